This is an optimization exercise on Yosys and OpenROAD, whose aim is small area, a short achievable clock period and few clock cycles per item, not a production implementation.
At most, simulation tests tie the RTL to the original design; equivalence was not proved.
The runs stand in the order in which they began. Some may have run side by side, so a run need not build on the results above it, and the first need not be the original design.
Some runs may be left out. An edit can pass the tests and still lose a function that they never use.
Function not checked in runs 2 and 19: the RTL went through the layout flow alone.
The clock cells of runs 12 to 24 come from the design's own scripts or RTL, not from TritonCTS.
The flow treats the clock pin as an ideal source. Dropping or thinning the clock tree relies on that and would not hold on a real chip.
Power figures rest on the tool's default switching activity, not on a simulated workload.

<file path="design.v">
module h16_bfly (
    input  wire        clk,
    input  wire        rst,
    input  wire        in_valid,
    input  wire [15:0] in_a,
    input  wire [15:0] in_b,
    input  wire        in_half,
    output reg         out_valid,
    output reg  [15:0] out_sum,
    output reg  [15:0] out_diff
);
    function automatic [15:0] h16_add(input [15:0] a, input [15:0] b, input half);
        reg        sa, sb, sx, sy, a_nan, b_nan, a_inf, b_inf;
        reg [7:0]  ea, eb, xa, xb, xx, xy, ma, mb, mx, my, d;
        reg [11:0] opx, opy, r, n, m;
        reg        sticky, eff_sub, rnd, stk, up;
        reg [3:0]  p;
        reg signed [10:0] e;
        reg [4:0]  sh;
        reg [15:0] enc;
        integer    k;
        begin
            sa = a[15];  ea = a[14:7];
            sb = b[15];  eb = b[14:7];
            a_nan = (ea == 8'hFF) && (a[6:0] != 0);
            b_nan = (eb == 8'hFF) && (b[6:0] != 0);
            a_inf = (ea == 8'hFF) && (a[6:0] == 0);
            b_inf = (eb == 8'hFF) && (b[6:0] == 0);
            ma = {ea != 0, a[6:0]};
            mb = {eb != 0, b[6:0]};
            xa = (ea == 0) ? 8'd1 : ea;
            xb = (eb == 0) ? 8'd1 : eb;
            if (a_nan || b_nan || (a_inf && b_inf && sa != sb)) begin
                h16_add = 16'h7FC0;
            end else if (a_inf) begin
                h16_add = a;
            end else if (b_inf) begin
                h16_add = b;
            end else begin
                if ({xb, mb} > {xa, ma}) begin
                    sx = sb; xx = xb; mx = mb;
                    sy = sa; xy = xa; my = ma;
                end else begin
                    sx = sa; xx = xa; mx = ma;
                    sy = sb; xy = xb; my = mb;
                end
                d = xx - xy;
                eff_sub = sx != sy;
                opx = {1'b0, mx, 3'b000};
                if (d > 8'd10) begin
                    opy = {11'd0, my != 0};
                end else begin
                    opy = {1'b0, my, 3'b000} >> d;
                    sticky = 1'b0;
                    for (k = 0; k < 8; k = k + 1)
                        if (k + 3 < d && my[k]) sticky = 1'b1;
                    opy[0] = opy[0] | sticky;
                end
                r = eff_sub ? opx - opy : opx + opy;
                if (r == 0) begin
                    h16_add = {sa & sb, 15'd0};
                end else begin
                    p = 4'd0;
                    for (k = 0; k < 12; k = k + 1)
                        if (r[k]) p = k[3:0];
                    n = r << (4'd11 - p);
                    e = $signed({3'b000, xx}) + $signed({7'd0, p}) - 11'sd10 - (half ? 11'sd1 : 11'sd0);
                    if (e >= 1) begin
                        m = n;
                        enc = {1'b0, e[7:0], n[10:4]};
                        if (e > 254) enc = 16'h7F80;
                    end else begin
                        sh = (e < -10) ? 5'd12 : 5'd1 - e[4:0];
                        m = n >> sh;
                        stk = 1'b0;
                        for (k = 0; k < 12; k = k + 1)
                            if (k < sh && n[k]) stk = 1'b1;
                        m[0] = m[0] | stk;
                        enc = {8'd0, m[11:4]};
                    end
                    if (enc == 16'h7F80) begin
                        h16_add = {sx, 15'h7F80};
                    end else begin
                        rnd = m[3];
                        stk = m[2:0] != 0;
                        up  = rnd && (stk || m[4]);
                        enc = enc + {15'd0, up};
                        h16_add = {sx, enc[14:0]};
                    end
                end
            end
        end
    endfunction
    always @(posedge clk) begin
        if (rst) begin
            out_valid <= 1'b0;
        end else begin
            out_valid <= in_valid;
            if (in_valid) begin
                out_sum  <= h16_add(in_a, in_b, in_half);
                out_diff <= h16_add(in_a, {~in_b[15], in_b[14:0]}, in_half);
            end
        end
    end
endmodule
</file>
<file path="run.sh">
#!/bin/bash
# synth_recipe.tcl (not shown) runs the flow's synth.tcl, then flattens the netlist and writes it again
# the make line also repeats each setting of config.mk as NAME=value (left out here)
make -C /OpenROAD-flow-scripts/flow DESIGN_CONFIG=/design/flow/config.mk WORK_HOME=/design/flow/orfs CLKGATE_MAP_FILE= SYNTH_SCRIPT=/design/flow/synth_recipe.tcl finish
</file>
<file path="config.mk">
export PLATFORM = sky130hd
export DESIGN_NAME = h16_bfly
export DESIGN_NICKNAME = h16_bfly
export VERILOG_FILES = /design/flow/design.v
export SDC_FILE = /design/flow/constraint.sdc
export NUM_CORES = 4
export LEC_CHECK = 0
export CAP_MARGIN = 20
export CORE_MARGIN = 2
export CORE_UTILIZATION = 40
export SLEW_MARGIN = 20
</file>
<file path="constraint.sdc">
create_clock -name core_clock -period 20.0 [get_ports {clk}]
set_input_delay 4.0000 -clock core_clock [delete_from_list [all_inputs] [get_ports {clk}]]
set_output_delay 4.0000 -clock core_clock [all_outputs]
set_load 0.01 [all_outputs]
</file>
==> results of run 1 <==
-- power groups by stage --
stage | combinational (uW) | clock, uW | sequential, uW
final | 1360 | 85.8 | 113
after floorplan | 968 | 0 | 125
after global routing | 1500 | 89.8 | 115
after CTS | 1330 | 87.7 | 114
after detailed placement | 1320 | 0 | 115
after global placement | 1320 | 0 | 115
-- cell families (layout without fill, tap and decap cells) --
kind of cell / count (synthesis) / after routing / share of synthesized area (%)
buf+inv: 165 / 193 / 5.995
fa+ha+maj: 71 / 71 / 8.361
compound gates: 573 / 573 / 37.11
xor+xnor: 51 / 51 / 4.169
simple gates: 723 / 723 / 32.25
mux: 27 / 27 / 3.112
flops: 33 / 33 / 9.004
-- cell usage in the layout (no fill, tap or decap), types with 13 or more instances in the layout --
cell type / instances
o22ai_1: 13
nand3_1: 68
or2_2: 13
inv_1: 81
a21o_1: 21
nor2_1: 203
o211ai_1: 38
nor3_1: 46
and3_1: 18
nand2b_1: 16
or3_1: 18
nand2_1: 195
xnor2_1: 32
xor2_1: 18
and2_1: 17
a21oi_1: 116
clkdlybuf4s50_1: 68
o21ai_0: 106
ha_1: 67
a211oi_1: 28
edfxtp_1: 32
o31ai_1: 25
mux2i_1: 17
nand4_1: 33
buf_4: 29
or4_1: 14
a31oi_1: 29
nor2b_1: 13
-- final timing paths --
check	startpoint	to	slack, ps	cells after the start
max	in_b[8]	out_sum[11]	1060	62
min	rst	out_valid	4310	2
-- repair_timing --
action                     4_1_cts  5_1_grt
resized for setup                0       14
hold endpoints to repair         0        0
setup endpoints to repair        0       25
-- routing by layer --
metal	global-route usage, %	vias to the layer above	wire length, um
met5	0	-	0
met4	7.878	0	964
met3	2.525	71	2668
met2	45.96	554	18840
met1	37.66	6233	18070
li1	-	6333	-
-- per-stage QoR --
stage	cells	setup slack [ps]	power [uW]
after floorplan	1643	2504	1093
after global placement	2004	187.3	1440
after detailed placement	2004	147.6	1433
after CTS	2012	386.3	1527
after global routing	2012	70.72	1704
final	2012	1062	1562
-- state kept, by name (all words and copies together), names as in the netlist --
signal and count:
out_diff 16, out_valid 1, out_sum 16
-- area by class of cell --
type	instances	area (sq um)
clock buffer	5	125.1
clock inverter	3	41.29
fill	2851	14750
inverter	88	332.8
multi-input combinational	1445	9324
sequential	33	980.9
tap	341	426.7
timing repair buffer	97	898.4
==> flow_metrics.py, run 1 <==
metrics = {
    "status": {
        "status": "finished clean",
    },
    "sta": {
        "hold_slack_ps": 4314,
        "relSlewSlack_pct": 27.66,
        "period_needed_ps": 18940,
        "finalCritPeriodShare_pct": 94.69,
        "fmax_ghz": 0.05280,
        "grt_setup_unrepaired": "no",
        "setup_violations": 0,
        "fin_setup_tns_ps": 0,
        "report.final.slew_viol_count": 0,
        "hold_violations": 0,
        "tightest_slew_ps": 1082,
    },
    "critical_path": {
        "critPathSlowestCell": "ha_1",
        "worstPathRequired_ps": 20020,
        "cp-start-kind": "input pin",
        "slowest_delay_ps": 670,
        "critPathTopFamily": "simple AND/OR/NAND/NOR gates",
        "worstSetupEndpointType": "flip-flop",
        "worstSetupPathType": "in -> reg",
        "critPathMaxFanout": 15,
        "cp_data_arrival_time_ps": 18960,
        "path_buf_inv": 8,
        "crit_path_frequent_cell": "a21oi_1",
    },
    "floorplan": {
        "die_w_um": 169.0,
        "start_util_pct": 40.54,
        "io_pins": 69,
        "dieArea_sq_mm": 0.02857,
        "die_y_um": 169.0,
        "coreArea_sq_mm": 0.02688,
        "row_count": 60,
    },
    "clock_network": {
        "cts_setup_buffers": 0,
        "cts_max_level": 2,
        "root_buffer": "clkbuf_16",
        "clk_pin_slew_ps": 50,
        "clock_path_buffers": 2,
        "cts_tree": "built",
        "hold_buffers": 0,
        "clock_sinks": 33,
        "cts_made_buffers": 5,
    },
    "yosys": {
        "syn_area_sq_mm": 0.01089,
        "syn_inst": 1643,
        "synth_area_leaders": "edfxtp_1, ha_1, nor2_1",
        "synth_cell_types": 109,
        "synth.avg_cell_area_sq_um": 6.631,
        "yosys_warnings": 1,
        "synthArstFlopShare_pct": 0,
        "synth_top_area_share_pct": 8.820,
        "synth_most_common_cell": "nor2_1",
        "yosysSeqAreaShare_pct": 9.004,
        "synth-seq-cells": 33,
        "synthFlopType": "edfxtp_1",
        "yosysTopAreaCell": "edfxtp_1",
        "synth_enable_flop_cells": 32,
        "synth_common_cells": "nor2_1, nand2_1, a21oi_1",
        "syn-num-nets": 1750,
    },
    "place": {
        "place_area_sq_mm": 0.01190,
        "gp_congestion": 1.007,
        "port_buffers": 68,
        "dpl.hpwl_um": 32310,
    },
    "global_route": {
        "grt_first_pass_wirelength_um": 64780,
        "grt_overflow_total": 0,
        "grt_pass1_vias": 11870,
        "antenna_found_initial": 0,
        "grt_usage_pct": 27.46,
        "grt_max_degree": 59,
    },
    "drt": {
        "drt_iter0_markers": 1465,
        "routed_wl_um": 40540,
        "vias_per_cell": 6.556,
        "vias": 13190,
        "wl_per_cell_um": 20.15,
        "antenna_left": 0,
        "firstDrtPassIters": 5,
        "route.detailed.drc": 0,
    },
    "finish": {
        "drive_above_1_share_pct": 6.822,
        "post-route-util_pct": 45.13,
        "areaGrowthSynthToFinish_pct": 11.34,
        "layout.nets": 1777,
        "antenna_cells": 0,
        "final_area_sq_mm": 0.01213,
    },
    "power_and_ir_drop": {
        "p_sw_uw": 922.9,
        "cellPowerDensity_mw_per_mm2": 128.8,
        "leakagePower_uw": 0.004725,
        "ir_drop_mv": 0.04753,
        "combPwrFrac_pct": 87.3,
        "swShare_pct": 59.09,
        "p_clk_share_pct": 5.5,
        "seq_power_share_pct": 7.2,
        "intPower_uw": 638.8,
    },
    "job": {
        "drv_cap": 0,
    },
    "hold_path": {
        "hold_class": "in -> reg",
    },
}
Testbench counts, summed over its fixed seeds: cycles 24,008, items 24,000.
==> run 2, diff against run 1 <==
==> design.v (replaced) <==
module h16_bfly (
    input  wire        clk,
    input  wire        rst,
    input  wire        in_valid,
    input  wire [15:0] in_a,
    input  wire [15:0] in_b,
    input  wire        in_half,
    output reg         out_valid,
    output reg  [15:0] out_sum,
    output reg  [15:0] out_diff
);
    localparam [1:0] K_NUM = 2'd0, K_ZERO = 2'd1, K_INF = 2'd2, K_NAN = 2'd3;
    reg        v0, h0;
    reg [15:0] a0, b0;
    always @(posedge clk) begin
        a0 <= in_a;
        b0 <= in_b;
        h0 <= in_half;
        v0 <= in_valid & ~rst;
    end
    wire       sa = a0[15], sb = b0[15];
    wire [7:0] ea = a0[14:7], eb = b0[14:7];
    wire       a_sub = ea == 8'd0, b_sub = eb == 8'd0;
    wire       a_max = &ea, b_max = &eb;
    wire       a_nan = a_max && (a0[6:0] != 7'd0);
    wire       b_nan = b_max && (b0[6:0] != 7'd0);
    wire       a_inf = a_max && (a0[6:0] == 7'd0);
    wire       b_inf = b_max && (b0[6:0] == 7'd0);
    wire [7:0] ma = {~a_sub, a0[6:0]}, mb = {~b_sub, b0[6:0]};
    wire [7:0] xa = {ea[7:1], ea[0] | a_sub}, xb = {eb[7:1], eb[0] | b_sub};
    wire       swap = b0[14:0] > a0[14:0];
    wire       same = b0[14:0] == a0[14:0];
    wire       zz   = (a0[14:0] == 15'd0) && (b0[14:0] == 15'd0);
    wire [8:0] dab  = {1'b0, xa} - {1'b0, xb};
    wire [7:0] dba  = xb - xa;
    wire [7:0] d    = dab[8] ? dba : dab[7:0];
    wire [3:0] ds   = (d > 8'd15) ? 4'd15 : d[3:0];
    wire [7:0] mx   = swap ? mb : ma;
    wire [7:0] my   = swap ? ma : mb;
    wire [7:0] xx   = swap ? xb : xa;
    wire [21:0] sh  = {my, 3'b000, 11'd0} >> ds;
    wire [11:0] opy = {1'b0, sh[21:12], sh[11] | (sh[10:0] != 11'd0)};
    wire [7:0]  lim = xx - {7'd0, h0};
    wire       add_sum = sa == sb;
    wire       s_sgn = swap ? sb : sa;
    wire       d_sgn = swap ? ~sb : sa;
    wire       nan_in = a_nan | b_nan;
    reg  [1:0] s_kind, d_kind;
    reg        s_sg, d_sg;
    always @* begin
        s_sg = s_sgn;
        d_sg = d_sgn;
        if (nan_in || (a_inf && b_inf && !add_sum)) begin
            s_kind = K_NAN;  s_sg = 1'b0;
        end else if (a_inf) begin
            s_kind = K_INF;  s_sg = sa;
        end else if (b_inf) begin
            s_kind = K_INF;  s_sg = sb;
        end else if (zz || (same && !add_sum)) begin
            s_kind = K_ZERO; s_sg = sa & sb;
        end else begin
            s_kind = K_NUM;
        end
        if (nan_in || (a_inf && b_inf && add_sum)) begin
            d_kind = K_NAN;  d_sg = 1'b0;
        end else if (a_inf) begin
            d_kind = K_INF;  d_sg = sa;
        end else if (b_inf) begin
            d_kind = K_INF;  d_sg = ~sb;
        end else if (zz || (same && add_sum)) begin
            d_kind = K_ZERO; d_sg = sa & ~sb;
        end else begin
            d_kind = K_NUM;
        end
    end
    reg        v1, add_sum1, s_sg1, d_sg1;
    reg [1:0]  s_kind1, d_kind1;
    reg [7:0]  mx1, lim1;
    reg [11:0] opy1;
    always @(posedge clk) begin
        v1 <= v0 & ~rst;
        add_sum1 <= add_sum;
        s_sg1 <= s_sg;  d_sg1 <= d_sg;
        s_kind1 <= s_kind;  d_kind1 <= d_kind;
        mx1 <= mx;  lim1 <= lim;  opy1 <= opy;
    end
    wire [11:0] opx = {1'b0, mx1, 3'b000};
    wire [11:0] ra  = opx + opy1;
    wire [11:0] rs  = opx - opy1;
    function automatic [15:0] rnd_enc(input [8:0] em1, input [11:0] n);
        reg up;
        reg [15:0] e;
        begin
            up = n[3] & (n[4] | (n[2:0] != 3'd0));
            e = {em1 + {8'd0, n[11]}, n[10:4]} + {15'd0, up};
            rnd_enc = e;
        end
    endfunction
    wire        la   = ~ra[11] & (lim1 != 8'd0);
    wire [11:0] na   = la ? {ra[10:0], 1'b0} : ra;
    wire [15:0] enca = rnd_enc({1'b0, lim1} - {8'd0, la}, na);
    wire [11:0] mk   = (lim1 > 8'd11) ? 12'd0 : (12'h800 >> lim1[3:0]);
    wire [11:0] rm   = rs | mk;
    reg  [3:0]  ls;
    integer k;
    always @* begin
        ls = 4'd0;
        for (k = 0; k < 12; k = k + 1)
            if (rm[k]) ls = 4'd11 - k[3:0];
    end
    wire [11:0] ns   = rs << ls;
    wire [15:0] encs = rnd_enc({1'b0, lim1} - {5'd0, ls}, ns);
    function automatic [15:0] fin(input [1:0] kind, input sg, input [15:0] enc);
        begin
            case (kind)
                K_ZERO:  fin = {sg, 15'd0};
                K_INF:   fin = {sg, 15'h7F80};
                K_NAN:   fin = 16'h7FC0;
                default: fin = (enc[15:7] >= 9'd255) ? {sg, 15'h7F80} : {sg, enc[14:0]};
            endcase
        end
    endfunction
    always @(posedge clk) begin
        if (rst) out_valid <= 1'b0;
        else     out_valid <= v1;
        out_sum  <= fin(s_kind1, s_sg1, add_sum1 ? enca : encs);
        out_diff <= fin(d_kind1, d_sg1, add_sum1 ? encs : enca);
    end
endmodule
==> run 2 against run 1 <==
Still clean on timing, DRC and antenna. Non-clock buffer count fell by 24. Maximum frequency grew to 2.6 times the previous value. Clock power is 100% higher. Global-route usage is 6.8 points lower. Combinational power is 61% lower. Wire length fell by 45%. Total power fell by 39%. Synthesized cell count fell by 36%. First-iteration DRC count fell by 71%. Sequential share of layout area grew 13 points. Final area fell by 21%. Final cell count fell by 31%. Critical path type is now reg -> reg. Largest power group unchanged.
==> flow_metrics.py, run 2 <==
metrics = {
    "power_and_ir_drop": {
        "leakagePower_uw": 0.003974,
        "cellPowerDensity_mw_per_mm2": 99.59,
        "ir_drop_mv": 0.05336,
        "totalPowerFinal_uw": 958.4,
    },
    "yosys": {
        "synth_top_area_share_pct": 24.24,
        "synthFlopType": "dfxtp_1",
        "yosys_warnings": 1,
        "synth-seq-cells": 102,
        "synth_cell_types": 89,
        "synth.avg_cell_area_sq_um": 7.961,
        "synth_area_leaders": "dfxtp_1, ha_1, mux2i_1",
        "synth_enable_flop_cells": 0,
        "yosysTopAreaCell": "dfxtp_1",
        "syn-num-nets": 1170,
        "syn_area_sq_mm": 0.008423,
        "synth_comb_area_leader": "compound AO/OA/AOI/OAI gates",
        "synth_compound_area_share_pct": 23.50,
        "synthArstFlopShare_pct": 0,
        "synthXorXnorAreaFrac_pct": 6.640,
        "synth-simple-area-share_pct": 21.05,
        "synth_mux_area_share_pct": 7.130,
        "synth_most_common_cell": "dfxtp_1",
        "synth_common_cells": "dfxtp_1, nor2_1, nand2_1",
        "yosysSeqAreaShare_pct": 24.24,
        "syn_inst": 1058,
        "synth_fa_ha_area_share_pct": 11.73,
    },
    "sta": {
        "skew_ps": 14.19,
        "setup_violations": 0,
        "hold_violations": 0,
        "hold_slack_ps": 440.4,
        "report.final.slew_viol_count": 0,
        "relSlewSlack_pct": 36.22,
        "fin_setup_tns_ps": 0,
        "period_needed_ps": 7407,
        "finalCritPeriodShare_pct": 37.03,
        "fmax_ghz": 0.1350,
        "grt_setup_unrepaired": "no",
        "tightest_slew_ps": 948.0,
    },
    "finish": {
        "final_cell_mix": "dfxtp_1, nor2_1, nand2_1",
        "layout.nets": 1213,
        "layout_commonest_cell": "dfxtp_1",
        "nFillCells": 2126,
        "areaGrowthSynthToFinish_pct": 14.25,
        "drive_above_1_share_pct": 6.329,
        "antenna_cells": 0,
    },
    "drt": {
        "route.detailed.drc": 0,
        "antenna_left": 0,
        "wl_per_cell_um": 16.28,
        "firstDrtPassIters": 5,
        "routed_wl_um": 22480,
        "drt_iter0_markers": 421,
        "vias_per_cell": 5.577,
        "vias": 7702,
    },
    "job": {
        "drv_cap": 0,
    },
    "clock_network": {
        "cts_made_buffers": 9,
        "clock_latency_ps": 360,
        "cts_max_level": 3,
        "hold_buffers": 0,
        "clock_sinks": 102,
        "clock_path_buffers": 2,
        "cts_tree": "built",
        "cts_setup_buffers": 0,
        "root_buffer": "clkbuf_16",
        "postCtsResizedCells": 0,
        "clk_pin_slew_ps": 80,
    },
    "global_route": {
        "grt_pass1_vias": 7358,
        "antenna_found_initial": 0,
        "grt_first_pass_wirelength_um": 36780,
        "grt_max_degree": 48,
        "grt_overflow_total": 0,
        "grt_usage_pct": 20.64,
    },
    "floorplan": {
        "dieArea_sq_mm": 0.02223,
        "start_util_pct": 40.45,
        "coreArea_sq_mm": 0.02082,
        "io_pins": 69,
        "die_y_um": 149.1,
        "die_w_um": 149.1,
        "row_count": 53,
    },
    "critical_path": {
        "worstSetupPathType": "reg -> reg",
        "worstPathRequired_ps": 20240,
        "slowest_delay_ps": 580,
        "critPathMaxFanout": 13,
        "cp_data_arrival_time_ps": 7650,
        "cp-start-kind": "flip-flop",
        "critPathSlowestCell": "dfxtp_1",
        "worstSetupEndpointType": "flip-flop",
    },
    "place": {
        "gp_congestion": 0.9277,
        "dpl.hpwl_um": 18140,
        "port_buffers": 68,
    },
    "status": {
        "status": "finished clean",
    },
    "hold_path": {
        "hold_class": "reg -> reg",
    },
}
[run 2: cell count changes after synthesis, moves of 25 or more]
cell	change
nand3_1	-41
clkbuf_1	-32
a21oi_1	-50
mux2i_1	+25
edfxtp_1	-32
o21ai_0	-66
nor2_1	-111
nand2_1	-107
dfxtp_1	+101
[run 2: cells by family after synthesis]
logic type / after synthesis
buffers and inverters: 123
multiplexers: 56
adder cells (fa/ha/maj): 76
AND/OR/NAND/NOR: 354
AO/OA/AOI/OAI: 284
XOR/XNOR: 63
flip-flops: 102
[run 2: path summary, 6_finish.rpt]
path | startpoint | endpoint | slack, ps | cells past startpoint
max | opy1[0] | out_sum[6] | 12590 | 29
max reg2reg | opy1[0] | out_sum[6] | 12590 | 29
min | v0 | v1 | 440 | 1
min reg2reg | v0 | v1 | 440 | 1
[run 2: routing by layer]
layer	global-route usage, %	wire length, um	vias to the layer above
met1	26.32	10160	3505
met2	33.80	10280	249
met5	0	0	-
met4	9.857	988	0
li1	-	-	3888
met3	3.639	1054	60
[run 2: metrics by stage]
step           instances  setup WS [ps]  utilization [%]  area, sq um
6_report            1381          12590            46.21         9623
4_1_cts             1381          12670            46.21         9623
5_1_grt             1381          11910            46.21         9623
3_3_place_gp        1365          12920            44.80         9328
2_1_floorplan       1058          14040                -         8423
3_5_place_dp        1365          12690            44.80         9328
[run 2: area by class of cell]
cell class                 count  area [sq um]  area share, %
clock inverter                 6         56.30         0.5851
sequential                   102          2042          21.22
inverter                      82         307.8          3.199
clock buffer                  10         239.0          2.483
tap                          275         344.1          3.576
multi-input combinational    833          5916          61.47
timing repair buffer          73         718.2          7.463
[run 2: critical path, delay by kind of cell, from the launching register on]
kind,cells,cell delay [ps]
AOI/OAI and AO/OA,17,4310
and+or+nand+nor,5,970
adders and majority gates,3,810
DFF,1,580
xor gates and xnor gates,2,340
buffers and inverters,2,230
[run 2: power breakdown]
part	internal [uW]	leakage, uW	switching, uW	total, uW
logic	227	0.00298	298	525
clock network	89.8	0.000146	83.3	173
registers	241	0.000851	19.6	261
==> run 3, diff against run 2 <==
--- a/design.v
+++ b/design.v
@@ -88,18 +88,8 @@
     wire [11:0] ra  = opx + opy1;
     wire [11:0] rs  = opx - opy1;
-    function automatic [15:0] rnd_enc(input [8:0] em1, input [11:0] n);
-        reg up;
-        reg [15:0] e;
-        begin
-            up = n[3] & (n[4] | (n[2:0] != 3'd0));
-            e = {em1 + {8'd0, n[11]}, n[10:4]} + {15'd0, up};
-            rnd_enc = e;
-        end
-    endfunction
-    wire        la   = ~ra[11] & (lim1 != 8'd0);
-    wire [11:0] na   = la ? {ra[10:0], 1'b0} : ra;
-    wire [15:0] enca = rnd_enc({1'b0, lim1} - {8'd0, la}, na);
-    wire [11:0] mk   = (lim1 > 8'd11) ? 12'd0 : (12'h800 >> lim1[3:0]);
-    wire [11:0] rm   = rs | mk;
+    wire        la  = ~ra[11] & (lim1 != 8'd0);
+    wire [11:0] na  = la ? {ra[10:0], 1'b0} : ra;
+    wire [11:0] mk  = (lim1 > 8'd11) ? 12'd0 : (12'h800 >> lim1[3:0]);
+    wire [11:0] rm  = rs | mk;
     reg  [3:0]  ls;
     integer k;
@@ -109,6 +99,29 @@
             if (rm[k]) ls = 4'd11 - k[3:0];
     end
-    wire [11:0] ns   = rs << ls;
-    wire [15:0] encs = rnd_enc({1'b0, lim1} - {5'd0, ls}, ns);
+    reg        v2, add_sum2, s_sg2, d_sg2, la2;
+    reg [1:0]  s_kind2, d_kind2;
+    reg [7:0]  lim2;
+    reg [9:0]  na2;
+    reg [11:0] rs2;
+    reg [3:0]  ls2;
+    always @(posedge clk) begin
+        v2 <= v1 & ~rst;
+        add_sum2 <= add_sum1;
+        s_sg2 <= s_sg1;  d_sg2 <= d_sg1;
+        s_kind2 <= s_kind1;  d_kind2 <= d_kind1;
+        lim2 <= lim1;  la2 <= la;
+        na2 <= {na[11:3], na[2:0] != 3'd0};
+        rs2 <= rs;  ls2 <= ls;
+    end
+    function automatic [15:0] rnd_enc(input [8:0] em1, input [9:0] n);
+        reg up;
+        begin
+            up = n[1] & (n[2] | n[0]);
+            rnd_enc = {em1 + {8'd0, n[9]}, n[8:2]} + {15'd0, up};
+        end
+    endfunction
+    wire [15:0] enca = rnd_enc({1'b0, lim2} - {8'd0, la2}, na2);
+    wire [11:0] ns   = rs2 << ls2;
+    wire [15:0] encs = rnd_enc({1'b0, lim2} - {5'd0, ls2}, {ns[11:3], ns[2:0] != 3'd0});
     function automatic [15:0] fin(input [1:0] kind, input sg, input [15:0] enc);
         begin
@@ -123,7 +136,7 @@
     always @(posedge clk) begin
         if (rst) out_valid <= 1'b0;
-        else     out_valid <= v1;
-        out_sum  <= fin(s_kind1, s_sg1, add_sum1 ? enca : encs);
-        out_diff <= fin(d_kind1, d_sg1, add_sum1 ? encs : enca);
+        else     out_valid <= v2;
+        out_sum  <= fin(s_kind2, s_sg2, add_sum2 ? enca : encs);
+        out_diff <= fin(d_kind2, d_sg2, add_sum2 ? encs : enca);
     end
 endmodule
--- a/config.mk
+++ b/config.mk
@@ -6,6 +6,7 @@
 export NUM_CORES = 4
 export LEC_CHECK = 0
+export ABC_AREA = 1
 export CAP_MARGIN = 20
 export CORE_MARGIN = 2
-export CORE_UTILIZATION = 40
+export CORE_UTILIZATION = 55
 export SLEW_MARGIN = 20
==> run 3 against run 2 <==
Clock-buffer cell count up 10. Flip-flop and latch count up 43. Maximum frequency up 40%. Clock skew down 2.8 ps. Via count up 8.0%. Synthesized cell count up 26%. Total power up 41%. Final cell count up 18%. Largest cell class unchanged. Highest routed layer unchanged.
==> flow_metrics.py, run 3 <==
metrics = {
    "status": {
        "status": "finished clean",
    },
    "critical_path": {
        "rr_worst_depth": 24,
        "reg2reg_to": "out_diff[1]",
        "r2r_start": "ls2[0]",
        "cp_data_arrival_time_ps": 1290,
        "crit_cells": 1,
        "rrSetupSlack_ps": 15550,
        "cp-start-kind": "flip-flop",
        "critPathSlowestCell": "clkdlybuf4s50_1",
        "path_buf_inv": 1,
        "critPathTopFamily": "buffers and inverters",
        "critPathMaxFanout": 1,
        "worstPathRequired_ps": 16000,
        "worstSetupPathType": "reg -> out",
        "worstSetupEndpointType": "output port",
        "slowest_delay_ps": 560,
        "path_cells": "clkdlybuf4s50_1",
    },
    "clock_network": {
        "cts_setup_buffers": 0,
        "root_buffer": "clkbuf_16",
        "cts_max_level": 4,
        "clock_latency_ps": 420,
        "postCtsResizedCells": 0,
        "clock_path_buffers": 2,
        "cts_tree": "built",
        "clock_sinks": 145,
        "clk_pin_slew_ps": 60,
        "hold_buffers": 0,
        "cts_made_buffers": 17,
    },
    "yosys": {
        "synth.avg_cell_area_sq_um": 6.939,
        "synth_enable_flop_cells": 0,
        "synth_common_cells": "nand2_1, inv_1, dfxtp_1",
        "synthFlopType": "dfxtp_1",
        "yosysSeqAreaShare_pct": 31.29,
        "synth_cell_types": 52,
        "yosysTopAreaCell": "dfxtp_1",
        "synth_top_area_share_pct": 31.29,
        "synth-seq-cells": 145,
        "syn_inst": 1337,
        "syn_area_sq_mm": 0.009278,
        "synth_area_leaders": "dfxtp_1, nand2_1, ha_1",
        "yosys_warnings": 1,
        "synth_most_common_cell": "nand2_1",
        "syn-num-nets": 1444,
        "synthArstFlopShare_pct": 0,
    },
    "global_route": {
        "antenna_found_initial": 0,
        "grt_pass1_vias": 7882,
        "grt_first_pass_wirelength_um": 35770,
        "grt_overflow_total": 0,
        "grt_max_degree": 39,
        "grt_usage_pct": 24.61,
    },
    "finish": {
        "antenna_cells": 0,
        "layout.nets": 1503,
        "drive_above_1_share_pct": 7.594,
        "layout_commonest_cell": "nand2_1",
        "final_cell_mix": "nand2_1, inv_1, dfxtp_1",
        "areaGrowthSynthToFinish_pct": 15.10,
    },
    "power_and_ir_drop": {
        "seq_power_share_pct": 27.7,
        "leakagePower_uw": 0.005259,
        "intPower_uw": 790.1,
        "ir_drop_mv": 0.07593,
        "p_clk_share_pct": 23.9,
        "combPwrFrac_pct": 48.4,
        "cellPowerDensity_mw_per_mm2": 126.6,
        "p_sw_uw": 561.9,
        "swShare_pct": 41.56,
    },
    "drt": {
        "wirelength_met1_um": 9414,
        "routed_wl_um": 21060,
        "firstDrtPassIters": 5,
        "drt_iter0_markers": 453,
        "dr_wl_met2_um": 10400,
        "wl_met3_um": 673,
        "route.detailed.drc": 0,
        "vias": 8318,
        "antenna_left": 0,
        "vias_per_cell": 5.106,
        "routed.top_layer": "met4",
        "wl_per_cell_um": 12.93,
    },
    "floorplan": {
        "coreArea_sq_mm": 0.01652,
        "start_util_pct": 56.14,
        "dieArea_sq_mm": 0.01792,
        "row_count": 47,
        "io_pins": 69,
        "die_w_um": 133.9,
        "die_y_um": 133.9,
    },
    "hold_path": {
        "min_to": "d_sg2",
        "hold_path_depth": 0,
        "hold_class": "reg -> reg",
        "hp-start": "d_sg1",
    },
    "job": {
        "drv_cap": 0,
    },
    "sta": {
        "setup_violations": 0,
        "grt_setup_unrepaired": "no",
        "fmax_ghz": 0.1890,
        "skew_ps": 11.44,
        "period_needed_ps": 5292,
        "hold_slack_ps": 327.1,
        "hold_violations": 0,
        "relSlewSlack_pct": 24.26,
        "tightest_slew_ps": 1126,
        "finalCritPeriodShare_pct": 26.46,
        "report.final.slew_viol_count": 0,
        "fin_setup_tns_ps": 0,
    },
    "place": {
        "dpl.hpwl_um": 16950,
        "port_buffers": 68,
        "gp_congestion": 0.8966,
    },
}
[run 3: routing by layer]
| metal | vias up | global-route usage, % |
|---|---|---|
| met5 | - | 0 |
| met1 | 3679 | 29.47 |
| met3 | 42 | 4.384 |
| met2 | 163 | 43.76 |
| met4 | 0 | 9.634 |
| li1 | 4434 | - |
[run 3: worst max-delay path by stage]
stage / startpoint / to / slack, ps
global route: out_sum[15] / out_sum[15] / 14680
finish: out_sum[15] / out_sum[15] / 14710
floorplan: out_diff[0] / out_diff[0] / 15670
detailed placement: out_diff[11] / out_diff[11] / 15160
global placement: out_diff[14] / out_diff[14] / 15190
CTS: out_sum[15] / out_sum[15] / 14690
[run 3: cells by family after synthesis]
kind of cell / count (synthesis) / share of synthesized area (%)
AOI/OAI and AO/OA: 175 / 10.73
xor gates and xnor gates: 48 / 4.531
adders and majority gates: 71 / 9.980
buffers and inverters: 221 / 9.683
DFF: 145 / 31.29
and+or+nand+nor: 677 / 33.78
[run 3: power by group through the flow]
stage               logic, uW  registers [uW]  clock network (uW)
floorplan                 489             382                   0
finish                    654             375                 323
detailed placement        652             382                   0
global placement          645             380                   0
global route              748             381                 343
CTS                       657             376                 330
[run 3: area by class of cell]
cell class              instances  area [sq um]
flip-flops and latches        145          2903
clock buffers                  20         446.7
multi-input cells             971          5483
inverters                     191         719.4
clock inverters                12         156.4
well taps                     220         275.3
repair buffers                 70         695.7
fillers                      1559          5846
[run 3: per-stage QoR]
step                      total power (uW)  area, sq um  setup slack [ps]  utilization [%]  instances
after floorplan                      871.6         9278             15670                -       1337
after global placement                1025        10070             15190            60.94       1597
after detailed placement              1034        10070             15160            60.94       1597
after CTS                             1362        10670             14690            64.59       1629
after global routing                  1472        10680             14680            64.62       1629
final                                 1352        10680             14710            64.62       1629
Testbench counts for the RTL of run 3, summed over its fixed seeds: cycles 24,032, items 24,000.
==> run 4, diff against run 3 <==
--- a/design.v
+++ b/design.v
@@ -19,4 +19,14 @@
         v0 <= in_valid & ~rst;
     end
+    function automatic gtf(input [14:0] x, input [14:0] y);
+        reg [1:0] r;
+        integer i;
+        begin
+            r = 2'b01;
+            for (i = 0; i < 15; i = i + 1)
+                r = {(x[i] & ~y[i]) | (~(x[i] ^ y[i]) & r[1]), ~(x[i] ^ y[i]) & r[0]};
+            gtf = r[1];
+        end
+    endfunction
     wire       sa = a0[15], sb = b0[15];
     wire [7:0] ea = a0[14:7], eb = b0[14:7];
@@ -29,17 +39,14 @@
     wire [7:0] ma = {~a_sub, a0[6:0]}, mb = {~b_sub, b0[6:0]};
     wire [7:0] xa = {ea[7:1], ea[0] | a_sub}, xb = {eb[7:1], eb[0] | b_sub};
-    wire       swap = b0[14:0] > a0[14:0];
+    wire       swap = gtf(b0[14:0], a0[14:0]);
     wire       same = b0[14:0] == a0[14:0];
     wire       zz   = (a0[14:0] == 15'd0) && (b0[14:0] == 15'd0);
-    wire [8:0] dab  = {1'b0, xa} - {1'b0, xb};
-    wire [7:0] dba  = xb - xa;
-    wire [7:0] d    = dab[8] ? dba : dab[7:0];
-    wire [3:0] ds   = (d > 8'd15) ? 4'd15 : d[3:0];
     wire [7:0] mx   = swap ? mb : ma;
     wire [7:0] my   = swap ? ma : mb;
     wire [7:0] xx   = swap ? xb : xa;
-    wire [21:0] sh  = {my, 3'b000, 11'd0} >> ds;
-    wire [11:0] opy = {1'b0, sh[21:12], sh[11] | (sh[10:0] != 11'd0)};
-    wire [7:0]  lim = xx - {7'd0, h0};
+    wire [7:0] xy   = swap ? xa : xb;
+    wire [7:0] d    = xx - xy;
+    wire [3:0] ds   = d[3:0] | {4{d[7:4] != 4'd0}};
+    wire [7:0] lim  = xx - {7'd0, h0};
     wire       add_sum = sa == sb;
     wire       s_sgn = swap ? sb : sa;
@@ -76,6 +83,6 @@
     reg        v1, add_sum1, s_sg1, d_sg1;
     reg [1:0]  s_kind1, d_kind1;
-    reg [7:0]  mx1, lim1;
-    reg [11:0] opy1;
+    reg [7:0]  mx1, my1, lim1;
+    reg [3:0]  ds1;
     always @(posedge clk) begin
         v1 <= v0 & ~rst;
@@ -83,13 +90,15 @@
         s_sg1 <= s_sg;  d_sg1 <= d_sg;
         s_kind1 <= s_kind;  d_kind1 <= d_kind;
-        mx1 <= mx;  lim1 <= lim;  opy1 <= opy;
+        mx1 <= mx;  my1 <= my;  lim1 <= lim;  ds1 <= ds;
     end
+    wire [21:0] sh  = {my1, 3'b000, 11'd0} >> ds1;
+    wire [11:0] opy = {1'b0, sh[21:12], sh[11] | (sh[10:0] != 11'd0)};
     wire [11:0] opx = {1'b0, mx1, 3'b000};
-    wire [11:0] ra  = opx + opy1;
-    wire [11:0] rs  = opx - opy1;
+    wire [11:0] ra  = opx + opy;
+    wire [11:0] rs  = opx - opy;
     wire        la  = ~ra[11] & (lim1 != 8'd0);
     wire [11:0] na  = la ? {ra[10:0], 1'b0} : ra;
     wire [11:0] mk  = (lim1 > 8'd11) ? 12'd0 : (12'h800 >> lim1[3:0]);
-    wire [11:0] rm  = rs | mk;
+    wire [11:0] rm  = {1'b0, rs[10:0]} | mk;
     reg  [3:0]  ls;
     integer k;
@@ -103,5 +112,5 @@
     reg [7:0]  lim2;
     reg [9:0]  na2;
-    reg [11:0] rs2;
+    reg [10:0] rs2;
     reg [3:0]  ls2;
     always @(posedge clk) begin
@@ -112,5 +121,5 @@
         lim2 <= lim1;  la2 <= la;
         na2 <= {na[11:3], na[2:0] != 3'd0};
-        rs2 <= rs;  ls2 <= ls;
+        rs2 <= rs[10:0];  ls2 <= ls;
     end
     function automatic [15:0] rnd_enc(input [8:0] em1, input [9:0] n);
@@ -122,14 +131,13 @@
     endfunction
     wire [15:0] enca = rnd_enc({1'b0, lim2} - {8'd0, la2}, na2);
-    wire [11:0] ns   = rs2 << ls2;
+    wire [11:0] ns   = {1'b0, rs2} << ls2;
     wire [15:0] encs = rnd_enc({1'b0, lim2} - {5'd0, ls2}, {ns[11:3], ns[2:0] != 3'd0});
     function automatic [15:0] fin(input [1:0] kind, input sg, input [15:0] enc);
+        reg isnum;
         begin
-            case (kind)
-                K_ZERO:  fin = {sg, 15'd0};
-                K_INF:   fin = {sg, 15'h7F80};
-                K_NAN:   fin = 16'h7FC0;
-                default: fin = (enc[15:7] >= 9'd255) ? {sg, 15'h7F80} : {sg, enc[14:0]};
-            endcase
+            isnum = kind == K_NUM;
+            fin[15]   = sg;
+            fin[14:7] = isnum ? (enc[14:7] | {8{enc[15]}}) : {8{kind[1]}};
+            fin[6:0]  = (enc[6:0] & {7{isnum & ~enc[15] & ~(&enc[14:7])}}) | {kind == K_NAN, 6'd0};
         end
     endfunction
==> flow/run.sh (new file) <==
#!/bin/bash
# The standard layout, with plain buf_2 cells as the port buffers in place of
# the delay buffers the placer picks by default. Every port still gets one.
set -euo pipefail
bash standard.sh synth > synth.log 2>&1
bash standard.sh BUFFER_PORTS_ARGS="-buffer_cell sky130_fd_sc_hd__buf_2" finish > layout.log 2>&1
==> standard.sh (new file) <==
#!/bin/bash
# synth_recipe.tcl (not shown) runs the flow's synth.tcl, then flattens the netlist and writes it again
# the make line also repeats each setting of config.mk as NAME=value (left out here)
make -C /OpenROAD-flow-scripts/flow DESIGN_CONFIG=/design/flow/config.mk WORK_HOME=/design/flow/orfs CLKGATE_MAP_FILE= SYNTH_SCRIPT=/design/flow/synth_recipe.tcl "${@:-finish}"
removed: run.sh
==> run 4 against run 3 <==
Still clean. Maximum frequency is 8.9% higher. Final cell count is 11% lower. Synthesized cell count is 12% lower. Sequential power hardly changed. First-iteration DRC count is 31% lower. Register-to-register slack worse by 20 ps. Wire length is 13% lower. Final area is 11% lower. Global-route usage is 1.2 points lower. Clock power is 13% higher. Flip-flop and latch count stayed put. Critical path type unchanged. Critical endpoint is now out_sum[6]. Largest cell class unchanged.
==> flow_metrics.py, run 4 <==
metrics = {
    "yosys": {
        "yosys_warnings": 1,
        "yosysSeqAreaShare_pct": 34.68,
        "synthFlopType": "dfxtp_1",
        "synthArstFlopShare_pct": 0,
        "synth-seq-cells": 145,
        "synth_common_cells": "nand2_1, inv_1, dfxtp_1",
        "synth_top_area_share_pct": 34.68,
        "synth_area_leaders": "dfxtp_1, nand2_1, ha_1",
        "synth_enable_flop_cells": 0,
        "syn_inst": 1183,
        "synth_most_common_cell": "nand2_1",
        "synth.avg_cell_area_sq_um": 7.076,
        "syn-num-nets": 1281,
        "yosysTopAreaCell": "dfxtp_1",
        "synth_cell_types": 52,
        "syn_area_sq_mm": 0.008371,
    },
    "drt": {
        "firstDrtPassIters": 5,
        "route.detailed.drc": 0,
        "drt_iter0_markers": 314,
        "antenna_left": 0,
        "routed_wl_um": 18350,
        "wl_per_cell_um": 12.65,
        "vias_per_cell": 5.101,
        "vias": 7397,
    },
    "sta": {
        "report.final.slew_viol_count": 0,
        "period_needed_ps": 4859,
        "setup_violations": 0,
        "tightest_slew_ps": 871.3,
        "fin_setup_tns_ps": 0,
        "grt_setup_unrepaired": "no",
        "hold_violations": 0,
        "finalCritPeriodShare_pct": 24.30,
        "skew_ps": 6.995,
        "fmax_ghz": 0.2058,
        "relSlewSlack_pct": 41.85,
    },
    "clock_network": {
        "clock_latency_ps": 420,
        "cts_made_buffers": 17,
        "hold_buffers": 0,
        "cts_setup_buffers": 0,
        "postCtsResizedCells": 0,
        "clk_pin_slew_ps": 60,
        "root_buffer": "clkbuf_16",
        "cts_max_level": 4,
        "clock_path_buffers": 2,
        "clock_sinks": 145,
        "cts_tree": "built",
    },
    "floorplan": {
        "start_util_pct": 55.68,
        "dieArea_sq_mm": 0.01622,
        "die_w_um": 127.4,
        "row_count": 45,
        "coreArea_sq_mm": 0.01503,
        "die_y_um": 127.4,
        "io_pins": 69,
    },
    "critical_path": {
        "path_buf_inv": 1,
        "critPathTopFamily": "flip-flops",
        "crit_path_start": "out_sum[6]",
        "cp-start-kind": "flip-flop",
        "path_cells": "buf_2",
        "worstSetupEndpointType": "output port",
        "rr_worst_depth": 29,
        "crit_cells": 1,
        "r2r_start": "a0[2]",
        "critPathMaxFanout": 1,
        "cp_data_arrival_time_ps": 860,
        "worstPathRequired_ps": 16000,
        "worstSetupPathType": "reg -> out",
        "slowest_delay_ps": 310,
        "critPathSlowestCell": "dfxtp_1",
    },
    "finish": {
        "layout_commonest_cell": "nand2_1",
        "post-route-util_pct": 63.36,
        "layout.nets": 1347,
        "nFillCells": 1452,
        "areaGrowthSynthToFinish_pct": 13.80,
        "drive_above_1_share_pct": 13.47,
        "final_cell_mix": "nand2_1, inv_1, dfxtp_1",
        "antenna_cells": 0,
        "final_cells": 1450,
    },
    "hold_path": {
        "hp-start": "s_sg1",
        "hold_path_depth": 0,
        "hold_class": "reg -> reg",
    },
    "place": {
        "port_buffers": 68,
        "dpl.hpwl_um": 14690,
        "gp_congestion": 0.8863,
        "dpl.cell_count": 1418,
    },
    "global_route": {
        "grt_pass1_vias": 6765,
        "grt_max_degree": 42,
        "grt_overflow_total": 0,
        "grt_usage_pct": 23.38,
        "grt_first_pass_wirelength_um": 30330,
        "antenna_found_initial": 0,
    },
    "job": {
        "drv_cap": 0,
    },
    "power_and_ir_drop": {
        "leakagePower_uw": 0.004789,
        "cellPowerDensity_mw_per_mm2": 136.5,
        "ir_drop_mv": 0.07210,
    },
    "status": {
        "status": "finished clean",
    },
}
run 4: cells by family after synthesis:
| logic type | count (synthesis) | synth area share, % |
|---|---|---|
| and+or+nand+nor | 544 | 28.54 |
| buffers and inverters | 190 | 8.834 |
| AOI/OAI and AO/OA | 189 | 12.84 |
| DFF | 145 | 34.68 |
| adders and majority gates | 62 | 9.537 |
| xor gates and xnor gates | 51 | 5.336 |
| muxes | 2 | 0.2392 |
run 4: final timing paths:
check | slack (ps) | endpoint
max | 15140 | out_sum[6]
max reg2reg | 15530 | ds1[1]
min | 320 | s_sg2
min reg2reg | 320 | s_sg2
run 4: cell type report:
cell class              instances  area [sq um]  area share, %
clock buffers                  17         425.4          4.466
clock inverters                15         255.2          2.680
inverters                     168         630.6          6.620
multi-input cells             848          4728          49.64
flip-flops and latches        145          2903          30.47
well taps                     188         235.2          2.469
repair buffers                 69         347.8          3.652
run 4: metrics by stage:
step	worst slack [ps]	total power (uW)	instance area (sq um)	hold WS [ps]
CTS	15110	1305	9525	324.8
detailed placement	15570	938.3	8845	312.1
finish	15140	1300	9525	323.9
global placement	15550	935.3	8845	310.3
global route	14900	1405	9525	329.8
floorplan	15670	810.3	8371	309.6
run 4: report_power, final:
group,internal [uW],switching [uW],total (uW),leakage (uW)
Sequential,347,29.9,377,0.00121
Combinational,200,359,558,0.00325
Clock,236,129,364,0.000321
run 4: metal layers:
metal	routed length, um	up-vias	GRT usage [%]
met5	0	-	0
met4	325	0	7.175
met3	697	27	4.523
met2	9086	144	42.40
met1	8239	3296	27.91
li1	-	3930	-
Testbench counts for the RTL of run 4, summed over its fixed seeds: cycles 24,032, items 24,000.
==> run 5, diff against run 4 <==
--- a/config.mk
+++ b/config.mk
@@ -10,3 +10,4 @@
 export CORE_MARGIN = 2
 export CORE_UTILIZATION = 55
+export CTS_BUF_LIST = sky130_fd_sc_hd__clkbuf_8
 export SLEW_MARGIN = 20
==> run 5 against run 4 <==
Still clean. Total power shrank 6.6%. Critical path depth is the same. Register-to-register slack is essentially flat. Synthesized cell count is the same. Maximum frequency shrank 0.70%. Worst setup slack lost 34 ps. First-iteration DRC count grew 2.5%. Largest power group unchanged. Highest routed layer unchanged.
==> flow_metrics.py, run 5 <==
metrics = {
    "clock_network": {
        "postCtsResizedCells": 0,
        "cts_setup_buffers": 0,
        "cts_max_level": 4,
        "clock_latency_ps": 450,
        "clock_sinks": 145,
        "cts_made_buffers": 17,
        "clk_pin_slew_ps": 80,
        "clock_path_buffers": 2,
        "cts_tree": "built",
        "hold_buffers": 0,
        "root_buffer": "clkbuf_8",
    },
    "sta": {
        "report.final.slew_viol_count": 0,
        "tightest_slew_ps": 871.8,
        "fin_setup_tns_ps": 0,
        "fmax_ghz": 0.2044,
        "hold_slack_ps": 329.6,
        "finalCritPeriodShare_pct": 24.47,
        "grt_setup_unrepaired": "no",
        "relSlewSlack_pct": 41.82,
        "hold_violations": 0,
        "setup_violations": 0,
        "skew_ps": 10.82,
        "period_needed_ps": 4894,
    },
    "critical_path": {
        "path_cells": "buf_2",
        "crit_cells": 1,
        "reg2reg_to": "ds1[1]",
        "rrSetupSlack_ps": 15530,
        "critPathSlowestCell": "dfxtp_1",
        "cp-endpoint": "out_diff[6]",
        "rr_worst_depth": 29,
        "worstSetupEndpointType": "output port",
        "worstSetupPathType": "reg -> out",
        "critPathTopFamily": "flip-flops",
        "slowest_delay_ps": 320,
        "crit_path_start": "out_diff[6]",
        "r2r_start": "a0[2]",
        "cp-start-kind": "flip-flop",
        "path_buf_inv": 1,
        "critPathMaxFanout": 1,
        "cp_data_arrival_time_ps": 890,
        "worstPathRequired_ps": 16000,
    },
    "floorplan": {
        "row_count": 45,
        "dieArea_sq_mm": 0.01622,
        "coreArea_sq_mm": 0.01503,
        "io_pins": 69,
        "die_y_um": 127.4,
        "start_util_pct": 55.68,
        "die_w_um": 127.4,
    },
    "drt": {
        "drt_iter0_markers": 322,
        "wl_per_cell_um": 12.49,
        "vias": 7376,
        "firstDrtPassIters": 5,
        "route.detailed.drc": 0,
        "routed_wl_um": 18110,
        "antenna_left": 0,
        "vias_per_cell": 5.087,
    },
    "global_route": {
        "grt_max_degree": 42,
        "grt_first_pass_wirelength_um": 30070,
        "grt_pass1_vias": 6726,
        "antenna_found_initial": 0,
        "grt_usage_pct": 23.13,
        "grt_overflow_total": 0,
    },
    "power_and_ir_drop": {
        "leakagePower_uw": 0.004702,
        "ir_drop_mv": 0.04951,
        "cellPowerDensity_mw_per_mm2": 130.1,
    },
    "finish": {
        "antenna_cells": 0,
        "areaGrowthSynthToFinish_pct": 11.51,
        "layout.nets": 1347,
        "layout_commonest_cell": "nand2_1",
        "nFillCells": 1484,
        "final_cell_mix": "nand2_1, inv_1, dfxtp_1",
        "drive_above_1_share_pct": 13.47,
    },
    "place": {
        "port_buffers": 68,
        "dpl.hpwl_um": 14690,
        "gp_congestion": 0.8863,
    },
    "yosys": {
        "synth_top_area_share_pct": 34.68,
        "synthFlopType": "dfxtp_1",
        "synth-seq-cells": 145,
        "syn_area_sq_mm": 0.008371,
        "synth_common_cells": "nand2_1, inv_1, dfxtp_1",
        "synth_area_leaders": "dfxtp_1, nand2_1, ha_1",
        "yosysSeqAreaShare_pct": 34.68,
        "yosysTopAreaCell": "dfxtp_1",
        "synth_enable_flop_cells": 0,
        "syn_inst": 1183,
        "synthArstFlopShare_pct": 0,
        "yosys_warnings": 1,
        "syn-num-nets": 1281,
        "synth_cell_types": 52,
        "synth_most_common_cell": "nand2_1",
        "synth.avg_cell_area_sq_um": 7.076,
    },
    "job": {
        "drv_cap": 0,
    },
    "hold_path": {
        "hold_path_depth": 0,
        "hold_class": "reg -> reg",
        "hp-start": "s_sg2",
    },
    "status": {
        "status": "finished clean",
    },
}
## run 5: area by class of cell
cell class                      instances  area, sq um  area share (%)
Tap cell                              188        235.2           2.520
Clock inverter                         15        255.2           2.735
Sequential cell                       145         2903           31.10
Inverter                              168        630.6           6.756
Multi-Input combinational cell        848         4728           50.66
Timing Repair Buffer                   69        347.8           3.727
Clock buffer                           17        234.0           2.507
## run 5: metal layers
metal	GRT usage [%]	vias to the layer above	part of all wire (%)
met5	0	-	0
met1	27.57	3282	46
met4	9.438	0	2.6
met2	41.43	131	49
met3	3.727	32	3.3
li1	-	3931	-
## run 5: kinds of logic (layout without fill, tap and decap cells)
family	Yosys count	count (layout)	share of synthesized area (%)
adders and majority gates	62	62	9.537
AOI/OAI and AO/OA	189	189	12.84
xor gates and xnor gates	51	51	5.336
buffers and inverters	190	269	8.834
muxes	2	2	0.2392
and+or+nand+nor	544	544	28.54
DFF	145	145	34.68
## run 5: metrics by stage
stage          std cells  instance area, sq um  total power (uW)  utilization (%)  setup slack, ps
2_1_floorplan       1183                  8371             810.3                -            15670
3_3_place_gp        1418                  8845             935.3            58.83            15550
3_5_place_dp        1418                  8845             938.3            58.83            15570
4_1_cts             1450                  9334              1220            62.09            15070
5_1_grt             1450                  9334              1320            62.09            14900
6_report            1450                  9334              1214            62.09            15110
## run 5: worst min path at each step
stage	to	slack, ps
6_report	out_sum[15]	330
5_1_grt	out_sum[15]	340
4_1_cts	out_sum[15]	330
3_5_place_dp	s_sg2	310
3_3_place_gp	d_sg2	310
2_1_floorplan	add_sum2	310
## run 5: power by group
group	leakage [uW]	internal (uW)	total [uW]	switching (uW)
combinational	0.00325	200	557	358
sequential	0.00121	347	377	29.9
clock	0.000233	163	280	117
==> run 6, diff against run 5 <==
--- a/config.mk
+++ b/config.mk
@@ -9,5 +9,6 @@
 export CAP_MARGIN = 20
 export CORE_MARGIN = 2
-export CORE_UTILIZATION = 55
+export CORE_UTILIZATION = 70
 export CTS_BUF_LIST = sky130_fd_sc_hd__clkbuf_8
+export PLACE_DENSITY = 0.78
 export SLEW_MARGIN = 20
==> run 6 against run 5 <==
Utilization rose by 18 points. Clock power is essentially flat. Clock-buffer cell count grew 4. Clock skew up 1.5 ps. Final cell count fell by 3.2%. Non-clock buffer count stayed put. Die area decreased by 21%. Register-to-register slack lost 140 ps. Sequential share of layout area is 0.18 points higher. Synthesized cell count unchanged.
==> flow_metrics.py, run 6 <==
metrics = {
    "status": {
        "status": "finished clean",
    },
    "finish": {
        "drive_above_1_share_pct": 13.40,
        "post-route-util_pct": 80.26,
        "layout_commonest_cell": "nand2_1",
        "final_area_sq_mm": 0.009281,
        "nFillCells": 850,
        "final_cell_mix": "nand2_1, inv_1, dfxtp_1",
        "final_cells": 1404,
        "layout.nets": 1347,
        "antenna_cells": 0,
        "areaGrowthSynthToFinish_pct": 10.88,
    },
    "yosys": {
        "synth_area_leaders": "dfxtp_1, nand2_1, ha_1",
        "synth_top_area_share_pct": 34.68,
        "synth_cell_types": 52,
        "synthArstFlopShare_pct": 0,
        "syn-num-nets": 1281,
        "synthFlopType": "dfxtp_1",
        "synth-seq-cells": 145,
        "synth_enable_flop_cells": 0,
        "yosysSeqAreaShare_pct": 34.68,
        "synth.avg_cell_area_sq_um": 7.076,
        "yosys_warnings": 1,
        "synth_most_common_cell": "nand2_1",
        "yosysTopAreaCell": "dfxtp_1",
        "syn_inst": 1183,
        "syn_area_sq_mm": 0.008371,
        "synth_common_cells": "nand2_1, inv_1, dfxtp_1",
    },
    "global_route": {
        "grt_usage_pct": 30.35,
        "antenna_found_initial": 0,
        "grt_overflow_total": 0,
        "grt_max_degree": 42,
        "grt_first_pass_wirelength_um": 31420,
        "grt_pass1_vias": 7354,
    },
    "floorplan": {
        "dieArea_sq_mm": 0.01285,
        "row_count": 39,
        "io_pins": 69,
        "start_util_pct": 72.38,
        "die_w_um": 113.4,
        "die_y_um": 113.4,
        "coreArea_sq_mm": 0.01156,
    },
    "critical_path": {
        "cp_data_arrival_time_ps": 900,
        "slowest_delay_ps": 320,
        "path_buf_inv": 1,
        "worstSetupPathType": "reg -> out",
        "path_cells": "buf_2",
        "crit_cells": 1,
        "critPathTopFamily": "flip-flops",
        "worstPathRequired_ps": 16000,
        "r2r_start": "a0[4]",
        "cp-start-kind": "flip-flop",
        "rrSetupSlack_ps": 15390,
        "critPathSlowestCell": "dfxtp_1",
        "crit_path_start": "out_diff[9]",
        "worstSetupEndpointType": "output port",
        "critPathMaxFanout": 1,
        "rr_worst_depth": 29,
    },
    "power_and_ir_drop": {
        "leakagePower_uw": 0.004720,
        "totalPowerFinal_uw": 1222,
        "cellPowerDensity_mw_per_mm2": 131.7,
        "ir_drop_mv": 0.08067,
    },
    "clock_network": {
        "cts_max_level": 4,
        "cts_made_buffers": 17,
        "clock_path_buffers": 2,
        "postCtsResizedCells": 0,
        "cts_setup_buffers": 0,
        "clock_latency_ps": 460,
        "clk_pin_slew_ps": 80,
        "clock_sinks": 145,
        "hold_buffers": 0,
        "cts_tree": "built",
        "root_buffer": "clkbuf_8",
    },
    "drt": {
        "drt_iter0_markers": 497,
        "vias_per_cell": 5.556,
        "route.detailed.drc": 0,
        "antenna_left": 0,
        "routed_wl_um": 18620,
        "firstDrtPassIters": 6,
        "vias": 7800,
        "wl_per_cell_um": 13.26,
    },
    "sta": {
        "period_needed_ps": 4898,
        "fmax_ghz": 0.2041,
        "report.final.slew_viol_count": 0,
        "finalCritPeriodShare_pct": 24.49,
        "fin_setup_tns_ps": 0,
        "skew_ps": 12.34,
        "setup_violations": 0,
        "tightest_slew_ps": 815.2,
        "grt_setup_unrepaired": "no",
        "hold_violations": 0,
        "relSlewSlack_pct": 45.60,
    },
    "place": {
        "dpl.cell_count": 1373,
        "place_area_sq_mm": 0.008788,
        "dpl.hpwl_um": 14260,
        "port_buffers": 68,
        "gp_congestion": 0.9828,
    },
    "hold_path": {
        "hp-start": "add_sum1",
        "hold_class": "reg -> reg",
        "hold_path_depth": 0,
    },
    "job": {
        "drv_cap": 0,
    },
}
==> run 6: cell count changes in the layout (fill, tap and decap cells not counted), sizes merged <==
| cell | previous run | this run |
|---|---|---|
| clkbuf | 17 | 21 |
| clkinv | 8 | 9 |
| clkinvlp | 3 | 0 |
| inv | 166 | 163 |
==> run 6: final timing paths <==
kind	to
setup / recovery	out_diff[9]
hold reg to reg	add_sum2
hold / removal	add_sum2
setup reg to reg	ds1[1]
==> run 6: per-layer routing <==
layer	track usage (%)	wire length, um
met2	54.25	9074
met1	33.67	7506
met3	6.213	1229
met5	0	0
met4	16.67	805
==> run 6: logic make-up after synthesis <==
logic type,count (synthesis),share of synthesized area (%)
buffers and inverters,190,8.834
muxes,2,0.2392
and+or+nand+nor,544,28.54
DFF,145,34.68
adders and majority gates,62,9.537
xor gates and xnor gates,51,5.336
AOI/OAI and AO/OA,189,12.84
==> run 6: cell type report <==
cell class | count | area (sq um) | area share, %
timing repair buffer | 69 | 347.8 | 3.748
inverter | 168 | 630.6 | 6.794
tap | 143 | 178.9 | 1.928
clock buffer | 21 | 289.0 | 3.114
clock inverter | 10 | 203.9 | 2.197
sequential | 145 | 2903 | 31.28
multi-input combinational | 848 | 4728 | 50.94
==> run 6: per-stage QoR <==
stage	hold WS, ps	worst slack [ps]
floorplan	309.6	15670
global placement	310.7	15600
detailed placement	312.1	15580
CTS	329.8	15080
global route	333.1	14910
finish	327.8	15100
==> run 6: power by group <==
group	internal (uW)	switching [uW]
clock network	173	105
registers	347	30.8
logic	200	366
==> run 7, diff against run 6 <==
==> flow/run.sh (replaced) <==
#!/bin/bash
# The standard layout, with plain buf_2 cells as the port buffers in place of
# the delay buffers the placer picks by default (every port still gets one),
# and a clock tree of clkbuf_8 cells (clkbuf_16 at the root) without dummy loads.
set -euo pipefail
bash standard.sh synth > synth.log 2>&1
bash standard.sh \
  BUFFER_PORTS_ARGS="-buffer_cell sky130_fd_sc_hd__buf_2" \
  CTS_ARGS="-sink_clustering_enable -repair_clock_nets -dont_use_dummy_load -buf_list sky130_fd_sc_hd__clkbuf_8 -root_buf sky130_fd_sc_hd__clkbuf_16 -sink_clustering_size 30" \
  finish > layout.log 2>&1
--- a/config.mk
+++ b/config.mk
@@ -9,6 +9,4 @@
 export CAP_MARGIN = 20
 export CORE_MARGIN = 2
-export CORE_UTILIZATION = 70
-export CTS_BUF_LIST = sky130_fd_sc_hd__clkbuf_8
-export PLACE_DENSITY = 0.78
+export CORE_UTILIZATION = 55
 export SLEW_MARGIN = 20
==> run 7 against run 6 <==
Clock power down 39%. Critical path depth is the same. Critical path type unchanged. Register-to-register slack better by 170 ps. Non-clock buffer count stayed put. Flip-flop and latch count unchanged. Largest power group unchanged. Still clean. Sequential share of layout area is 0.66 points higher. Total power down 9.6%. Final area shrank 2.1%. Largest cell class unchanged. Combinational power shrank 2%. Wire length shrank 3.6%. Clock skew rose by 10 ps. Worst setup slack improved by 100 ps.
==> flow_metrics.py, run 7 <==
metrics = {
    "yosys": {
        "yosysSeqAreaShare_pct": 34.68,
        "synth_enable_flop_cells": 0,
        "syn-num-nets": 1281,
        "synth_top_area_share_pct": 34.68,
        "synthArstFlopShare_pct": 0,
        "synth.avg_cell_area_sq_um": 7.076,
        "synth_most_common_cell": "nand2_1",
        "synth_cell_types": 52,
        "yosysTopAreaCell": "dfxtp_1",
        "yosys_warnings": 1,
        "syn_area_sq_mm": 0.008371,
        "synth_common_cells": "nand2_1, inv_1, dfxtp_1",
        "synthFlopType": "dfxtp_1",
        "synth-seq-cells": 145,
        "syn_inst": 1183,
        "synth_area_leaders": "dfxtp_1, nand2_1, ha_1",
    },
    "power_and_ir_drop": {
        "ir_drop_mv": 0.05718,
        "intPower_uw": 627.3,
        "seq_power_share_pct": 34.1,
        "p_clk_share_pct": 15.5,
        "swShare_pct": 43.24,
        "cellPowerDensity_mw_per_mm2": 121.6,
        "leakagePower_uw": 0.004596,
        "p_sw_uw": 477.8,
        "combPwrFrac_pct": 50.4,
        "totalPowerFinal_uw": 1105,
    },
    "global_route": {
        "grt_first_pass_wirelength_um": 29850,
        "grt_pass1_vias": 6721,
        "grt_usage_pct": 22.96,
        "grt_max_degree": 42,
        "grt_overflow_total": 0,
        "antenna_found_initial": 0,
    },
    "critical_path": {
        "slowest_delay_ps": 300,
        "worstSetupPathType": "reg -> out",
        "cp_data_arrival_time_ps": 800,
        "critPathSlowestCell": "dfxtp_1",
        "worstSetupEndpointType": "output port",
        "path_cells": "buf_2",
        "critPathMaxFanout": 1,
        "crit_cells": 1,
        "worstPathRequired_ps": 16000,
        "path_buf_inv": 1,
        "rr_worst_depth": 29,
        "critPathTopFamily": "flip-flops",
        "cp-start-kind": "flip-flop",
    },
    "finish": {
        "drive_above_1_share_pct": 12.43,
        "final_cell_mix": "nand2_1, inv_1, dfxtp_1",
        "post-route-util_pct": 60.47,
        "layout.nets": 1347,
        "areaGrowthSynthToFinish_pct": 8.595,
        "layout_commonest_cell": "nand2_1",
        "final_area_sq_mm": 0.009090,
        "antenna_cells": 0,
        "nFillCells": 1503,
    },
    "clock_network": {
        "clock_latency_ps": 370,
        "clk_pin_slew_ps": 80,
        "clock_sinks": 145,
        "cts_max_level": 4,
        "postCtsResizedCells": 0,
        "cts_setup_buffers": 0,
        "root_buffer": "clkbuf_16",
        "clock_path_buffers": 2,
        "cts_made_buffers": 17,
        "hold_buffers": 0,
        "cts_tree": "built",
    },
    "floorplan": {
        "die_w_um": 127.4,
        "coreArea_sq_mm": 0.01503,
        "io_pins": 69,
        "dieArea_sq_mm": 0.01622,
        "row_count": 45,
        "die_y_um": 127.4,
        "start_util_pct": 55.68,
    },
    "sta": {
        "skew_ps": 22.76,
        "period_needed_ps": 4797,
        "finalCritPeriodShare_pct": 23.99,
        "fmax_ghz": 0.2084,
        "grt_setup_unrepaired": "no",
        "tightest_slew_ps": 865.7,
        "hold_slack_ps": 325.9,
        "report.final.slew_viol_count": 0,
        "relSlewSlack_pct": 42.23,
        "hold_violations": 0,
        "setup_violations": 0,
        "fin_setup_tns_ps": 0,
    },
    "status": {
        "status": "finished clean",
    },
    "drt": {
        "drt_iter0_markers": 306,
        "vias": 7333,
        "route.detailed.drc": 0,
        "antenna_left": 0,
        "routed_wl_um": 17950,
        "wl_per_cell_um": 12.51,
        "firstDrtPassIters": 5,
        "vias_per_cell": 5.110,
    },
    "hold_path": {
        "hold_path_depth": 0,
        "hold_class": "reg -> reg",
    },
    "job": {
        "drv_cap": 0,
    },
    "place": {
        "place_area_sq_mm": 0.008845,
        "gp_congestion": 0.8863,
        "port_buffers": 68,
        "dpl.hpwl_um": 14690,
    },
}
[run 7: cell counts after synthesis]
No cell type changed its count.
[run 7: power groups by stage]
stage | Sequential, uW | Clock [uW] | Combinational (uW)
after global routing | 384 | 186 | 640
after floorplan | 391 | 0 | 420
after global placement | 383 | 0 | 552
final | 377 | 171 | 557
after CTS | 378 | 177 | 557
after detailed placement | 384 | 0 | 554
[run 7: stage by stage]
step	std cells	worst slack [ps]
2_1_floorplan	1183	15670
3_3_place_gp	1418	15550
3_5_place_dp	1418	15570
4_1_cts	1435	15180
5_1_grt	1435	14900
6_report	1435	15200
[run 7: path summary, 6_finish.rpt]
| kind | start | slack [ps] | endpoint |
|---|---|---|---|
| max reg2reg | a0[2] | 15560 | ds1[3] |
| min | s_sg2 | 330 | out_sum[15] |
| max | out_valid | 15200 | out_valid |
| min reg2reg | s_sg2 | 330 | out_sum[15] |
[run 7: area by class of cell]
type	instances	area, sq um	share of cell area [%]
repair buffers	69	347.8	3.827
clock buffers	17	245.2	2.698
multi-input cells	848	4728	52.02
flip-flops and latches	145	2903	31.93
well taps	188	235.2	2.588
inverters	168	630.6	6.937
[run 7: cell families (layout without fill, tap and decap cells)]
family	count (synthesis)	after routing	synth area share, %
AOI/OAI and AO/OA	189	189	12.84
xor gates and xnor gates	51	51	5.336
adders and majority gates	62	62	9.537
buffers and inverters	190	254	8.834
DFF	145	145	34.68
muxes	2	2	0.2392
and+or+nand+nor	544	544	28.54
[run 7: routing by layer]
metal	global-route usage [%]	share of wire, %
met1	27.41	45
met2	41.11	49
met3	4.104	3.6
met4	8.662	2.4
met5	0	0
==> run 8, diff against run 7 <==
==> flow/run.sh (replaced) <==
#!/bin/bash
# The standard layout, with plain buf_2 cells as the port buffers in place of
# the delay buffers the placer picks by default (every port still gets one),
# and a clock tree of clkbuf_8 cells without dummy loads.
set -euo pipefail
bash standard.sh synth > synth.log 2>&1
bash standard.sh \
  BUFFER_PORTS_ARGS="-buffer_cell sky130_fd_sc_hd__buf_2" \
  CTS_ARGS="-sink_clustering_enable -repair_clock_nets -dont_use_dummy_load -buf_list sky130_fd_sc_hd__clkbuf_8" \
  finish > layout.log 2>&1
==> run 8 against run 7 <==
Flip-flop and latch count stayed put. Wire length hardly changed. Global-route usage hardly changed. Critical path depth stayed put. Critical path type unchanged. Critical endpoint unchanged. Largest power group unchanged.
==> flow_metrics.py, run 8 <==
metrics = {
    "drt": {
        "routed_wl_um": 17930,
        "vias": 7332,
        "wl_per_cell_um": 12.49,
        "antenna_left": 0,
        "vias_per_cell": 5.109,
        "drt_iter0_markers": 297,
        "firstDrtPassIters": 5,
        "route.detailed.drc": 0,
    },
    "clock_network": {
        "hold_buffers": 0,
        "cts_made_buffers": 17,
        "postCtsResizedCells": 0,
        "clk_pin_slew_ps": 80,
        "root_buffer": "clkbuf_8",
        "clock_latency_ps": 440,
        "cts_tree": "built",
        "clock_sinks": 145,
        "cts_setup_buffers": 0,
        "cts_max_level": 4,
        "clock_path_buffers": 2,
    },
    "sta": {
        "relSlewSlack_pct": 42.30,
        "fmax_ghz": 0.2054,
        "setup_violations": 0,
        "report.final.slew_viol_count": 0,
        "fin_setup_tns_ps": 0,
        "hold_slack_ps": 326.2,
        "hold_violations": 0,
        "tightest_slew_ps": 864.5,
        "period_needed_ps": 4869,
        "grt_setup_unrepaired": "no",
        "finalCritPeriodShare_pct": 24.34,
        "skew_ps": 22.85,
    },
    "yosys": {
        "synthArstFlopShare_pct": 0,
        "synth_area_leaders": "dfxtp_1, nand2_1, ha_1",
        "yosysSeqAreaShare_pct": 34.68,
        "syn_inst": 1183,
        "synth_cell_types": 52,
        "yosysTopAreaCell": "dfxtp_1",
        "synth_top_area_share_pct": 34.68,
        "synth-seq-cells": 145,
        "syn_area_sq_mm": 0.008371,
        "synthFlopType": "dfxtp_1",
        "syn-num-nets": 1281,
        "synth_most_common_cell": "nand2_1",
        "synth_enable_flop_cells": 0,
        "synth_common_cells": "nand2_1, inv_1, dfxtp_1",
        "synth.avg_cell_area_sq_um": 7.076,
        "yosys_warnings": 1,
    },
    "critical_path": {
        "cp_data_arrival_time_ps": 870,
        "worstPathRequired_ps": 16000,
        "worstSetupPathType": "reg -> out",
        "path_cells": "buf_2",
        "path_buf_inv": 1,
        "critPathSlowestCell": "dfxtp_1",
        "cp-start-kind": "flip-flop",
        "slowest_delay_ps": 300,
        "critPathTopFamily": "flip-flops",
        "critPathMaxFanout": 1,
        "worstSetupEndpointType": "output port",
    },
    "job": {
        "drv_cap": 0,
    },
    "finish": {
        "drive_above_1_share_pct": 12.43,
        "layout.nets": 1347,
        "register_area_sq_mm": 0.002903,
        "nFillCells": 1505,
        "antenna_cells": 0,
        "final_cell_mix": "nand2_1, inv_1, dfxtp_1",
        "layout_commonest_cell": "nand2_1",
        "areaGrowthSynthToFinish_pct": 8.460,
        "multiInputGateArea_sq_mm": 0.004728,
    },
    "power_and_ir_drop": {
        "leakagePower_uw": 0.004591,
        "ir_drop_mv": 0.04859,
        "cellPowerDensity_mw_per_mm2": 121.1,
        "p_sw_uw": 477.8,
        "combPwrFrac_pct": 50.6,
        "intPower_uw": 622.0,
        "seq_power_share_pct": 34.3,
        "swShare_pct": 43.45,
        "p_clk_share_pct": 15.1,
    },
    "place": {
        "dpl.hpwl_um": 14690,
        "port_buffers": 68,
        "gp_congestion": 0.8863,
    },
    "floorplan": {
        "row_count": 45,
        "start_util_pct": 55.68,
        "die_y_um": 127.4,
        "die_w_um": 127.4,
        "io_pins": 69,
        "dieArea_sq_mm": 0.01622,
        "coreArea_sq_mm": 0.01503,
    },
    "global_route": {
        "grt_overflow_total": 0,
        "grt_first_pass_wirelength_um": 29800,
        "grt_max_degree": 42,
        "grt_usage_pct": 22.92,
        "antenna_found_initial": 0,
        "grt_pass1_vias": 6705,
    },
    "status": {
        "status": "finished clean",
    },
    "hold_path": {
        "hold_class": "reg -> reg",
    },
}
## run 8: cell counts after synthesis
Identical to the previous run, type by type.
## run 8: path summary, 6_finish.rpt
check,start,endpoint,slack [ps],depth (start not counted)
max,out_valid,out_valid,15130,1
min,s_sg2,out_sum[15],330,0
max reg2reg,a0[2],ds1[1],15550,29
min reg2reg,s_sg2,out_sum[15],330,0
## run 8: final cells by class
type	count	area share, %
Tap cell	188	2.591
Inverter	168	6.946
Sequential cell	145	31.97
Timing Repair Buffer	69	3.831
Clock buffer	17	2.577
Multi-Input combinational cell	848	52.08
## run 8: worst reg2reg max path, delay by kind of cell, from the launching register on
kind | cells | cell delay, ps
buf+inv | 4 | 590
simple gates | 21 | 2340
compound gates | 1 | 390
flops | 1 | 320
fa+ha+maj | 3 | 660
## run 8: cells by family after synthesis
family | share of synthesized area [%]
buffers and inverters | 8.834
AO/OA/AOI/OAI | 12.84
multiplexers | 0.2392
AND/OR/NAND/NOR | 28.54
flip-flops | 34.68
XOR/XNOR | 5.336
adder cells (fa/ha/maj) | 9.537
## run 8: metal layers
metal | share of wire [%] | global-route usage [%]
met5 | 0 | 0
met4 | 2.5 | 8.662
met3 | 3.6 | 4.104
met2 | 48 | 41.02
met1 | 45 | 27.38
## run 8: power groups by stage
| stage | clock, uW | combinational, uW | sequential [uW] |
|---|---|---|---|
| 2_1_floorplan | 0 | 420 | 391 |
| 3_3_place_gp | 0 | 552 | 383 |
| 3_5_place_dp | 0 | 554 | 384 |
| 4_1_cts | 172 | 557 | 378 |
| 5_1_grt | 181 | 640 | 384 |
| 6_report | 166 | 557 | 377 |
## run 8: through the flow
stage / total power (uW) / worst slack (ps) / util [%] / area [sq um] / instances
6_report: 1100 / 15130 / 60.39 / 9079 / 1435
5_1_grt: 1205 / 14900 / 60.39 / 9079 / 1435
4_1_cts: 1106 / 15100 / 60.39 / 9079 / 1435
3_5_place_dp: 938.3 / 15570 / 58.83 / 8845 / 1418
3_3_place_gp: 935.3 / 15550 / 58.83 / 8845 / 1418
2_1_floorplan: 810.3 / 15670 / - / 8371 / 1183
==> run 9, diff against run 8 <==
==> flow/run.sh (replaced) <==
#!/bin/bash
# The standard layout, with plain buf_2 cells as the port buffers in place of
# the delay buffers the placer picks by default (every port still gets one),
# and a shallow clock tree without dummy loads.
set -euo pipefail
bash standard.sh synth > synth.log 2>&1
bash standard.sh \
  BUFFER_PORTS_ARGS="-buffer_cell sky130_fd_sc_hd__buf_2" \
  CTS_ARGS="-sink_clustering_enable -repair_clock_nets -dont_use_dummy_load -buf_list sky130_fd_sc_hd__clkbuf_16 -root_buf sky130_fd_sc_hd__clkbuf_16 -sink_clustering_size 40 -sink_clustering_max_diameter 200" \
  finish > layout.log 2>&1
==> run 9 against run 8 <==
Via count is essentially flat. Synthesized cell count did not move. First-iteration DRC count grew 18%. Critical path type unchanged.
==> flow_metrics.py, run 9 <==
metrics = {
    "sta": {
        "relSlewSlack_pct": 41.87,
        "grt_setup_unrepaired": "no",
        "hold_slack_ps": 323.6,
        "fmax_ghz": 0.2065,
        "tightest_slew_ps": 871.0,
        "period_needed_ps": 4843,
        "skew_ps": 16.33,
        "report.final.slew_viol_count": 0,
        "fin_setup_tns_ps": 0,
        "finalCritPeriodShare_pct": 24.22,
        "setup_violations": 0,
        "hold_violations": 0,
    },
    "place": {
        "port_buffers": 68,
        "gp_congestion": 0.8863,
        "dpl.hpwl_um": 14690,
        "place_area_sq_mm": 0.008845,
    },
    "floorplan": {
        "die_w_um": 127.4,
        "coreArea_sq_mm": 0.01503,
        "io_pins": 69,
        "row_count": 45,
        "dieArea_sq_mm": 0.01622,
        "start_util_pct": 55.68,
        "die_y_um": 127.4,
    },
    "yosys": {
        "synth_area_leaders": "dfxtp_1, nand2_1, ha_1",
        "syn-num-nets": 1281,
        "synth_mux_area_share_pct": 0.2392,
        "synth_comb_area_leader": "simple AND/OR/NAND/NOR gates",
        "syn_area_sq_mm": 0.008371,
        "synth-simple-area-share_pct": 28.54,
        "synth_fa_ha_area_share_pct": 9.537,
        "yosysTopAreaCell": "dfxtp_1",
        "synthFlopType": "dfxtp_1",
        "synth-seq-cells": 145,
        "yosys_warnings": 1,
        "syn_inst": 1183,
        "synth_cell_types": 52,
        "synthXorXnorAreaFrac_pct": 5.336,
        "synth_common_cells": "nand2_1, inv_1, dfxtp_1",
        "yosysSeqAreaShare_pct": 34.68,
        "synth.avg_cell_area_sq_um": 7.076,
        "synthArstFlopShare_pct": 0,
        "synth_enable_flop_cells": 0,
        "synth_compound_area_share_pct": 12.84,
        "synth_top_area_share_pct": 34.68,
        "synth_most_common_cell": "nand2_1",
    },
    "clock_network": {
        "cts_tree": "built",
        "cts_made_buffers": 17,
        "cts_setup_buffers": 0,
        "root_buffer": "clkbuf_16",
        "postCtsResizedCells": 0,
        "clk_pin_slew_ps": 50,
        "clock_sinks": 145,
        "clock_latency_ps": 420,
        "hold_buffers": 0,
        "cts_max_level": 4,
        "clock_path_buffers": 2,
    },
    "drt": {
        "antenna_left": 0,
        "wl_per_cell_um": 12.59,
        "routed_wl_um": 18060,
        "vias": 7330,
        "vias_per_cell": 5.108,
        "drt_iter0_markers": 351,
        "firstDrtPassIters": 5,
        "route.detailed.drc": 0,
    },
    "critical_path": {
        "reg2reg_to": "ds1[1]",
        "worstSetupPathType": "reg -> out",
        "worstPathRequired_ps": 16000,
        "slowest_delay_ps": 310,
        "cp-start-kind": "flip-flop",
        "cp-endpoint": "out_diff[6]",
        "r2r_start": "a0[2]",
        "worstSetupEndpointType": "output port",
        "cp_data_arrival_time_ps": 840,
        "path_buf_inv": 1,
        "crit_cells": 1,
        "rrSetupSlack_ps": 15570,
        "path_cells": "buf_2",
        "critPathMaxFanout": 1,
        "critPathSlowestCell": "dfxtp_1",
        "rr_worst_depth": 29,
        "critPathTopFamily": "flip-flops",
        "crit_path_start": "out_diff[6]",
    },
    "global_route": {
        "grt_max_degree": 42,
        "antenna_found_initial": 0,
        "grt_pass1_vias": 6741,
        "grt_overflow_total": 0,
        "grt_first_pass_wirelength_um": 29990,
        "grt_usage_pct": 23.14,
    },
    "power_and_ir_drop": {
        "leakagePower_uw": 0.004678,
        "ir_drop_mv": 0.07198,
        "cellPowerDensity_mw_per_mm2": 127.6,
    },
    "finish": {
        "drive_above_1_share_pct": 12.43,
        "register_area_sq_mm": 0.002903,
        "nFillCells": 1477,
        "layout_commonest_cell": "nand2_1",
        "antenna_cells": 0,
        "multiInputGateArea_sq_mm": 0.004728,
        "layout.nets": 1347,
        "areaGrowthSynthToFinish_pct": 10.75,
        "final_cell_mix": "nand2_1, inv_1, dfxtp_1",
        "final_area_sq_mm": 0.009270,
    },
    "status": {
        "status": "finished clean",
    },
    "job": {
        "drv_cap": 0,
    },
    "hold_path": {
        "hold_class": "reg -> reg",
    },
}
[run 9: cell types whose count changed in the layout (fill, tap and decap cells not counted)]
cell       delta
clkbuf_16    +17
clkbuf_8     -17
[run 9: final cells by class]
| type | count | share of cell area [%] |
|---|---|---|
| multi-input cells | 848 | 51.01 |
| flip-flops and latches | 145 | 31.31 |
| inverters | 168 | 6.803 |
| clock buffers | 17 | 4.589 |
| repair buffers | 69 | 3.752 |
| well taps | 188 | 2.537 |
[run 9: logic make-up after synthesis]
group,after synthesis
compound gates,189
xor+xnor,51
fa+ha+maj,62
buf+inv,190
flops,145
mux,2
simple gates,544
[run 9: routing by layer]
layer / part of all wire (%) / up-vias / GRT usage [%]
met5: 0 / - / 0
met1: 45 / 3249 / 27.46
li1: - / 3918 / -
met4: 2.1 / 0 / 8.080
met2: 49 / 137 / 41.65
met3: 3.8 / 26 / 4.523
[run 9: through the flow]
| step | worst slack (ps) | cells | total power (uW) | utilization (%) |
|---|---|---|---|---|
| 2_1_floorplan | 15670 | 1183 | 810.3 | - |
| 3_3_place_gp | 15550 | 1418 | 935.3 | 58.83 |
| 3_5_place_dp | 15570 | 1418 | 938.3 | 58.83 |
| 4_1_cts | 15140 | 1435 | 1189 | 61.66 |
| 5_1_grt | 14910 | 1435 | 1289 | 61.66 |
| 6_report | 15160 | 1435 | 1183 | 61.66 |
[run 9: worst min-delay path by stage]
stage,start,cells past startpoint,endpoint
finish,s_sg2,0,out_sum[15]
global route,s_kind1[0],0,s_kind2[0]
CTS,s_sg1,0,s_sg2
detailed placement,s_sg1,0,s_sg2
global placement,d_sg1,0,d_sg2
floorplan,add_sum1,0,add_sum2
[run 9: where the power goes]
group | internal, uW | switching [uW]
clock | 147 | 101
combinational | 200 | 358
sequential | 348 | 29.7
total | 694 | 488
==> run 10, diff against run 9 <==
--- a/flow/run.sh
+++ b/flow/run.sh
@@ -7,4 +7,4 @@
 bash standard.sh \
   BUFFER_PORTS_ARGS="-buffer_cell sky130_fd_sc_hd__buf_2" \
-  CTS_ARGS="-sink_clustering_enable -repair_clock_nets -dont_use_dummy_load -buf_list sky130_fd_sc_hd__clkbuf_16 -root_buf sky130_fd_sc_hd__clkbuf_16 -sink_clustering_size 40 -sink_clustering_max_diameter 200" \
+  CTS_ARGS="-sink_clustering_enable -repair_clock_nets -dont_use_dummy_load -buf_list sky130_fd_sc_hd__clkbuf_8 -root_buf sky130_fd_sc_hd__clkbuf_16 -sink_clustering_size 20 -sink_clustering_max_diameter 150" \
   finish > layout.log 2>&1
==> run 10 against run 9 <==
Still clean. Final area is 1.9% lower. Critical path depth stayed put. Wire length is 0.64% lower. Total power is 6.6% lower. Clock-buffer cell count stayed put. Via count hardly changed. Global-route usage is 0.18 points lower. Combinational power hardly changed. Sequential share of layout area is 0.62 points higher. Sequential power hardly changed. Largest cell class unchanged. Largest power group unchanged.
==> flow_metrics.py, run 10 <==
metrics = {
    "yosys": {
        "synth_cell_types": 52,
        "synth.avg_cell_area_sq_um": 7.076,
        "synth_most_common_cell": "nand2_1",
        "synthFlopType": "dfxtp_1",
        "synth_area_leaders": "dfxtp_1, nand2_1, ha_1",
        "synth_common_cells": "nand2_1, inv_1, dfxtp_1",
        "synth_enable_flop_cells": 0,
        "yosysTopAreaCell": "dfxtp_1",
        "yosys_warnings": 1,
        "synth_top_area_share_pct": 34.68,
        "synth-seq-cells": 145,
        "syn_area_sq_mm": 0.008371,
        "syn_inst": 1183,
        "syn-num-nets": 1281,
        "yosysSeqAreaShare_pct": 34.68,
        "synthArstFlopShare_pct": 0,
    },
    "finish": {
        "drive_above_1_share_pct": 12.43,
        "nFillCells": 1503,
        "final_cell_mix": "nand2_1, inv_1, dfxtp_1",
        "final_cells": 1435,
        "post-route-util_pct": 60.47,
        "layout_commonest_cell": "nand2_1",
        "layout.nets": 1347,
        "areaGrowthSynthToFinish_pct": 8.595,
        "antenna_cells": 0,
        "final_area_sq_mm": 0.009090,
    },
    "drt": {
        "antenna_left": 0,
        "wl_per_cell_um": 12.51,
        "route.detailed.drc": 0,
        "vias_per_cell": 5.110,
        "routed_wl_um": 17950,
        "drt_iter0_markers": 306,
        "vias": 7333,
        "firstDrtPassIters": 5,
    },
    "critical_path": {
        "critPathMaxFanout": 1,
        "worstPathRequired_ps": 16000,
        "path_cells": "buf_2",
        "critPathSlowestCell": "dfxtp_1",
        "cp_data_arrival_time_ps": 800,
        "worstSetupPathType": "reg -> out",
        "cp-start-kind": "flip-flop",
        "worstSetupEndpointType": "output port",
        "r2r_start": "a0[2]",
        "path_buf_inv": 1,
        "slowest_delay_ps": 300,
        "critPathTopFamily": "flip-flops",
        "crit_path_start": "out_valid",
    },
    "global_route": {
        "grt_pass1_vias": 6721,
        "grt_overflow_total": 0,
        "grt_first_pass_wirelength_um": 29850,
        "grt_max_degree": 42,
        "antenna_found_initial": 0,
        "grt_usage_pct": 22.96,
    },
    "clock_network": {
        "cts_setup_buffers": 0,
        "root_buffer": "clkbuf_16",
        "clock_latency_ps": 370,
        "hold_buffers": 0,
        "clock_sinks": 145,
        "postCtsResizedCells": 0,
        "clk_pin_slew_ps": 80,
        "clock_path_buffers": 2,
        "cts_max_level": 4,
        "cts_made_buffers": 17,
        "cts_tree": "built",
    },
    "place": {
        "port_buffers": 68,
        "gp_congestion": 0.8863,
        "place_area_sq_mm": 0.008845,
        "dpl.hpwl_um": 14690,
        "dpl.cell_count": 1418,
    },
    "sta": {
        "tightest_slew_ps": 865.7,
        "fmax_ghz": 0.2084,
        "grt_setup_unrepaired": "no",
        "setup_violations": 0,
        "hold_violations": 0,
        "skew_ps": 22.76,
        "finalCritPeriodShare_pct": 23.99,
        "fin_setup_tns_ps": 0,
        "period_needed_ps": 4797,
        "relSlewSlack_pct": 42.23,
        "hold_slack_ps": 325.9,
        "report.final.slew_viol_count": 0,
    },
    "hold_path": {
        "hold_class": "reg -> reg",
        "hp-start": "s_sg2",
    },
    "floorplan": {
        "dieArea_sq_mm": 0.01622,
        "start_util_pct": 55.68,
        "die_w_um": 127.4,
        "die_y_um": 127.4,
        "io_pins": 69,
        "coreArea_sq_mm": 0.01503,
        "row_count": 45,
    },
    "job": {
        "drv_cap": 0,
    },
    "power_and_ir_drop": {
        "cellPowerDensity_mw_per_mm2": 121.6,
        "leakagePower_uw": 0.004596,
        "ir_drop_mv": 0.05718,
    },
    "status": {
        "status": "finished clean",
    },
}
-- run 10: worst reg2reg max path, delay by kind of cell (launching register included) --
family	cells	cell delay, ps
AO/OA/AOI/OAI	2	670
adder cells (fa/ha/maj)	3	660
buffers and inverters	4	580
flip-flops	1	320
AND/OR/NAND/NOR	20	2070
-- run 10: path summary, 6_finish.rpt --
path / to / slack [ps] / cells after the start
worst max-delay path: out_valid / 15200 / 1
worst min register to register: out_sum[15] / 330 / 0
worst min-delay path: out_sum[15] / 330 / 0
worst max register to register: ds1[3] / 15560 / 29
-- run 10: final cells by class --
cell class | count | area (sq um) | area share, %
flip-flops and latches | 145 | 2903 | 31.93
inverters | 168 | 630.6 | 6.937
repair buffers | 69 | 347.8 | 3.827
clock buffers | 17 | 245.2 | 2.698
multi-input cells | 848 | 4728 | 52.02
well taps | 188 | 235.2 | 2.588
-- run 10: through the flow --
step / setup slack [ps] / power [uW]
3_3_place_gp: 15550 / 935.3
2_1_floorplan: 15670 / 810.3
6_report: 15200 / 1105
4_1_cts: 15180 / 1111
5_1_grt: 14900 / 1210
3_5_place_dp: 15570 / 938.3
-- run 10: kinds of logic (layout without fill, tap and decap cells) --
logic type / Yosys count / in the layout / synth area share (%)
compound gates: 189 / 189 / 12.84
xor+xnor: 51 / 51 / 5.336
fa+ha+maj: 62 / 62 / 9.537
buf+inv: 190 / 254 / 8.834
flops: 145 / 145 / 34.68
mux: 2 / 2 / 0.2392
simple gates: 544 / 544 / 28.54
-- run 10: power breakdown --
group | internal [uW] | total [uW] | switching (uW) | leakage, uW
combinational | 200 | 557 | 357 | 0.00325
sequential | 347 | 377 | 29.7 | 0.00121
clock | 80.1 | 171 | 91.1 | 0.000127
-- run 10: routing by layer --
| layer | vias to the layer above | GRT usage (%) | routed length, um |
|---|---|---|---|
| met5 | - | 0 | 0 |
| met4 | 0 | 8.662 | 432 |
| met3 | 28 | 4.104 | 654 |
| met2 | 147 | 41.11 | 8719 |
| met1 | 3244 | 27.41 | 8140 |
| li1 | 3914 | - | - |
==> run 11, diff against run 10 <==
--- a/design.v
+++ b/design.v
@@ -123,14 +123,28 @@
         rs2 <= rs[10:0];  ls2 <= ls;
     end
-    function automatic [15:0] rnd_enc(input [8:0] em1, input [9:0] n);
+    function automatic [8:0] inc9(input [8:0] x, input c);
+        reg [8:0] p;
+        integer i;
+        begin
+            p[0] = 1'b1;
+            for (i = 1; i < 9; i = i + 1)
+                p[i] = p[i-1] & x[i-1];
+            inc9 = x ^ (p & {9{c}});
+        end
+    endfunction
+    function automatic [15:0] rnd_enc(input [8:0] e, input [8:0] n);
         reg up;
+        reg [8:0] f;
         begin
             up = n[1] & (n[2] | n[0]);
-            rnd_enc = {em1 + {8'd0, n[9]}, n[8:2]} + {15'd0, up};
+            f  = inc9({1'b0, n[8:2], 1'b1}, up);
+            rnd_enc = {e + {8'd0, f[8]}, f[7:1]};
         end
     endfunction
-    wire [15:0] enca = rnd_enc({1'b0, lim2} - {8'd0, la2}, na2);
+    wire [8:0]  exa  = {1'b0, lim2} + {{8{la2 & ~na2[9]}}, la2 ^ na2[9]};
+    wire [15:0] enca = rnd_enc(exa, na2[8:0]);
     wire [11:0] ns   = {1'b0, rs2} << ls2;
-    wire [15:0] encs = rnd_enc({1'b0, lim2} - {5'd0, ls2}, {ns[11:3], ns[2:0] != 3'd0});
+    wire [8:0]  exs  = ({1'b0, lim2} + 9'd1 - {5'd0, ls2}) & {9{ns[11]}};
+    wire [15:0] encs = rnd_enc(exs, {ns[10:3], ns[2:0] != 3'd0});
     function automatic [15:0] fin(input [1:0] kind, input sg, input [15:0] enc);
         reg isnum;
==> flow/run.sh (replaced) <==
#!/bin/bash
# The standard layout, with plain buf_2 cells as the port buffers in place of
# the delay buffers the placer picks by default (every port still gets one),
# and a clock tree of clkbuf_8 cells (clkbuf_16 at the root) without dummy loads.
set -euo pipefail
bash standard.sh synth > synth.log 2>&1
bash standard.sh \
  BUFFER_PORTS_ARGS="-buffer_cell sky130_fd_sc_hd__buf_2" \
  CTS_ARGS="-sink_clustering_enable -repair_clock_nets -dont_use_dummy_load -buf_list sky130_fd_sc_hd__clkbuf_8 -root_buf sky130_fd_sc_hd__clkbuf_16 -sink_clustering_size 30" \
  finish > layout.log 2>&1
==> run 11 against run 10 <==
Combinational power decreased by 18%. Critical endpoint unchanged. Critical path type unchanged. Still clean on timing, DRC and antenna. Via count decreased by 2.1%. Clock power decreased by 2%. Maximum frequency decreased by 0.17%.
==> flow_metrics.py, run 11 <==
metrics = {
    "status": {
        "status": "finished clean",
    },
    "yosys": {
        "synth_common_cells": "nand2_1, inv_1, dfxtp_1",
        "synth_top_area_share_pct": 34.82,
        "synthArstFlopShare_pct": 0,
        "synth_cell_types": 51,
        "yosysSeqAreaShare_pct": 34.82,
        "synth.avg_cell_area_sq_um": 7.089,
        "syn-num-nets": 1275,
        "synth_enable_flop_cells": 0,
        "yosysTopAreaCell": "dfxtp_1",
        "synth_most_common_cell": "nand2_1",
        "syn_area_sq_mm": 0.008337,
        "synth_area_leaders": "dfxtp_1, nand2_1, ha_1",
        "synthFlopType": "dfxtp_1",
        "yosys_warnings": 1,
        "syn_inst": 1176,
        "synth-seq-cells": 145,
    },
    "power_and_ir_drop": {
        "seq_power_share_pct": 37.6,
        "leakagePower_uw": 0.004715,
        "p_clk_share_pct": 16.7,
        "p_sw_uw": 406.3,
        "intPower_uw": 593.7,
        "combPwrFrac_pct": 45.7,
        "totalPowerFinal_uw": 1000,
        "cellPowerDensity_mw_per_mm2": 110.3,
        "ir_drop_mv": 0.05424,
        "swShare_pct": 40.63,
    },
    "sta": {
        "report.final.slew_viol_count": 0,
        "grt_setup_unrepaired": "no",
        "fmax_ghz": 0.2081,
        "hold_violations": 0,
        "finalCritPeriodShare_pct": 24.03,
        "period_needed_ps": 4806,
        "relSlewSlack_pct": 44.70,
        "setup_violations": 0,
        "tightest_slew_ps": 828.6,
        "skew_ps": 25.66,
        "fin_setup_tns_ps": 0,
    },
    "critical_path": {
        "cp-endpoint": "out_valid",
        "rr_worst_depth": 24,
        "cp_data_arrival_time_ps": 810,
        "worstSetupPathType": "reg -> out",
        "crit_path_start": "out_valid",
        "slowest_delay_ps": 300,
        "reg2reg_to": "out_diff[4]",
        "critPathMaxFanout": 1,
        "worstSetupEndpointType": "output port",
        "rrSetupSlack_ps": 16070,
        "critPathTopFamily": "flip-flops",
        "path_cells": "buf_2",
        "path_buf_inv": 1,
        "cp-start-kind": "flip-flop",
        "worstPathRequired_ps": 16000,
        "r2r_start": "ls2[0]",
        "crit_cells": 1,
        "critPathSlowestCell": "dfxtp_1",
    },
    "place": {
        "port_buffers": 68,
        "gp_congestion": 0.9124,
        "dpl.hpwl_um": 13790,
    },
    "floorplan": {
        "coreArea_sq_mm": 0.01464,
        "start_util_pct": 56.93,
        "io_pins": 69,
        "row_count": 44,
        "dieArea_sq_mm": 0.01616,
        "die_y_um": 127.1,
        "die_w_um": 127.1,
    },
    "drt": {
        "vias_per_cell": 5.039,
        "routed_wl_um": 16930,
        "vias": 7181,
        "firstDrtPassIters": 5,
        "route.detailed.drc": 0,
        "antenna_left": 0,
        "wl_per_cell_um": 11.88,
        "drt_iter0_markers": 417,
    },
    "finish": {
        "post-route-util_pct": 61.92,
        "drive_above_1_share_pct": 11.44,
        "antenna_cells": 0,
        "areaGrowthSynthToFinish_pct": 8.765,
        "layout_commonest_cell": "nand2_1",
        "layout.nets": 1342,
        "final_cell_mix": "nand2_1, inv_1, dfxtp_1",
    },
    "global_route": {
        "antenna_found_initial": 0,
        "grt_max_degree": 42,
        "grt_first_pass_wirelength_um": 29360,
        "grt_overflow_total": 0,
        "grt_usage_pct": 22.30,
        "grt_pass1_vias": 6624,
    },
    "job": {
        "drv_cap": 0,
    },
    "clock_network": {
        "clk_pin_slew_ps": 80,
        "postCtsResizedCells": 0,
        "hold_buffers": 0,
        "clock_sinks": 145,
        "cts_tree": "built",
        "clock_path_buffers": 2,
        "cts_made_buffers": 17,
        "cts_max_level": 4,
        "clock_latency_ps": 380,
        "root_buffer": "clkbuf_16",
        "cts_setup_buffers": 0,
    },
    "hold_path": {
        "hp-start": "s_sg2",
        "hold_class": "reg -> reg",
    },
}
==> run 11: cell types whose count changed in the layout (fill, tap and decap cells not counted), sizes merged, moves of 9 or more <==
cell   change
a21oi     +18
o21ai     -17
inv       +13
nor2       -9
xor2       -9
==> run 11: through the flow <==
stage / instances / hold WS [ps] / setup WS [ps] / instance area [sq um]
CTS: 1425 / 310.8 / 15180 / 9067
floorplan: 1176 / 309.6 / 15670 / 8337
finish: 1425 / 310.4 / 15190 / 9067
detailed placement: 1408 / 312.1 / 15590 / 8822
global route: 1425 / 314.6 / 15160 / 9067
global placement: 1408 / 310.2 / 15600 / 8822
==> run 11: how the worst min path moves through the flow <==
stage	cells after the start	endpoint
after floorplan	0	add_sum2
final	0	out_sum[15]
after detailed placement	0	s_kind2[0]
after global placement	0	s_sg2
after global routing	0	out_sum[15]
after CTS	0	out_sum[15]
==> run 11: kinds of logic (layout without fill, tap and decap cells) <==
group	count (synthesis)	after routing	share of synthesized area, %
and+or+nand+nor	534	534	28.64
buffers and inverters	201	266	9.260
AOI/OAI and AO/OA	191	191	13.01
DFF	145	145	34.82
adders and majority gates	63	63	9.815
xor gates and xnor gates	39	39	4.097
muxes	3	3	0.3602
==> run 11: power by group through the flow <==
stage | logic (uW) | clock network, uW | registers (uW)
2_1_floorplan | 340 | 0 | 391
3_3_place_gp | 453 | 0 | 382
3_5_place_dp | 455 | 0 | 383
4_1_cts | 457 | 174 | 376
5_1_grt | 527 | 186 | 384
6_report | 457 | 167 | 376
==> run 11: final cells by class <==
type | count | area (sq um)
sequential | 145 | 2903
tap | 184 | 230.2
multi-input combinational | 830 | 4662
timing repair buffer | 70 | 355.3
inverter | 179 | 671.9
fill | 1425 | 5577
clock buffer | 17 | 245.2
==> run 11: per-layer routing <==
metal / routed length (um) / global-route usage, % / vias up
met5: 0 / 0 / -
met4: 287 / 7.240 / 0
met3: 632 / 4.648 / 18
met2: 7994 / 38.61 / 148
met1: 8017 / 27.85 / 3112
li1: - / - / 3903
Testbench counts for the RTL of run 11, summed over its fixed seeds: cycles 24,032, items 24,000.
==> run 12, diff against run 11 <==
==> flow/run.sh (replaced) <==
#!/bin/bash
# The standard layout, with plain buf_2 cells as the port buffers in place of
# the delay buffers the placer picks by default (every port still gets one),
# and, after CTS, a one-level clock tree (flow/mycts.tcl): the clock port
# drives four clkbuf_16 cells, each feeding one cluster of registers.
set -euo pipefail
bash standard.sh synth > synth.log 2>&1
bash standard.sh \
  BUFFER_PORTS_ARGS="-buffer_cell sky130_fd_sc_hd__buf_2" \
  CTS_ARGS="-sink_clustering_enable -repair_clock_nets -dont_use_dummy_load -buf_list sky130_fd_sc_hd__clkbuf_8 -root_buf sky130_fd_sc_hd__clkbuf_16" \
  POST_CTS_TCL="$PWD/flow/mycts.tcl" \
  finish > layout.log 2>&1
==> flow/mycts.tcl (new file) <==
# Replace the clock tree that CTS built with a one-level tree: the clock port
# drives NBUF clkbuf_16 cells, each driving the registers of one cluster
# (k-means on the register locations). All registers get the same tree depth.
set nbuf 4
if {[info exists ::env(MYCTS_NBUF)]} { set nbuf $::env(MYCTS_NBUF) }
set db [ord::get_db]
set block [ord::get_db_block]
set clk [$block findNet clk]
set bufmaster [$db findMaster sky130_fd_sc_hd__clkbuf_16]

# walk the clock network from the port
set sinks {}
set tree_insts {}
set tree_nets {}
set todo [list $clk]
while {[llength $todo] > 0} {
  set net [lindex $todo 0]
  set todo [lrange $todo 1 end]
  foreach it [$net getITerms] {
    if {![$it isInputSignal]} { continue }
    set inst [$it getInst]
    set mname [[$inst getMaster] getName]
    if {[regexp {__df} $mname]} {
      lappend sinks $it
    } elseif {[regexp {__(clkbuf|clkinv|buf|inv)} $mname]} {
      lappend tree_insts $inst
      foreach ot [$inst getITerms] {
        if {[$ot isOutputSignal] && [$ot getNet] ne "NULL"} {
          lappend todo [$ot getNet]
          lappend tree_nets [$ot getNet]
        }
      }
    } else {
      puts "mycts: unexpected clock load [$inst getName] $mname"
      exit 1
    }
  }
}
puts "mycts: [llength $sinks] register clock pins, removing [llength $tree_insts] tree cells"

# register locations
set pts {}
foreach it $sinks {
  set bb [[$it getInst] getBBox]
  lappend pts [list [expr {([$bb xMin] + [$bb xMax]) / 2.0}] [expr {([$bb yMin] + [$bb yMax]) / 2.0}]]
}
# take the tree apart
foreach it $sinks { $it disconnect }
foreach inst $tree_insts { odb::dbInst_destroy $inst }
foreach net $tree_nets { odb::dbNet_destroy $net }

# k-means, seeded along the diagonal of the registers' bounding box
set n [llength $pts]
set xs [lsort -real [lmap p $pts {lindex $p 0}]]
set ys [lsort -real [lmap p $pts {lindex $p 1}]]
set cen {}
for {set k 0} {$k < $nbuf} {incr k} {
  set i [expr {int(($k + 0.5) * $n / $nbuf)}]
  lappend cen [list [lindex $xs $i] [lindex $ys [expr {$n - 1 - $i}]]]
}
set asg [lrepeat $n 0]
for {set iter 0} {$iter < 50} {incr iter} {
  for {set j 0} {$j < $n} {incr j} {
    set p [lindex $pts $j]
    set best 0; set bd 1e30
    for {set k 0} {$k < $nbuf} {incr k} {
      set c [lindex $cen $k]
      set dd [expr {abs([lindex $p 0] - [lindex $c 0]) + abs([lindex $p 1] - [lindex $c 1])}]
      if {$dd < $bd} { set bd $dd; set best $k }
    }
    lset asg $j $best
  }
  for {set k 0} {$k < $nbuf} {incr k} {
    set sx 0; set sy 0; set m 0
    for {set j 0} {$j < $n} {incr j} {
      if {[lindex $asg $j] == $k} {
        set sx [expr {$sx + [lindex $pts $j 0]}]; set sy [expr {$sy + [lindex $pts $j 1]}]; incr m
      }
    }
    if {$m > 0} { lset cen $k [list [expr {$sx / $m}] [expr {$sy / $m}]] }
  }
}

# balance the clusters: give each register, nearest pairs first, to the
# nearest centre that still has room, then move the centres; repeat
set cap [expr {($n + $nbuf - 1) / $nbuf}]
for {set iter 0} {$iter < 10} {incr iter} {
  set pairs {}
  for {set j 0} {$j < $n} {incr j} {
    set p [lindex $pts $j]
    for {set k 0} {$k < $nbuf} {incr k} {
      set c [lindex $cen $k]
      lappend pairs [list [expr {abs([lindex $p 0] - [lindex $c 0]) + abs([lindex $p 1] - [lindex $c 1])}] $j $k]
    }
  }
  set pairs [lsort -real -index 0 $pairs]
  set asg [lrepeat $n -1]
  set cnt [lrepeat $nbuf 0]
  foreach pr $pairs {
    lassign $pr dd j k
    if {[lindex $asg $j] >= 0 || [lindex $cnt $k] >= $cap} { continue }
    lset asg $j $k
    lset cnt $k [expr {[lindex $cnt $k] + 1}]
  }
  for {set k 0} {$k < $nbuf} {incr k} {
    set sx 0; set sy 0; set m 0
    for {set j 0} {$j < $n} {incr j} {
      if {[lindex $asg $j] == $k} {
        set sx [expr {$sx + [lindex $pts $j 0]}]; set sy [expr {$sy + [lindex $pts $j 1]}]; incr m
      }
    }
    if {$m > 0} { lset cen $k [list [expr {$sx / $m}] [expr {$sy / $m}]] }
  }
}

for {set k 0} {$k < $nbuf} {incr k} {
  set inst [odb::dbInst_create $block $bufmaster "clkbuf_leaf_$k"]
  set net [odb::dbNet_create $block "clknet_leaf_$k"]
  $net setSigType CLOCK
  [$inst findITerm A] connect $clk
  [$inst findITerm X] connect $net
  set c [lindex $cen $k]
  $inst setLocation [expr {int([lindex $c 0])}] [expr {int([lindex $c 1])}]
  $inst setPlacementStatus PLACED
  set m 0
  for {set j 0} {$j < $n} {incr j} {
    if {[lindex $asg $j] == $k} { [lindex $sinks $j] connect $net; incr m }
  }
  puts "mycts: clkbuf_leaf_$k drives $m registers"
}
$clk setSigType CLOCK
detailed_placement
check_placement -verbose
estimate_parasitics -placement
report_clock_latency
report_clock_skew
==> run 12 against run 11 <==
Critical endpoint is now out_diff[9]. Critical path type unchanged. Final cell count fell by 0.91%. Combinational power barely moved. Utilization fell by 0.99 points. Area after synthesis did not move. Largest power group unchanged. Clock skew fell by 20 ps. Via count fell by 0.78%. Highest routed layer unchanged. Still clean.
==> flow_metrics.py, run 12 <==
metrics = {
    "status": {
        "status": "finished clean",
    },
    "finish": {
        "final_cells": 1412,
        "layout_commonest_cell": "nand2_1",
        "final_cell_mix": "nand2_1, inv_1, dfxtp_1",
        "areaGrowthSynthToFinish_pct": 7.024,
        "register_area_sq_mm": 0.002903,
        "nFillCells": 1428,
        "layout.nets": 1329,
        "multiInputGateArea_sq_mm": 0.004662,
        "drive_above_1_share_pct": 10.50,
        "antenna_cells": 0,
    },
    "yosys": {
        "synth_top_area_share_pct": 34.82,
        "synth-seq-cells": 145,
        "synth_area_leaders": "dfxtp_1, nand2_1, ha_1",
        "yosysTopAreaCell": "dfxtp_1",
        "synthArstFlopShare_pct": 0,
        "synth_common_cells": "nand2_1, inv_1, dfxtp_1",
        "synth_enable_flop_cells": 0,
        "syn-num-nets": 1275,
        "synthFlopType": "dfxtp_1",
        "syn_area_sq_mm": 0.008337,
        "yosysSeqAreaShare_pct": 34.82,
        "synth.avg_cell_area_sq_um": 7.089,
        "synth_cell_types": 51,
        "synth_most_common_cell": "nand2_1",
        "syn_inst": 1176,
        "yosys_warnings": 1,
    },
    "critical_path": {
        "cp_data_arrival_time_ps": 620,
        "worstSetupEndpointType": "output port",
        "path_cells": "buf_2",
        "critPathMaxFanout": 1,
        "worstPathRequired_ps": 16000,
        "critPathSlowestCell": "dfxtp_1",
        "critPathTopFamily": "flip-flops",
        "path_buf_inv": 1,
        "cp-start-kind": "flip-flop",
        "slowest_delay_ps": 330,
        "worstSetupPathType": "reg -> out",
    },
    "sta": {
        "skew_ps": 5.937,
        "finalCritPeriodShare_pct": 23.12,
        "tightest_slew_ps": 829.1,
        "fmax_ghz": 0.2162,
        "fin_setup_tns_ps": 0,
        "hold_violations": 0,
        "setup_slack_ps": 15380,
        "setup_violations": 0,
        "relSlewSlack_pct": 44.67,
        "period_needed_ps": 4625,
        "report.final.slew_viol_count": 0,
        "hold_slack_ps": 340.7,
        "grt_setup_unrepaired": "no",
    },
    "place": {
        "port_buffers": 68,
        "dpl.cell_count": 1408,
        "pre_cts_ws_ps": 15590,
        "gp_congestion": 0.9124,
        "dpl.hpwl_um": 13790,
    },
    "drt": {
        "wl_per_cell_um": 11.77,
        "antenna_left": 0,
        "firstDrtPassIters": 6,
        "route.detailed.drc": 0,
        "drt_iter0_markers": 366,
        "vias": 7125,
        "routed_wl_um": 16620,
        "vias_per_cell": 5.046,
    },
    "power_and_ir_drop": {
        "intPower_uw": 550.8,
        "combPwrFrac_pct": 48.8,
        "seq_power_share_pct": 40.1,
        "totalPowerFinal_uw": 936.6,
        "p_sw_uw": 385.8,
        "p_clk_share_pct": 11.1,
        "cellPowerDensity_mw_per_mm2": 105.0,
        "ir_drop_mv": 0.06141,
        "swShare_pct": 41.19,
        "leakagePower_uw": 0.004637,
    },
    "global_route": {
        "use_met2_pct": 37.60,
        "antenna_found_initial": 0,
        "use_met3_pct": 2.052,
        "grt_pass1_vias": 6516,
        "grt_overflow_total": 0,
        "grt_usage_pct": 21.48,
        "grt_max_degree": 42,
        "top_usage_layer": "met2",
        "grt_first_pass_wirelength_um": 28900,
        "use_met1_pct": 27.67,
    },
    "floorplan": {
        "io_pins": 69,
        "row_count": 44,
        "coreArea_sq_mm": 0.01464,
        "die_y_um": 127.1,
        "start_util_pct": 56.93,
        "die_w_um": 127.1,
        "dieArea_sq_mm": 0.01616,
    },
    "clock_network": {
        "clock_latency_ps": 180,
        "clk_pin_slew_ps": 120,
        "clock_sinks": 145,
    },
    "hold_path": {
        "hold_class": "reg -> reg",
    },
    "job": {
        "drv_cap": 0,
    },
}
run 12: per-stage QoR:
step | util, % | area (sq um)
after global routing | 60.93 | 8922
final | 60.93 | 8922
after detailed placement | 60.24 | 8822
after floorplan | - | 8337
after global placement | 60.24 | 8822
run 12: cell families (layout without fill, tap and decap cells):
group                    after synthesis  after routing  share of synthesized area [%]
AO/OA/AOI/OAI                        191            191                          13.01
adder cells (fa/ha/maj)               63             63                          9.815
flip-flops                           145            145                          34.82
buffers and inverters                201            253                          9.260
XOR/XNOR                              39             39                          4.097
multiplexers                           3              3                         0.3602
AND/OR/NAND/NOR                      534            534                          28.64
run 12: power groups by stage:
stage	Combinational, uW	Clock [uW]	Sequential, uW
floorplan	340	0	391
finish	457	104	375
global placement	453	0	382
global route	527	118	383
detailed placement	455	0	383
run 12: path summary, 6_finish.rpt:
path / cells past startpoint / to / startpoint / slack, ps
setup / recovery: 1 / out_diff[9] / out_diff[9] / 15380
hold / removal: 0 / out_sum[15] / s_sg2 / 340
setup reg to reg: 24 / out_diff[3] / ls2[0] / 16100
hold reg to reg: 0 / out_sum[15] / s_sg2 / 340
run 12: metal layers:
metal / routed length, um / vias up
met5: 0 / -
met4: 459 / 0
met1: 7993 / 3106
li1: - / 3874
met3: 451 / 24
met2: 7712 / 121
run 12: cell type report:
type | count | area share [%]
Timing Repair Buffer | 70 | 3.983
Tap cell | 184 | 2.580
Buffer | 4 | 1.122
Sequential cell | 145 | 32.53
Multi-Input combinational cell | 830 | 52.25
Inverter | 179 | 7.530
==> run 13, diff against run 12 <==
--- a/design.v
+++ b/design.v
@@ -19,5 +19,5 @@
         v0 <= in_valid & ~rst;
     end
-    function automatic gtf(input [14:0] x, input [14:0] y);
+    function automatic [1:0] gteq(input [14:0] x, input [14:0] y);
         reg [1:0] r;
         integer i;
@@ -26,5 +26,5 @@
             for (i = 0; i < 15; i = i + 1)
                 r = {(x[i] & ~y[i]) | (~(x[i] ^ y[i]) & r[1]), ~(x[i] ^ y[i]) & r[0]};
-            gtf = r[1];
+            gteq = r;
         end
     endfunction
@@ -39,7 +39,8 @@
     wire [7:0] ma = {~a_sub, a0[6:0]}, mb = {~b_sub, b0[6:0]};
     wire [7:0] xa = {ea[7:1], ea[0] | a_sub}, xb = {eb[7:1], eb[0] | b_sub};
-    wire       swap = gtf(b0[14:0], a0[14:0]);
-    wire       same = b0[14:0] == a0[14:0];
-    wire       zz   = (a0[14:0] == 15'd0) && (b0[14:0] == 15'd0);
+    wire [1:0] cmp  = gteq(b0[14:0], a0[14:0]);
+    wire       swap = cmp[1];
+    wire       same = cmp[0];
+    wire       zz   = same && (a0[14:0] == 15'd0);
     wire [7:0] mx   = swap ? mb : ma;
     wire [7:0] my   = swap ? ma : mb;
@@ -144,14 +145,15 @@
     wire [8:0]  exa  = {1'b0, lim2} + {{8{la2 & ~na2[9]}}, la2 ^ na2[9]};
     wire [15:0] enca = rnd_enc(exa, na2[8:0]);
+    wire [14:0] encf = (enca[15] | (&enca[14:7])) ? 15'h7F80 : enca[14:0];
     wire [11:0] ns   = {1'b0, rs2} << ls2;
     wire [8:0]  exs  = ({1'b0, lim2} + 9'd1 - {5'd0, ls2}) & {9{ns[11]}};
     wire [15:0] encs = rnd_enc(exs, {ns[10:3], ns[2:0] != 3'd0});
-    function automatic [15:0] fin(input [1:0] kind, input sg, input [15:0] enc);
+    function automatic [15:0] fin(input [1:0] kind, input sg, input [14:0] enc);
         reg isnum;
         begin
             isnum = kind == K_NUM;
             fin[15]   = sg;
-            fin[14:7] = isnum ? (enc[14:7] | {8{enc[15]}}) : {8{kind[1]}};
-            fin[6:0]  = (enc[6:0] & {7{isnum & ~enc[15] & ~(&enc[14:7])}}) | {kind == K_NAN, 6'd0};
+            fin[14:7] = isnum ? enc[14:7] : {8{kind[1]}};
+            fin[6:0]  = isnum ? enc[6:0] : {kind == K_NAN, 6'd0};
         end
     endfunction
@@ -159,6 +161,6 @@
         if (rst) out_valid <= 1'b0;
         else     out_valid <= v2;
-        out_sum  <= fin(s_kind2, s_sg2, add_sum2 ? enca : encs);
-        out_diff <= fin(d_kind2, d_sg2, add_sum2 ? encs : enca);
+        out_sum  <= fin(s_kind2, s_sg2, add_sum2 ? encf : encs[14:0]);
+        out_diff <= fin(d_kind2, d_sg2, add_sum2 ? encs[14:0] : encf);
     end
 endmodule
==> run 13 against run 12 <==
Wire length down 2.4%. Via count down 6.4%. Area after synthesis down 3.6%. Register-to-register slack worse by 310 ps. Highest routed layer unchanged. Sequential power about the same.
==> flow_metrics.py, run 13 <==
metrics = {
    "hold_path": {
        "hp-start": "d_kind1[1]",
        "min_to": "d_kind2[1]",
        "hold_path_depth": 0,
        "hold_class": "reg -> reg",
    },
    "yosys": {
        "synth.avg_cell_area_sq_um": 7.326,
        "yosys_warnings": 1,
        "synth_common_cells": "nand2_1, dfxtp_1, inv_1",
        "syn_inst": 1097,
        "syn_area_sq_mm": 0.008036,
        "synth-seq-cells": 145,
        "yosysTopAreaCell": "dfxtp_1",
        "yosysSeqAreaShare_pct": 36.12,
        "synthFlopType": "dfxtp_1",
        "synth_area_leaders": "dfxtp_1, nand2_1, ha_1",
        "synth_top_area_share_pct": 36.12,
        "synthArstFlopShare_pct": 0,
        "syn-num-nets": 1195,
        "synth_cell_types": 55,
        "synth_enable_flop_cells": 0,
        "synth_most_common_cell": "nand2_1",
    },
    "sta": {
        "hold_slack_ps": 339.2,
        "skew_ps": 9.520,
        "hold_violations": 0,
        "setup_slack_ps": 15380,
        "grt_setup_unrepaired": "no",
        "report.final.slew_viol_count": 0,
        "fmax_ghz": 0.2162,
        "period_needed_ps": 4625,
        "tightest_slew_ps": 810.6,
        "finalCritPeriodShare_pct": 23.12,
        "setup_violations": 0,
        "relSlewSlack_pct": 45.76,
        "fin_setup_tns_ps": 0,
    },
    "status": {
        "status": "finished clean",
    },
    "drt": {
        "antenna_left": 0,
        "route.detailed.drc": 0,
        "wl_per_cell_um": 12.18,
        "drt_iter0_markers": 351,
        "firstDrtPassIters": 4,
        "vias": 6667,
        "routed_wl_um": 16210,
        "vias_per_cell": 5.009,
    },
    "floorplan": {
        "die_w_um": 124.9,
        "dieArea_sq_mm": 0.01560,
        "row_count": 44,
        "die_y_um": 124.9,
        "io_pins": 69,
        "start_util_pct": 55.72,
        "coreArea_sq_mm": 0.01442,
    },
    "critical_path": {
        "worstPathRequired_ps": 16000,
        "critPathTopFamily": "flip-flops",
        "slowest_delay_ps": 330,
        "r2r_start": "a0[3]",
        "critPathSlowestCell": "dfxtp_1",
        "reg2reg_to": "ds1[3]",
        "path_buf_inv": 1,
        "worstSetupPathType": "reg -> out",
        "rrSetupSlack_ps": 15790,
        "worstSetupEndpointType": "output port",
        "cp_data_arrival_time_ps": 620,
        "critPathMaxFanout": 1,
        "cp-start-kind": "flip-flop",
        "rr_worst_depth": 27,
        "path_cells": "buf_2",
    },
    "finish": {
        "final_cell_mix": "nand2_1, dfxtp_1, inv_1",
        "antenna_cells": 0,
        "layout_commonest_cell": "nand2_1",
        "areaGrowthSynthToFinish_pct": 6.757,
        "layout.nets": 1247,
        "drive_above_1_share_pct": 11.60,
    },
    "place": {
        "dpl.hpwl_um": 13470,
        "pre_cts_ws_ps": 15580,
        "port_buffers": 68,
        "gp_congestion": 0.8866,
    },
    "clock_network": {
        "clock_latency_ps": 180,
        "clock_sinks": 145,
        "clk_pin_slew_ps": 110,
    },
    "global_route": {
        "grt_pass1_vias": 6336,
        "grt_first_pass_wirelength_um": 28320,
        "grt_usage_pct": 21.58,
        "antenna_found_initial": 0,
        "grt_overflow_total": 0,
        "grt_max_degree": 40,
    },
    "power_and_ir_drop": {
        "ir_drop_mv": 0.06532,
        "leakagePower_uw": 0.004310,
        "totalPowerFinal_uw": 893.9,
        "cellPowerDensity_mw_per_mm2": 104.2,
    },
    "job": {
        "drv_cap": 0,
    },
}
-- run 13: cell types whose count changed in the layout (fill, tap and decap cells not counted), moves of 5 or more --
cell / delta
nand2_1: -50
inv_1: -28
nor2_1: +17
nor2_2: -12
nand3_1: -11
nand2_2: +10
o21ai_1: -10
nand4_1: -7
nor3_1: +6
nand3_2: +5
nor4_1: +5
-- run 13: kinds of logic after synthesis --
family                     Yosys count  share of synthesized area, %
xor gates and xnor gates            42                         4.764
and+or+nand+nor                    493                         27.43
AOI/OAI and AO/OA                  179                         12.74
adders and majority gates           62                         10.03
DFF                                145                         36.12
buffers and inverters              176                         8.921
-- run 13: where the power goes --
group | internal (uW) | total, uW | switching, uW
sequential | 348 | 377 | 29.1
combinational | 157 | 412 | 256
clock | 37.6 | 104 | 66.7
-- run 13: per-layer routing --
| metal | wire length (um) | GRT usage (%) | vias up |
|---|---|---|---|
| met5 | 0 | 0 | - |
| met4 | 271 | 5.294 | 0 |
| met3 | 358 | 1.976 | 18 |
| met2 | 8062 | 40.02 | 93 |
| met1 | 7519 | 26.96 | 2904 |
| li1 | - | - | 3652 |
-- run 13: metrics by stage --
step	util [%]	instances	cell area, sq um
2_1_floorplan	-	1097	8036
6_report	59.48	1331	8579
3_3_place_gp	58.79	1327	8479
5_1_grt	59.48	1331	8579
3_5_place_dp	58.79	1327	8479
-- run 13: cell type report --
type	instances	area, sq um
timing repair buffer	69	347.8
sequential	145	2903
multi-input combinational	776	4417
fill	1448	5844
inverter	153	581.8
tap	184	230.2
buffer	4	100.1
-- run 13: worst max path at each step --
stage,depth (start not counted),startpoint,endpoint,slack [ps]
finish,1,out_sum[13],out_sum[13],15380
global route,27,a0[5],ds1[3],15200
detailed placement,1,out_sum[13],out_sum[13],15580
global placement,1,out_diff[0],out_diff[0],15600
floorplan,0,out_diff[0],out_diff[0],15670
-- run 13: worst register-to-register path, delay by kind of cell (launching register included) --
kind / cells / cell delay [ps]
fa+ha+maj: 3 / 660
simple gates: 19 / 2120
compound gates: 1 / 380
flops: 1 / 350
buf+inv: 4 / 570
Testbench counts for the RTL of run 13, summed over its fixed seeds: cycles 24,032, items 24,000.
==> run 14, diff against run 13 <==
==> flow/run.sh (replaced) <==
#!/bin/bash
# Layout flow:
# - synthesis: ORFS's own synthesis script (as standard.sh runs it), but with
#   ABC's area script replaced by flow/area.abc (chained dch/map -a/mfs2
#   passes) and without adder-cell extraction, so ABC maps the arithmetic
#   itself; the registers come out the same as in the standard synthesis;
# - plain buf_2 cells as the port buffers in place of the delay buffers the
#   placer picks by default (every port still gets one);
# - after CTS, a one-level clock tree (flow/mycts.tcl): the clock port drives
#   four clkbuf_16 cells, each feeding one cluster of registers.
set -euo pipefail
rm -rf myscripts
cp -r "$FLOW_HOME/scripts" myscripts
cp flow/area.abc myscripts/abc_area.script
bash standard.sh SCRIPTS_DIR="$PWD/myscripts" ADDER_MAP_FILE= synth > synth.log 2>&1
bash standard.sh \
  BUFFER_PORTS_ARGS="-buffer_cell sky130_fd_sc_hd__buf_2" \
  CTS_ARGS="-sink_clustering_enable -repair_clock_nets -dont_use_dummy_load -buf_list sky130_fd_sc_hd__clkbuf_8 -root_buf sky130_fd_sc_hd__clkbuf_16" \
  POST_CTS_TCL="$PWD/flow/mycts.tcl" \
  finish > layout.log 2>&1
==> flow/area.abc (new file) <==
strash
dch -f
map -a
mfs2
strash
dch -f
map -a
topo
stime -c
buffer -c
upsize -c
dnsize -c
--- a/flow/mycts.tcl
+++ b/flow/mycts.tcl
@@ -3,5 +3,4 @@
 # (k-means on the register locations). All registers get the same tree depth.
 set nbuf 4
-if {[info exists ::env(MYCTS_NBUF)]} { set nbuf $::env(MYCTS_NBUF) }
 set db [ord::get_db]
 set block [ord::get_db_block]
@@ -50,12 +49,27 @@
 foreach net $tree_nets { odb::dbNet_destroy $net }
 
-# k-means, seeded along the diagonal of the registers' bounding box
+# k-means on the register locations, seeded at the quadrant centres of
+# their bounding box (nbuf = 4)
 set n [llength $pts]
 set xs [lsort -real [lmap p $pts {lindex $p 0}]]
 set ys [lsort -real [lmap p $pts {lindex $p 1}]]
+set x0 [lindex $xs 0]; set x1 [lindex $xs end]
+set y0 [lindex $ys 0]; set y1 [lindex $ys end]
 set cen {}
 for {set k 0} {$k < $nbuf} {incr k} {
-  set i [expr {int(($k + 0.5) * $n / $nbuf)}]
-  lappend cen [list [lindex $xs $i] [lindex $ys [expr {$n - 1 - $i}]]]
+  set fx [expr {($k % 2) ? 0.75 : 0.25}]
+  set fy [expr {(($k / 2) % 2) ? 0.75 : 0.25}]
+  lappend cen [list [expr {$x0 + $fx * ($x1 - $x0)}] [expr {$y0 + $fy * ($y1 - $y0)}]]
+}
+proc dist {p c} { expr {abs([lindex $p 0] - [lindex $c 0]) + abs([lindex $p 1] - [lindex $c 1])} }
+proc centres {pts asg nbuf cen} {
+  for {set k 0} {$k < $nbuf} {incr k} {
+    set sx 0; set sy 0; set m 0
+    foreach p $pts a $asg {
+      if {$a == $k} { set sx [expr {$sx + [lindex $p 0]}]; set sy [expr {$sy + [lindex $p 1]}]; incr m }
+    }
+    if {$m > 0} { lset cen $k [list [expr {$sx / $m}] [expr {$sy / $m}]] }
+  }
+  return $cen
 }
 set asg [lrepeat $n 0]
@@ -65,51 +79,31 @@
     set best 0; set bd 1e30
     for {set k 0} {$k < $nbuf} {incr k} {
-      set c [lindex $cen $k]
-      set dd [expr {abs([lindex $p 0] - [lindex $c 0]) + abs([lindex $p 1] - [lindex $c 1])}]
+      set dd [dist $p [lindex $cen $k]]
       if {$dd < $bd} { set bd $dd; set best $k }
     }
     lset asg $j $best
   }
-  for {set k 0} {$k < $nbuf} {incr k} {
-    set sx 0; set sy 0; set m 0
-    for {set j 0} {$j < $n} {incr j} {
-      if {[lindex $asg $j] == $k} {
-        set sx [expr {$sx + [lindex $pts $j 0]}]; set sy [expr {$sy + [lindex $pts $j 1]}]; incr m
-      }
-    }
-    if {$m > 0} { lset cen $k [list [expr {$sx / $m}] [expr {$sy / $m}]] }
-  }
+  set cen [centres $pts $asg $nbuf $cen]
 }
-
-# balance the clusters: give each register, nearest pairs first, to the
-# nearest centre that still has room, then move the centres; repeat
-set cap [expr {($n + $nbuf - 1) / $nbuf}]
-for {set iter 0} {$iter < 10} {incr iter} {
-  set pairs {}
+set cap [expr {($n + $nbuf - 1) / $nbuf + 2}]
+for {set guard 0} {$guard < 1000} {incr guard} {
+  set cnt [lrepeat $nbuf 0]
+  foreach a $asg { lset cnt $a [expr {[lindex $cnt $a] + 1}] }
+  set big -1
+  for {set k 0} {$k < $nbuf} {incr k} { if {[lindex $cnt $k] > $cap} { set big $k; break } }
+  if {$big < 0} { break }
+  set bj -1; set bk -1; set bc 1e30
   for {set j 0} {$j < $n} {incr j} {
+    if {[lindex $asg $j] != $big} { continue }
     set p [lindex $pts $j]
+    set d0 [dist $p [lindex $cen $big]]
     for {set k 0} {$k < $nbuf} {incr k} {
-      set c [lindex $cen $k]
-      lappend pairs [list [expr {abs([lindex $p 0] - [lindex $c 0]) + abs([lindex $p 1] - [lindex $c 1])}] $j $k]
+      if {$k == $big || [lindex $cnt $k] >= $cap} { continue }
+      set c [expr {[dist $p [lindex $cen $k]] - $d0}]
+      if {$c < $bc} { set bc $c; set bj $j; set bk $k }
     }
   }
-  set pairs [lsort -real -index 0 $pairs]
-  set asg [lrepeat $n -1]
-  set cnt [lrepeat $nbuf 0]
-  foreach pr $pairs {
-    lassign $pr dd j k
-    if {[lindex $asg $j] >= 0 || [lindex $cnt $k] >= $cap} { continue }
-    lset asg $j $k
-    lset cnt $k [expr {[lindex $cnt $k] + 1}]
-  }
-  for {set k 0} {$k < $nbuf} {incr k} {
-    set sx 0; set sy 0; set m 0
-    for {set j 0} {$j < $n} {incr j} {
-      if {[lindex $asg $j] == $k} {
-        set sx [expr {$sx + [lindex $pts $j 0]}]; set sy [expr {$sy + [lindex $pts $j 1]}]; incr m
-      }
-    }
-    if {$m > 0} { lset cen $k [list [expr {$sx / $m}] [expr {$sy / $m}]] }
-  }
+  lset asg $bj $bk
+  set cen [centres $pts $asg $nbuf $cen]
 }
 
@@ -135,2 +129,10 @@
 report_clock_latency
 report_clock_skew
+set worst 0
+foreach pin [all_registers -clock_pins -edge_triggered] {
+  foreach edge {rise fall} {
+    set s [sta::time_ui_sta [get_property $pin slew_max_$edge]]
+    if {$s > $worst} { set worst $s }
+  }
+}
+puts "mycts: largest register clock-pin slew (placement estimate) [expr {$worst * 1e12}] ps"
==> run 14 against run 13 <==
Still clean on timing, DRC and antenna. Register-to-register slack got worse by 30 ps. Largest power group is now registers. Total power shrank 19%. Area after synthesis is 12% lower. Wire length fell by 12%. Critical path type unchanged. First-iteration DRC count up 13%. Combinational power decreased by 36%. Via count decreased by 7.2%. Sequential power decreased by 4%. Highest routed layer unchanged. Worst setup slack worse by 2.6 ps. Clock power barely moved. Clock skew rose by 13 ps.
==> flow_metrics.py, run 14 <==
metrics = {
    "drt": {
        "vias": 6189,
        "antenna_left": 0,
        "wl_per_cell_um": 11.44,
        "routed_wl_um": 14310,
        "firstDrtPassIters": 6,
        "drt_iter0_markers": 396,
        "vias_per_cell": 4.947,
        "route.detailed.drc": 0,
    },
    "global_route": {
        "grt_usage_pct": 21.19,
        "grt_pass1_vias": 5453,
        "antenna_found_initial": 0,
        "grt_overflow_total": 0,
        "grt_first_pass_wirelength_um": 24540,
        "grt_max_degree": 48,
    },
    "yosys": {
        "synth-simple-area-share_pct": 26.41,
        "synth_cell_types": 43,
        "synth_most_common_cell": "nand2_1",
        "synth_comb_area_leader": "simple AND/OR/NAND/NOR gates",
        "synthArstFlopShare_pct": 0,
        "synth.avg_cell_area_sq_um": 6.860,
        "yosys_warnings": 1,
        "yosysTopAreaCell": "dfxtp_1",
        "syn_area_sq_mm": 0.007087,
        "synth_compound_area_share_pct": 16.24,
        "synth-seq-cells": 145,
        "synthXorXnorAreaFrac_pct": 5.932,
        "syn_inst": 1033,
        "synth_common_cells": "nand2_1, nor2_1, inv_1",
        "synth_enable_flop_cells": 0,
        "synth_top_area_share_pct": 40.96,
        "yosysSeqAreaShare_pct": 40.96,
        "synth_mux_area_share_pct": 0.8475,
        "synth_area_leaders": "dfxtp_1, nand2_1, nor2_1",
        "synthFlopType": "dfxtp_1",
        "syn-num-nets": 1069,
        "synth_fa_ha_area_share_pct": 0,
    },
    "critical_path": {
        "critPathTopFamily": "flip-flops",
        "worstSetupPathType": "reg -> out",
        "cp-start-kind": "flip-flop",
        "worstSetupEndpointType": "output port",
        "critPathSlowestCell": "dfxtp_1",
        "worstPathRequired_ps": 16000,
        "path_cells": "buf_2",
        "path_buf_inv": 1,
        "slowest_delay_ps": 330,
        "critPathMaxFanout": 1,
        "cp_data_arrival_time_ps": 630,
    },
    "power_and_ir_drop": {
        "cellPowerDensity_mw_per_mm2": 95.32,
        "intPower_uw": 476.8,
        "swShare_pct": 34.52,
        "totalPowerFinal_uw": 728.2,
        "p_sw_uw": 251.4,
        "p_clk_share_pct": 14.2,
        "ir_drop_mv": 0.05524,
        "leakagePower_uw": 0.003812,
        "seq_power_share_pct": 49.9,
        "combPwrFrac_pct": 35.9,
    },
    "sta": {
        "fmax_ghz": 0.2161,
        "setup_slack_ps": 15370,
        "skew_ps": 22.82,
        "relSlewSlack_pct": 39.41,
        "setup_violations": 0,
        "period_needed_ps": 4627,
        "grt_setup_unrepaired": "no",
        "report.final.slew_viol_count": 0,
        "hold_violations": 0,
        "finalCritPeriodShare_pct": 23.14,
        "tightest_slew_ps": 905.5,
        "fin_setup_tns_ps": 0,
    },
    "finish": {
        "final_area_sq_mm": 0.007640,
        "layout_commonest_cell": "nand2_1",
        "areaGrowthSynthToFinish_pct": 7.804,
        "layout.nets": 1117,
        "final_cell_mix": "nand2_1, nor2_1, inv_1",
        "antenna_cells": 0,
        "drive_above_1_share_pct": 8.897,
    },
    "floorplan": {
        "io_pins": 69,
        "row_count": 41,
        "start_util_pct": 56.16,
        "dieArea_sq_mm": 0.01381,
        "die_w_um": 117.5,
        "die_y_um": 117.5,
        "coreArea_sq_mm": 0.01262,
    },
    "place": {
        "gp_congestion": 0.9404,
        "port_buffers": 68,
        "dpl.hpwl_um": 11550,
        "pre_cts_ws_ps": 15580,
        "place_area_sq_mm": 0.007540,
    },
    "job": {
        "drv_cap": 0,
    },
    "clock_network": {
        "clk_pin_slew_ps": 120,
        "clock_sinks": 145,
        "clock_latency_ps": 180,
    },
    "hold_path": {
        "hold_class": "reg -> reg",
    },
    "status": {
        "status": "finished clean",
    },
}
==> run 14: logic make-up (layout without fill, tap and decap cells) <==
| kind of cell | count (synthesis) | count (layout) |
|---|---|---|
| xor gates and xnor gates | 48 | 48 |
| muxes | 6 | 6 |
| and+or+nand+nor | 449 | 449 |
| buffers and inverters | 178 | 224 |
| DFF | 145 | 145 |
| AOI/OAI and AO/OA | 207 | 207 |
==> run 14: metal layers <==
metal / track usage [%] / part of all wire (%) / vias to the layer above
met5: 0 / 0 / -
met1: 26.91 / 47 / 2664
met4: 7.078 / 2.2 / 0
li1: - / - / 3388
met3: 2.083 / 2.9 / 18
met2: 37.76 / 48 / 119
==> run 14: final timing paths <==
check | slack (ps) | depth (start not counted) | to | start
max | 15370 | 1 | out_diff[5] | out_diff[5]
max reg2reg | 15760 | 28 | ds1[2] | a0[1]
min | 340 | 0 | d_sg2 | d_sg1
min reg2reg | 340 | 0 | d_sg2 | d_sg1
==> run 14: through the flow <==
| step | cells | hold WS (ps) | utilization [%] |
|---|---|---|---|
| after global routing | 1251 | 348.4 | 60.54 |
| after global placement | 1247 | 309.7 | 59.75 |
| after floorplan | 1033 | 309.6 | - |
| final | 1251 | 341.3 | 60.54 |
| after detailed placement | 1247 | 312.1 | 59.75 |
==> run 14: power by group through the flow <==
| stage | sequential, uW | clock, uW | combinational, uW |
|---|---|---|---|
| floorplan | 379 | 0 | 183 |
| global placement | 369 | 0 | 259 |
| detailed placement | 370 | 0 | 260 |
| global route | 370 | 117 | 300 |
| finish | 363 | 104 | 262 |
==> run 14: final cells by class <==
cell class	instances	area (sq um)
fillers	1277	4980
multi-input cells	710	3503
flip-flops and latches	145	2903
inverters	150	563.0
repair buffers	70	355.3
well taps	172	215.2
plain buffers	4	100.1
==> run 15, diff against run 14 <==
--- a/flow/run.sh
+++ b/flow/run.sh
@@ -2,11 +2,13 @@
 # Layout flow:
 # - synthesis: ORFS's own synthesis script (as standard.sh runs it), but with
-#   ABC's area script replaced by flow/area.abc (chained dch/map -a/mfs2
-#   passes) and without adder-cell extraction, so ABC maps the arithmetic
-#   itself; the registers come out the same as in the standard synthesis;
+#   ABC's area script replaced by flow/area.abc (AIG resynthesis with
+#   &deepsyn, then chained dch/map -a/mfs2 passes) and without adder-cell
+#   extraction, so ABC maps the arithmetic itself; the registers come out
+#   the same as in the standard synthesis;
 # - plain buf_2 cells as the port buffers in place of the delay buffers the
 #   placer picks by default (every port still gets one);
 # - after CTS, a one-level clock tree (flow/mycts.tcl): the clock port drives
-#   four clkbuf_16 cells, each feeding one cluster of registers.
+#   four clkbuf_16 cells, each feeding one cluster of registers; registers
+#   are moved between clusters while that lowers the largest clock slew.
 set -euo pipefail
 rm -rf myscripts
--- a/flow/area.abc
+++ b/flow/area.abc
@@ -1,3 +1,6 @@
 strash
+&get -n
+&deepsyn -J 300 -T 60
+&put
 dch -f
 map -a
--- a/flow/mycts.tcl
+++ b/flow/mycts.tcl
@@ -125,4 +125,58 @@
 $clk setSigType CLOCK
 detailed_placement
+estimate_parasitics -placement
+
+# the largest clock-pin slew on each leaf net (placement estimate)
+proc leaf_slews {nbuf} {
+  set res {}
+  for {set k 0} {$k < $nbuf} {incr k} {
+    set w 0
+    foreach pin [get_pins -of_objects [get_nets clknet_leaf_$k] -filter "direction==input"] {
+      foreach edge {rise fall} {
+        set s [sta::time_ui_sta [get_property $pin slew_max_$edge]]
+        if {$s > $w} { set w $s }
+      }
+    }
+    lappend res $w
+  }
+  return $res
+}
+# move registers from the leaf with the slowest slew to the one with the
+# fastest, nearest first, while that lowers the largest slew
+set leafnets {}
+for {set k 0} {$k < $nbuf} {incr k} { lappend leafnets [$block findNet clknet_leaf_$k] }
+set sl [leaf_slews $nbuf]
+puts "mycts: leaf slews [lmap v $sl {format %.1f [expr {$v * 1e12}]}] ps"
+for {set step 0} {$step < 40} {incr step} {
+  set hi 0; set lo 0
+  for {set k 1} {$k < $nbuf} {incr k} {
+    if {[lindex $sl $k] > [lindex $sl $hi]} { set hi $k }
+    if {[lindex $sl $k] < [lindex $sl $lo]} { set lo $k }
+  }
+  set bj -1; set bc 1e30
+  for {set j 0} {$j < $n} {incr j} {
+    if {[lindex $asg $j] != $hi} { continue }
+    set p [lindex $pts $j]
+    set c [expr {[dist $p [lindex $cen $lo]] - [dist $p [lindex $cen $hi]]}]
+    if {$c < $bc} { set bc $c; set bj $j }
+  }
+  if {$bj < 0} { break }
+  set it [lindex $sinks $bj]
+  $it disconnect
+  $it connect [lindex $leafnets $lo]
+  lset asg $bj $lo
+  estimate_parasitics -placement
+  set sl2 [leaf_slews $nbuf]
+  if {[tcl::mathfunc::max {*}$sl2] >= [tcl::mathfunc::max {*}$sl]} {
+    # no better: undo and stop
+    $it disconnect
+    $it connect [lindex $leafnets $hi]
+    lset asg $bj $hi
+    estimate_parasitics -placement
+    break
+  }
+  set sl $sl2
+  puts "mycts: moved [[$it getInst] getName] from leaf $hi to leaf $lo; leaf slews [lmap v $sl {format %.1f [expr {$v * 1e12}]}] ps"
+}
 check_placement -verbose
 estimate_parasitics -placement
==> run 15 against run 14 <==
Die area shrank 5.5%. Utilization is essentially flat. Worst setup slack lost 2.5 ps. Critical path depth is the same. Clock power is essentially flat. Final cell count shrank 12%. Synthesized cell count shrank 13%. Global-route usage grew 1.0 points. Combinational power shrank 25%. Flip-flop and latch count is the same. Largest power group unchanged.
==> flow_metrics.py, run 15 <==
metrics = {
    "floorplan": {
        "die_y_um": 114.2,
        "die_w_um": 114.2,
        "start_util_pct": 56.10,
        "coreArea_sq_mm": 0.01191,
        "dieArea_sq_mm": 0.01305,
        "row_count": 40,
        "io_pins": 69,
    },
    "drt": {
        "route.detailed.drc": 0,
        "vias": 5793,
        "firstDrtPassIters": 4,
        "drt_iter0_markers": 285,
        "routed_wl_um": 14060,
        "antenna_left": 0,
        "vias_per_cell": 5.243,
        "wl_per_cell_um": 12.73,
    },
    "clock_network": {
        "clock_sinks": 145,
        "clock_latency_ps": 180,
        "clk_pin_slew_ps": 120,
    },
    "critical_path": {
        "path_cells": "buf_2",
        "rr_worst_depth": 22,
        "worstSetupPathType": "reg -> out",
        "worstPathRequired_ps": 16000,
        "critPathSlowestCell": "dfxtp_1",
        "critPathTopFamily": "flip-flops",
        "rrSetupSlack_ps": 16070,
        "cp_data_arrival_time_ps": 630,
        "slowest_delay_ps": 330,
        "path_buf_inv": 1,
        "r2r_start": "ls2[0]",
        "crit_path_start": "out_diff[3]",
        "cp-start-kind": "flip-flop",
        "worstSetupEndpointType": "output port",
        "crit_cells": 1,
        "reg2reg_to": "out_sum[14]",
        "critPathMaxFanout": 1,
        "cp-endpoint": "out_diff[3]",
    },
    "yosys": {
        "synth_common_cells": "nand2_1, dfxtp_1, nor2_1",
        "synthFlopType": "dfxtp_1",
        "synth.avg_cell_area_sq_um": 7.425,
        "yosysSeqAreaShare_pct": 43.44,
        "synth_enable_flop_cells": 0,
        "yosysTopAreaCell": "dfxtp_1",
        "synth_top_area_share_pct": 43.44,
        "synth-seq-cells": 145,
        "synth_cell_types": 55,
        "syn_inst": 900,
        "yosys_warnings": 1,
        "syn-num-nets": 936,
        "syn_area_sq_mm": 0.006683,
        "synthArstFlopShare_pct": 0,
        "synth_most_common_cell": "nand2_1",
        "synth_area_leaders": "dfxtp_1, nand2_1, nor2_1",
    },
    "sta": {
        "setup_slack_ps": 15370,
        "relSlewSlack_pct": 34.47,
        "hold_slack_ps": 335.1,
        "grt_setup_unrepaired": "no",
        "finalCritPeriodShare_pct": 23.15,
        "tightest_slew_ps": 975.5,
        "skew_ps": 9.582,
        "hold_violations": 0,
        "report.final.slew_viol_count": 0,
        "fin_setup_tns_ps": 0,
        "period_needed_ps": 4630,
        "setup_violations": 0,
        "fmax_ghz": 0.2160,
    },
    "global_route": {
        "grt_pass1_vias": 5466,
        "grt_max_degree": 46,
        "antenna_found_initial": 0,
        "grt_overflow_total": 0,
        "grt_first_pass_wirelength_um": 23720,
        "grt_usage_pct": 22.22,
    },
    "place": {
        "port_buffers": 68,
        "dpl.hpwl_um": 11430,
        "pre_cts_ws_ps": 15580,
        "gp_congestion": 0.8987,
    },
    "finish": {
        "final_cell_mix": "nand2_1, dfxtp_1, nor2_1",
        "layout.nets": 996,
        "areaGrowthSynthToFinish_pct": 7.939,
        "layout_commonest_cell": "nand2_1",
        "antenna_cells": 0,
        "drive_above_1_share_pct": 13.36,
    },
    "status": {
        "status": "finished clean",
    },
    "job": {
        "drv_cap": 0,
    },
    "power_and_ir_drop": {
        "ir_drop_mv": 0.07974,
        "cellPowerDensity_mw_per_mm2": 91.21,
        "leakagePower_uw": 0.003402,
        "totalPowerFinal_uw": 657.9,
    },
    "hold_path": {
        "hold_class": "reg -> reg",
    },
}
[run 15: area by class of cell]
type                            instances  area, sq um
Fill cell                            1103         4698
Multi-Input combinational cell        607         3178
Buffer                                  4        100.1
Sequential cell                       145         2903
Timing Repair Buffer                   69        347.8
Tap cell                              147        183.9
Inverter                              133        500.5
[run 15: stage by stage]
step                instance area, sq um  util (%)  std cells
floorplan                           6683         -        900
global placement                    7113     59.72       1101
detailed placement                  7113     59.72       1101
global route                        7213     60.56       1105
finish                              7213     60.56       1105
[run 15: kinds of logic after synthesis]
family,share of synthesized area (%)
and+or+nand+nor,23.31
AOI/OAI and AO/OA,19.53
buffers and inverters,9.005
DFF,43.44
xor gates and xnor gates,4.718
[run 15: how the worst min path moves through the flow]
stage                         from           to  slack, ps  depth (start not counted)
after global routing         s_sg2  out_sum[15]        350                          0
after global placement       s_sg2  out_sum[15]        310                          0
after floorplan           add_sum1     add_sum2        310                          0
after detailed placement  add_sum1     add_sum2        310                          0
final                     add_sum1     add_sum2        340                          0
[run 15: per-layer routing]
layer | vias up | GRT usage (%) | routed length [um]
li1 | 3060 | - | -
met1 | 2574 | 25.98 | 6185
met2 | 131 | 41.43 | 6930
met3 | 28 | 2.223 | 494
met4 | 0 | 9.106 | 453
met5 | - | 0 | 0
[run 15: power by group]
group	total, uW	internal [uW]	switching, uW	leakage (uW)
sequential	357	333	24.0	0.00121
clock	103	37.5	65.7	0.0000493
combinational	197	75.3	122	0.00214
==> run 16, diff against run 15 <==
--- a/flow/run.sh
+++ b/flow/run.sh
@@ -3,5 +3,5 @@
 # - synthesis: ORFS's own synthesis script (as standard.sh runs it), but with
 #   ABC's area script replaced by flow/area.abc (AIG resynthesis with
-#   &deepsyn, then chained dch/map -a/mfs2 passes) and without adder-cell
+#   &deepsyn, then chained dch/amap/mfs2 passes) and without adder-cell
 #   extraction, so ABC maps the arithmetic itself; the registers come out
 #   the same as in the standard synthesis;
==> flow/area.abc (replaced) <==
strash
&get -n
&deepsyn -J 300 -T 60
&put
dch -f
amap
mfs2
strash
dch -f
amap
topo
stime -c
buffer -c
upsize -c
dnsize -c
==> run 16 against run 15 <==
Critical path type unchanged. Total power up 3.9%. Largest power group unchanged. Utilization up 0.28 points. Worst setup slack about the same. Largest cell class unchanged. Final cell count down 10%. Final area down 4.1%.
==> flow_metrics.py, run 16 <==
metrics = {
    "yosys": {
        "synth.avg_cell_area_sq_um": 8.049,
        "synth-seq-cells": 145,
        "yosys_warnings": 1,
        "synth_enable_flop_cells": 0,
        "synth_area_leaders": "dfxtp_1, nor2_1, o22ai_1",
        "synth_common_cells": "dfxtp_1, nor2_1, inv_1",
        "synthFlopType": "dfxtp_1",
        "yosysTopAreaCell": "dfxtp_1",
        "syn_inst": 795,
        "yosysSeqAreaShare_pct": 45.37,
        "syn-num-nets": 831,
        "synth_most_common_cell": "dfxtp_1",
        "synthArstFlopShare_pct": 0,
        "synth_cell_types": 66,
        "synth_top_area_share_pct": 45.37,
        "syn_area_sq_mm": 0.006399,
    },
    "sta": {
        "period_needed_ps": 4630,
        "setup_slack_ps": 15370,
        "skew_ps": 12.22,
        "relSlewSlack_pct": 28.25,
        "fin_setup_tns_ps": 0,
        "fmax_ghz": 0.2160,
        "setup_violations": 0,
        "hold_slack_ps": 343.9,
        "report.final.slew_viol_count": 0,
        "finalCritPeriodShare_pct": 23.15,
        "tightest_slew_ps": 1049,
        "grt_setup_unrepaired": "no",
        "hold_violations": 0,
    },
    "critical_path": {
        "critPathMaxFanout": 1,
        "critPathSlowestCell": "dfxtp_1",
        "cp-start-kind": "flip-flop",
        "crit_path_start": "out_diff[14]",
        "worstPathRequired_ps": 16000,
        "worstSetupEndpointType": "output port",
        "worstSetupPathType": "reg -> out",
        "slowest_delay_ps": 330,
        "path_buf_inv": 1,
        "critPathTopFamily": "flip-flops",
        "path_cells": "buf_2",
        "cp_data_arrival_time_ps": 630,
        "r2r_start": "a0[1]",
    },
    "hold_path": {
        "hold_class": "reg -> reg",
        "hp-start": "d_sg1",
    },
    "floorplan": {
        "die_w_um": 111.9,
        "die_y_um": 111.9,
        "io_pins": 69,
        "row_count": 39,
        "dieArea_sq_mm": 0.01251,
        "coreArea_sq_mm": 0.01137,
        "start_util_pct": 56.28,
    },
    "global_route": {
        "grt_overflow_total": 0,
        "antenna_found_initial": 0,
        "grt_usage_pct": 23.05,
        "grt_pass1_vias": 5336,
        "grt_max_degree": 40,
        "grt_first_pass_wirelength_um": 24050,
    },
    "drt": {
        "drt_iter0_markers": 395,
        "vias": 5684,
        "routed_wl_um": 14230,
        "route.detailed.drc": 0,
        "antenna_left": 0,
        "firstDrtPassIters": 5,
        "wl_per_cell_um": 14.37,
        "vias_per_cell": 5.741,
    },
    "clock_network": {
        "clk_pin_slew_ps": 120,
        "clock_latency_ps": 180,
        "clock_sinks": 145,
    },
    "finish": {
        "final_cell_mix": "dfxtp_1, nor2_1, inv_1",
        "areaGrowthSynthToFinish_pct": 8.095,
        "layout.nets": 885,
        "nFillCells": 1011,
        "multiInputGateArea_sq_mm": 0.003030,
        "layout_commonest_cell": "dfxtp_1",
        "antenna_cells": 0,
        "drive_above_1_share_pct": 16.41,
        "register_area_sq_mm": 0.002903,
    },
    "power_and_ir_drop": {
        "ir_drop_mv": 0.08404,
        "totalPowerFinal_uw": 683.7,
        "leakagePower_uw": 0.003060,
        "cellPowerDensity_mw_per_mm2": 98.85,
    },
    "place": {
        "gp_congestion": 0.9023,
        "pre_cts_ws_ps": 15590,
        "port_buffers": 68,
        "dpl.hpwl_um": 11300,
    },
    "status": {
        "status": "finished clean",
    },
    "job": {
        "drv_cap": 0,
    },
}
[run 16: cell count changes in the layout (fill, tap and decap cells not counted), moves of 12 or more]
cell,before,now
nand2_1,156,46
o21ai_0,53,41
o22ai_1,16,57
o21ai_1,25,13
xnor2_1,14,0
nand3_1,31,4
xor2_1,22,0
inv_1,115,76
[run 16: logic make-up (layout without fill, tap and decap cells)]
logic type             after synthesis  after routing  synth area share, %
buffers and inverters              115            167                7.274
AO/OA/AOI/OAI                      256            256                26.81
AND/OR/NAND/NOR                    279            279                20.55
flip-flops                         145            145                45.37
[run 16: layer usage]
metal	wire (um)	track usage (%)	share of wire (%)
met5	0	0	0
met4	367	7.490	2.6
met3	678	3.048	4.8
met2	7011	42.18	49
met1	6174	27.94	43
[run 16: report_power, final]
| part | internal, uW | total (uW) | switching [uW] |
|---|---|---|---|
| sequential | 335 | 361 | 26.4 |
| combinational | 86.5 | 219 | 133 |
| clock | 37.5 | 103 | 65.5 |
| total | 459 | 684 | 225 |
[run 16: metrics by stage]
step	utilization (%)	cell area, sq um	instances
floorplan	-	6399	795
global placement	59.95	6817	986
detailed placement	59.95	6817	986
global route	60.83	6917	990
finish	60.83	6917	990
[run 16: worst paths after layout]
kind,cells past startpoint,slack [ps],endpoint
hold / removal,0,340,d_sg2
setup / recovery,1,15370,out_diff[14]
hold reg to reg,0,340,d_sg2
setup reg to reg,19,15670,d_sg1
[run 16: layout make-up]
type,count,share of cell area (%)
Buffer,4,1.447
Timing Repair Buffer,70,5.137
Sequential cell,145,41.97
Inverter,93,5.047
Multi-Input combinational cell,535,43.81
Tap cell,143,2.587
==> run 17, diff against run 16 <==
--- a/design.v
+++ b/design.v
@@ -86,10 +86,10 @@
     reg [7:0]  mx1, my1, lim1;
     reg [3:0]  ds1;
-    always @(posedge clk) begin
-        v1 <= v0 & ~rst;
-        add_sum1 <= add_sum;
-        s_sg1 <= s_sg;  d_sg1 <= d_sg;
-        s_kind1 <= s_kind;  d_kind1 <= d_kind;
-        mx1 <= mx;  my1 <= my;  lim1 <= lim;  ds1 <= ds;
+    always @* begin
+        v1 = v0;
+        add_sum1 = add_sum;
+        s_sg1 = s_sg;  d_sg1 = d_sg;
+        s_kind1 = s_kind;  d_kind1 = d_kind;
+        mx1 = mx;  my1 = my;  lim1 = lim;  ds1 = ds;
     end
     wire [21:0] sh  = {my1, 3'b000, 11'd0} >> ds1;
@@ -98,21 +98,9 @@
     wire [11:0] ra  = opx + opy;
     wire [11:0] rs  = opx - opy;
-    wire        la  = ~ra[11] & (lim1 != 8'd0);
-    wire [11:0] na  = la ? {ra[10:0], 1'b0} : ra;
-    wire [11:0] mk  = (lim1 > 8'd11) ? 12'd0 : (12'h800 >> lim1[3:0]);
-    wire [11:0] rm  = {1'b0, rs[10:0]} | mk;
-    reg  [3:0]  ls;
-    integer k;
-    always @* begin
-        ls = 4'd0;
-        for (k = 0; k < 12; k = k + 1)
-            if (rm[k]) ls = 4'd11 - k[3:0];
-    end
-    reg        v2, add_sum2, s_sg2, d_sg2, la2;
+    reg        v2, add_sum2, s_sg2, d_sg2;
     reg [1:0]  s_kind2, d_kind2;
     reg [7:0]  lim2;
-    reg [9:0]  na2;
+    reg [10:0] ra2;
     reg [10:0] rs2;
-    reg [3:0]  ls2;
     always @(posedge clk) begin
         v2 <= v1 & ~rst;
@@ -120,7 +108,19 @@
         s_sg2 <= s_sg1;  d_sg2 <= d_sg1;
         s_kind2 <= s_kind1;  d_kind2 <= d_kind1;
-        lim2 <= lim1;  la2 <= la;
-        na2 <= {na[11:3], na[2:0] != 3'd0};
-        rs2 <= rs[10:0];  ls2 <= ls;
+        lim2 <= lim1;
+        ra2 <= {ra[11:2], ra[1:0] != 2'd0};
+        rs2 <= rs[10:0];
+    end
+    wire        la2 = ~ra2[10] & (lim2 != 8'd0);
+    wire [10:0] nax = la2 ? {ra2[9:0], 1'b0} : ra2;
+    wire [9:0]  na2 = {nax[10:2], nax[1:0] != 2'd0};
+    wire [11:0] mk  = (lim2 > 8'd11) ? 12'd0 : (12'h800 >> lim2[3:0]);
+    wire [11:0] rm  = {1'b0, rs2[10:0]} | mk;
+    reg  [3:0]  ls2;
+    integer k;
+    always @* begin
+        ls2 = 4'd0;
+        for (k = 0; k < 12; k = k + 1)
+            if (rm[k]) ls2 = 4'd11 - k[3:0];
     end
     function automatic [8:0] inc9(input [8:0] x, input c);
--- a/flow/run.sh
+++ b/flow/run.sh
@@ -3,5 +3,5 @@
 # - synthesis: ORFS's own synthesis script (as standard.sh runs it), but with
 #   ABC's area script replaced by flow/area.abc (AIG resynthesis with
-#   &deepsyn, then chained dch/amap/mfs2 passes) and without adder-cell
+#   &deepsyn, then chained dch/map/mfs2 passes aimed at 2.7 ns) and without adder-cell
 #   extraction, so ABC maps the arithmetic itself; the registers come out
 #   the same as in the standard synthesis;
==> flow/area.abc (replaced) <==
strash
&get -n
&deepsyn -J 300 -T 60
&put
dch -f
map -D 2700
mfs2
strash
dch -f
map -D 2700
topo
stime -c
buffer -c
upsize -c -D 2700
dnsize -c -D 2700
==> run 17 against run 16 <==
Via count grew 3.4%. Area after synthesis is 6.2% lower. Flip-flop and latch count decreased by 40. Critical endpoint is now out_sum[11]. Utilization is 0.69 points higher. Synthesized cell count up 8.9%. Die area fell by 6.0%. Sequential share of layout area shrank 10 points. Largest cell class unchanged. Hold slack gained 0.82 ps.
==> flow_metrics.py, run 17 <==
metrics = {
    "sta": {
        "fin_setup_tns_ps": 0,
        "fmax_ghz": 0.2167,
        "hold_violations": 0,
        "period_needed_ps": 4614,
        "skew_ps": 7.052,
        "relSlewSlack_pct": 42.25,
        "report.final.slew_viol_count": 0,
        "tightest_slew_ps": 859.7,
        "finalCritPeriodShare_pct": 23.07,
        "grt_setup_unrepaired": "no",
        "setup_violations": 0,
    },
    "finish": {
        "final_cell_mix": "nand2_1, inv_1, nor2_1",
        "antenna_cells": 0,
        "final_area_sq_mm": 0.006611,
        "layout.nets": 970,
        "drive_above_1_share_pct": 13.30,
        "nFillCells": 1046,
        "areaGrowthSynthToFinish_pct": 10.20,
        "post-route-util_pct": 61.53,
        "layout_commonest_cell": "nand2_1",
        "final_cells": 1072,
    },
    "global_route": {
        "antenna_found_initial": 0,
        "grt_max_degree": 51,
        "grt_overflow_total": 0,
        "grt_first_pass_wirelength_um": 25130,
        "grt_pass1_vias": 5347,
        "grt_usage_pct": 26.64,
    },
    "critical_path": {
        "crit_cells": 1,
        "rr_worst_depth": 27,
        "path_cells": "buf_2",
        "critPathSlowestCell": "dfxtp_1",
        "worstPathRequired_ps": 16000,
        "worstSetupEndpointType": "output port",
        "worstSetupPathType": "reg -> out",
        "critPathMaxFanout": 1,
        "cp-start-kind": "flip-flop",
        "cp_data_arrival_time_ps": 610,
        "slowest_delay_ps": 330,
        "critPathTopFamily": "flip-flops",
        "path_buf_inv": 1,
    },
    "place": {
        "place_area_sq_mm": 0.006484,
        "dpl.cell_count": 1067,
        "dpl.hpwl_um": 12460,
        "gp_congestion": 0.9702,
        "port_buffers": 68,
    },
    "floorplan": {
        "row_count": 38,
        "io_pins": 69,
        "start_util_pct": 55.83,
        "die_y_um": 108.4,
        "die_w_um": 108.4,
        "dieArea_sq_mm": 0.01176,
        "coreArea_sq_mm": 0.01075,
    },
    "drt": {
        "drt_iter0_markers": 335,
        "wl_per_cell_um": 14.32,
        "firstDrtPassIters": 6,
        "route.detailed.drc": 0,
        "antenna_left": 0,
        "vias": 5879,
        "routed_wl_um": 15350,
        "vias_per_cell": 5.484,
    },
    "yosys": {
        "syn-num-nets": 902,
        "synth-seq-cells": 105,
        "syn_area_sq_mm": 0.006000,
        "synth_most_common_cell": "nand2_1",
        "synthArstFlopShare_pct": 0,
        "synth_common_cells": "nand2_1, inv_1, nor2_1",
        "synth_top_area_share_pct": 35.04,
        "yosys_warnings": 1,
        "synth.avg_cell_area_sq_um": 6.928,
        "synth_cell_types": 60,
        "synth_enable_flop_cells": 0,
        "synth_area_leaders": "dfxtp_1, nand2_1, inv_1",
        "yosysSeqAreaShare_pct": 35.04,
        "yosysTopAreaCell": "dfxtp_1",
        "synthFlopType": "dfxtp_1",
        "syn_inst": 866,
    },
    "hold_path": {
        "hold_class": "reg -> reg",
        "hold_path_depth": 0,
    },
    "clock_network": {
        "clock_latency_ps": 160,
        "clk_pin_slew_ps": 100,
        "clock_sinks": 105,
    },
    "power_and_ir_drop": {
        "ir_drop_mv": 0.07885,
        "cellPowerDensity_mw_per_mm2": 111.1,
        "leakagePower_uw": 0.003169,
    },
    "job": {
        "drv_cap": 0,
    },
    "status": {
        "status": "finished clean",
    },
}
run 17: changes by cell type after synthesis, sizes merged, moves of 19 or more:
cell	before	now
dfxtp	145	105
inv	91	131
nand2	61	167
nand3	4	44
nor2	140	121
o22ai	60	21
xor2	0	23
run 17: through the flow:
step	setup WS (ps)	hold WS, ps	total power [uW]
floorplan	15670	309.6	550.0
global placement	15340	310.2	639.9
detailed placement	15160	330.3	645.8
global route	14810	355.3	795.1
finish	15390	344.7	734.4
run 17: path summary, 6_finish.rpt:
check,endpoint,from,slack (ps)
setup reg to reg,ra2[9],b0[2],15460
hold / removal,out_diff[15],d_sg2,340
hold reg to reg,out_diff[15],d_sg2,340
setup / recovery,out_sum[11],out_sum[11],15390
run 17: cell families after synthesis:
kind of cell	count (synthesis)	synth area share, %
AND/OR/NAND/NOR	374	27.92
buffers and inverters	140	9.051
XOR/XNOR	38	5.547
flip-flops	105	35.04
AO/OA/AOI/OAI	209	22.44
run 17: power breakdown:
group	total [uW]	switching, uW	internal, uW
clock network	87.5	50.7	36.8
registers	288	28.3	260
logic	359	227	132
total	734	306	429
run 17: metal layers:
metal / routed length (um) / vias to the layer above / GRT usage [%] / part of all wire (%)
met3: 913 / 19 / 3.556 / 5.9
met1: 6717 / 2662 / 34.78 / 44
li1: - / 3014 / - / -
met2: 7430 / 184 / 46.29 / 48
met4: 292 / 0 / 6.777 / 1.9
met5: 0 / - / 0 / 0
run 17: cell type report:
| type | count | area [sq um] | share of cell area (%) |
|---|---|---|---|
| inverter | 132 | 495.5 | 7.494 |
| buffer | 4 | 100.1 | 1.514 |
| sequential | 105 | 2102 | 31.79 |
| multi-input combinational | 621 | 3363 | 50.87 |
| timing repair buffer | 70 | 375.4 | 5.678 |
| tap | 140 | 175.2 | 2.650 |
Testbench counts for the RTL of run 17, summed over its fixed seeds: cycles 24,024, items 24,000.
==> run 18, diff against run 17 <==
--- a/flow/run.sh
+++ b/flow/run.sh
@@ -10,5 +10,7 @@
 # - after CTS, a one-level clock tree (flow/mycts.tcl): the clock port drives
 #   four clkbuf_16 cells, each feeding one cluster of registers; registers
-#   are moved between clusters while that lowers the largest clock slew.
+#   are moved between clusters while that lowers the largest clock slew;
+#   then gates on register-to-register paths slower than the output paths
+#   are sized up (repair_timing with a setup margin, sizing only).
 set -euo pipefail
 rm -rf myscripts
--- a/flow/mycts.tcl
+++ b/flow/mycts.tcl
@@ -191,2 +191,13 @@
 }
 puts "mycts: largest register clock-pin slew (placement estimate) [expr {$worst * 1e12}] ps"
+
+# Size up cells on the register-to-register paths that are slower than the
+# paths to the outputs (which set the period): aim for the slack those
+# already have at this clock. Sizing only; no buffers.
+set margin 15.37
+puts "mycts: repair_timing -setup -setup_margin $margin"
+repair_timing -setup -setup_margin $margin -sequence sizeup,swap -skip_last_gasp
+detailed_placement
+check_placement -verbose
+estimate_parasitics -placement
+report_worst_slack -max
==> run 18 against run 17 <==
Flip-flop and latch count unchanged. Die area unchanged. Sequential share of layout area down 0.45 points. Worst setup slack worse by 0.70 ps. Still clean. Combinational power up 2%. Critical path type unchanged. Highest routed layer unchanged.
==> flow_metrics.py, run 18 <==
metrics = {
    "status": {
        "status": "finished clean",
    },
    "finish": {
        "post-route-util_pct": 62.59,
        "final_cell_mix": "nand2_1, inv_1, nor2_1",
        "drive_above_1_share_pct": 15.99,
        "areaGrowthSynthToFinish_pct": 12.10,
        "layout_commonest_cell": "nand2_1",
        "nFillCells": 1036,
        "multiInputGateArea_sq_mm": 0.003471,
        "register_area_sq_mm": 0.002108,
        "layout.nets": 970,
        "antenna_cells": 0,
    },
    "sta": {
        "tightest_slew_ps": 834.0,
        "fmax_ghz": 0.2167,
        "fin_setup_tns_ps": 0,
        "skew_ps": 7.950,
        "period_needed_ps": 4615,
        "grt_setup_unrepaired": "no",
        "hold_violations": 0,
        "finalCritPeriodShare_pct": 23.08,
        "report.final.slew_viol_count": 0,
        "setup_violations": 0,
        "relSlewSlack_pct": 43.97,
    },
    "power_and_ir_drop": {
        "ir_drop_mv": 0.07979,
        "cellPowerDensity_mw_per_mm2": 110.2,
        "leakagePower_uw": 0.003185,
    },
    "yosys": {
        "synth_top_area_share_pct": 35.04,
        "synth.avg_cell_area_sq_um": 6.928,
        "synth_cell_types": 60,
        "synth-seq-cells": 105,
        "yosysSeqAreaShare_pct": 35.04,
        "yosysTopAreaCell": "dfxtp_1",
        "synthFlopType": "dfxtp_1",
        "synth_most_common_cell": "nand2_1",
        "syn_area_sq_mm": 0.006000,
        "synthArstFlopShare_pct": 0,
        "syn_inst": 866,
        "synth_area_leaders": "dfxtp_1, nand2_1, inv_1",
        "synth_fa_ha_area_share_pct": 0,
        "yosys_warnings": 1,
        "synth_compound_area_share_pct": 22.44,
        "synth_mux_area_share_pct": 0,
        "synthXorXnorAreaFrac_pct": 5.547,
        "synth_comb_area_leader": "simple AND/OR/NAND/NOR gates",
        "synth_common_cells": "nand2_1, inv_1, nor2_1",
        "synth-simple-area-share_pct": 27.92,
        "synth_enable_flop_cells": 0,
        "syn-num-nets": 902,
    },
    "global_route": {
        "grt_pass1_vias": 5360,
        "grt_first_pass_wirelength_um": 25290,
        "antenna_found_initial": 0,
        "grt_max_degree": 51,
        "grt_usage_pct": 26.82,
        "grt_overflow_total": 0,
    },
    "critical_path": {
        "critPathSlowestCell": "dfxtp_1",
        "crit_path_start": "out_sum[11]",
        "worstSetupEndpointType": "output port",
        "slowest_delay_ps": 330,
        "critPathTopFamily": "flip-flops",
        "worstSetupPathType": "reg -> out",
        "cp_data_arrival_time_ps": 620,
        "path_cells": "buf_2",
        "path_buf_inv": 1,
        "critPathMaxFanout": 1,
        "cp-start-kind": "flip-flop",
        "r2r_start": "a0[2]",
        "worstPathRequired_ps": 16000,
    },
    "drt": {
        "drt_iter0_markers": 338,
        "vias_per_cell": 5.514,
        "routed_wl_um": 15500,
        "firstDrtPassIters": 5,
        "vias": 5911,
        "route.detailed.drc": 0,
        "antenna_left": 0,
        "wl_per_cell_um": 14.46,
    },
    "place": {
        "gp_congestion": 0.9702,
        "port_buffers": 68,
        "dpl.hpwl_um": 12460,
    },
    "floorplan": {
        "coreArea_sq_mm": 0.01075,
        "die_w_um": 108.4,
        "start_util_pct": 55.83,
        "io_pins": 69,
        "dieArea_sq_mm": 0.01176,
        "die_y_um": 108.4,
        "row_count": 38,
    },
    "hold_path": {
        "hp-start": "d_sg2",
        "hold_class": "reg -> reg",
    },
    "clock_network": {
        "clock_latency_ps": 160,
        "clock_sinks": 105,
        "clk_pin_slew_ps": 100,
    },
    "job": {
        "drv_cap": 0,
    },
}
run 18: cell count changes in the layout (fill, tap and decap cells not counted), moves of 3 or more:
cell / previous run / this run
dfxtp_2: 0 / 5
nand3_1: 41 / 38
nand2_2: 9 / 12
o21ai_1: 21 / 17
o21ai_2: 3 / 7
dfxtp_1: 105 / 100
nand2_1: 156 / 153
run 18: cell type report:
cell class | instances | share of cell area, %
Buffer | 4 | 1.488
Inverter | 132 | 7.367
Multi-Input combinational cell | 621 | 51.61
Sequential cell | 105 | 31.35
Tap cell | 140 | 2.605
Timing Repair Buffer | 70 | 5.581
run 18: final timing paths:
check                       to  slack [ps]  cells past startpoint
hold reg to reg   out_diff[15]         340                      0
setup / recovery   out_sum[11]       15380                      1
hold / removal    out_diff[15]         340                      0
setup reg to reg        rs2[9]       15590                     24
run 18: per-stage QoR:
stage,hold WS (ps),cell area (sq um),power [uW],cells,setup WS [ps]
after global routing,355.3,6725,801.6,1072,15130
after detailed placement,330.3,6484,645.8,1067,15160
after floorplan,309.6,6000,550.0,866,15670
after global placement,310.2,6484,639.9,1067,15340
final,344.5,6725,741.3,1072,15380
run 18: cell families (layout without fill, tap and decap cells):
logic type	Yosys count	after routing
buf+inv	140	206
simple gates	374	374
xor+xnor	38	38
flops	105	105
compound gates	209	209
run 18: metal layers:
metal | track usage [%] | wire length, um
met2 | 47.63 | 7539
met5 | 0 | 0
met4 | 6.502 | 328
met1 | 34.31 | 6730
met3 | 3.556 | 898
run 18: power breakdown:
group	switching, uW	total (uW)	internal [uW]
clock	50.7	87.5	36.8
combinational	231	365	135
sequential	28.5	288	260
total	310	741	431
==> run 19, diff against run 18 <==
--- a/design.v
+++ b/design.v
@@ -95,12 +95,8 @@
     wire [21:0] sh  = {my1, 3'b000, 11'd0} >> ds1;
     wire [11:0] opy = {1'b0, sh[21:12], sh[11] | (sh[10:0] != 11'd0)};
-    wire [11:0] opx = {1'b0, mx1, 3'b000};
-    wire [11:0] ra  = opx + opy;
-    wire [11:0] rs  = opx - opy;
     reg        v2, add_sum2, s_sg2, d_sg2;
     reg [1:0]  s_kind2, d_kind2;
-    reg [7:0]  lim2;
-    reg [10:0] ra2;
-    reg [10:0] rs2;
+    reg [7:0]  lim2, mx2;
+    reg [11:0] opy2;
     always @(posedge clk) begin
         v2 <= v1 & ~rst;
@@ -109,7 +105,12 @@
         s_kind2 <= s_kind1;  d_kind2 <= d_kind1;
         lim2 <= lim1;
-        ra2 <= {ra[11:2], ra[1:0] != 2'd0};
-        rs2 <= rs[10:0];
+        mx2 <= mx1;
+        opy2 <= opy;
     end
+    wire [11:0] opx = {1'b0, mx2, 3'b000};
+    wire [11:0] ra  = opx + opy2;
+    wire [11:0] rs  = opx - opy2;
+    wire [10:0] ra2 = {ra[11:2], ra[1:0] != 2'd0};
+    wire [10:0] rs2 = rs[10:0];
     wire        la2 = ~ra2[10] & (lim2 != 8'd0);
     wire [10:0] nax = la2 ? {ra2[9:0], 1'b0} : ra2;
--- a/flow/run.sh
+++ b/flow/run.sh
@@ -10,7 +10,5 @@
 # - after CTS, a one-level clock tree (flow/mycts.tcl): the clock port drives
 #   four clkbuf_16 cells, each feeding one cluster of registers; registers
-#   are moved between clusters while that lowers the largest clock slew;
-#   then gates on register-to-register paths slower than the output paths
-#   are sized up (repair_timing with a setup margin, sizing only).
+#   are moved between clusters while that lowers the largest clock slew.
 set -euo pipefail
 rm -rf myscripts
--- a/flow/mycts.tcl
+++ b/flow/mycts.tcl
@@ -191,13 +191,2 @@
 }
 puts "mycts: largest register clock-pin slew (placement estimate) [expr {$worst * 1e12}] ps"
-
-# Size up cells on the register-to-register paths that are slower than the
-# paths to the outputs (which set the period): aim for the slack those
-# already have at this clock. Sizing only; no buffers.
-set margin 15.37
-puts "mycts: repair_timing -setup -setup_margin $margin"
-repair_timing -setup -setup_margin $margin -sequence sizeup,swap -skip_last_gasp
-detailed_placement
-check_placement -verbose
-estimate_parasitics -placement
-report_worst_slack -max
==> run 19 against run 18 <==
Maximum frequency shrank 5.6%. Die area shrank 0.52%. Sequential share of layout area is essentially flat. Final area shrank 3.0%. Clock power shrank 0.5%. Hold slack lost 6.8 ps. Worst setup slack lost 270 ps. Global-route usage grew 1.7 points. Final cell count shrank 0.37%. Flip-flop and latch count shrank 3. Area after synthesis shrank 0.54%. Register-to-register slack lost 480 ps. Largest cell class unchanged.
==> flow_metrics.py, run 19 <==
metrics = {
    "place": {
        "place_area_sq_mm": 0.006424,
        "port_buffers": 68,
        "gp_congestion": 1.040,
        "dpl.hpwl_um": 13500,
        "dpl.cell_count": 1064,
    },
    "hold_path": {
        "hold_path_depth": 0,
        "hold_class": "reg -> reg",
    },
    "yosys": {
        "synth_area_leaders": "dfxtp_1, nand2_1, inv_1",
        "yosysSeqAreaShare_pct": 34.22,
        "yosysTopAreaCell": "dfxtp_1",
        "synthFlopType": "dfxtp_1",
        "synth.avg_cell_area_sq_um": 6.866,
        "yosys_warnings": 1,
        "synth_cell_types": 66,
        "synth_most_common_cell": "nand2_1",
        "synth_top_area_share_pct": 34.22,
        "synth_common_cells": "nand2_1, inv_1, nor2_1",
        "syn_inst": 869,
        "syn-num-nets": 905,
        "synthArstFlopShare_pct": 0,
        "synth-seq-cells": 102,
        "syn_area_sq_mm": 0.005967,
        "synth_enable_flop_cells": 0,
    },
    "floorplan": {
        "dieArea_sq_mm": 0.01170,
        "io_pins": 69,
        "start_util_pct": 55.78,
        "die_y_um": 108.2,
        "coreArea_sq_mm": 0.01070,
        "die_w_um": 108.2,
        "row_count": 38,
    },
    "global_route": {
        "antenna_found_initial": 0,
        "grt_pass1_vias": 5693,
        "grt_max_degree": 36,
        "grt_overflow_total": 0,
        "grt_first_pass_wirelength_um": 26290,
        "grt_usage_pct": 28.55,
    },
    "drt": {
        "antenna_left": 0,
        "drt_iter0_markers": 409,
        "firstDrtPassIters": 6,
        "vias": 6001,
        "routed_wl_um": 16470,
        "wl_per_cell_um": 15.42,
        "route.detailed.drc": 0,
        "vias_per_cell": 5.619,
    },
    "finish": {
        "layout_commonest_cell": "nand2_1",
        "areaGrowthSynthToFinish_pct": 9.331,
        "drive_above_1_share_pct": 15.09,
        "final_area_sq_mm": 0.006524,
        "final_cells": 1068,
        "antenna_cells": 0,
        "final_cell_mix": "nand2_1, inv_1, nor2_1",
        "layout.nets": 966,
        "post-route-util_pct": 60.98,
    },
    "clock_network": {
        "clock_latency_ps": 160,
        "clock_sinks": 102,
        "clk_pin_slew_ps": 100,
    },
    "critical_path": {
        "crit_path_frequent_cell": "o21ai_2",
        "slowest_delay_ps": 670,
        "cp-start-kind": "flip-flop",
        "worstPathRequired_ps": 20050,
        "worstSetupEndpointType": "flip-flop",
        "cp_data_arrival_time_ps": 4940,
        "critPathSlowestCell": "nor3_2",
        "path_cells": "inv_1 -> nand2_1 -> nand2_2 -> nand2_1 -> o21ai_2 -> o21ai_2 -> o21ai_2 -> o21ai_2 -> o21ai_2 -> o211ai_2 -> and2_2 -> nand2_1 -> nor3_1 -> nor2_2 -> nor3_2 -> inv_2 -> o211ai_2 -> nand2_2 -> a211oi_4 -> nand4_4 -> nor4_4 -> nand4_2 -> a32oi_1 -> o21ai_1",
        "critPathMaxFanout": 12,
        "rr_worst_depth": 24,
        "worstSetupPathType": "reg -> reg",
    },
    "sta": {
        "relSlewSlack_pct": 41.94,
        "hold_violations": 0,
        "finalCritPeriodShare_pct": 24.44,
        "grt_setup_unrepaired": "no",
        "fin_setup_tns_ps": 0,
        "tightest_slew_ps": 866.2,
        "fmax_ghz": 0.2046,
        "period_needed_ps": 4888,
        "report.final.slew_viol_count": 0,
        "setup_violations": 0,
        "skew_ps": 8.806,
    },
    "status": {
        "status": "finished clean",
    },
    "power_and_ir_drop": {
        "cellPowerDensity_mw_per_mm2": 100.7,
        "ir_drop_mv": 0.05842,
        "leakagePower_uw": 0.003106,
    },
    "job": {
        "drv_cap": 0,
    },
}
[run 19: cell count changes in the layout (fill, tap and decap cells not counted), moves of 4 or more]
cell / delta
nor2_1: -5
nand4_1: +7
xnor2_1: -7
nand2_2: -6
nand3_1: +5
o22ai_1: -5
xor2_1: -5
o21ai_2: +4
a21oi_1: +12
o221ai_1: -6
o21ai_0: +11
dfxtp_2: -5
[run 19: power by group]
| group | switching, uW | internal (uW) |
|---|---|---|
| Clock | 50.3 | 36.8 |
| Combinational | 208 | 104 |
| Sequential | 17.7 | 239 |
| Total | 276 | 380 |
[run 19: kinds of logic (layout without fill, tap and decap cells)]
kind of cell           Yosys count  in the layout  share of synthesized area (%)
AO/OA/AOI/OAI                  211            211                          22.46
flip-flops                     102            102                          34.22
buffers and inverters          150            209                          9.771
AND/OR/NAND/NOR                378            378                          29.27
multiplexers                     2              2                         0.3355
XOR/XNOR                        26             26                          3.942
[run 19: metrics by stage]
step	hold slack [ps]	setup WS (ps)	total power (uW)
2_1_floorplan	309.6	15670	484.3
3_3_place_gp	314.8	15460	563.6
3_5_place_dp	315.3	15230	568.6
5_1_grt	344.0	14750	701.2
6_report	337.6	15110	656.7
[run 19: worst max-delay path, delay by kind of cell, from the launching register on]
| family | cells | cell delay, ps |
|---|---|---|
| compound gates | 10 | 1460 |
| simple gates | 12 | 2580 |
| buf+inv | 2 | 340 |
| flops | 1 | 370 |
[run 19: path summary, 6_finish.rpt]
| path | from | end | slack [ps] |
|---|---|---|---|
| max | mx2[0] | out_sum[14] | 15110 |
| min | s_sg2 | out_sum[15] | 340 |
| max reg2reg | mx2[0] | out_sum[14] | 15110 |
| min reg2reg | s_sg2 | out_sum[15] | 340 |
[run 19: cell type report]
cell class | count | area (sq um)
well taps | 140 | 175.2
multi-input cells | 617 | 3346
fillers | 1031 | 4174
plain buffers | 4 | 100.1
inverters | 136 | 513.0
repair buffers | 69 | 347.8
flip-flops and latches | 102 | 2042
[run 19: metal layers]
metal	wire length, um	track usage (%)	up-vias
met5	0	0	-
li1	-	-	2994
met2	8106	51.03	253
met4	780	14.74	0
met3	1004	5.184	52
met1	6576	32.36	2702
==> run 20, diff against run 19 <==
--- a/design.v
+++ b/design.v
@@ -95,8 +95,12 @@
     wire [21:0] sh  = {my1, 3'b000, 11'd0} >> ds1;
     wire [11:0] opy = {1'b0, sh[21:12], sh[11] | (sh[10:0] != 11'd0)};
+    wire [11:0] opx = {1'b0, mx1, 3'b000};
+    wire [11:0] ra  = opx + opy;
+    wire [11:0] rs  = opx - opy;
     reg        v2, add_sum2, s_sg2, d_sg2;
     reg [1:0]  s_kind2, d_kind2;
-    reg [7:0]  lim2, mx2;
-    reg [11:0] opy2;
+    reg [7:0]  lim2;
+    reg [10:0] ra2;
+    reg [10:0] rs2;
     always @(posedge clk) begin
         v2 <= v1 & ~rst;
@@ -105,12 +109,7 @@
         s_kind2 <= s_kind1;  d_kind2 <= d_kind1;
         lim2 <= lim1;
-        mx2 <= mx1;
-        opy2 <= opy;
+        ra2 <= {ra[11:2], ra[1:0] != 2'd0};
+        rs2 <= rs[10:0];
     end
-    wire [11:0] opx = {1'b0, mx2, 3'b000};
-    wire [11:0] ra  = opx + opy2;
-    wire [11:0] rs  = opx - opy2;
-    wire [10:0] ra2 = {ra[11:2], ra[1:0] != 2'd0};
-    wire [10:0] rs2 = rs[10:0];
     wire        la2 = ~ra2[10] & (lim2 != 8'd0);
     wire [10:0] nax = la2 ? {ra2[9:0], 1'b0} : ra2;
--- a/config.mk
+++ b/config.mk
@@ -9,4 +9,5 @@
 export CAP_MARGIN = 20
 export CORE_MARGIN = 2
-export CORE_UTILIZATION = 55
+export CORE_UTILIZATION = 65
+export PLACE_DENSITY = 0.72
 export SLEW_MARGIN = 20
==> run 20 against run 19 <==
Global-route usage grew 2.3 points. Sequential share of layout area up 0.67 points. Maximum frequency grew 5.2%. Via count rose by 2.3%. Utilization up 11 points. Largest cell class unchanged. Still clean on timing, DRC and antenna. First-iteration DRC count up 2.0%. Total power is 12% higher. Die area is 14% lower. Hold slack improved by 13 ps. Combinational power is 16% higher. Clock skew shrank 1.6 ps. Worst setup slack better by 240 ps.
==> flow_metrics.py, run 20 <==
metrics = {
    "status": {
        "status": "finished clean",
    },
    "drt": {
        "dr_wl_met2_um": 7819,
        "routed_wl_um": 15620,
        "wl_per_cell_um": 14.98,
        "antenna_left": 0,
        "wl_met3_um": 1045,
        "firstDrtPassIters": 7,
        "wirelength_met1_um": 6344,
        "routed.top_layer": "met4",
        "vias_per_cell": 5.887,
        "route.detailed.drc": 0,
        "drt_iter0_markers": 417,
        "vias": 6140,
    },
    "sta": {
        "fmax_ghz": 0.2151,
        "tightest_slew_ps": 789.0,
        "fin_setup_tns_ps": 0,
        "hold_violations": 0,
        "skew_ps": 7.187,
        "setup_violations": 0,
        "grt_setup_unrepaired": "no",
        "period_needed_ps": 4648,
        "report.final.slew_viol_count": 0,
        "finalCritPeriodShare_pct": 23.24,
        "relSlewSlack_pct": 46.99,
        "hold_slack_ps": 351.1,
    },
    "critical_path": {
        "worstSetupPathType": "reg -> out",
        "path_cells": "buf_2",
        "worstSetupEndpointType": "output port",
        "cp-start-kind": "flip-flop",
        "path_buf_inv": 1,
        "critPathSlowestCell": "dfxtp_1",
        "crit_cells": 1,
        "rr_worst_depth": 25,
        "worstPathRequired_ps": 16000,
        "cp_data_arrival_time_ps": 650,
        "critPathMaxFanout": 1,
        "critPathTopFamily": "flip-flops",
        "slowest_delay_ps": 350,
    },
    "yosys": {
        "synthArstFlopShare_pct": 0,
        "synth-seq-cells": 105,
        "synth_most_common_cell": "nand2_1",
        "synthFlopType": "dfxtp_1",
        "yosysSeqAreaShare_pct": 35.04,
        "synth-simple-area-share_pct": 27.92,
        "synth_compound_area_share_pct": 22.44,
        "syn_inst": 866,
        "synthXorXnorAreaFrac_pct": 5.547,
        "yosysTopAreaCell": "dfxtp_1",
        "synth_common_cells": "nand2_1, inv_1, nor2_1",
        "synth_mux_area_share_pct": 0,
        "synth_enable_flop_cells": 0,
        "synth_comb_area_leader": "simple AND/OR/NAND/NOR gates",
        "synth_top_area_share_pct": 35.04,
        "synth_area_leaders": "dfxtp_1, nand2_1, inv_1",
        "synth_fa_ha_area_share_pct": 0,
        "synth.avg_cell_area_sq_um": 6.928,
        "yosys_warnings": 1,
        "synth_cell_types": 60,
        "syn_area_sq_mm": 0.006000,
        "syn-num-nets": 902,
    },
    "finish": {
        "drive_above_1_share_pct": 13.30,
        "layout_commonest_cell": "nand2_1",
        "final_cell_mix": "nand2_1, inv_1, nor2_1",
        "areaGrowthSynthToFinish_pct": 9.593,
        "antenna_cells": 0,
        "final_cells": 1043,
        "layout.nets": 970,
    },
    "clock_network": {
        "clock_latency_ps": 160,
        "clock_sinks": 105,
        "clk_pin_slew_ps": 100,
    },
    "hold_path": {
        "hold_path_depth": 0,
        "hold_class": "reg -> reg",
    },
    "global_route": {
        "grt_usage_pct": 30.87,
        "grt_max_degree": 51,
        "grt_overflow_total": 0,
        "antenna_found_initial": 0,
        "grt_pass1_vias": 5505,
        "grt_first_pass_wirelength_um": 25020,
    },
    "floorplan": {
        "row_count": 35,
        "io_pins": 69,
        "coreArea_sq_mm": 0.009109,
        "start_util_pct": 65.87,
        "die_y_um": 100.1,
        "dieArea_sq_mm": 0.01001,
        "die_w_um": 100.1,
    },
    "place": {
        "gp_congestion": 0.9623,
        "port_buffers": 68,
        "dpl.hpwl_um": 12340,
        "dpl.cell_count": 1038,
    },
    "power_and_ir_drop": {
        "leakagePower_uw": 0.003169,
        "cellPowerDensity_mw_per_mm2": 112.3,
        "totalPowerFinal_uw": 738.6,
        "ir_drop_mv": 0.07045,
    },
    "job": {
        "drv_cap": 0,
    },
}
[run 20: cell count changes in the layout (fill, tap and decap cells not counted), sizes merged, moves of 6 or more]
| cell | before | now |
|---|---|---|
| o21ai | 90 | 77 |
| a21oi | 50 | 39 |
| nand4 | 17 | 8 |
| o221ai | 1 | 8 |
| xnor2 | 8 | 15 |
| o22ai | 15 | 21 |
[run 20: cell type report]
type,count,area (sq um)
repair buffers,70,375.4
well taps,111,138.9
fillers,758,2534
flip-flops and latches,105,2102
plain buffers,4,100.1
inverters,132,495.5
multi-input cells,621,3363
[run 20: per-layer routing]
metal,up-vias,global-route usage [%]
li1,3025,-
met1,2806,37.81
met2,270,56.19
met3,39,4.318
met4,0,9.378
met5,-,0
[run 20: cells by family (layout without fill, tap and decap cells)]
family                 after synthesis  after routing
AO/OA/AOI/OAI                      209            209
flip-flops                         105            105
buffers and inverters              140            206
AND/OR/NAND/NOR                    374            374
XOR/XNOR                            38             38
[run 20: stage by stage]
stage	area, sq um	worst slack (ps)	utilization [%]
finish	6575	15350	72.18
detailed placement	6447	15150	70.78
global placement	6447	15490	70.78
floorplan	6000	15670	-
global route	6575	14970	72.18
[run 20: report_power, final]
part	internal (uW)	leakage (uW)	switching [uW]
sequential	260	0.000882	28.0
combinational	132	0.00224	231
clock	36.8	0.0000493	51.0
[run 20: path summary, 6_finish.rpt]
| kind | start | end | slack (ps) |
|---|---|---|---|
| setup / recovery | out_diff[1] | out_diff[1] | 15350 |
| hold / removal | d_sg2 | out_diff[15] | 350 |
| setup reg to reg | a0[3] | rs2[9] | 15400 |
| hold reg to reg | d_sg2 | out_diff[15] | 350 |
Testbench counts for the RTL of run 20, summed over its fixed seeds: cycles 24,024, items 24,000.
==> run 21, diff against run 20 <==
--- a/config.mk
+++ b/config.mk
@@ -9,5 +9,5 @@
 export CAP_MARGIN = 20
 export CORE_MARGIN = 2
-export CORE_UTILIZATION = 65
-export PLACE_DENSITY = 0.72
+export CORE_UTILIZATION = 55
+export GPL_TIMING_DRIVEN = 1
 export SLEW_MARGIN = 20
==> run 21 against run 20 <==
Total power fell by 0.56%. Wire length shrank 1.7%. Final cell count grew 2.8%. Die area grew 17%. Clock skew about the same. Clock power decreased by 0.5%. First-iteration DRC count fell by 20%. Area after synthesis did not move. Combinational power down 1%. Hold slack got worse by 6.4 ps. Via count is 4.3% lower. Final area rose by 0.55%. Critical endpoint is now out_sum[11]. Largest power group unchanged.
==> flow_metrics.py, run 21 <==
metrics = {
    "status": {
        "status": "finished clean",
    },
    "drt": {
        "vias": 5879,
        "vias_per_cell": 5.484,
        "antenna_left": 0,
        "firstDrtPassIters": 6,
        "route.detailed.drc": 0,
        "drt_iter0_markers": 335,
        "routed_wl_um": 15350,
        "wl_per_cell_um": 14.32,
    },
    "floorplan": {
        "die_y_um": 108.4,
        "io_pins": 69,
        "die_w_um": 108.4,
        "dieArea_sq_mm": 0.01176,
        "row_count": 38,
        "coreArea_sq_mm": 0.01075,
        "start_util_pct": 55.83,
    },
    "sta": {
        "setup_violations": 0,
        "relSlewSlack_pct": 42.25,
        "report.final.slew_viol_count": 0,
        "tightest_slew_ps": 859.7,
        "fmax_ghz": 0.2167,
        "hold_violations": 0,
        "grt_setup_unrepaired": "no",
        "fin_setup_tns_ps": 0,
        "skew_ps": 7.052,
        "hold_slack_ps": 344.7,
        "finalCritPeriodShare_pct": 23.07,
        "period_needed_ps": 4614,
    },
    "global_route": {
        "grt_max_degree": 51,
        "grt_pass1_vias": 5347,
        "grt_overflow_total": 0,
        "grt_first_pass_wirelength_um": 25130,
        "antenna_found_initial": 0,
        "grt_usage_pct": 26.64,
    },
    "critical_path": {
        "critPathSlowestCell": "dfxtp_1",
        "critPathTopFamily": "flip-flops",
        "worstPathRequired_ps": 16000,
        "slowest_delay_ps": 330,
        "cp-start-kind": "flip-flop",
        "worstSetupPathType": "reg -> out",
        "path_cells": "buf_2",
        "cp_data_arrival_time_ps": 610,
        "path_buf_inv": 1,
        "critPathMaxFanout": 1,
        "worstSetupEndpointType": "output port",
    },
    "yosys": {
        "synthArstFlopShare_pct": 0,
        "synth.avg_cell_area_sq_um": 6.928,
        "synth_enable_flop_cells": 0,
        "synth_most_common_cell": "nand2_1",
        "syn_area_sq_mm": 0.006000,
        "synth_area_leaders": "dfxtp_1, nand2_1, inv_1",
        "synth-seq-cells": 105,
        "synthFlopType": "dfxtp_1",
        "synth_top_area_share_pct": 35.04,
        "syn_inst": 866,
        "yosysSeqAreaShare_pct": 35.04,
        "yosysTopAreaCell": "dfxtp_1",
        "syn-num-nets": 902,
        "yosys_warnings": 1,
        "synth_common_cells": "nand2_1, inv_1, nor2_1",
        "synth_cell_types": 60,
    },
    "finish": {
        "layout.nets": 970,
        "areaGrowthSynthToFinish_pct": 10.20,
        "layout_commonest_cell": "nand2_1",
        "final_cell_mix": "nand2_1, inv_1, nor2_1",
        "antenna_cells": 0,
        "final_cells": 1072,
        "drive_above_1_share_pct": 13.30,
    },
    "power_and_ir_drop": {
        "leakagePower_uw": 0.003169,
        "cellPowerDensity_mw_per_mm2": 111.1,
        "ir_drop_mv": 0.07885,
        "totalPowerFinal_uw": 734.4,
    },
    "hold_path": {
        "hold_class": "reg -> reg",
    },
    "job": {
        "drv_cap": 0,
    },
    "place": {
        "gp_congestion": 0.9702,
        "dpl.hpwl_um": 12460,
        "dpl.cell_count": 1067,
        "port_buffers": 68,
    },
    "clock_network": {
        "clock_sinks": 105,
        "clock_latency_ps": 160,
        "clk_pin_slew_ps": 100,
    },
}
run 21: cell counts after synthesis:
Identical to the previous run, type by type.
run 21: layer usage:
metal / vias to the layer above / global-route usage (%) / wire, um
met2: 184 / 46.29 / 7430
met3: 19 / 3.556 / 913
li1: 3014 / - / -
met4: 0 / 6.777 / 292
met5: - / 0 / 0
met1: 2662 / 34.78 / 6717
run 21: worst register-to-register path: cells and delay by family, from the launching register on:
family,cells,cell delay [ps]
AOI/OAI and AO/OA,10,1890
DFF,1,370
buffers and inverters,2,340
and+or+nand+nor,14,1500
xor gates and xnor gates,1,360
run 21: cell families after synthesis:
logic type / count (synthesis) / synth area share, %
and+or+nand+nor: 374 / 27.92
buffers and inverters: 140 / 9.051
xor gates and xnor gates: 38 / 5.547
AOI/OAI and AO/OA: 209 / 22.44
DFF: 105 / 35.04
run 21: per-stage QoR:
step	setup WS, ps	instance area [sq um]	utilization, %
final	15390	6611	61.53
after global routing	14810	6611	61.53
after detailed placement	15160	6484	60.34
after global placement	15340	6484	60.34
after floorplan	15670	6000	-
run 21: layout make-up:
| cell class | count | area (sq um) |
|---|---|---|
| plain buffers | 4 | 100.1 |
| fillers | 1046 | 4134 |
| inverters | 132 | 495.5 |
| multi-input cells | 621 | 3363 |
| flip-flops and latches | 105 | 2102 |
| well taps | 140 | 175.2 |
| repair buffers | 70 | 375.4 |
run 21: final timing paths:
check | startpoint | to | slack [ps] | depth (start not counted)
max | out_sum[11] | out_sum[11] | 15390 | 1
min | d_sg2 | out_diff[15] | 340 | 0
max reg2reg | b0[2] | ra2[9] | 15460 | 27
min reg2reg | d_sg2 | out_diff[15] | 340 | 0
run 21: power by group:
group / internal, uW / total, uW / switching [uW]
registers: 260 / 288 / 28.3
clock network: 36.8 / 87.5 / 50.7
logic: 132 / 359 / 227
==> run 22, diff against run 21 <==
--- a/flow/run.sh
+++ b/flow/run.sh
@@ -10,5 +10,8 @@
 # - after CTS, a one-level clock tree (flow/mycts.tcl): the clock port drives
 #   four clkbuf_16 cells, each feeding one cluster of registers; registers
-#   are moved between clusters while that lowers the largest clock slew.
+#   are moved between clusters while that lowers the largest clock slew;
+#   then gates on register-to-register paths slower than the output paths
+#   get their gate inputs swapped (repair_timing with a setup margin, pin
+#   swaps only).
 set -euo pipefail
 rm -rf myscripts
--- a/flow/mycts.tcl
+++ b/flow/mycts.tcl
@@ -191,2 +191,13 @@
 }
 puts "mycts: largest register clock-pin slew (placement estimate) [expr {$worst * 1e12}] ps"
+
+# Size up cells on the register-to-register paths that are slower than the
+# paths to the outputs (which set the period): aim for the slack those
+# already have at this clock. Pin swaps only: no cell changes size.
+set margin 15.37
+puts "mycts: repair_timing -setup -setup_margin $margin"
+repair_timing -setup -setup_margin $margin -sequence swap -skip_last_gasp
+detailed_placement
+check_placement -verbose
+estimate_parasitics -placement
+report_worst_slack -max
--- a/config.mk
+++ b/config.mk
@@ -10,4 +10,3 @@
 export CORE_MARGIN = 2
 export CORE_UTILIZATION = 55
-export GPL_TIMING_DRIVEN = 1
 export SLEW_MARGIN = 20
==> run 22 against run 21 <==
Total power is essentially flat. Sequential power is essentially flat. Largest cell class unchanged. Area after synthesis is the same. Synthesized cell count is the same. First-iteration DRC count grew 4.5%. Maximum frequency is essentially flat. Flip-flop and latch count is the same.
==> flow_metrics.py, run 22 <==
metrics = {
    "yosys": {
        "synth_enable_flop_cells": 0,
        "synth-seq-cells": 105,
        "synth_mux_area_share_pct": 0,
        "synthFlopType": "dfxtp_1",
        "syn-num-nets": 902,
        "syn_area_sq_mm": 0.006000,
        "synth_common_cells": "nand2_1, inv_1, nor2_1",
        "syn_inst": 866,
        "synth_compound_area_share_pct": 22.44,
        "synth_cell_types": 60,
        "synth_comb_area_leader": "simple AND/OR/NAND/NOR gates",
        "synth_most_common_cell": "nand2_1",
        "synthXorXnorAreaFrac_pct": 5.547,
        "synth.avg_cell_area_sq_um": 6.928,
        "yosysSeqAreaShare_pct": 35.04,
        "yosys_warnings": 1,
        "synth_fa_ha_area_share_pct": 0,
        "yosysTopAreaCell": "dfxtp_1",
        "synth_top_area_share_pct": 35.04,
        "synthArstFlopShare_pct": 0,
        "synth-simple-area-share_pct": 27.92,
        "synth_area_leaders": "dfxtp_1, nand2_1, inv_1",
    },
    "floorplan": {
        "coreArea_sq_mm": 0.01075,
        "io_pins": 69,
        "row_count": 38,
        "start_util_pct": 55.83,
        "dieArea_sq_mm": 0.01176,
        "die_y_um": 108.4,
        "die_w_um": 108.4,
    },
    "sta": {
        "fmax_ghz": 0.2167,
        "tightest_slew_ps": 858.2,
        "relSlewSlack_pct": 42.34,
        "hold_violations": 0,
        "finalCritPeriodShare_pct": 23.07,
        "period_needed_ps": 4614,
        "report.final.slew_viol_count": 0,
        "fin_setup_tns_ps": 0,
        "skew_ps": 8.104,
        "setup_violations": 0,
        "grt_setup_unrepaired": "no",
        "hold_slack_ps": 344.6,
        "setup_slack_ps": 15390,
    },
    "critical_path": {
        "path_cells": "buf_2",
        "path_buf_inv": 1,
        "critPathMaxFanout": 1,
        "critPathSlowestCell": "dfxtp_1",
        "cp-start-kind": "flip-flop",
        "worstSetupPathType": "reg -> out",
        "worstSetupEndpointType": "output port",
        "worstPathRequired_ps": 16000,
        "slowest_delay_ps": 330,
        "cp_data_arrival_time_ps": 610,
        "critPathTopFamily": "flip-flops",
    },
    "place": {
        "gp_congestion": 0.9702,
        "dpl.hpwl_um": 12460,
        "port_buffers": 68,
        "pre_cts_ws_ps": 15160,
    },
    "power_and_ir_drop": {
        "ir_drop_mv": 0.07919,
        "cellPowerDensity_mw_per_mm2": 111.0,
        "leakagePower_uw": 0.003168,
    },
    "global_route": {
        "grt_pass1_vias": 5347,
        "grt_first_pass_wirelength_um": 25130,
        "grt_usage_pct": 26.64,
        "grt_overflow_total": 0,
        "grt_max_degree": 51,
        "antenna_found_initial": 0,
    },
    "clock_network": {
        "clock_latency_ps": 160,
        "clk_pin_slew_ps": 100,
        "clock_sinks": 105,
    },
    "drt": {
        "route.detailed.drc": 0,
        "antenna_left": 0,
        "routed_wl_um": 15350,
        "firstDrtPassIters": 7,
        "vias_per_cell": 5.508,
        "wl_per_cell_um": 14.32,
        "vias": 5905,
        "drt_iter0_markers": 350,
    },
    "finish": {
        "layout.nets": 970,
        "final_cell_mix": "nand2_1, inv_1, nor2_1",
        "antenna_cells": 0,
        "areaGrowthSynthToFinish_pct": 10.20,
        "drive_above_1_share_pct": 13.30,
        "layout_commonest_cell": "nand2_1",
    },
    "hold_path": {
        "hold_class": "reg -> reg",
    },
    "job": {
        "drv_cap": 0,
    },
    "status": {
        "status": "finished clean",
    },
}
run 22: cell counts in the layout (fill, tap and decap cells not counted):
Identical to the previous run, type by type.
run 22: where the power goes:
group	switching, uW	internal, uW
registers	28.4	260
clock network	50.8	36.8
logic	226	132
run 22: layer usage:
| layer | share of wire [%] | track usage (%) |
|---|---|---|
| met1 | 44 | 34.52 |
| met3 | 5.5 | 3.556 |
| met2 | 48 | 46.61 |
| met4 | 2.1 | 6.777 |
| met5 | 0 | 0 |
run 22: layout make-up:
cell class / count / area, sq um
inverters: 132 / 495.5
multi-input cells: 621 / 3363
plain buffers: 4 / 100.1
fillers: 1046 / 4134
well taps: 140 / 175.2
repair buffers: 70 / 375.4
flip-flops and latches: 105 / 2102
run 22: final timing paths:
check / slack (ps) / to / startpoint / depth (start not counted)
min reg2reg: 340 / out_diff[15] / d_sg2 / 0
max reg2reg: 15410 / rs2[9] / b0[2] / 27
min: 340 / out_diff[15] / d_sg2 / 0
max: 15390 / out_sum[11] / out_sum[11] / 1
run 22: cell families (layout without fill, tap and decap cells):
| family | count (synthesis) | after routing |
|---|---|---|
| simple gates | 374 | 374 |
| flops | 105 | 105 |
| xor+xnor | 38 | 38 |
| buf+inv | 140 | 206 |
| compound gates | 209 | 209 |
run 22: metrics by stage:
step                power, uW  util, %  cells  cell area, sq um
floorplan               550.0        -    866              6000
global route            794.8    61.53   1072              6611
detailed placement      645.8    60.34   1067              6484
global placement        639.9    60.34   1067              6484
finish                  734.2    61.53   1072              6611
==> run 23, diff against run 22 <==
--- a/flow/run.sh
+++ b/flow/run.sh
@@ -11,7 +11,5 @@
 #   four clkbuf_16 cells, each feeding one cluster of registers; registers
 #   are moved between clusters while that lowers the largest clock slew;
-#   then gates on register-to-register paths slower than the output paths
-#   get their gate inputs swapped (repair_timing with a setup margin, pin
-#   swaps only).
+#   the input ports' buffers, whose paths have slack to spare, become buf_1.
 set -euo pipefail
 rm -rf myscripts
--- a/flow/mycts.tcl
+++ b/flow/mycts.tcl
@@ -124,4 +124,16 @@
 }
 $clk setSigType CLOCK
+
+# The input ports' paths have slack to spare: their buffers can be buf_1.
+set bufone [$db findMaster sky130_fd_sc_hd__buf_1]
+set nin 0
+foreach bt [$block getBTerms] {
+  if {[$bt getIoType] ne "INPUT" || [$bt getName] eq "clk"} { continue }
+  foreach it [[$bt getNet] getITerms] {
+    set inst [$it getInst]
+    if {[[$inst getMaster] getName] eq "sky130_fd_sc_hd__buf_2"} { $inst swapMaster $bufone; incr nin }
+  }
+}
+puts "mycts: $nin input port buffers made buf_1"
 detailed_placement
 estimate_parasitics -placement
@@ -191,13 +203,2 @@
 }
 puts "mycts: largest register clock-pin slew (placement estimate) [expr {$worst * 1e12}] ps"
-
-# Size up cells on the register-to-register paths that are slower than the
-# paths to the outputs (which set the period): aim for the slack those
-# already have at this clock. Pin swaps only: no cell changes size.
-set margin 15.37
-puts "mycts: repair_timing -setup -setup_margin $margin"
-repair_timing -setup -setup_margin $margin -sequence swap -skip_last_gasp
-detailed_placement
-check_placement -verbose
-estimate_parasitics -placement
-report_worst_slack -max
==> run 23 against run 22 <==
Wire length decreased by 0.99%. Worst setup slack gained 8.8 ps. First-iteration DRC count decreased by 1.7%. Via count rose by 1.7%. Hold slack got worse by 10 ps. Register-to-register slack better by 90 ps. Global-route usage is 1.2 points lower. Clock skew shrank 0.71 ps. Sequential share of layout area down 0.096 points. Final area is 0.30% higher. Final cell count up 2.1%. Largest cell class unchanged.
==> flow_metrics.py, run 23 <==
metrics = {
    "status": {
        "status": "finished clean",
    },
    "finish": {
        "post-route-util_pct": 60.91,
        "antenna_cells": 0,
        "layout_commonest_cell": "nand2_1",
        "final_area_sq_mm": 0.006631,
        "areaGrowthSynthToFinish_pct": 7.440,
        "drive_above_1_share_pct": 11.01,
        "final_cell_mix": "nand2_1, inv_1, nor2_1",
        "layout.nets": 992,
    },
    "sta": {
        "fin_setup_tns_ps": 0,
        "finalCritPeriodShare_pct": 23.03,
        "report.final.slew_viol_count": 0,
        "grt_setup_unrepaired": "no",
        "hold_violations": 0,
        "setup_violations": 0,
        "period_needed_ps": 4605,
        "skew_ps": 7.394,
        "setup_slack_ps": 15390,
        "tightest_slew_ps": 861.8,
        "relSlewSlack_pct": 42.55,
        "fmax_ghz": 0.2171,
    },
    "critical_path": {
        "critPathSlowestCell": "dfxtp_1",
        "critPathTopFamily": "flip-flops",
        "worstSetupPathType": "reg -> out",
        "cp-start-kind": "flip-flop",
        "r2r_start": "b0[4]",
        "cp_data_arrival_time_ps": 610,
        "worstPathRequired_ps": 16000,
        "slowest_delay_ps": 330,
        "crit_cells": 1,
        "rr_worst_depth": 22,
        "rrSetupSlack_ps": 15500,
        "worstSetupEndpointType": "output port",
        "path_buf_inv": 1,
        "reg2reg_to": "rs2[10]",
        "critPathMaxFanout": 1,
        "path_cells": "buf_2",
    },
    "power_and_ir_drop": {
        "cellPowerDensity_mw_per_mm2": 107.1,
        "ir_drop_mv": 0.07820,
        "leakagePower_uw": 0.003120,
    },
    "yosys": {
        "synth_common_cells": "nand2_1, inv_1, nor2_1",
        "synth.avg_cell_area_sq_um": 6.896,
        "yosysTopAreaCell": "dfxtp_1",
        "syn-num-nets": 931,
        "yosys_warnings": 1,
        "synth_cell_types": 59,
        "synth_top_area_share_pct": 34.06,
        "synthFlopType": "dfxtp_1",
        "synth_most_common_cell": "nand2_1",
        "syn_area_sq_mm": 0.006172,
        "yosysSeqAreaShare_pct": 34.06,
        "synth_enable_flop_cells": 0,
        "synthArstFlopShare_pct": 0,
        "synth_area_leaders": "dfxtp_1, nand2_1, inv_1",
        "synth-seq-cells": 105,
        "syn_inst": 895,
    },
    "place": {
        "port_buffers": 68,
        "dpl.hpwl_um": 12470,
        "place_area_sq_mm": 0.006575,
        "gp_congestion": 0.9303,
        "pre_cts_ws_ps": 15580,
    },
    "drt": {
        "firstDrtPassIters": 6,
        "routed_wl_um": 15200,
        "vias": 6007,
        "antenna_left": 0,
        "vias_per_cell": 5.491,
        "drt_iter0_markers": 344,
        "wl_per_cell_um": 13.89,
        "route.detailed.drc": 0,
    },
    "clock_network": {
        "clock_sinks": 105,
        "clock_latency_ps": 160,
        "clk_pin_slew_ps": 100,
    },
    "floorplan": {
        "io_pins": 69,
        "die_y_um": 109.9,
        "dieArea_sq_mm": 0.01209,
        "row_count": 38,
        "die_w_um": 109.9,
        "start_util_pct": 56.69,
        "coreArea_sq_mm": 0.01089,
    },
    "hold_path": {
        "hold_class": "reg -> reg",
        "hp-start": "d_sg2",
        "min_to": "out_diff[15]",
        "hold_path_depth": 0,
    },
    "global_route": {
        "grt_usage_pct": 25.45,
        "grt_first_pass_wirelength_um": 24210,
        "grt_pass1_vias": 5397,
        "grt_max_degree": 30,
        "antenna_found_initial": 0,
        "grt_overflow_total": 0,
    },
    "job": {
        "drv_cap": 0,
    },
}
[run 23: power breakdown]
part | switching [uW] | internal [uW] | total (uW) | leakage [uW]
clock network | 50.5 | 36.8 | 87.3 | 0.0000493
registers | 26.0 | 258 | 284 | 0.000882
logic | 218 | 121 | 339 | 0.00219
[run 23: stage by stage]
stage	hold slack [ps]	total power, uW	std cells
detailed placement	312.1	623.5	1090
global placement	338.1	616.3	1090
finish	334.5	710.4	1094
floorplan	309.6	536.7	895
global route	346.2	763.5	1094
[run 23: cell type report]
class                      instances  area (sq um)
fill                            1031          4257
buffer                             4         100.1
timing repair buffer              68         296.5
multi-input combinational        644          3458
inverter                         133         499.2
tap                              140         175.2
sequential                       105          2102
[run 23: logic make-up after synthesis]
group           Yosys count  share of synthesized area, %
compound gates          214                         22.50
xor+xnor                 32                         4.541
buf+inv                 146                         9.913
flops                   105                         34.06
simple gates            398                         28.99
[run 23: worst max-delay path by stage]
stage | startpoint | end
after floorplan | out_diff[0] | out_diff[0]
after global placement | out_sum[8] | out_sum[8]
after detailed placement | out_sum[2] | out_sum[2]
after global routing | b0[1] | ra2[10]
final | out_sum[2] | out_sum[2]
[run 23: layer usage]
layer  share of wire, %  up-vias  global-route usage [%]
met5                  0        -                       0
met4                3.8        0                   11.57
met3                5.7       36                   4.268
met2                 49      189                   45.40
met1                 41     2705                   29.57
li1                   -     3077                       -
==> run 24, diff against run 23 <==
--- a/flow/area.abc
+++ b/flow/area.abc
@@ -1,5 +1,5 @@
 strash
 &get -n
-&deepsyn -J 300 -T 60
+&deepsyn -J 300 -T 900
 &put
 dch -f
==> run 24 against run 23 <==
Utilization is 0.22 points higher. Final cell count fell by 0.91%. Still clean. Flip-flop and latch count stayed put. Maximum frequency about the same. Critical path depth is the same. Critical endpoint is now out_diff[2]. Worst setup slack gained 2.3 ps.
==> flow_metrics.py, run 24 <==
metrics = {
    "drt": {
        "antenna_left": 0,
        "firstDrtPassIters": 5,
        "vias_per_cell": 5.601,
        "route.detailed.drc": 0,
        "vias": 6071,
        "routed_wl_um": 15830,
        "wl_per_cell_um": 14.61,
        "drt_iter0_markers": 347,
    },
    "place": {
        "pre_cts_ws_ps": 15580,
        "dpl.hpwl_um": 13070,
        "port_buffers": 68,
        "gp_congestion": 0.9313,
    },
    "critical_path": {
        "critPathSlowestCell": "dfxtp_1",
        "crit_path_start": "out_diff[2]",
        "reg2reg_to": "rs2[9]",
        "path_buf_inv": 1,
        "critPathTopFamily": "flip-flops",
        "cp-start-kind": "flip-flop",
        "worstSetupEndpointType": "output port",
        "worstSetupPathType": "reg -> out",
        "critPathMaxFanout": 1,
        "path_cells": "buf_2",
        "slowest_delay_ps": 330,
        "rr_worst_depth": 26,
        "worstPathRequired_ps": 16000,
        "rrSetupSlack_ps": 15570,
        "r2r_start": "a0[4]",
        "cp_data_arrival_time_ps": 600,
    },
    "yosys": {
        "synth_common_cells": "nand2_1, inv_1, nor2_1",
        "yosys_warnings": 1,
        "synth-simple-area-share_pct": 31.30,
        "synth_fa_ha_area_share_pct": 0,
        "synth_top_area_share_pct": 34.23,
        "syn_inst": 883,
        "synth_comb_area_leader": "simple AND/OR/NAND/NOR gates",
        "synth-seq-cells": 105,
        "synth_most_common_cell": "nand2_1",
        "synthArstFlopShare_pct": 0,
        "synth.avg_cell_area_sq_um": 6.955,
        "yosysTopAreaCell": "dfxtp_1",
        "synthXorXnorAreaFrac_pct": 4.279,
        "synth_compound_area_share_pct": 21.17,
        "syn_area_sq_mm": 0.006141,
        "syn-num-nets": 919,
        "synth_mux_area_share_pct": 0.3260,
        "synth_area_leaders": "dfxtp_1, nand2_1, inv_1",
        "yosysSeqAreaShare_pct": 34.23,
        "synthFlopType": "dfxtp_1",
        "synth_enable_flop_cells": 0,
        "synth_cell_types": 58,
    },
    "job": {
        "drv_cap": 0,
    },
    "finish": {
        "layout_commonest_cell": "nand2_1",
        "drive_above_1_share_pct": 10.91,
        "layout.nets": 982,
        "antenna_cells": 0,
        "final_cell_mix": "nand2_1, inv_1, nor2_1",
        "areaGrowthSynthToFinish_pct": 8.374,
        "post-route-util_pct": 61.12,
    },
    "power_and_ir_drop": {
        "leakagePower_uw": 0.003098,
        "ir_drop_mv": 0.08876,
        "cellPowerDensity_mw_per_mm2": 95.92,
        "totalPowerFinal_uw": 638.3,
    },
    "floorplan": {
        "die_w_um": 109.7,
        "io_pins": 69,
        "start_util_pct": 56.40,
        "row_count": 38,
        "die_y_um": 109.7,
        "coreArea_sq_mm": 0.01089,
        "dieArea_sq_mm": 0.01203,
    },
    "status": {
        "status": "finished clean",
    },
    "sta": {
        "period_needed_ps": 4603,
        "report.final.slew_viol_count": 0,
        "relSlewSlack_pct": 40.48,
        "fin_setup_tns_ps": 0,
        "fmax_ghz": 0.2172,
        "hold_slack_ps": 334.6,
        "setup_violations": 0,
        "grt_setup_unrepaired": "no",
        "hold_violations": 0,
        "setup_slack_ps": 15400,
        "finalCritPeriodShare_pct": 23.02,
        "skew_ps": 6.295,
        "tightest_slew_ps": 885.9,
    },
    "global_route": {
        "grt_usage_pct": 27.03,
        "antenna_found_initial": 0,
        "grt_max_degree": 38,
        "grt_pass1_vias": 5648,
        "grt_first_pass_wirelength_um": 25640,
        "grt_overflow_total": 0,
    },
    "hold_path": {
        "hold_path_depth": 0,
        "hp-start": "d_sg2",
        "hold_class": "reg -> reg",
        "min_to": "out_diff[15]",
    },
    "clock_network": {
        "clock_sinks": 105,
        "clock_latency_ps": 160,
        "clk_pin_slew_ps": 90,
    },
}
run 24: logic make-up (layout without fill, tap and decap cells):
| family | after synthesis | in the layout |
|---|---|---|
| AND/OR/NAND/NOR | 412 | 412 |
| buffers and inverters | 138 | 199 |
| flip-flops | 105 | 105 |
| AO/OA/AOI/OAI | 196 | 196 |
| multiplexers | 2 | 2 |
| XOR/XNOR | 30 | 30 |
run 24: area by class of cell:
type / instances / area [sq um]
Inverter: 127 / 476.7
Tap cell: 140 / 175.2
Multi-Input combinational cell: 640 / 3505
Buffer: 4 / 100.1
Sequential cell: 105 / 2102
Timing Repair Buffer: 68 / 296.5
Fill cell: 1023 / 4233
run 24: how the worst max path moves through the flow:
stage,end,slack (ps),cells after the start
final,out_diff[2],15400,1
after global routing,out_sum[14],15040,22
after detailed placement,out_diff[2],15580,1
after global placement,out_sum[9],15600,1
after floorplan,out_diff[0],15670,0
run 24: where the power goes:
group	switching (uW)	internal (uW)
clock	49.0	36.8
sequential	24.5	253
combinational	176	98.7
total	250	389
run 24: metal layers:
metal | vias to the layer above | GRT usage [%] | wire length, um
met1 | 2762 | 31.48 | 6584
met3 | 35 | 3.497 | 760
met2 | 205 | 49.60 | 7974
met4 | 0 | 11.12 | 513
li1 | 3069 | - | -
met5 | - | 0 | 0
run 24: per-stage QoR:
step | instance area (sq um) | std cells
global placement | 6599 | 1080
floorplan | 6141 | 883
finish | 6655 | 1084
global route | 6655 | 1084
detailed placement | 6599 | 1080

[afterwards: timing with drivers on the ports]
In the flow no input, the clock included, has a driving cell. The finished layouts below were timed again as built, in two steps. Step 1, drivers: a clkbuf_16 drives clk and a buf_2 each remaining input, both assumed. Step 2 moves the port delays by t, midway between the first and last clock arrival at a register: inputs arrive t later, outputs are due t later. That takes back most of the time a late clock gives input paths. Slacks: ideal / step 1 / step 2; pairs: ideal / step 1.
| run | shift t [ns] | setup slack, ns | latest minus earliest clock arrival (ns) | worst slew at a driven data input, ns | cell pins on the clock port's net |
|---|---|---|---|---|---|
| run 1 | 0.310 | 1.062 / 1.076 / 0.766 | 0.008 / 0.009 | 0.04 | 1 |
| run 2 | 0.402 | 12.593 / 12.593 / 12.593 | 0.014 / 0.014 | 0.04 | 1 |
| run 3 | 0.463 | 14.708 / 14.662 / 15.125 | 0.011 / 0.012 | 0.04 | 1 |
| run 4 | 0.461 | 15.141 / 15.100 / 15.528 | 0.007 / 0.007 | 0.03 | 1 |
| run 5 | 0.485 | 15.106 / 15.068 / 15.525 | 0.011 / 0.011 | 0.03 | 1 |
| run 6 | 0.491 | 15.102 / 15.065 / 15.391 | 0.014 / 0.013 | 0.03 | 1 |
| run 7 | 0.402 | 15.203 / 15.160 / 15.561 | 0.027 / 0.027 | 0.03 | 1 |
| run 8 | 0.469 | 15.131 / 15.093 / 15.549 | 0.027 / 0.027 | 0.03 | 1 |
| run 9 | 0.454 | 15.157 / 15.116 / 15.566 | 0.022 / 0.022 | 0.03 | 1 |
| run 10 | 0.402 | 15.203 / 15.160 / 15.561 | 0.027 / 0.027 | 0.03 | 1 |
| run 11 | 0.406 | 15.194 / 15.151 / 15.558 | 0.033 / 0.033 | 0.03 | 1 |
| run 12 | 0.269 | 15.375 / 15.282 / 15.551 | 0.006 / 0.006 | 0.03 | 4 |
| run 13 | 0.264 | 15.375 / 15.287 / 15.551 | 0.012 / 0.012 | 0.03 | 4 |
| run 14 | 0.262 | 15.373 / 15.282 / 15.544 | 0.024 / 0.024 | 0.03 | 4 |
| run 15 | 0.266 | 15.370 / 15.280 / 15.545 | 0.009 / 0.009 | 0.03 | 4 |
| run 16 | 0.261 | 15.370 / 15.286 / 15.547 | 0.013 / 0.012 | 0.03 | 4 |
| run 17 | 0.245 | 15.386 / 15.298 / 15.459 | 0.007 / 0.008 | 0.03 | 4 |
| run 18 | 0.245 | 15.385 / 15.297 / 15.542 | 0.010 / 0.010 | 0.03 | 4 |
| run 19 | 0.249 | 15.112 / 15.112 / 15.112 | 0.010 / 0.010 | 0.03 | 4 |
| run 20 | 0.247 | 15.352 / 15.261 / 15.399 | 0.010 / 0.009 | 0.03 | 4 |
| run 21 | 0.245 | 15.386 / 15.298 / 15.459 | 0.007 / 0.008 | 0.03 | 4 |
| run 22 | 0.245 | 15.386 / 15.299 / 15.413 | 0.008 / 0.008 | 0.03 | 4 |
| run 23 | 0.248 | 15.394 / 15.303 / 15.497 | 0.008 / 0.008 | 0.03 | 4 |
| run 24 | 0.244 | 15.397 / 15.308 / 15.552 | 0.007 / 0.006 | 0.04 | 4 |
After both steps setup and hold are still met in every run listed. The setup slack of run 1, which loses most, moves by +0.014 ns with the drivers and by -0.296 ns with both steps.
